This design comes from an exercise in tuning for small area, a short achievable clock period and few clock cycles per item on the open sky130 flow, not from production work.
Function was checked by simulation only, so behaviour that the tests miss may differ from the original.
Order is by start time. A run may have started before the one above it ended, and the first run may already hold edits.
Not every run is shown, and edits may drop behaviour that the tests do not exercise.
Power and IR drop assume default switching activity.

==> flow/design.v <==
module frc_enc (
    input  wire        clk,
    input  wire        rst,
    input  wire [4:0]  cfg_depth,    
    input  wire [2:0]  cfg_ratio,    
    input  wire [1:0]  cfg_ph,       
    input  wire [1:0]  cfg_pv,       
    input  wire        in_valid,
    output wire        in_ready,
    input  wire [15:0] in_data,
    output wire        out_valid,
    input  wire        out_ready,
    output wire [31:0] out_data,
    output wire        out_last
);
    localparam S_LOAD  = 3'd0;
    localparam S_COUNT = 3'd1;
    localparam S_PICK  = 3'd2;
    localparam S_EMIT  = 3'd3;
    localparam S_SAFE  = 3'd4;
    localparam S_PAD   = 3'd5;
    reg  [2:0]  state;
    reg  [7:0]  idx;           
    reg  [3:0]  q;             
    reg  [2:0]  tbl;           
    reg         hdr_pending;   
    reg  [4:0]  depth;
    reg  [2:0]  ratio;
    reg  [1:0]  ph_lg, pv_lg;
    wire [8:0]  d16 = {depth, 4'b0};
    reg  [8:0]  quot;
    always @(*) begin
        case (ratio)
            3'd0: quot = d16 / 2;
            3'd1: quot = d16 / 3;
            3'd2: quot = d16 / 4;
            3'd3: quot = d16 / 5;
            3'd4: quot = d16 / 6;
            default: quot = d16 / 8;
        endcase
    end
    wire [8:0]  bq      = {quot[8:2], 2'b00};
    wire [7:0]  budget  = bq[7:0];                     
    wire [10:0] lim_bits = {budget, 3'b000};           
    wire [5:0]  nwords  = budget[7:2];                 
    wire [3:0]  qmax    = (depth > 5'd16) ? 4'd15 : depth[3:0] - 4'd1;
    wire [10:0] safe_t_full = (lim_bits - 11'd2) >> 7;
    wire [4:0]  safe_t  = (safe_t_full[4:0] < depth) ? safe_t_full[4:0] : depth;
    wire [4:0]  safe_sh = depth - safe_t;
    reg  [15:0] xbuf [0:127];
    wire [15:0] dmask = 16'hFFFF >> (5'd16 - cfg_depth);
    wire [15:0] x = xbuf[0];
    reg  [15:0] rhist [0:71];
    wire [3:0]  ph  = 4'd1 << ph_lg;
    wire [2:0]  pv  = 3'd1 << pv_lg;
    wire [1:0]  row = idx[6:5];
    wire [4:0]  col = idx[4:0];
    reg  [15:0] ra, rb, rc;    
    always @(*) begin
        case (ph_lg)
            2'd0: ra = rhist[0];
            2'd1: ra = rhist[1];
            2'd2: ra = rhist[3];
            default: ra = rhist[7];
        endcase
        case (pv_lg[0])
            1'b0: rb = rhist[31];
            default: rb = rhist[63];
        endcase
        case ({pv_lg[0], ph_lg})
            3'b0_00: rc = rhist[32];
            3'b0_01: rc = rhist[33];
            3'b0_10: rc = rhist[35];
            3'b0_11: rc = rhist[39];
            3'b1_00: rc = rhist[64];
            3'b1_01: rc = rhist[65];
            3'b1_10: rc = rhist[67];
            default: rc = rhist[71];
        endcase
    end
    wire        top_rows  = pv_lg[1] || ({1'b0, row} < pv);
    wire        left_cols = {1'b0, col} < {2'b0, ph};
    reg  [16:0] pred;
    always @(*) begin
        if (top_rows && left_cols)
            pred = 17'd1 << (depth - 5'd1);
        else if (top_rows)
            pred = {1'b0, ra};
        else if (left_cols)
            pred = {1'b0, rb};
        else if (rc >= ((ra > rb) ? ra : rb))
            pred = {1'b0, (ra < rb) ? ra : rb};
        else if (rc <= ((ra < rb) ? ra : rb))
            pred = {1'b0, (ra > rb) ? ra : rb};
        else
            pred = {1'b0, ra} + {1'b0, rb} - {1'b0, rc};
    end
    wire signed [18:0] e     = $signed({3'b0, x}) - $signed({2'b0, pred});
    wire        [17:0] e_abs = e[18] ? -e[17:0] : e[17:0];
    wire        [17:0] half  = (q == 4'd0) ? 18'd0 : (18'd1 << (q - 4'd1));
    wire        [17:0] k_abs = (e_abs + half) >> q;
    wire        [18:0] kq_abs = {1'b0, k_abs} << q;
    wire signed [20:0] rsum  = e[18] ? $signed({4'b0, pred}) - $signed({2'b0, kq_abs})
                                     : $signed({4'b0, pred}) + $signed({2'b0, kq_abs});
    wire        [15:0] dtop  = 16'hFFFF >> (5'd16 - depth);
    wire        [15:0] rec   = rsum[20] ? 16'd0 :
                               (rsum > $signed({5'b0, dtop})) ? dtop : rsum[15:0];
    wire        [17:0] m_cur = (k_abs == 18'd0) ? 18'd0 :
                               e[18] ? ({k_abs[16:0], 1'b0} - 18'd1) : {k_abs[16:0], 1'b0};
    reg  [16:0] m_r;
    reg         m_v;
    reg  [12:0] cnt [0:7];
    integer t;
    function [5:0] rice_len(input [16:0] m, input [2:0] tt);
        reg [16:0] u;
        begin
            u = m >> tt;
            if (u < 17'd24) rice_len = u[5:0] + 6'd1 + {3'b0, tt};
            else            rice_len = 6'd41;
        end
    endfunction
    reg  [2:0]  best_t;
    reg         best_ok;
    reg  [12:0] best_n;
    always @(*) begin
        best_ok = 1'b0;
        best_t  = 3'd0;
        best_n  = 13'd0;
        for (t = 0; t < 8; t = t + 1) begin
            if (cnt[t] <= {2'b0, lim_bits} && (!best_ok || cnt[t] < best_n)) begin
                best_ok = 1'b1;
                best_t  = t[2:0];
                best_n  = cnt[t];
            end
        end
    end
    reg  [79:0] acc;
    reg  [6:0]  fill;
    reg  [5:0]  wcnt;
    reg         code_v;
    reg  [40:0] code_val;
    reg  [5:0]  code_len;
    wire [2:0]  tt = tbl;
    wire [16:0] u_e = m_r >> tt;
    wire [16:0] tmask = (17'd1 << tt) - 17'd1;
    always @(*) begin
        code_v   = 1'b0;
        code_val = 41'd0;
        code_len = 6'd0;
        if (state == S_EMIT) begin
            if (hdr_pending) begin
                code_v   = 1'b1;
                code_val = {31'd0, 2'b00, q, 1'b0, tbl};
                code_len = 6'd10;
            end else if (m_v) begin
                code_v = 1'b1;
                if (u_e < 17'd24) begin
                    code_val = ((41'd1 << u_e[4:0]) - 41'd1) << ({1'b0, tt} + 4'd1) | {24'd0, m_r & tmask};
                    code_len = u_e[5:0] + 6'd1 + {3'b0, tt};
                end else begin
                    code_val = {24'hFFFFFF, m_r};
                    code_len = 6'd41;
                end
            end
        end else if (state == S_SAFE) begin
            if (hdr_pending) begin
                code_v   = 1'b1;
                code_val = 41'd1;
                code_len = 6'd2;
            end else if (idx < 8'd128) begin
                code_v   = 1'b1;
                code_val = {25'd0, x >> safe_sh};
                code_len = {1'b0, safe_t};
            end
        end
    end
    wire        word_rdy  = (fill >= 7'd32) || (state == S_PAD && wcnt < nwords);
    wire        emit      = word_rdy && out_ready;
    wire [6:0]  fill_rm   = emit ? ((fill >= 7'd32) ? fill - 7'd32 : 7'd0) : fill;
    wire [79:0] acc_rm    = emit ? {acc[47:0], 32'd0} : acc;
    wire        take      = code_v && (fill_rm <= 7'd39);
    wire [6:0]  ins_sh    = 7'd80 - fill_rm - {1'b0, code_len};
    wire [79:0] ins       = {39'd0, code_val} << ins_sh;
    assign out_valid = word_rdy;
    assign out_data  = acc[79:48];
    assign out_last  = (wcnt == nwords - 6'd1);
    assign in_ready  = (state == S_LOAD);
    wire        emit_adv = !m_v || (take && !hdr_pending);
    integer n;
    always @(posedge clk) begin
        if (rst) begin
            state       <= S_LOAD;
            idx         <= 8'd0;
            q           <= 4'd0;
            tbl         <= 3'd0;
            hdr_pending <= 1'b0;
            m_v         <= 1'b0;
            fill        <= 7'd0;
            wcnt        <= 6'd0;
            acc         <= 80'd0;
        end else begin
            if (emit) wcnt <= wcnt + 6'd1;
            case (state)
                S_LOAD: begin
                    if (in_valid) begin
                        if (idx == 8'd0) begin
                            depth <= cfg_depth;
                            ratio <= cfg_ratio;
                            ph_lg <= cfg_ph;
                            pv_lg <= cfg_pv;
                        end
                        for (n = 0; n < 127; n = n + 1) xbuf[n] <= xbuf[n + 1];
                        xbuf[127] <= in_data & ((idx == 8'd0) ? dmask
                                                : (16'hFFFF >> (5'd16 - depth)));
                        if (idx == 8'd127) begin
                            idx   <= 8'd0;
                            q     <= 4'd0;
                            state <= S_COUNT;
                            for (n = 0; n < 8; n = n + 1) cnt[n] <= 13'd10;
                        end else begin
                            idx <= idx + 8'd1;
                        end
                    end
                end
                S_COUNT: begin
                    if (idx < 8'd128) begin
                        for (n = 0; n < 127; n = n + 1) xbuf[n] <= xbuf[n + 1];
                        xbuf[127] <= xbuf[0];
                        for (n = 0; n < 71; n = n + 1) rhist[n + 1] <= rhist[n];
                        rhist[0] <= rec;
                        m_r <= m_cur[16:0];
                        m_v <= 1'b1;
                        idx <= idx + 8'd1;
                    end else begin
                        m_v   <= 1'b0;
                        state <= S_PICK;
                    end
                    if (m_v)
                        for (n = 0; n < 8; n = n + 1)
                            cnt[n] <= cnt[n] + {7'd0, rice_len(m_r, n[2:0])};
                end
                S_PICK: begin
                    idx <= 8'd0;
                    if (best_ok) begin
                        tbl         <= best_t;
                        hdr_pending <= 1'b1;
                        state       <= S_EMIT;
                    end else if (q == qmax) begin
                        hdr_pending <= 1'b1;
                        state       <= S_SAFE;
                    end else begin
                        q     <= q + 4'd1;
                        state <= S_COUNT;
                        for (n = 0; n < 8; n = n + 1) cnt[n] <= 13'd10;
                    end
                end
                S_EMIT: begin
                    if (hdr_pending) begin
                        if (take) hdr_pending <= 1'b0;
                    end else begin
                        if (emit_adv) begin
                            if (idx < 8'd128) begin
                                for (n = 0; n < 127; n = n + 1) xbuf[n] <= xbuf[n + 1];
                                xbuf[127] <= xbuf[0];
                                for (n = 0; n < 71; n = n + 1) rhist[n + 1] <= rhist[n];
                                rhist[0] <= rec;
                                m_r <= m_cur[16:0];
                                m_v <= 1'b1;
                                idx <= idx + 8'd1;
                            end else begin
                                m_v   <= 1'b0;
                                state <= S_PAD;
                            end
                        end
                    end
                end
                S_SAFE: begin
                    if (hdr_pending) begin
                        if (take) hdr_pending <= 1'b0;
                    end else if (idx < 8'd128) begin
                        if (take) begin
                            for (n = 0; n < 127; n = n + 1) xbuf[n] <= xbuf[n + 1];
                            xbuf[127] <= xbuf[0];
                            idx <= idx + 8'd1;
                        end
                    end else begin
                        state <= S_PAD;
                    end
                end
                S_PAD: begin
                    if (emit && out_last) begin
                        state <= S_LOAD;
                        idx   <= 8'd0;
                        wcnt  <= 6'd0;
                    end
                end
                default: state <= S_LOAD;
            endcase
            if (take)
                acc <= acc_rm | ins;
            else
                acc <= acc_rm;
            fill <= take ? fill_rm + {1'b0, code_len} : fill_rm;
            if (state == S_PAD && emit && out_last)
                fill <= 7'd0;
        end
    end
endmodule
==> flow/run.sh <==
#!/bin/bash
# synth_recipe.tcl (not shown) runs the flow's synth.tcl, then flattens the netlist and writes it again
# the make line also repeats each setting of config.mk as NAME=value (left out here)
make -C /OpenROAD-flow-scripts/flow DESIGN_CONFIG=/design/flow/config.mk WORK_HOME=/design/flow/orfs CLKGATE_MAP_FILE= SYNTH_SCRIPT=/design/flow/synth_recipe.tcl finish
==> flow/config.mk <==
export PLATFORM = sky130hd
export DESIGN_NAME = frc_enc
export DESIGN_NICKNAME = frc_enc
export VERILOG_FILES = /design/flow/design.v
export SDC_FILE = /design/flow/constraint.sdc
export NUM_CORES = 4
export LEC_CHECK = 0
export CAP_MARGIN = 20
export CORE_MARGIN = 2
export CORE_UTILIZATION = 40
export PLACE_DENSITY = 0.6
export SLEW_MARGIN = 20
==> flow/constraint.sdc <==
create_clock -name core_clock -period 25.0 [get_ports {clk}]
set_input_delay 5.0000 -clock core_clock [delete_from_list [all_inputs] [get_ports {clk}]]
set_output_delay 5.0000 -clock core_clock [all_outputs]
set_load 0.01 [all_outputs]
==> run summary, run 1 <==
- Result of the run: timing/DRC/antenna clean
- Placeable core area: 337000 sq um
- Floorplan die height: 586 um
- Crit path max-delay cell type: or4_1
- Wire length on met1: 146 mm
- Library cell with the largest summed area after synthesis: edfxtp_1
- Summed negative setup slack over all endpoints: 0 ns
- CP required: 25.80 ns
- Most used flip-flop cell after synthesis: edfxtp_1
- Fin Hold WS: 0.374 ns
- Average vias per placed instance: 5.34
- Area of the mapped netlist: 135000 sq um
- Number of port buffers: 66
- CP Capture Type: flop
- Highest net fanout along the worst path: 9
- Final setup violation count: 0
- TritonCTS clock tree: done
- P_leak: 0.0474 uW
- Wire per inst: 22.7 um
- Amount of wire on met2 after detailed routing: 139 mm
- Setup skew after layout: 0.0602 ns
- Number of enable flip-flop cells after synthesis: 3333
- # hold bufs at CTS: 0
- Number of nets in the layout: 9324
- Total of warnings raised by yosys: 4
- Top post-synthesis cells by area: edfxtp_1 (74%), ha_1 (3.8%), dfxtp_1 (1.7%), nand2_1 (1.5%), nor2_1 (1.4%)
- Root cell of the clock tree: clkbuf_16
- Critical setup path kind: reg2reg
- Highest routed layer: met4
- Weighted congestion at the end of routability-driven global placement: 0.923
- Share of flip-flops with an asynchronous set or reset after synthesis: 0
- Peak supply drop: 0.0757 mV
- Worst setup SP type: flop
- Final cell area excluding filler cells: 154000 sq um
- Synthesized flop and latch total: 3446
- Half-perimeter wire length of the detailed placement result: 202 mm
- Slowest Stage Delay on Critical Path: 0.53 ns
- Clock period minus final worst setup slack: 23.02 ns
- Clock-pin slew of the registers on the worst-case setup and hold paths: 0.07 ns
- Fraction of final layout cells sized beyond drive strength 1: 0.117
- Dpl cell area: 143000 sq um
- Routed wire length: 309 mm
- Number of filler instances in the final layout: 29200
- Layout-stage area growth over the synthesis result: 13.9%
- Number of instances in the synthesized netlist: 8417
- Initial DRT Pass Iterations: 8
- Syn Area/Cell: 16.1 sq um
- Routed vias: 72800
- Final period util: 0.921
- Area occupied by multi-input gates: 31100 sq um
- Clock buffer depth: 4
- Initial standard-cell utilization of the core: 0.402
- Initial antenna violation count: 9
- Pin count of the biggest net entering global routing: 210
- Worst hold path class: reg2reg
- DIE AREA: 343000 sq um
- Cell Pwr Density: 104 nW/um^2
- Clock latency at the later pin of the worst-skew pair: 0.90 ns
- FMAX: 0.0434 GHz
- Area share of the largest cell type after synthesis: 0.739
- Number of levels the H-tree was split into: 5
- DIE WIDTH: 586 um
- Leading cell type by number of instances after synthesis: edfxtp_1
- Top-level port count: 67
- Total congestion overflow: 0
- Vias in the first global route: 71200
- Number of maximum-capacitance constraint violations: 0
- Row Count: 213
- Final Hold Violating Endpoints: 0
- Sequential cell area fraction in the yosys report: 0.755
- Number of distinct library cells after synthesis: 111
- DRC viols: 0
- CP arrival: 23.82 ns
- Clk sink count: 3446
- Initial DRC count: 7263
- Most Frequent Cell on Critical Path: ha_1
- Met3 wire length: 13.8 mm
- Remaining number of nets flagged by the antenna check after routing: 0
- Wire length of the first global-routing pass: 461 mm
- Storage cell area: 102000 sq um
- Worst slew slack as a fraction of its limit: 0.159
- GRT Overall Usage: 0.176
- Synth cell count leaders: edfxtp_1 (3333), nand2_1 (544), nor2_1 (500), ha_1 (416), a21oi_1 (364)
- Total CTS buffers: 342
- Tightest Pin Transition: 1.25 ns
- Pins Over Slew Limit: 0
repair_timing:
| item | 4_1_cts | 5_1_grt |
|---|---|---|
| resized for setup | 0 | 37 |
| setup endpoints to repair | 0 | 3 |
| setup buffers | 0 | 3 |
metal layers:
| layer | vias up | global-route usage |
|---|---|---|
| li1 | 33400 | - |
| met1 | 37000 | 0.260 |
| met2 | 1941 | 0.270 |
| met3 | 498 | 0.0215 |
| met4 | 0 | 0.0603 |
| met5 | - | 0 |
cell families (layout without fill, tap and decap cells):
| logic type | count (synthesis) | count (layout) | synth area share |
|---|---|---|---|
| simple gates | 1838 | 1838 | 0.0646 |
| buf+inv | 596 | 1286 | 0.0177 |
| flops | 3446 | 3446 | 0.755 |
| compound gates | 1611 | 1611 | 0.0789 |
| mux | 287 | 287 | 0.0275 |
| fa+ha+maj | 451 | 451 | 0.0436 |
| xor+xnor | 187 | 187 | 0.0123 |
| other cells | 1 | 16 | 0.0000277 |
critical path, delay by kind of cell (launching register included):
family	cells	cell delay, ns
AOI/OAI and AO/OA	55	10.05
and+or+nand+nor	32	4.87
adders and majority gates	14	4.03
buffers and inverters	13	1.94
muxes	6	1.46
DFF	1	0.39
xor gates and xnor gates	1	0.16
area by class of cell:
| class | count | area share |
|---|---|---|
| antenna | 2 | 0.0000324 |
| clock buffer | 411 | 0.0579 |
| clock inverter | 212 | 0.0137 |
| inverter | 289 | 0.00703 |
| multi-input combinational | 4388 | 0.202 |
| sequential | 3446 | 0.663 |
| tap | 4515 | 0.0366 |
| timing repair buffer | 374 | 0.0197 |
final timing paths:
path                         start                     to  slack (ns)  cells past startpoint
max             ratio[0]$_DFFE_PP_    tbl[1]$_SDFFE_PP0P_        1.98                    121
min reg2reg  xbuf[66][0]$_DFFE_PP_  xbuf[65][0]$_DFFE_PP_        0.37                      0
max reg2reg     ratio[0]$_DFFE_PP_    tbl[1]$_SDFFE_PP0P_        1.98                    121
min          xbuf[66][0]$_DFFE_PP_  xbuf[65][0]$_DFFE_PP_        0.37                      0
per-stage QoR:
stage,setup slack (ns),total power [uW],instances,utilization
2_1_floorplan,-45.76,11300,8430,-
3_3_place_gp,0.734,11100,13000,0.425
3_5_place_dp,0.570,11100,13000,0.425
4_1_cts,0.388,16200,13600,0.457
5_1_grt,-0.0897,16900,13600,0.458
6_report,1.98,16100,13600,0.458
report_power, final:
group          internal [uW]  total (uW)  leakage (uW)  switching (uW)
Sequential              6990        7160        0.0266             167
Combinational           1370        3880        0.0154            2510
Clock                   2900        5050       0.00537            2150
Total                  11300       16100        0.0474            4820
registers in the layout, indices dropped and copies added (netlist names):
signal and flops:
acc 80, cnt 104, depth 5, fill 7, hdr_pending 1, idx 8
m_r 17, m_v 1, ph_lg 2, pv_lg 2, q 4, ratio 3
rhist 1152, state 3, tbl 3, wcnt 6, xbuf 2048
cell usage in the layout (no fill, tap or decap), drive strengths merged, types with 63 or more instances in the layout:
| cell | Yosys | final |
|---|---|---|
| a211oi | 80 | 80 |
| a21o | 113 | 113 |
| a21oi | 366 | 366 |
| a31oi | 75 | 75 |
| and2 | 80 | 80 |
| buf | 98 | 309 |
| clkbuf | 209 | 411 |
| clkdlybuf4s50 | 0 | 65 |
| clkinv | 7 | 153 |
| dfxtp | 113 | 113 |
| edfxtp | 3333 | 3333 |
| ha | 416 | 416 |
| inv | 282 | 299 |
| mux2i | 164 | 164 |
| nand2 | 546 | 546 |
| nand3 | 125 | 125 |
| nand4 | 81 | 81 |
| nor2 | 500 | 500 |
| nor2b | 85 | 85 |
| nor3 | 134 | 134 |
| o21ai | 372 | 372 |
| xnor2 | 122 | 122 |
| xor2 | 63 | 63 |
Testbench counts, summed over its fixed seeds: cycles 376,404, blocks 320.
==> run 2: changes to the inputs <==
==> flow/design.v (replaced) <==
module frc_enc (
    input  wire        clk,
    input  wire        rst,
    input  wire [4:0]  cfg_depth,    
    input  wire [2:0]  cfg_ratio,    
    input  wire [1:0]  cfg_ph,       
    input  wire [1:0]  cfg_pv,       
    input  wire        in_valid,
    output wire        in_ready,
    input  wire [15:0] in_data,
    output wire        out_valid,
    input  wire        out_ready,
    output wire [31:0] out_data,
    output wire        out_last
);
    localparam M_LOAD = 2'd0;
    localparam M_EVAL = 2'd1;
    localparam M_EMIT = 2'd2;
    localparam M_SAFE = 2'd3;
    localparam P_IDLE  = 2'd0;
    localparam P_CODES = 2'd1;
    localparam P_PAD   = 2'd2;
    reg  [4:0]  depth;
    reg  [2:0]  ratio;
    reg  [1:0]  ph_lg, pv_lg;
    wire [8:0]  d16 = {depth, 4'b0};
    reg  [8:0]  quot;
    always @(*) begin
        case (ratio)
            3'd0: quot = d16 / 2;
            3'd1: quot = d16 / 3;
            3'd2: quot = d16 / 4;
            3'd3: quot = d16 / 5;
            3'd4: quot = d16 / 6;
            default: quot = d16 / 8;
        endcase
    end
    wire [8:0]  bq       = {quot[8:2], 2'b00};
    wire [7:0]  budget   = bq[7:0];                    
    wire [10:0] lim_bits = {budget, 3'b000};           
    wire [5:0]  nwords   = budget[7:2];                
    wire [3:0]  qmax     = (depth > 5'd16) ? 4'd15 : depth[3:0] - 4'd1;
    wire [10:0] safe_t_full = (lim_bits - 11'd2) >> 7;
    wire [4:0]  safe_t   = (safe_t_full[4:0] < depth) ? safe_t_full[4:0] : depth;
    wire [4:0]  safe_sh  = depth - safe_t;
    wire [15:0] dtop     = 16'hFFFF >> (5'd16 - depth);
    wire [15:0] dmid     = 16'd1 << (depth - 5'd1);
    reg  [4:0]  cph;
    reg         in_ready_r;
    reg         first;         
    reg         ld_busy;       
    reg  [6:0]  lpos;          
    reg         wr_v;
    reg  [1:0]  wr_row;
    reg  [15:0] wr_d;
    wire        acc_in   = in_valid & in_ready_r;
    wire        last_smp = (lpos == 7'd127);
    wire        blk_done;      
    wire        hdr_take;      
    assign in_ready = in_ready_r;
    reg  [511:0] ring0, ring1, ring2, ring3;
    wire [15:0]  wdat = wr_d & dtop;
    always @(posedge clk) begin
        ring0 <= {ring0[15:0], ring0[511:16]};
        ring1 <= {ring1[15:0], ring1[511:16]};
        ring2 <= {ring2[15:0], ring2[511:16]};
        ring3 <= {ring3[15:0], ring3[511:16]};
        if (wr_v) begin
            case (wr_row)
                2'd0: ring0[495:480] <= wdat;
                2'd1: ring1[495:480] <= wdat;
                2'd2: ring2[495:480] <= wdat;
                default: ring3[495:480] <= wdat;
            endcase
        end
    end
    wire [15:0] x0 = ring0[15:0];           
    wire [15:0] x1 = ring1[511:496];        
    wire [15:0] x2 = ring2[495:480];        
    wire [15:0] x3 = ring3[479:464];        
    wire [15:0] xs0 = ring0[495:480];       
    wire [15:0] xs1 = ring1[479:464];       
    wire [15:0] xs2 = ring2[463:448];       
    wire [15:0] xs3 = ring3[447:432];       
    reg  [3:0]  q_run;                       
    reg  [3:0]  qu1, qu2, qu3;
    reg  [3:0]  qm0, qm1, qm2, qm3;          
    always @(posedge clk) begin
        qu1 <= q_run; qu2 <= qu1; qu3 <= qu2;
        qm0 <= q_run; qm1 <= qu1; qm2 <= qu2; qm3 <= qu3;
    end
    reg  [159:0] hv0, hv1, hv2, hv3;
    wire [15:0]  rec0, rec1, rec2, rec3;
    always @(posedge clk) begin
        hv0 <= {hv0[143:0], rec0};
        hv1 <= {hv1[143:0], rec1};
        hv2 <= {hv2[143:0], rec2};
        hv3 <= {hv3[143:0], rec3};
    end
    function [15:0] hsel(input [159:0] hv, input [3:0] k);
        hsel = hv[k * 16 +: 16];
    endfunction
    wire [3:0]  phm1 = (4'd1 << ph_lg) - 4'd1;      
    wire [3:0]  phv  = (4'd1 << ph_lg);             
    wire        pv1  = (pv_lg == 2'd0);
    wire        pv2  = (pv_lg == 2'd1);
    wire [15:0] a0 = hsel(hv0, phm1);
    wire [15:0] a1 = hsel(hv1, phm1);
    wire [15:0] a2 = hsel(hv2, phm1);
    wire [15:0] a3 = hsel(hv3, phm1);
    wire [15:0] b1 = hv0[15:0];
    wire [15:0] c1 = hsel(hv0, phv);
    wire [15:0] b2 = pv1 ? hv1[15:0] : hv0[31:16];
    wire [15:0] c2 = pv1 ? hsel(hv1, phv) : hsel(hv0, phv + 4'd1);
    wire [15:0] b3 = pv1 ? hv2[15:0] : hv1[31:16];
    wire [15:0] c3 = pv1 ? hsel(hv2, phv) : hsel(hv1, phv + 4'd1);
    wire [4:0]  col0 = cph;
    wire [4:0]  col1 = cph - 5'd1;
    wire [4:0]  col2 = cph - 5'd2;
    wire [4:0]  col3 = cph - 5'd3;
    wire        lf0 = (col0 >> ph_lg) == 5'd0;
    wire        lf1 = (col1 >> ph_lg) == 5'd0;
    wire        lf2 = (col2 >> ph_lg) == 5'd0;
    wire        lf3 = (col3 >> ph_lg) == 5'd0;
    wire        tp1 = pv1 == 1'b0;
    wire        tp23 = pv_lg[1];
    wire [18:0] dh0, dh1, dh2, dh3;
    wire        sh0, sh1, sh2, sh3;
    frc_unit u0 (.x(x0), .a(a0), .b(16'd0), .c(16'd0), .topr(1'b1), .left(lf0),
                 .q(q_run), .dtop(dtop), .dmid(dmid), .rec(rec0), .dh(dh0), .sel(sh0));
    frc_unit u1 (.x(x1), .a(a1), .b(b1), .c(c1), .topr(tp1), .left(lf1),
                 .q(qu1), .dtop(dtop), .dmid(dmid), .rec(rec1), .dh(dh1), .sel(sh1));
    frc_unit u2 (.x(x2), .a(a2), .b(b2), .c(c2), .topr(tp23), .left(lf2),
                 .q(qu2), .dtop(dtop), .dmid(dmid), .rec(rec2), .dh(dh2), .sel(sh2));
    frc_unit u3 (.x(x3), .a(a3), .b(b3), .c(c3), .topr(tp23), .left(lf3),
                 .q(qu3), .dtop(dtop), .dmid(dmid), .rec(rec3), .dh(dh3), .sel(sh3));
    reg  [18:0] dr0, dr1, dr2, dr3;
    reg         sr0, sr1, sr2, sr3;
    always @(posedge clk) begin
        dr0 <= dh0; dr1 <= dh1; dr2 <= dh2; dr3 <= dh3;
        sr0 <= sh0; sr1 <= sh1; sr2 <= sh2; sr3 <= sh3;
    end
    wire [16:0] mw0, mw1, mw2, mw3;
    frc_mcalc mc0 (.dh(dr0), .sel(sr0), .q(qm0), .m(mw0));
    frc_mcalc mc1 (.dh(dr1), .sel(sr1), .q(qm1), .m(mw1));
    frc_mcalc mc2 (.dh(dr2), .sel(sr2), .q(qm2), .m(mw2));
    frc_mcalc mc3 (.dh(dr3), .sel(sr3), .q(qm3), .m(mw3));
    reg  [16:0] mr0, mr1, mr2, mr3;
    reg  [16:0] md0a, md0b, md0c, md1a, md1b, md2a;
    always @(posedge clk) begin
        mr0 <= mw0; mr1 <= mw1; mr2 <= mw2; mr3 <= mw3;
        md0a <= mr0; md0b <= md0a; md0c <= md0b;
        md1a <= mr1; md1b <= md1a;
        md2a <= mr2;
    end
    function [5:0] fcode(input [16:0] m, input [2:0] t);
        reg [16:0] u;
        begin
            u = m >> t;
            if (u < 17'd24) fcode = {1'b0, u[4:0]};
            else            fcode = 6'd40 - {3'b0, t};
        end
    endfunction
    reg  [7:0]  fs [0:7];
    reg  [13:0] acc [0:7];
    reg  [13:0] snap [0:7];
    integer t;
    wire [13:0] lim_neg = 14'd137 - {3'b0, lim_bits};
    always @(posedge clk) begin
        for (t = 0; t < 8; t = t + 1) begin
            fs[t] <= {2'b0, fcode(md0c, t[2:0])} + {2'b0, fcode(md1b, t[2:0])}
                   + {2'b0, fcode(md2a, t[2:0])} + {2'b0, fcode(mr3, t[2:0])};
            if (cph == 5'd6) begin
                acc[t]  <= lim_neg + {t[6:0], 7'd0} + {6'd0, fs[t]};
                snap[t] <= acc[t];
            end else begin
                acc[t]  <= acc[t] + {6'd0, fs[t]};
                snap[t] <= (t == 7) ? 14'd0 : snap[(t + 1) % 8];
            end
        end
    end
    reg         pk_found;
    reg  [2:0]  pk_t;
    reg  [13:0] pk_best;
    wire [2:0]  scan_t = cph[2:0] + 3'd1;           
    wire        scan_on = (cph >= 5'd7) && (cph <= 5'd14);
    always @(posedge clk) begin
        if (cph == 5'd6) begin
            pk_found <= 1'b0;
        end else if (scan_on && snap[0][13] &&
                     (!pk_found || $signed(snap[0]) < $signed(pk_best))) begin
            pk_found <= 1'b1;
            pk_t     <= scan_t;
            pk_best  <= snap[0];
        end
    end
    reg  [1:0]  mode;
    reg         cur_pass, pk_pass;
    reg  [3:0]  cur_q, pk_q;
    reg  [3:0]  qs;
    reg  [2:0]  ts;
    reg         hdr_pend;
    wire        rend = (cph == 5'd31);
    wire [6:0]  lpos_nx = lpos + {6'd0, acc_in};
    wire        load_end = acc_in & last_smp;
    always @(posedge clk) begin
        if (rst) begin
            mode     <= M_LOAD;
            cur_pass <= 1'b0;
            pk_pass  <= 1'b0;
            hdr_pend <= 1'b0;
            q_run    <= 4'd0;
        end else begin
            if (blk_done) begin
                mode <= M_LOAD;
            end else if (rend) begin
                case (mode)
                    M_LOAD: begin
                        if (load_end) begin
                            mode    <= M_EVAL;
                            pk_pass <= cur_pass;
                            pk_q    <= 4'd0;
                            cur_pass <= 1'b1;
                            cur_q   <= cur_pass ? 4'd1 : 4'd0;
                            q_run   <= cur_pass ? 4'd1 : 4'd0;
                        end else begin
                            pk_pass  <= 1'b0;
                            cur_pass <= ld_busy && (lpos_nx == 7'd96);
                            cur_q    <= 4'd0;
                            q_run    <= 4'd0;
                        end
                    end
                    M_EVAL: begin
                        if (pk_pass && pk_found) begin
                            mode     <= M_EMIT;
                            qs       <= pk_q;
                            ts       <= pk_t;
                            q_run    <= pk_q;
                            hdr_pend <= 1'b1;
                            cur_pass <= 1'b0;
                            pk_pass  <= 1'b0;
                        end else if (pk_pass && pk_q == qmax) begin
                            mode     <= M_SAFE;
                            hdr_pend <= 1'b1;
                            cur_pass <= 1'b0;
                            pk_pass  <= 1'b0;
                        end else begin
                            pk_pass  <= cur_pass;
                            pk_q     <= cur_q;
                            cur_pass <= cur_pass && (cur_q != qmax);
                            cur_q    <= cur_q + 4'd1;
                            q_run    <= cur_q + 4'd1;
                        end
                    end
                    default: ;
                endcase
            end
            if (hdr_take) hdr_pend <= 1'b0;
        end
    end
    always @(posedge clk) begin
        if (rst) begin
            first      <= 1'b1;
            ld_busy    <= 1'b0;
            in_ready_r <= 1'b1;
            lpos       <= 7'd0;
            wr_v       <= 1'b0;
            cph        <= 5'd0;
        end else begin
            wr_v   <= acc_in;
            wr_row <= lpos[6:5];
            wr_d   <= in_data;
            if (first && acc_in) cph <= 5'd1;
            else                 cph <= cph + 5'd1;
            if (acc_in) begin
                lpos <= lpos + 7'd1;
                if (first) begin
                    first   <= 1'b0;
                    ld_busy <= 1'b1;
                    depth   <= cfg_depth;
                    ratio   <= cfg_ratio;
                    ph_lg   <= cfg_ph;
                    pv_lg   <= cfg_pv;
                end
                if (last_smp) ld_busy <= 1'b0;
            end
            if (blk_done) first <= 1'b1;
            if (acc_in)
                in_ready_r <= !last_smp;
            else if (first || blk_done)
                in_ready_r <= 1'b1;
            else if (ld_busy)
                in_ready_r <= (cph + 5'd1 == lpos[4:0]);
            else
                in_ready_r <= 1'b0;
        end
    end
    reg  [79:0] pacc;
    reg  [6:0]  fill;
    reg  [5:0]  wcnt;
    reg  [5:0]  pnw;
    reg  [1:0]  pst;
    reg  [6:0]  epos;           
    reg  [1:0]  fcnt;           
    reg  [32:0] f0, f1;
    wire        push_ok  = (fcnt != 2'd2);
    wire        word_rdy = (fill >= 7'd32) || (pst == P_PAD && wcnt != pnw);
    wire        push     = word_rdy && push_ok;
    wire [6:0]  fill_rm  = push ? ((fill >= 7'd32) ? fill - 7'd32 : 7'd0) : fill;
    wire [79:0] pacc_rm  = push ? {pacc[47:0], 32'd0} : pacc;
    wire        w_last   = (wcnt == pnw - 6'd1);
    wire [1:0]  erow = epos[6:5];
    wire [4:0]  ecol = epos[4:0];
    wire [4:0]  ocol = cph - 5'd2 - {3'd0, erow};
    reg  [16:0] em;
    reg  [15:0] ex;
    always @(*) begin
        case (erow)
            2'd0: begin em = mr0; ex = xs0; end
            2'd1: begin em = mr1; ex = xs1; end
            2'd2: begin em = mr2; ex = xs2; end
            default: begin em = mr3; ex = xs3; end
        endcase
    end
    assign      hdr_take = hdr_pend && (pst == P_IDLE);
    wire        offer    = (pst == P_CODES) && (ocol == ecol) &&
                           (mode == M_EMIT || mode == M_SAFE);
    wire        code_take = offer && (fill_rm <= 7'd39);
    assign      blk_done = code_take && (epos == 7'd127);
    reg  [40:0] code_val;
    reg  [5:0]  code_len;
    wire [16:0] u_e   = em >> ts;
    wire [16:0] tmask = (17'd1 << ts) - 17'd1;
    always @(*) begin
        code_val = 41'd0;
        code_len = 6'd0;
        if (hdr_take) begin
            if (mode == M_SAFE) begin
                code_val = 41'd1;
                code_len = 6'd2;
            end else begin
                code_val = {31'd0, 2'b00, qs, 1'b0, ts};
                code_len = 6'd10;
            end
        end else if (mode == M_SAFE) begin
            code_val = {25'd0, ex >> safe_sh};
            code_len = {1'b0, safe_t};
        end else if (u_e < 17'd24) begin
            code_val = ((41'd1 << u_e[4:0]) - 41'd1) << ({1'b0, ts} + 4'd1) | {24'd0, em & tmask};
            code_len = u_e[5:0] + 6'd1 + {3'b0, ts};
        end else begin
            code_val = {24'hFFFFFF, em};
            code_len = 6'd41;
        end
    end
    wire        ins_v = hdr_take || code_take;
    wire [6:0]  ins_sh = 7'd80 - fill_rm - {1'b0, code_len};
    wire [79:0] ins    = {39'd0, code_val} << ins_sh;
    always @(posedge clk) begin
        if (rst) begin
            pacc <= 80'd0;
            fill <= 7'd0;
            wcnt <= 6'd0;
            pst  <= P_IDLE;
            epos <= 7'd0;
        end else begin
            pacc <= ins_v ? (pacc_rm | ins) : pacc_rm;
            fill <= ins_v ? fill_rm + {1'b0, code_len} : fill_rm;
            if (push) wcnt <= wcnt + 6'd1;
            if (hdr_take) begin
                pst  <= P_CODES;
                pnw  <= nwords;
                epos <= 7'd0;
            end
            if (code_take) begin
                epos <= epos + 7'd1;
                if (epos == 7'd127) pst <= P_PAD;
            end
            if (push && w_last) begin
                pst  <= P_IDLE;
                wcnt <= 6'd0;
                fill <= 7'd0;
                pacc <= 80'd0;
            end
        end
    end
    wire        pop = (fcnt != 2'd0) && out_ready;
    wire [32:0] pword = {w_last, pacc[79:48]};
    always @(posedge clk) begin
        if (rst) begin
            fcnt <= 2'd0;
        end else begin
            case ({push, pop})
                2'b10: begin
                    if (fcnt == 2'd0) f0 <= pword; else f1 <= pword;
                    fcnt <= fcnt + 2'd1;
                end
                2'b01: begin
                    f0   <= f1;
                    fcnt <= fcnt - 2'd1;
                end
                2'b11: begin
                    if (fcnt == 2'd1) f0 <= pword;
                    else begin f0 <= f1; f1 <= pword; end
                end
                default: ;
            endcase
        end
    end
    assign out_valid = (fcnt != 2'd0);
    assign out_data  = f0[31:0];
    assign out_last  = f0[32];
endmodule
module frc_unit (
    input  wire [15:0] x,
    input  wire [15:0] a,
    input  wire [15:0] b,
    input  wire [15:0] c,
    input  wire        topr,
    input  wire        left,
    input  wire [3:0]  q,
    input  wire [15:0] dtop,
    input  wire [15:0] dmid,
    output wire [15:0] rec,
    output wire [18:0] dh,
    output wire        sel
);
    wire        lt_ab = a < b;
    wire        c_ge  = (c >= a) && (c >= b);
    wire        c_le  = (c <= a) && (c <= b);
    wire [15:0] abc   = a + b - c;
    reg  [15:0] p;
    always @(*) begin
        if (topr && left)  p = dmid;
        else if (topr)     p = a;
        else if (left)     p = b;
        else if (c_ge)     p = lt_ab ? a : b;
        else if (c_le)     p = lt_ab ? b : a;
        else               p = abc;
    end
    wire [15:0] h    = (q == 4'd0) ? 16'd0 : (16'd1 << (q - 4'd1));
    wire [15:0] lm   = (16'd1 << q) - 16'd1;
    wire [16:0] y    = {1'b0, x} + {1'b0, h};
    wire [16:0] yy   = y & ~{1'b0, lm};
    wire [16:0] yy1  = yy - ({1'b0, lm} + 17'd1);
    wire [15:0] yl   = y[15:0] & lm;
    wire [15:0] pl   = p & lm;
    wire        neg  = x < p;
    wire        ovy  = yy > {1'b0, dtop};
    wire        zy   = (yy == 17'd0);
    assign sel = (pl < yl) || ((pl == yl) && (!neg || q == 4'd0));
    wire [15:0] rec_a = ovy ? dtop : (yy[15:0] | pl);
    wire [15:0] rec_b = zy ? 16'd0 : (yy1[15:0] | pl);
    assign rec = sel ? rec_a : rec_b;
    assign dh  = {2'b0, yy} - {3'b0, p & ~lm};
endmodule
module frc_mcalc (
    input  wire [18:0] dh,
    input  wire        sel,
    input  wire [3:0]  q,
    output wire [16:0] m
);
    wire signed [18:0] kq = $signed(dh) >>> q;
    wire signed [18:0] k  = kq - {18'd0, !sel};
    wire        [18:0] k2 = {k[17:0], 1'b0};
    assign m = k[18] ? ~k2[16:0] : k2[16:0];
endmodule
==> run 2 against run 1 <==
Effect of this change:
- via count up 33%
- highest routed layer is now met5
- flip-flop and latch count rose by 8
- synthesized area rose by 0.23%
- first-iteration DRC count grew 32%
- register-to-register slack better by 5.3 ns
- largest power group unchanged
- count of clock-buffer cells in the layout rose by 72
- final area down 0.64%
- synthesized cell count rose by 55%
- die area up 0.23%
- final cell count is 31% higher
- utilization is 0.37 points lower
==> run summary, run 2 <==
- Clock latency at the later pin of the worst-skew pair: 0.97 ns
- Most congested layer reported by global routing: met2
- Wire length of the first global-routing pass: 601 mm
- Share of flip-flops with an asynchronous set or reset after synthesis: 0
- Clk sink count: 3454
- RSZ-0062 raised after global routing: no
- DIE AREA: 344000 sq um
- Initial DRT Pass Iterations: 6
- Worst hold path class: reg2reg
- Remaining number of nets flagged by the antenna check after routing: 0
- Total CTS buffers: 335
- Final period util: 0.710
- Crit path max-delay cell type: fa_2
- Highest net fanout along the worst path: 25
- Result of the run: timing/DRC/antenna clean
- Tightest Pin Transition: 1.16 ns
- GRT Overall Usage: 0.229
- Gates resized, CTS repair: 0
- Number of maximum-capacitance constraint violations: 0
- Number of levels the H-tree was split into: 5
- DIE WIDTH: 587 um
- Capture instance of the worst register-to-register path: pacc[53]$_SDFF_PP0_
- Final Hold Violating Endpoints: 0
- Initial standard-cell utilization of the core: 0.403
- Routed vias: 96600
- Number of distinct library cells after synthesis: 123
- Synth cell count leaders: dfxtp_1 (3320), nand2_1 (1406), nor2_1 (936), ha_1 (808), inv_1 (700)
- Vias in the first global route: 91300
- Number of enable flip-flop cells after synthesis: 134
- Worst slew slack as a fraction of its limit: 0.224
- Row Count: 213
- FMAX: 0.0563 GHz
- DRC viols: 0
- Source of the worst register-to-register timing path: ratio[1]$_DFFE_PP_
- Total congestion overflow: 0
- Clock buffer depth: 4
- Setup skew after layout: 0.0811 ns
- Worst R2R Setup Slack: 7.24 ns
- Placeable core area: 337000 sq um
- Most frequent standard cell in the layout excluding fill and tap cells: dfxtp_1
- Slowest Stage Delay on Critical Path: 0.99 ns
- Area share of the largest cell type after synthesis: 0.489
- Most Frequent Cell on Critical Path: ha_1
- Area of the mapped netlist: 136000 sq um
- Initial antenna violation count: 36
- Number of port buffers: 66
- Fraction of met3 tracks used by global routing: 0.0374
- Critical setup path kind: reg2reg
- Routed wire length: 406 mm
- P_leak: 0.0627 uW
- Share of the core filled with cells in the final layout: 0.454
- Synthesized flop and latch total: 3454
- Critical hold path startpoint: ring3[81]$_DFF_P_
- Syn Area/Cell: 10.4 sq um
- Worst setup SP type: flop
- Clock-pin slew of the registers on the worst-case setup and hold paths: 0.06 ns
- Most used flip-flop cell after synthesis: dfxtp_1
- Cell Pwr Density: 103 nW/um^2
- Met2 track demand over resource in global routing: 0.338
- Commonest cells after routing, fill and taps aside: dfxtp_1 (3318), nand2_1 (1404), nor2_1 (933), ha_1 (807), inv_1 (699)
- Sequential cell area fraction in the yosys report: 0.519
- GR met1 Demand/Resource: 0.333
- Pin count of the biggest net entering global routing: 221
- Cell count of the worst hold path: 0
- Total of warnings raised by yosys: 5
- # hold bufs at CTS: 0
- CP arrival: 18.59 ns
- Top post-synthesis cells by area: dfxtp_1 (49%), ha_1 (7.4%), nand2_1 (3.9%), mux4_2 (3.9%), edfxtp_1 (3.0%)
- Average vias per placed instance: 5.39
- Buffers inserted by post-CTS timing repair: 0
- Clock period minus final worst setup slack: 17.76 ns
- Peak supply drop: 0.0813 mV
- Wire per inst: 22.6 um
- Leading cell type by number of instances after synthesis: dfxtp_1
- Worst r2r path cells: 58
- Number of instances in the synthesized netlist: 13000
- Top-level port count: 67
- CP required: 25.83 ns
- Layout-stage area growth over the synthesis result: 12.9%
- Worst hold path endpoint: ring3[65]$_DFF_P_
- Final setup violation count: 0
- Initial DRC count: 9600
- CP Capture Type: flop
- Floorplan die height: 587 um
- Library cell with the largest summed area after synthesis: dfxtp_1
- Summed negative setup slack over all endpoints: 0 ns
- Weighted congestion at the end of routability-driven global placement: 0.983
- Fraction of final layout cells sized beyond drive strength 1: 0.0927
- Number of nets in the layout: 14100
- Root cell of the clock tree: clkbuf_16
- Pins Over Slew Limit: 0
- TritonCTS clock tree: done
- Half-perimeter wire length of the detailed placement result: 308 mm
- Post-route total power: 15800 uW
-- run 2: report_power, final --
| part | switching (uW) | total, uW | internal [uW] |
|---|---|---|---|
| sequential | 422 | 6430 | 6010 |
| combinational | 2610 | 4300 | 1690 |
| clock | 2150 | 5100 | 2950 |
-- run 2: kinds of logic (layout without fill, tap and decap cells) --
kind of cell,count (synthesis),after routing,share of synthesized area
AND/OR/NAND/NOR,3526,3526,0.118
XOR/XNOR,542,542,0.0350
multiplexers,494,494,0.0589
AO/OA/AOI/OAI,2819,2819,0.137
buffers and inverters,1198,1589,0.0342
flip-flops,3454,3454,0.519
adder cells (fa/ha/maj),971,971,0.0985
other,2,22,0.0000553
-- run 2: per-stage QoR --
stage	worst slack [ns]	std cells	hold slack, ns	area (sq um)
floorplan	10.34	13000	0.310	136000
global placement	7.37	17300	0.309	142000
detailed placement	7.44	17300	0.312	142000
CTS	7.34	17900	0.279	153000
global route	6.14	17900	0.283	153000
finish	7.24	17900	0.293	153000
-- run 2: final cells by class --
type	count	area [sq um]
fillers	31700	184000
flip-flops and latches	3454	70500
multi-input cells	8360	61000
clock buffers	483	9790
well taps	4515	5650
inverters	714	2680
repair buffers	263	2180
clock inverters	129	1500
diodes	14	35.0
-- run 2: how the worst max path moves through the flow --
| stage | from | end |
|---|---|---|
| 3_5_place_dp | ratio[1]$_DFFE_PP_ | pacc[53]$_SDFF_PP0_ |
| 5_1_grt | ratio[1]$_DFFE_PP_ | pacc[53]$_SDFF_PP0_ |
| 3_3_place_gp | ratio[1]$_DFFE_PP_ | pacc[51]$_SDFF_PP0_ |
| 4_1_cts | ratio[1]$_DFFE_PP_ | pacc[53]$_SDFF_PP0_ |
| 2_1_floorplan | ratio[1]$_DFFE_PP_ | pacc[16]$_SDFF_PP0_ |
| 6_report | ratio[1]$_DFFE_PP_ | pacc[53]$_SDFF_PP0_ |
-- run 2: worst max-delay path, delay by kind of cell (launching register included) --
kind / cells / cell delay [ns]
flip-flops: 1 / 0.62
adder cells (fa/ha/maj): 8 / 3.08
AND/OR/NAND/NOR: 11 / 2.51
multiplexers: 8 / 3.31
AO/OA/AOI/OAI: 22 / 6.26
buffers and inverters: 7 / 1.47
XOR/XNOR: 2 / 0.32
-- run 2: routing by layer --
| metal | wire length, um | vias to the layer above | part of all wire |
|---|---|---|---|
| met4 | 18100 | 6 | 0.045 |
| met1 | 188000 | 46500 | 0.46 |
| met5 | 40 | - | 0.000099 |
| met3 | 30500 | 763 | 0.075 |
| met2 | 169000 | 3627 | 0.42 |
| li1 | - | 45800 | - |
Testbench counts for the RTL of run 2, summed over its fixed seeds: cycles 156,629, blocks 320.
==> run 3: changes to the inputs <==
--- a/flow/design.v
+++ b/flow/design.v
@@ -23,28 +23,91 @@
     reg  [4:0]  depth;
     reg  [2:0]  ratio;
     reg  [1:0]  ph_lg, pv_lg;
-    wire [8:0]  d16 = {depth, 4'b0};
-    reg  [8:0]  quot;
+    reg  [10:0] bt;
     always @(*) begin
-        case (ratio)
-            3'd0: quot = d16 / 2;
-            3'd1: quot = d16 / 3;
-            3'd2: quot = d16 / 4;
-            3'd3: quot = d16 / 5;
-            3'd4: quot = d16 / 6;
-            default: quot = d16 / 8;
+        case ({depth, ratio})
+            8'd64: bt = {6'd16, 5'd3};
+            8'd65: bt = {6'd10, 5'd2};
+            8'd66: bt = {6'd8, 5'd1};
+            8'd67: bt = {6'd6, 5'd1};
+            8'd68: bt = {6'd5, 5'd1};
+            8'd69: bt = {6'd4, 5'd0};
+            8'd70: bt = {6'd4, 5'd0};
+            8'd71: bt = {6'd4, 5'd0};
+            8'd72: bt = {6'd18, 5'd4};
+            8'd73: bt = {6'd12, 5'd2};
+            8'd74: bt = {6'd9, 5'd2};
+            8'd75: bt = {6'd7, 5'd1};
+            8'd76: bt = {6'd6, 5'd1};
+            8'd77: bt = {6'd4, 5'd0};
+            8'd78: bt = {6'd4, 5'd0};
+            8'd79: bt = {6'd4, 5'd0};
+            8'd80: bt = {6'd20, 5'd4};
+            8'd81: bt = {6'd13, 5'd3};
+            8'd82: bt = {6'd10, 5'd2};
+            8'd83: bt = {6'd8, 5'd1};
+            8'd84: bt = {6'd6, 5'd1};
+            8'd85: bt = {6'd5, 5'd1};
+            8'd86: bt = {6'd5, 5'd1};
+            8'd87: bt = {6'd5, 5'd1};
+            8'd88: bt = {6'd22, 5'd5};
+            8'd89: bt = {6'd14, 5'd3};
+            8'd90: bt = {6'd11, 5'd2};
+            8'd91: bt = {6'd8, 5'd1};
+            8'd92: bt = {6'd7, 5'd1};
+            8'd93: bt = {6'd5, 5'd1};
+            8'd94: bt = {6'd5, 5'd1};
+            8'd95: bt = {6'd5, 5'd1};
+            8'd96: bt = {6'd24, 5'd5};
+            8'd97: bt = {6'd16, 5'd3};
+            8'd98: bt = {6'd12, 5'd2};
+            8'd99: bt = {6'd9, 5'd2};
+            8'd100: bt = {6'd8, 5'd1};
+            8'd101: bt = {6'd6, 5'd1};
+            8'd102: bt = {6'd6, 5'd1};
+            8'd103: bt = {6'd6, 5'd1};
+            8'd104: bt = {6'd26, 5'd6};
+            8'd105: bt = {6'd17, 5'd4};
+            8'd106: bt = {6'd13, 5'd3};
+            8'd107: bt = {6'd10, 5'd2};
+            8'd108: bt = {6'd8, 5'd1};
+            8'd109: bt = {6'd6, 5'd1};
+            8'd110: bt = {6'd6, 5'd1};
+            8'd111: bt = {6'd6, 5'd1};
+            8'd112: bt = {6'd28, 5'd6};
+            8'd113: bt = {6'd18, 5'd4};
+            8'd114: bt = {6'd14, 5'd3};
+            8'd115: bt = {6'd11, 5'd2};
+            8'd116: bt = {6'd9, 5'd2};
+            8'd117: bt = {6'd7, 5'd1};
+            8'd118: bt = {6'd7, 5'd1};
+            8'd119: bt = {6'd7, 5'd1};
+            8'd120: bt = {6'd30, 5'd7};
+            8'd121: bt = {6'd20, 5'd4};
+            8'd122: bt = {6'd15, 5'd3};
+            8'd123: bt = {6'd12, 5'd2};
+            8'd124: bt = {6'd10, 5'd2};
+            8'd125: bt = {6'd7, 5'd1};
+            8'd126: bt = {6'd7, 5'd1};
+            8'd127: bt = {6'd7, 5'd1};
+            8'd128: bt = {6'd32, 5'd7};
+            8'd129: bt = {6'd21, 5'd5};
+            8'd130: bt = {6'd16, 5'd3};
+            8'd131: bt = {6'd12, 5'd2};
+            8'd132: bt = {6'd10, 5'd2};
+            8'd133: bt = {6'd8, 5'd1};
+            8'd134: bt = {6'd8, 5'd1};
+            8'd135: bt = {6'd8, 5'd1};
+            default: bt = {depth, ratio, 3'd0};    
         endcase
     end
-    wire [8:0]  bq       = {quot[8:2], 2'b00};
-    wire [7:0]  budget   = bq[7:0];                    
-    wire [10:0] lim_bits = {budget, 3'b000};           
-    wire [5:0]  nwords   = budget[7:2];                
-    wire [3:0]  qmax     = (depth > 5'd16) ? 4'd15 : depth[3:0] - 4'd1;
-    wire [10:0] safe_t_full = (lim_bits - 11'd2) >> 7;
-    wire [4:0]  safe_t   = (safe_t_full[4:0] < depth) ? safe_t_full[4:0] : depth;
+    wire [5:0]  nwords   = bt[10:5];                   
+    wire [4:0]  safe_t   = bt[4:0];
     wire [4:0]  safe_sh  = depth - safe_t;
+    wire [3:0]  qmax     = (depth > 5'd16) ? 4'd15 : depth[3:0] - 4'd1;
     wire [15:0] dtop     = 16'hFFFF >> (5'd16 - depth);
     wire [15:0] dmid     = 16'd1 << (depth - 5'd1);
+    wire [13:0] cnt0     = 14'd137 - {3'b0, nwords, 5'b0};
     reg  [4:0]  cph;
     reg         in_ready_r;
     reg         first;         
@@ -56,7 +119,7 @@
     wire        acc_in   = in_valid & in_ready_r;
     wire        last_smp = (lpos == 7'd127);
     wire        blk_done;      
-    wire        hdr_take;      
+    wire        hdr_go;        
     assign in_ready = in_ready_r;
     reg  [511:0] ring0, ring1, ring2, ring3;
     wire [15:0]  wdat = wr_d & dtop;
@@ -100,39 +163,50 @@
     function [15:0] hsel(input [159:0] hv, input [3:0] k);
         hsel = hv[k * 16 +: 16];
     endfunction
-    wire [3:0]  phm1 = (4'd1 << ph_lg) - 4'd1;      
-    wire [3:0]  phv  = (4'd1 << ph_lg);             
-    wire        pv1  = (pv_lg == 2'd0);
-    wire        pv2  = (pv_lg == 2'd1);
-    wire [15:0] a0 = hsel(hv0, phm1);
-    wire [15:0] a1 = hsel(hv1, phm1);
-    wire [15:0] a2 = hsel(hv2, phm1);
-    wire [15:0] a3 = hsel(hv3, phm1);
+    reg  [1:0]  ph1, ph2, ph3, pv2, pv3;
+    always @(posedge clk) begin
+        ph1 <= ph_lg; ph2 <= ph1; ph3 <= ph2;
+        pv2 <= pv_lg; pv3 <= pv2;
+    end
+    wire [3:0]  phm1_0 = (4'd1 << ph_lg) - 4'd1;    
+    wire [3:0]  phm1_1 = (4'd1 << ph1) - 4'd1;
+    wire [3:0]  phm1_2 = (4'd1 << ph2) - 4'd1;
+    wire [3:0]  phm1_3 = (4'd1 << ph3) - 4'd1;
+    wire [3:0]  phv_1  = (4'd1 << ph1);             
+    wire [3:0]  phv_2  = (4'd1 << ph2);
+    wire [3:0]  phv_3  = (4'd1 << ph3);
+    wire        pv1_2  = (pv2 == 2'd0);             
+    wire        pv1_3  = (pv3 == 2'd0);
+    wire [15:0] a0 = hsel(hv0, phm1_0);
+    wire [15:0] a1 = hsel(hv1, phm1_1);
+    wire [15:0] a2 = hsel(hv2, phm1_2);
+    wire [15:0] a3 = hsel(hv3, phm1_3);
     wire [15:0] b1 = hv0[15:0];
-    wire [15:0] c1 = hsel(hv0, phv);
-    wire [15:0] b2 = pv1 ? hv1[15:0] : hv0[31:16];
-    wire [15:0] c2 = pv1 ? hsel(hv1, phv) : hsel(hv0, phv + 4'd1);
-    wire [15:0] b3 = pv1 ? hv2[15:0] : hv1[31:16];
-    wire [15:0] c3 = pv1 ? hsel(hv2, phv) : hsel(hv1, phv + 4'd1);
+    wire [15:0] c1 = hsel(hv0, phv_1);
+    wire [15:0] b2 = pv1_2 ? hv1[15:0] : hv0[31:16];
+    wire [15:0] c2 = pv1_2 ? hsel(hv1, phv_2) : hsel(hv0, phv_2 + 4'd1);
+    wire [15:0] b3 = pv1_3 ? hv2[15:0] : hv1[31:16];
+    wire [15:0] c3 = pv1_3 ? hsel(hv2, phv_3) : hsel(hv1, phv_3 + 4'd1);
     wire [4:0]  col0 = cph;
     wire [4:0]  col1 = cph - 5'd1;
     wire [4:0]  col2 = cph - 5'd2;
     wire [4:0]  col3 = cph - 5'd3;
     wire        lf0 = (col0 >> ph_lg) == 5'd0;
-    wire        lf1 = (col1 >> ph_lg) == 5'd0;
-    wire        lf2 = (col2 >> ph_lg) == 5'd0;
-    wire        lf3 = (col3 >> ph_lg) == 5'd0;
-    wire        tp1 = pv1 == 1'b0;
-    wire        tp23 = pv_lg[1];
+    wire        lf1 = (col1 >> ph1) == 5'd0;
+    wire        lf2 = (col2 >> ph2) == 5'd0;
+    wire        lf3 = (col3 >> ph3) == 5'd0;
+    wire        tp1 = (pv_lg != 2'd0);
+    wire        tp2 = pv2[1];
+    wire        tp3 = pv3[1];
     wire [18:0] dh0, dh1, dh2, dh3;
     wire        sh0, sh1, sh2, sh3;
     frc_unit u0 (.x(x0), .a(a0), .b(16'd0), .c(16'd0), .topr(1'b1), .left(lf0),
                  .q(q_run), .dtop(dtop), .dmid(dmid), .rec(rec0), .dh(dh0), .sel(sh0));
     frc_unit u1 (.x(x1), .a(a1), .b(b1), .c(c1), .topr(tp1), .left(lf1),
                  .q(qu1), .dtop(dtop), .dmid(dmid), .rec(rec1), .dh(dh1), .sel(sh1));
-    frc_unit u2 (.x(x2), .a(a2), .b(b2), .c(c2), .topr(tp23), .left(lf2),
+    frc_unit u2 (.x(x2), .a(a2), .b(b2), .c(c2), .topr(tp2), .left(lf2),
                  .q(qu2), .dtop(dtop), .dmid(dmid), .rec(rec2), .dh(dh2), .sel(sh2));
-    frc_unit u3 (.x(x3), .a(a3), .b(b3), .c(c3), .topr(tp23), .left(lf3),
+    frc_unit u3 (.x(x3), .a(a3), .b(b3), .c(c3), .topr(tp3), .left(lf3),
                  .q(qu3), .dtop(dtop), .dmid(dmid), .rec(rec3), .dh(dh3), .sel(sh3));
     reg  [18:0] dr0, dr1, dr2, dr3;
     reg         sr0, sr1, sr2, sr3;
@@ -161,37 +235,42 @@
             else            fcode = 6'd40 - {3'b0, t};
         end
     endfunction
-    reg  [7:0]  fs [0:7];
     reg  [13:0] acc [0:7];
-    reg  [13:0] snap [0:7];
     integer t;
-    wire [13:0] lim_neg = 14'd137 - {3'b0, lim_bits};
+    wire        rstart = (cph == 5'd5);
     always @(posedge clk) begin
         for (t = 0; t < 8; t = t + 1) begin
-            fs[t] <= {2'b0, fcode(md0c, t[2:0])} + {2'b0, fcode(md1b, t[2:0])}
-                   + {2'b0, fcode(md2a, t[2:0])} + {2'b0, fcode(mr3, t[2:0])};
-            if (cph == 5'd6) begin
-                acc[t]  <= lim_neg + {t[6:0], 7'd0} + {6'd0, fs[t]};
-                snap[t] <= acc[t];
-            end else begin
-                acc[t]  <= acc[t] + {6'd0, fs[t]};
-                snap[t] <= (t == 7) ? 14'd0 : snap[(t + 1) % 8];
-            end
+            acc[t] <= (rstart ? cnt0 + {t[6:0], 7'd0} : acc[t])
+                    + {8'd0, fcode(md0c, t[2:0])} + {8'd0, fcode(md1b, t[2:0])}
+                    + {8'd0, fcode(md2a, t[2:0])} + {8'd0, fcode(mr3, t[2:0])};
         end
     end
+    function [17:0] pbest(input [17:0] l, input [17:0] r);    
+        begin
+            if (l[17] && (!r[17] || $signed(l[13:0]) <= $signed(r[13:0]))) pbest = l;
+            else pbest = r;
+        end
+    endfunction
+    wire [17:0] pl0 = {acc[0][13], 3'd0, acc[0]};
+    wire [17:0] pl1 = {acc[1][13], 3'd1, acc[1]};
+    wire [17:0] pl2 = {acc[2][13], 3'd2, acc[2]};
+    wire [17:0] pl3 = {acc[3][13], 3'd3, acc[3]};
+    wire [17:0] pl4 = {acc[4][13], 3'd4, acc[4]};
+    wire [17:0] pl5 = {acc[5][13], 3'd5, acc[5]};
+    wire [17:0] pl6 = {acc[6][13], 3'd6, acc[6]};
+    wire [17:0] pl7 = {acc[7][13], 3'd7, acc[7]};
+    reg  [17:0] pbh0, pbh1;
+    wire [17:0] pbst = pbest(pbh0, pbh1);
     reg         pk_found;
     reg  [2:0]  pk_t;
-    reg  [13:0] pk_best;
-    wire [2:0]  scan_t = cph[2:0] + 3'd1;           
-    wire        scan_on = (cph >= 5'd7) && (cph <= 5'd14);
     always @(posedge clk) begin
+        if (rstart) begin
+            pbh0 <= pbest(pbest(pl0, pl1), pbest(pl2, pl3));
+            pbh1 <= pbest(pbest(pl4, pl5), pbest(pl6, pl7));
+        end
         if (cph == 5'd6) begin
-            pk_found <= 1'b0;
-        end else if (scan_on && snap[0][13] &&
-                     (!pk_found || $signed(snap[0]) < $signed(pk_best))) begin
-            pk_found <= 1'b1;
-            pk_t     <= scan_t;
-            pk_best  <= snap[0];
+            pk_found <= pbst[17];
+            pk_t     <= pbst[16:14];
         end
     end
     reg  [1:0]  mode;
@@ -217,12 +296,12 @@
                 case (mode)
                     M_LOAD: begin
                         if (load_end) begin
-                            mode    <= M_EVAL;
-                            pk_pass <= cur_pass;
-                            pk_q    <= 4'd0;
+                            mode     <= M_EVAL;
+                            pk_pass  <= cur_pass;
+                            pk_q     <= 4'd0;
                             cur_pass <= 1'b1;
-                            cur_q   <= cur_pass ? 4'd1 : 4'd0;
-                            q_run   <= cur_pass ? 4'd1 : 4'd0;
+                            cur_q    <= cur_pass ? 4'd1 : 4'd0;
+                            q_run    <= cur_pass ? 4'd1 : 4'd0;
                         end else begin
                             pk_pass  <= 1'b0;
                             cur_pass <= ld_busy && (lpos_nx == 7'd96);
@@ -255,7 +334,7 @@
                     default: ;
                 endcase
             end
-            if (hdr_take) hdr_pend <= 1'b0;
+            if (hdr_go) hdr_pend <= 1'b0;
         end
     end
     always @(posedge clk) begin
@@ -300,7 +379,11 @@
     reg  [5:0]  wcnt;
     reg  [5:0]  pnw;
     reg  [1:0]  pst;
-    reg  [6:0]  epos;           
+    reg  [7:0]  epos;           
+    reg  [6:0]  cpos;           
+    reg         creg_v, creg_end;
+    reg  [40:0] creg_val;
+    reg  [5:0]  creg_len;
     reg  [1:0]  fcnt;           
     reg  [32:0] f0, f1;
     wire        push_ok  = (fcnt != 2'd2);
@@ -322,19 +405,18 @@
             default: begin em = mr3; ex = xs3; end
         endcase
     end
-    assign      hdr_take = hdr_pend && (pst == P_IDLE);
-    wire        offer    = (pst == P_CODES) && (ocol == ecol) &&
-                           (mode == M_EMIT || mode == M_SAFE);
-    wire        code_take = offer && (fill_rm <= 7'd39);
-    assign      blk_done = code_take && (epos == 7'd127);
+    wire        take   = creg_v && (fill_rm <= 7'd39);
+    wire        rfail  = creg_v && !take;
+    assign      hdr_go = hdr_pend && (pst == P_IDLE);
+    wire        offer  = (pst == P_CODES) && !epos[7] && (ocol == ecol) &&
+                         (mode == M_EMIT || mode == M_SAFE);
+    assign      blk_done = take && creg_end;
     reg  [40:0] code_val;
     reg  [5:0]  code_len;
     wire [16:0] u_e   = em >> ts;
     wire [16:0] tmask = (17'd1 << ts) - 17'd1;
     always @(*) begin
-        code_val = 41'd0;
-        code_len = 6'd0;
-        if (hdr_take) begin
+        if (hdr_go) begin
             if (mode == M_SAFE) begin
                 code_val = 41'd1;
                 code_len = 6'd2;
@@ -353,31 +435,49 @@
             code_len = 6'd41;
         end
     end
-    wire        ins_v = hdr_take || code_take;
-    wire [6:0]  ins_sh = 7'd80 - fill_rm - {1'b0, code_len};
-    wire [79:0] ins    = {39'd0, code_val} << ins_sh;
+    always @(posedge clk) begin
+        if (rst) begin
+            creg_v <= 1'b0;
+            pst    <= P_IDLE;
+            epos   <= 8'd0;
+        end else begin
+            if (hdr_go) begin
+                creg_v   <= 1'b1;
+                creg_end <= 1'b0;
+                pst      <= P_CODES;
+                pnw      <= nwords;
+                epos     <= 8'd0;
+            end else if (rfail) begin
+                creg_v <= 1'b0;
+                epos   <= {1'b0, cpos};
+            end else if (offer) begin
+                creg_v   <= 1'b1;
+                creg_end <= (epos == 8'd127);
+                cpos     <= epos[6:0];
+                epos     <= epos + 8'd1;
+            end else begin
+                creg_v <= 1'b0;
+            end
+            if (hdr_go || (!rfail && offer)) begin
+                creg_val <= code_val;
+                creg_len <= code_len;
+            end
+            if (blk_done) pst <= P_PAD;
+            if (push && w_last) pst <= P_IDLE;
+        end
+    end
+    wire [6:0]  ins_sh = 7'd80 - fill_rm - {1'b0, creg_len};
+    wire [79:0] ins    = {39'd0, creg_val} << ins_sh;
     always @(posedge clk) begin
         if (rst) begin
             pacc <= 80'd0;
             fill <= 7'd0;
             wcnt <= 6'd0;
-            pst  <= P_IDLE;
-            epos <= 7'd0;
         end else begin
-            pacc <= ins_v ? (pacc_rm | ins) : pacc_rm;
-            fill <= ins_v ? fill_rm + {1'b0, code_len} : fill_rm;
+            pacc <= take ? (pacc_rm | ins) : pacc_rm;
+            fill <= take ? fill_rm + {1'b0, creg_len} : fill_rm;
             if (push) wcnt <= wcnt + 6'd1;
-            if (hdr_take) begin
-                pst  <= P_CODES;
-                pnw  <= nwords;
-                epos <= 7'd0;
-            end
-            if (code_take) begin
-                epos <= epos + 7'd1;
-                if (epos == 7'd127) pst <= P_PAD;
-            end
             if (push && w_last) begin
-                pst  <= P_IDLE;
                 wcnt <= 6'd0;
                 fill <= 7'd0;
                 pacc <= 80'd0;
@@ -411,6 +511,35 @@
     assign out_data  = f0[31:0];
     assign out_last  = f0[32];
 endmodule
+module frc_gp16 (
+    input  wire [15:0] g,
+    input  wire [15:0] p,
+    output wire        go,
+    output wire        po
+);
+    reg [15:0] gg, pp;
+    integer i, w;
+    always @(*) begin
+        gg = g;
+        pp = p;
+        for (w = 1; w < 16; w = w * 2)
+            for (i = 0; i < 16; i = i + 2 * w) begin
+                gg[i + 2 * w - 1] = gg[i + 2 * w - 1] | (pp[i + 2 * w - 1] & gg[i + w - 1]);
+                pp[i + 2 * w - 1] = pp[i + 2 * w - 1] & pp[i + w - 1];
+            end
+    end
+    assign go = gg[15];
+    assign po = pp[15];
+endmodule
+module frc_ge16 (
+    input  wire [15:0] a,
+    input  wire [15:0] b,
+    output wire        ge
+);
+    wire g, p;
+    frc_gp16 t (.g(a & ~b), .p(a | ~b), .go(g), .po(p));
+    assign ge = g | p;
+endmodule
 module frc_unit (
     input  wire [15:0] x,
     input  wire [15:0] a,
@@ -425,30 +554,36 @@
     output wire [18:0] dh,
     output wire        sel
 );
-    wire        lt_ab = a < b;
-    wire        c_ge  = (c >= a) && (c >= b);
-    wire        c_le  = (c <= a) && (c <= b);
+    wire        ge_ab, ge_ca, ge_cb, ge_ac, ge_bc;
+    frc_ge16 k0 (.a(a), .b(b), .ge(ge_ab));
+    frc_ge16 k1 (.a(c), .b(a), .ge(ge_ca));
+    frc_ge16 k2 (.a(c), .b(b), .ge(ge_cb));
+    frc_ge16 k3 (.a(a), .b(c), .ge(ge_ac));
+    frc_ge16 k4 (.a(b), .b(c), .ge(ge_bc));
+    wire        c_ge  = ge_ca & ge_cb;      
+    wire        c_le  = ge_ac & ge_bc;      
     wire [15:0] abc   = a + b - c;
-    reg  [15:0] p;
-    always @(*) begin
-        if (topr && left)  p = dmid;
-        else if (topr)     p = a;
-        else if (left)     p = b;
-        else if (c_ge)     p = lt_ab ? a : b;
-        else if (c_le)     p = lt_ab ? b : a;
-        else               p = abc;
-    end
-    wire [15:0] h    = (q == 4'd0) ? 16'd0 : (16'd1 << (q - 4'd1));
-    wire [15:0] lm   = (16'd1 << q) - 16'd1;
+    wire        med   = !topr && !left;
+    wire        s_mid = topr && left;
+    wire        s_a   = (topr && !left) || (med && ((c_ge && !ge_ab) || (!c_ge && c_le && ge_ab)));
+    wire        s_b   = (!topr && left) || (med && ((c_ge && ge_ab) || (!c_ge && c_le && !ge_ab)));
+    wire        s_abc = med && !c_ge && !c_le;
+    wire [15:0] p = ({16{s_mid}} & dmid) | ({16{s_a}} & a) | ({16{s_b}} & b) | ({16{s_abc}} & abc);
+    wire [15:0] lm   = ~(16'hFFFF << q);              
+    wire [15:0] h    = lm ^ {1'b0, lm[15:1]};         
     wire [16:0] y    = {1'b0, x} + {1'b0, h};
     wire [16:0] yy   = y & ~{1'b0, lm};
-    wire [16:0] yy1  = yy - ({1'b0, lm} + 17'd1);
-    wire [15:0] yl   = y[15:0] & lm;
-    wire [15:0] pl   = p & lm;
-    wire        neg  = x < p;
+    wire [16:0] yy1  = yy + {1'b1, ~lm};               
     wire        ovy  = yy > {1'b0, dtop};
     wire        zy   = (yy == 17'd0);
-    assign sel = (pl < yl) || ((pl == yl) && (!neg || q == 4'd0));
+    wire        pos;                                  
+    frc_ge16 kx (.a(x), .b(p), .ge(pos));
+    wire        gq, pq;
+    wire [15:0] sa = y[15:0] | ~lm;
+    wire [15:0] sb = ~p & lm;
+    frc_gp16 ks (.g(sa & sb), .p(sa | sb), .go(gq), .po(pq));
+    assign sel = (q == 4'd0) || gq || (pq && pos);
+    wire [15:0] pl    = p & lm;
     wire [15:0] rec_a = ovy ? dtop : (yy[15:0] | pl);
     wire [15:0] rec_b = zy ? 16'd0 : (yy1[15:0] | pl);
     assign rec = sel ? rec_a : rec_b;
==> run 3 against run 2 <==
Effect of this change:
- still clean
- clock skew increased by 0.035 ns
- power shrank 12%
- clock power fell by 4.1%
- setup slack improved by 8.6 ns
- wire length shrank 7.9%
- global-route usage down 0.62 points
- critical path depth shrank 24
==> run summary, run 3 <==
- Switching share of power: 0.297
- Syn Area/Cell: 10.8 sq um
- # hold bufs at CTS: 0
- Routed vias: 87700
- Number of maximum-capacitance constraint violations: 0
- Flop pwr share: 0.438
- Wire length of the first global-routing pass: 548 mm
- Net switching component of the power: 4160 uW
- Setup crit end: dr2[15]$_DFF_P_
- Top-level port count: 67
- Initial DRC count: 7697
- Cell Pwr Density: 96.2 nW/um^2
- CP required: 25.70 ns
- Final critical-path setup slack: 15.86 ns
- CP arrival: 9.84 ns
- Final Hold Violating Endpoints: 0
- Most used flip-flop cell after synthesis: dfxtp_1
- Gates resized, CTS repair: 0
- Critical hold path startpoint: ring2[118]$_DFF_P_
- Critical setup path kind: reg2reg
- Setup skew after layout: 0.116 ns
- Number of instances in the synthesized netlist: 11900
- Total CTS buffers: 324
- Highest net fanout along the worst path: 50
- Fraction of final layout cells sized beyond drive strength 1: 0.0965
- Result of the run: timing/DRC/antenna clean
- Peak supply drop: 0.0779 mV
- Final period util: 0.365
- Total of warnings raised by yosys: 3
- GRT Overall Usage: 0.223
- Int Pwr: 9840 uW
- Pins Over Slew Limit: 0
- Clk sink count: 3363
- Initial antenna violation count: 27
- Crit path max-delay cell type: buf_4
- CP Capture Type: flop
- Weighted congestion at the end of routability-driven global placement: 1.00
- Top post-synthesis cells by area: dfxtp_1 (49%), ha_1 (6.0%), edfxtp_1 (4.8%), mux4_2 (3.3%), nand2_1 (3.3%)
- DIE WIDTH: 572 um
- Average vias per placed instance: 5.28
- Most Frequent Cell on Critical Path: o21ai_0
- Source of the worst register-to-register timing path: ph2[0]$_DFF_P_
- Most frequent standard cell in the layout excluding fill and tap cells: dfxtp_1
- Number of levels the H-tree was split into: 5
- Setup slack after placement: 16.03 ns
- Layout-stage area growth over the synthesis result: 12.7%
- Clk pwr share: 0.350
- Number of enable flip-flop cells after synthesis: 208
- Library cell with the largest summed area after synthesis: dfxtp_1
- Leading cell type by number of instances after synthesis: dfxtp_1
- Initial DRT Pass Iterations: 8
- Buffers inserted by post-CTS timing repair: 0
- Clock latency at the later pin of the worst-skew pair: 0.92 ns
- Routed wire length: 374 mm
- Worst setup SP type: flop
- Clock buffer depth: 4
- FMAX: 0.109 GHz
- Number of nets in the layout: 12900
- Pin count of the biggest net entering global routing: 95
- DIE AREA: 327000 sq um
- Clock period minus final worst setup slack: 9.14 ns
- Worst slew slack as a fraction of its limit: 0.196
- Number of filler instances in the final layout: 29900
- Tightest Pin Transition: 1.19 ns
- Number of port buffers: 66
- Total congestion overflow: 0
- Capture instance of the worst register-to-register path: dr2[15]$_DFF_P_
- Area of the mapped netlist: 129000 sq um
- Worst r2r path cells: 34
- RSZ-0062 raised after global routing: no
- Vias in the first global route: 83500
- Synthesized flop and latch total: 3363
- Half-perimeter wire length of the detailed placement result: 283 mm
- Wire per inst: 22.5 um
- Remaining number of nets flagged by the antenna check after routing: 0
- Initial standard-cell utilization of the core: 0.402
- Clock-pin slew of the registers on the worst-case setup and hold paths: 0.06 ns
- Commonest cells after routing, fill and taps aside: dfxtp_1 (3148), nand2_1 (1139), nor2_1 (731), inv_1 (713), ha_1 (617)
- Area share of the largest cell type after synthesis: 0.489
- Row Count: 208
- TritonCTS clock tree: done
- Placeable core area: 321000 sq um
- Synth cell count leaders: dfxtp_1 (3155), nand2_1 (1141), nor2_1 (736), inv_1 (715), ha_1 (619)
- Number of distinct library cells after synthesis: 132
- Worst hold path class: reg2reg
- Sequential cell area fraction in the yosys report: 0.537
- Root cell of the clock tree: clkbuf_16
- DRC viols: 0
- Combinational Power Share: 0.212
- P_leak: 0.0590 uW
- Summed negative setup slack over all endpoints: 0 ns
- Slowest Stage Delay on Critical Path: 0.77 ns
- Final setup violation count: 0
- Worst R2R Setup Slack: 15.86 ns
- Share of flip-flops with an asynchronous set or reset after synthesis: 0
- Crit. Startpoint: ph2[0]$_DFF_P_
- Floorplan die height: 572 um
-- run 3: cell types whose count changed in the layout (fill, tap and decap cells not counted), sizes merged, moves of 74 or more --
cell	delta
dfxtp	-165
nor2	-198
mux2i	+192
ha	-189
nand2	-265
edfxtp	+74
-- run 3: per-layer routing --
layer | up-vias | part of all wire | routed length, um | track usage
met2 | 2902 | 0.44 | 164000 | 0.346
met4 | 8 | 0.042 | 15600 | 0.0864
met5 | - | 0.00016 | 59 | 0
met3 | 690 | 0.070 | 26300 | 0.0427
met1 | 42400 | 0.45 | 168000 | 0.307
li1 | 41700 | - | - | -
-- run 3: critical path, delay by kind of cell (launching register included) --
kind / cells / cell delay [ns]
flops: 1 / 0.67
mux: 2 / 1.18
compound gates: 17 / 3.84
fa+ha+maj: 2 / 0.57
xor+xnor: 1 / 0.15
simple gates: 9 / 1.46
buf+inv: 3 / 1.08
-- run 3: how the worst min path moves through the flow --
| stage | cells after the start | slack, ns | end |
|---|---|---|---|
| after floorplan | 0 | 0.31 | hv0[112]$_DFF_P_ |
| after global placement | 0 | 0.31 | ring1[510]$_DFF_P_ |
| after detailed placement | 0 | 0.31 | ring0[15]$_DFF_P_ |
| after CTS | 0 | 0.27 | ring0[435]$_DFF_P_ |
| after global routing | 0 | 0.28 | ring2[102]$_DFF_P_ |
| final | 0 | 0.28 | ring2[102]$_DFF_P_ |
-- run 3: power by group through the flow --
stage               Clock [uW]  Combinational, uW  Sequential, uW
global placement             0               2900            6250
finish                    4890               2970            6130
floorplan                    0               2170            6070
CTS                       5000               2950            6130
global route              5220               3290            6170
detailed placement           0               2920            6250
-- run 3: area by class of cell --
class                      instances  area (sq um)  share of cell area
antenna                           11          27.5            0.000189
clock buffer                     453          9290              0.0639
clock inverter                   126          1510              0.0104
inverter                         735          2760              0.0190
multi-input combinational       7378         55200               0.379
sequential                      3363         69400               0.477
tap                             4305          5390              0.0370
timing repair buffer             230          1890              0.0130
-- run 3: logic make-up (layout without fill, tap and decap cells) --
logic type / count (synthesis) / after routing / share of synthesized area
compound gates: 2459 / 2459 / 0.125
xor+xnor: 465 / 465 / 0.0315
fa+ha+maj: 843 / 843 / 0.0923
buf+inv: 1185 / 1544 / 0.0366
flops: 3363 / 3363 / 0.537
mux: 660 / 660 / 0.0710
other cells: 0 / 11 / 0
simple gates: 2951 / 2951 / 0.106
-- run 3: per-stage QoR --
step	cell area, sq um	hold slack (ns)	total power [uW]	std cells	util
3_3_place_gp	135000	0.310	9150	16000	0.419
3_5_place_dp	135000	0.312	9170	16000	0.419
2_1_floorplan	129000	0.310	8240	11900	-
6_report	145000	0.276	14000	16600	0.453
4_1_cts	145000	0.272	14100	16600	0.453
5_1_grt	145000	0.283	14700	16600	0.453
Testbench counts for the RTL of run 3, summed over its fixed seeds: cycles 156,949, blocks 320.
==> run 4: changes to the inputs <==
--- a/flow/design.v
+++ b/flow/design.v
@@ -163,62 +163,71 @@
     function [15:0] hsel(input [159:0] hv, input [3:0] k);
         hsel = hv[k * 16 +: 16];
     endfunction
-    reg  [1:0]  ph1, ph2, ph3, pv2, pv3;
+    wire [3:0]  ph_oh = 4'd1 << ph_lg;
+    reg  [3:0]  as0, as1, as2, as3;         
+    reg  [3:0]  cs1;                        
+    reg  [7:0]  cs2, cs3;                   
+    reg         bs2, bs3;                   
+    reg  [1:0]  pha0, pha1, pha2, pha3;
+    reg  [1:0]  pv2, pv3;
+    reg  [4:0]  dep1, dep2, dep3;
     always @(posedge clk) begin
-        ph1 <= ph_lg; ph2 <= ph1; ph3 <= ph2;
+        as0 <= ph_oh; as1 <= as0; as2 <= as1; as3 <= as2;
+        cs1 <= ph_oh;
+        cs2 <= (pv_lg == 2'd0) ? {4'd0, ph_oh} : {ph_oh, 4'd0};
+        cs3 <= cs2;
+        bs2 <= (pv_lg == 2'd0); bs3 <= bs2;
+        pha0 <= ph_lg; pha1 <= pha0; pha2 <= pha1; pha3 <= pha2;
         pv2 <= pv_lg; pv3 <= pv2;
+        dep1 <= depth; dep2 <= dep1; dep3 <= dep2;
     end
-    wire [3:0]  phm1_0 = (4'd1 << ph_lg) - 4'd1;    
-    wire [3:0]  phm1_1 = (4'd1 << ph1) - 4'd1;
-    wire [3:0]  phm1_2 = (4'd1 << ph2) - 4'd1;
-    wire [3:0]  phm1_3 = (4'd1 << ph3) - 4'd1;
-    wire [3:0]  phv_1  = (4'd1 << ph1);             
-    wire [3:0]  phv_2  = (4'd1 << ph2);
-    wire [3:0]  phv_3  = (4'd1 << ph3);
-    wire        pv1_2  = (pv2 == 2'd0);             
-    wire        pv1_3  = (pv3 == 2'd0);
-    wire [15:0] a0 = hsel(hv0, phm1_0);
-    wire [15:0] a1 = hsel(hv1, phm1_1);
-    wire [15:0] a2 = hsel(hv2, phm1_2);
-    wire [15:0] a3 = hsel(hv3, phm1_3);
+    function [15:0] hpick4(input [159:0] hv, input [3:0] s, input [3:0] base);
+        hpick4 = ({16{s[0]}} & hv[(base + 0) * 16 +: 16]) | ({16{s[1]}} & hv[(base + 1) * 16 +: 16])
+               | ({16{s[2]}} & hv[(base + 3) * 16 +: 16]) | ({16{s[3]}} & hv[(base + 7) * 16 +: 16]);
+    endfunction
+    wire [15:0] a0 = hpick4(hv0, as0, 4'd0);
+    wire [15:0] a1 = hpick4(hv1, as1, 4'd0);
+    wire [15:0] a2 = hpick4(hv2, as2, 4'd0);
+    wire [15:0] a3 = hpick4(hv3, as3, 4'd0);
     wire [15:0] b1 = hv0[15:0];
-    wire [15:0] c1 = hsel(hv0, phv_1);
-    wire [15:0] b2 = pv1_2 ? hv1[15:0] : hv0[31:16];
-    wire [15:0] c2 = pv1_2 ? hsel(hv1, phv_2) : hsel(hv0, phv_2 + 4'd1);
-    wire [15:0] b3 = pv1_3 ? hv2[15:0] : hv1[31:16];
-    wire [15:0] c3 = pv1_3 ? hsel(hv2, phv_3) : hsel(hv1, phv_3 + 4'd1);
+    wire [15:0] c1 = hpick4(hv0, cs1, 4'd1);
+    wire [15:0] b2 = bs2 ? hv1[15:0] : hv0[31:16];
+    wire [15:0] c2 = hpick4(hv1, cs2[3:0], 4'd1) | hpick4(hv0, cs2[7:4], 4'd2);
+    wire [15:0] b3 = bs3 ? hv2[15:0] : hv1[31:16];
+    wire [15:0] c3 = hpick4(hv2, cs3[3:0], 4'd1) | hpick4(hv1, cs3[7:4], 4'd2);
     wire [4:0]  col0 = cph;
     wire [4:0]  col1 = cph - 5'd1;
     wire [4:0]  col2 = cph - 5'd2;
     wire [4:0]  col3 = cph - 5'd3;
-    wire        lf0 = (col0 >> ph_lg) == 5'd0;
-    wire        lf1 = (col1 >> ph1) == 5'd0;
-    wire        lf2 = (col2 >> ph2) == 5'd0;
-    wire        lf3 = (col3 >> ph3) == 5'd0;
+    wire        lf0 = (col0 >> pha0) == 5'd0;
+    wire        lf1 = (col1 >> pha1) == 5'd0;
+    wire        lf2 = (col2 >> pha2) == 5'd0;
+    wire        lf3 = (col3 >> pha3) == 5'd0;
     wire        tp1 = (pv_lg != 2'd0);
     wire        tp2 = pv2[1];
     wire        tp3 = pv3[1];
-    wire [18:0] dh0, dh1, dh2, dh3;
-    wire        sh0, sh1, sh2, sh3;
+    wire [15:0] p0, p1, p2, p3;
+    wire        ov0, ov1, ov2, ov3, un0, un1, un2, un3;
     frc_unit u0 (.x(x0), .a(a0), .b(16'd0), .c(16'd0), .topr(1'b1), .left(lf0),
-                 .q(q_run), .dtop(dtop), .dmid(dmid), .rec(rec0), .dh(dh0), .sel(sh0));
+                 .q(q_run), .dep(depth), .rec(rec0), .p(p0), .ov(ov0), .un(un0));
     frc_unit u1 (.x(x1), .a(a1), .b(b1), .c(c1), .topr(tp1), .left(lf1),
-                 .q(qu1), .dtop(dtop), .dmid(dmid), .rec(rec1), .dh(dh1), .sel(sh1));
+                 .q(qu1), .dep(dep1), .rec(rec1), .p(p1), .ov(ov1), .un(un1));
     frc_unit u2 (.x(x2), .a(a2), .b(b2), .c(c2), .topr(tp2), .left(lf2),
-                 .q(qu2), .dtop(dtop), .dmid(dmid), .rec(rec2), .dh(dh2), .sel(sh2));
+                 .q(qu2), .dep(dep2), .rec(rec2), .p(p2), .ov(ov2), .un(un2));
     frc_unit u3 (.x(x3), .a(a3), .b(b3), .c(c3), .topr(tp3), .left(lf3),
-                 .q(qu3), .dtop(dtop), .dmid(dmid), .rec(rec3), .dh(dh3), .sel(sh3));
-    reg  [18:0] dr0, dr1, dr2, dr3;
-    reg         sr0, sr1, sr2, sr3;
+                 .q(qu3), .dep(dep3), .rec(rec3), .p(p3), .ov(ov3), .un(un3));
+    reg  [15:0] pr0, pr1, pr2, pr3;
+    reg         or0, or1, or2, or3, ur0, ur1, ur2, ur3;
     always @(posedge clk) begin
-        dr0 <= dh0; dr1 <= dh1; dr2 <= dh2; dr3 <= dh3;
-        sr0 <= sh0; sr1 <= sh1; sr2 <= sh2; sr3 <= sh3;
+        pr0 <= p0; pr1 <= p1; pr2 <= p2; pr3 <= p3;
+        or0 <= ov0; or1 <= ov1; or2 <= ov2; or3 <= ov3;
+        ur0 <= un0; ur1 <= un1; ur2 <= un2; ur3 <= un3;
     end
     wire [16:0] mw0, mw1, mw2, mw3;
-    frc_mcalc mc0 (.dh(dr0), .sel(sr0), .q(qm0), .m(mw0));
-    frc_mcalc mc1 (.dh(dr1), .sel(sr1), .q(qm1), .m(mw1));
-    frc_mcalc mc2 (.dh(dr2), .sel(sr2), .q(qm2), .m(mw2));
-    frc_mcalc mc3 (.dh(dr3), .sel(sr3), .q(qm3), .m(mw3));
+    frc_mcalc mc0 (.rec(hv0[15:0]), .p(pr0), .ov(or0), .un(ur0), .q(qm0), .dep(depth), .m(mw0));
+    frc_mcalc mc1 (.rec(hv1[15:0]), .p(pr1), .ov(or1), .un(ur1), .q(qm1), .dep(dep1), .m(mw1));
+    frc_mcalc mc2 (.rec(hv2[15:0]), .p(pr2), .ov(or2), .un(ur2), .q(qm2), .dep(dep2), .m(mw2));
+    frc_mcalc mc3 (.rec(hv3[15:0]), .p(pr3), .ov(or3), .un(ur3), .q(qm3), .dep(dep3), .m(mw3));
     reg  [16:0] mr0, mr1, mr2, mr3;
     reg  [16:0] md0a, md0b, md0c, md1a, md1b, md2a;
     always @(posedge clk) begin
@@ -484,12 +493,15 @@
             end
         end
     end
-    wire        pop = (fcnt != 2'd0) && out_ready;
+    wire        pop = ov_r && out_ready;
     wire [32:0] pword = {w_last, pacc[79:48]};
+    reg         ov_r;
     always @(posedge clk) begin
         if (rst) begin
             fcnt <= 2'd0;
+            ov_r <= 1'b0;
         end else begin
+            ov_r <= (fcnt + {1'b0, push} - {1'b0, pop}) != 2'd0;
             case ({push, pop})
                 2'b10: begin
                     if (fcnt == 2'd0) f0 <= pword; else f1 <= pword;
@@ -507,7 +519,7 @@
             endcase
         end
     end
-    assign out_valid = (fcnt != 2'd0);
+    assign out_valid = ov_r;
     assign out_data  = f0[31:0];
     assign out_last  = f0[32];
 endmodule
@@ -548,12 +560,14 @@
     input  wire        topr,
     input  wire        left,
     input  wire [3:0]  q,
-    input  wire [15:0] dtop,
-    input  wire [15:0] dmid,
+    input  wire [4:0]  dep,
     output wire [15:0] rec,
-    output wire [18:0] dh,
-    output wire        sel
+    output wire [15:0] p,
+    output wire        ov,
+    output wire        un
 );
+    wire [15:0] dtop = 16'hFFFF >> (5'd16 - dep);
+    wire [15:0] dmid = 16'd1 << (dep - 5'd1);
     wire        ge_ab, ge_ca, ge_cb, ge_ac, ge_bc;
     frc_ge16 k0 (.a(a), .b(b), .ge(ge_ab));
     frc_ge16 k1 (.a(c), .b(a), .ge(ge_ca));
@@ -568,7 +582,7 @@
     wire        s_a   = (topr && !left) || (med && ((c_ge && !ge_ab) || (!c_ge && c_le && ge_ab)));
     wire        s_b   = (!topr && left) || (med && ((c_ge && ge_ab) || (!c_ge && c_le && !ge_ab)));
     wire        s_abc = med && !c_ge && !c_le;
-    wire [15:0] p = ({16{s_mid}} & dmid) | ({16{s_a}} & a) | ({16{s_b}} & b) | ({16{s_abc}} & abc);
+    assign p = ({16{s_mid}} & dmid) | ({16{s_a}} & a) | ({16{s_b}} & b) | ({16{s_abc}} & abc);
     wire [15:0] lm   = ~(16'hFFFF << q);              
     wire [15:0] h    = lm ^ {1'b0, lm[15:1]};         
     wire [16:0] y    = {1'b0, x} + {1'b0, h};
@@ -576,27 +590,44 @@
     wire [16:0] yy1  = yy + {1'b1, ~lm};               
     wire        ovy  = yy > {1'b0, dtop};
     wire        zy   = (yy == 17'd0);
-    wire        pos;                                  
-    frc_ge16 kx (.a(x), .b(p), .ge(pos));
-    wire        gq, pq;
-    wire [15:0] sa = y[15:0] | ~lm;
-    wire [15:0] sb = ~p & lm;
-    frc_gp16 ks (.g(sa & sb), .p(sa | sb), .go(gq), .po(pq));
-    assign sel = (q == 4'd0) || gq || (pq && pos);
+    wire [15:0] sa   = y[15:0] | ~lm;
+    wire        qz   = (q == 4'd0);
+    wire        pos_a, pos_b, pos_c, pos_m;            
+    frc_ge16 xa (.a(x), .b(a), .ge(pos_a));
+    frc_ge16 xb (.a(x), .b(b), .ge(pos_b));
+    frc_ge16 xc (.a(x), .b(abc), .ge(pos_c));
+    frc_ge16 xm (.a(x), .b(dmid), .ge(pos_m));
+    wire        ga, pa, gb, pb, gc, pc;
+    frc_gp16 ya (.g(sa & ~a & lm), .p(sa | (~a & lm)), .go(ga), .po(pa));
+    frc_gp16 yb (.g(sa & ~b & lm), .p(sa | (~b & lm)), .go(gb), .po(pb));
+    frc_gp16 yc (.g(sa & ~abc & lm), .p(sa | (~abc & lm)), .go(gc), .po(pc));
+    wire        sel_a = qz || ga || (pa && pos_a);
+    wire        sel_b = qz || gb || (pb && pos_b);
+    wire        sel_c = qz || gc || (pc && pos_c);
+    wire        sel_m = qz || (y[15:0] & lm) != 16'd0 || pos_m;    
+    wire        sel   = (s_a && sel_a) || (s_b && sel_b) || (s_abc && sel_c) || (s_mid && sel_m);
     wire [15:0] pl    = p & lm;
     wire [15:0] rec_a = ovy ? dtop : (yy[15:0] | pl);
     wire [15:0] rec_b = zy ? 16'd0 : (yy1[15:0] | pl);
     assign rec = sel ? rec_a : rec_b;
-    assign dh  = {2'b0, yy} - {3'b0, p & ~lm};
+    assign ov  = sel && ovy;
+    assign un  = !sel && zy;
 endmodule
 module frc_mcalc (
-    input  wire [18:0] dh,
-    input  wire        sel,
+    input  wire [15:0] rec,
+    input  wire [15:0] p,
+    input  wire        ov,
+    input  wire        un,
     input  wire [3:0]  q,
+    input  wire [4:0]  dep,
     output wire [16:0] m
 );
-    wire signed [18:0] kq = $signed(dh) >>> q;
-    wire signed [18:0] k  = kq - {18'd0, !sel};
-    wire        [18:0] k2 = {k[17:0], 1'b0};
-    assign m = k[18] ? ~k2[16:0] : k2[16:0];
+    wire [15:0] lm  = ~(16'hFFFF << q);
+    wire [15:0] pl  = p & lm;
+    wire [17:0] ru  = ov ? {1'b0, (17'd1 << dep) | {1'b0, pl}} :
+                      un ? {2'b11, ~lm | pl} : {2'b00, rec};
+    wire [17:0] d   = ru - {2'b00, p};
+    wire [17:0] k   = $signed(d) >>> q;
+    wire [17:0] k2  = {k[16:0], 1'b0};
+    assign m = k[17] ? ~k2[16:0] : k2[16:0];
 endmodule
==> run 4 against run 3 <==
Effect of this change:
- critical path depth shrank 14
- fmax is 21% higher
- via count is 15% higher
- global-route usage up 2.0 points
- flip-flop and latch count grew 46
- hold slack improved by 0.0055 ns
- final cell count rose by 9.5%
- combinational power is about 90% higher
- first-iteration DRC count increased by 41%
- utilization rose by 0.19 points
- final area grew 5.3%
==> run summary, run 4 <==
- Capture instance of the worst register-to-register path: hv2[15]$_DFF_P_
- CP delay by family, top: compound AO/OA/AOI/OAI gates
- CP arrival: 8.43 ns
- Initial antenna violation count: 34
- Slowest Stage Delay on Critical Path: 0.97 ns
- Vias in the first global route: 94500
- Clock buffer depth: 4
- Leading cell type by number of instances after synthesis: dfxtp_1
- Number of levels the H-tree was split into: 5
- Number of enable flip-flop cells after synthesis: 208
- Wire per inst: 23.7 um
- P_leak: 0.0617 uW
- Routed wire length: 430 mm
- Highest net fanout along the worst path: 34
- Clock-pin slew of the registers on the worst-case setup and hold paths: 0.07 ns
- Post-route total power: 17300 uW
- Number of instances in the synthesized netlist: 13300
- Source of the worst register-to-register timing path: bs2$_DFF_P_
- Clk pwr share: 0.301
- Total CTS buffers: 334
- Final Hold Violating Endpoints: 0
- DRC viols: 0
- Worst r2r path cells: 20
- Worst R2R Setup Slack: 17.44 ns
- Synth cell count leaders: dfxtp_1 (3201), nand2_1 (1243), nor2_1 (857), inv_1 (844), o21ai_0 (766)
- Combinational Power Share: 0.325
- Crit path max-delay cell type: dfxtp_1
- Int Pwr: 11300 uW
- Top post-synthesis cells by area: dfxtp_1 (47%), ha_1 (6.0%), edfxtp_1 (4.6%), nand2_1 (3.4%), fa_1 (2.9%)
- Number of maximum-capacitance constraint violations: 0
- Pin count of the biggest net entering global routing: 96
- Wire length of the first global-routing pass: 624 mm
- Worst slew slack as a fraction of its limit: 0.190
- Fin Hold WS: 0.282 ns
- Half-perimeter wire length of the detailed placement result: 328 mm
- Peak supply drop: 0.0825 mV
- Average vias per placed instance: 5.53
- Clk sink count: 3409
- Buffers inserted by post-CTS timing repair: 0
- # hold bufs at CTS: 0
- Root cell of the clock tree: clkbuf_16
- Result of the run: timing/DRC/antenna clean
- Critical hold path startpoint: ring1[425]$_DFF_P_
- RSZ-0062 raised after global routing: no
- Critical setup path kind: reg2reg
- Sequence of cells on the critical path: mux2i_1, inv_1, fa_1, fa_1, a211o_1, a2111oi_0, o31ai_1, o41ai_1, o21bai_1, a21oi_1, xnor2_1, nor2b_1, maj3_1, nand2_1, a21boi_0, o31a_1, nor4_4, buf_4, mux2_2, o221ai_1
- Row Count: 213
- Switching share of power: 0.349
- Net switching component of the power: 6050 uW
- Share of flip-flops with an asynchronous set or reset after synthesis: 0
- Syn Area/Cell: 10.2 sq um
- Top-level port count: 67
- Placeable core area: 337000 sq um
- Fraction of final layout cells sized beyond drive strength 1: 0.0836
- Worst setup SP type: flop
- Cell Pwr Density: 113 nW/um^2
- Most frequent standard cell in the layout excluding fill and tap cells: dfxtp_1
- DIE WIDTH: 586 um
- FMAX: 0.132 GHz
- Floorplan die height: 586 um
- Library cell with the largest summed area after synthesis: dfxtp_1
- Summed negative setup slack over all endpoints: 0 ns
- Remaining number of nets flagged by the antenna check after routing: 0
- Number of distinct library cells after synthesis: 118
- CP required: 25.87 ns
- Initial DRC count: 10800
- Number of buffer and inverter stages on the critical path: 2
- Synthesized flop and latch total: 3409
- Weighted congestion at the end of routability-driven global placement: 0.998
- Tightest Pin Transition: 1.21 ns
- Final period util: 0.303
- Worst hold path class: reg2reg
- Initial standard-cell utilization of the core: 0.402
- Cell count of the worst hold path: 0
- Clock latency at the later pin of the worst-skew pair: 0.96 ns
- GRT Overall Usage: 0.243
- Sequential cell area fraction in the yosys report: 0.519
- Most Frequent Cell on Critical Path: fa_1
- Clock period minus final worst setup slack: 7.56 ns
- DIE AREA: 343000 sq um
- Number of port buffers: 66
- Most used flip-flop cell after synthesis: dfxtp_1
- Area of the mapped netlist: 135000 sq um
- TritonCTS clock tree: done
- Total congestion overflow: 0
- Initial DRT Pass Iterations: 7
- Gates resized, CTS repair: 0
- CP Capture Type: flop
- Area share of the largest cell type after synthesis: 0.473
- Pins Over Slew Limit: 0
- Flop pwr share: 0.374
- Worst hold path endpoint: ring1[409]$_DFF_P_
- Final setup violation count: 0
- Setup skew after layout: 0.0863 ns
- Total of warnings raised by yosys: 3
- Routed vias: 101000
- Number of nets in the layout: 14200
- Commonest cells after routing, fill and taps aside: dfxtp_1 (3197), nand2_1 (1242), nor2_1 (854), inv_1 (844), o21ai_0 (762)
- Layout-stage area growth over the synthesis result: 13.1%
## run 4: power by group through the flow
stage	Clock, uW	Sequential (uW)	Combinational, uW
6_report	5200	6470	5630
4_1_cts	5310	6460	5530
3_5_place_dp	0	6580	5500
3_3_place_gp	0	6570	5470
5_1_grt	5520	6500	6180
2_1_floorplan	0	6320	4080
## run 4: per-layer routing
layer | part of all wire | GRT usage
met3 | 0.082 | 0.0423
met5 | 0.00015 | 0
met2 | 0.42 | 0.365
met4 | 0.065 | 0.138
met1 | 0.43 | 0.329
## run 4: how the worst max path moves through the flow
stage,startpoint,to,slack [ns],cells after the start
6_report,bs2$_DFF_P_,hv2[15]$_DFF_P_,17.44,20
5_1_grt,bs2$_DFF_P_,hv2[15]$_DFF_P_,16.89,20
4_1_cts,bs2$_DFF_P_,hv2[15]$_DFF_P_,17.50,20
3_5_place_dp,bs2$_DFF_P_,hv2[15]$_DFF_P_,17.52,20
3_3_place_gp,bs2$_DFF_P_,hv2[15]$_DFF_P_,17.48,20
2_1_floorplan,out_ready,f1[0]$_DFFE_PP_,16.49,6
## run 4: kinds of logic after synthesis
kind of cell,after synthesis,share of synthesized area
flops,3409,0.519
simple gates,3370,0.115
compound gates,3262,0.162
buf+inv,1444,0.0406
fa+ha+maj,935,0.0954
mux,456,0.0412
xor+xnor,421,0.0273
## run 4: stage by stage
stage,setup slack (ns),area (sq um),util,cells
after CTS,17.50,153000,0.455,18200
final,17.44,153000,0.455,18200
after floorplan,16.49,136000,-,13300
after detailed placement,17.52,142000,0.420,17500
after global placement,17.48,142000,0.420,17500
after global routing,16.89,153000,0.455,18200
## run 4: worst register-to-register path: cells and delay by family (launching register included)
family,cells,cell delay (ns)
AO/OA/AOI/OAI,9,2.72
XOR/XNOR,1,0.27
adder cells (fa/ha/maj),3,1.44
buffers and inverters,2,0.58
flip-flops,1,0.97
multiplexers,2,1.00
AND/OR/NAND/NOR,3,0.49
## run 4: final cells by class
class / count / area [sq um]
multi-input cells: 8444 / 59900
repair buffers: 304 / 2430
flip-flops and latches: 3409 / 70300
inverters: 868 / 3260
clock inverters: 136 / 1830
diodes: 19 / 47.5
fillers: 31800 / 184000
well taps: 4515 / 5650
clock buffers: 478 / 9760
Testbench counts for the RTL of run 4, summed over its fixed seeds: cycles 156,949, blocks 320.
==> run 5: changes to the inputs <==
--- a/flow/design.v
+++ b/flow/design.v
@@ -244,32 +244,42 @@
             else            fcode = 6'd40 - {3'b0, t};
         end
     endfunction
-    reg  [13:0] acc [0:7];
+    reg  [10:0] acc [0:7];
+    reg  [7:0]  nf;
+    reg  [7:0]  fs [0:7];           
+    reg  [13:0] cnt0_r;
     integer t;
-    wire        rstart = (cph == 5'd5);
+    wire        rstart = (cph == 5'd6);
+    reg  [13:0] nsum;
     always @(posedge clk) begin
+        cnt0_r <= cnt0;
         for (t = 0; t < 8; t = t + 1) begin
-            acc[t] <= (rstart ? cnt0 + {t[6:0], 7'd0} : acc[t])
-                    + {8'd0, fcode(md0c, t[2:0])} + {8'd0, fcode(md1b, t[2:0])}
-                    + {8'd0, fcode(md2a, t[2:0])} + {8'd0, fcode(mr3, t[2:0])};
+            fs[t] <= {2'd0, fcode(md0c, t[2:0])} + {2'd0, fcode(md1b, t[2:0])}
+                   + {2'd0, fcode(md2a, t[2:0])} + {2'd0, fcode(mr3, t[2:0])};
+            if (rstart)
+                nsum = cnt0_r + {t[6:0], 7'd0} + {6'd0, fs[t]};
+            else
+                nsum = {{3{acc[t][10]}}, acc[t]} + {6'd0, fs[t]};
+            acc[t] <= nsum[10:0];
+            nf[t]  <= (rstart ? 1'b0 : nf[t]) || !nsum[13];
         end
     end
-    function [17:0] pbest(input [17:0] l, input [17:0] r);    
+    function [14:0] pbest(input [14:0] l, input [14:0] r);    
         begin
-            if (l[17] && (!r[17] || $signed(l[13:0]) <= $signed(r[13:0]))) pbest = l;
+            if (l[14] && (!r[14] || $signed(l[10:0]) <= $signed(r[10:0]))) pbest = l;
             else pbest = r;
         end
     endfunction
-    wire [17:0] pl0 = {acc[0][13], 3'd0, acc[0]};
-    wire [17:0] pl1 = {acc[1][13], 3'd1, acc[1]};
-    wire [17:0] pl2 = {acc[2][13], 3'd2, acc[2]};
-    wire [17:0] pl3 = {acc[3][13], 3'd3, acc[3]};
-    wire [17:0] pl4 = {acc[4][13], 3'd4, acc[4]};
-    wire [17:0] pl5 = {acc[5][13], 3'd5, acc[5]};
-    wire [17:0] pl6 = {acc[6][13], 3'd6, acc[6]};
-    wire [17:0] pl7 = {acc[7][13], 3'd7, acc[7]};
-    reg  [17:0] pbh0, pbh1;
-    wire [17:0] pbst = pbest(pbh0, pbh1);
+    wire [14:0] pl0 = {!nf[0], 3'd0, acc[0]};
+    wire [14:0] pl1 = {!nf[1], 3'd1, acc[1]};
+    wire [14:0] pl2 = {!nf[2], 3'd2, acc[2]};
+    wire [14:0] pl3 = {!nf[3], 3'd3, acc[3]};
+    wire [14:0] pl4 = {!nf[4], 3'd4, acc[4]};
+    wire [14:0] pl5 = {!nf[5], 3'd5, acc[5]};
+    wire [14:0] pl6 = {!nf[6], 3'd6, acc[6]};
+    wire [14:0] pl7 = {!nf[7], 3'd7, acc[7]};
+    reg  [14:0] pbh0, pbh1;
+    wire [14:0] pbst = pbest(pbh0, pbh1);
     reg         pk_found;
     reg  [2:0]  pk_t;
     always @(posedge clk) begin
@@ -277,9 +287,9 @@
             pbh0 <= pbest(pbest(pl0, pl1), pbest(pl2, pl3));
             pbh1 <= pbest(pbest(pl4, pl5), pbest(pl6, pl7));
         end
-        if (cph == 5'd6) begin
-            pk_found <= pbst[17];
-            pk_t     <= pbst[16:14];
+        if (cph == 5'd7) begin
+            pk_found <= pbst[14];
+            pk_t     <= pbst[13:11];
         end
     end
     reg  [1:0]  mode;
==> run 5 against run 4 <==
Effect of this change:
- wire length rose by 1.2%
- non-clock buffer count rose by 15
- critical endpoint is now in_ready
- combinational power shrank 8.5%
- clock skew up 0.035 ns
- setup slack improved by 0.49 ns
- count of clock-buffer cells in the layout decreased by 4
- hold slack gained 0.0017 ns
- register-to-register slack better by 0.77 ns
==> run summary, run 5 <==
- Result of the run: timing/DRC/antenna clean
- CP Capture Type: primary output
- Weighted congestion at the end of routability-driven global placement: 1.02
- Number of filler instances in the final layout: 32600
- Number of maximum-capacitance constraint violations: 0
- Row Count: 216
- Total congestion overflow: 0
- Clock latency at the later pin of the worst-skew pair: 0.98 ns
- Most frequent standard cell in the layout excluding fill and tap cells: dfxtp_1
- Layout-stage area growth over the synthesis result: 12.7%
- Initial DRC count: 10300
- Peak supply drop: 0.0720 mV
- Total of warnings raised by yosys: 4
- Sequential cell area fraction in the yosys report: 0.513
- Summed negative setup slack over all endpoints: 0 ns
- Clk pwr share: 0.308
- Initial DRT Pass Iterations: 8
- DRC viols: 0
- Number of levels the H-tree was split into: 5
- Routed vias: 103000
- Buffers inserted by post-CTS timing repair: 0
- Share of flip-flops with an asynchronous set or reset after synthesis: 0
- Commonest cells after routing, fill and taps aside: dfxtp_1 (3253), nand2_1 (1163), nor2_1 (870), inv_1 (818), o21ai_0 (733)
- Synthesized flop and latch total: 3460
- Number of distinct library cells after synthesis: 128
- Half-perimeter wire length of the detailed placement result: 331 mm
- FMAX: 0.141 GHz
- Final period util: 0.283
- Vias in the first global route: 97600
- Flop pwr share: 0.386
- Remaining number of nets flagged by the antenna check after routing: 0
- Top post-synthesis cells by area: dfxtp_1 (47%), ha_1 (6.2%), edfxtp_1 (4.4%), nand2_1 (3.1%), o21ai_0 (2.6%)
- Final setup violation count: 0
- Area share of the largest cell type after synthesis: 0.469
- Clock buffer depth: 4
- Highest net fanout along the worst path: 2
- Leading cell type by number of instances after synthesis: dfxtp_1
- Library cell with the largest summed area after synthesis: dfxtp_1
- CP arrival: 2.07 ns
- Top-level port count: 67
- Floorplan die height: 594 um
- Number of instances in the synthesized netlist: 13700
- Sequence of cells on the critical path: clkdlybuf4s50_1
- Number of port buffers: 66
- Worst r2r path cells: 21
- Initial standard-cell utilization of the core: 0.402
- RSZ-0062 raised after global routing: no
- Gates resized, CTS repair: 0
- Number of enable flip-flop cells after synthesis: 204
- Tightest Pin Transition: 1.22 ns
- Final Hold Violating Endpoints: 0
- GRT Overall Usage: 0.238
- Number of nets in the layout: 14600
- Fraction of final layout cells sized beyond drive strength 1: 0.0848
- TritonCTS clock tree: done
- Clock period minus final worst setup slack: 7.07 ns
- CP delay by family, top: buffers and inverters
- Most used flip-flop cell after synthesis: dfxtp_1
- Placeable core area: 346000 sq um
- Pins Over Slew Limit: 0
- P_leak: 0.0632 uW
- Root cell of the clock tree: clkbuf_16
- CP required: 20.00 ns
- Int Pwr: 11000 uW
- Synth cell count leaders: dfxtp_1 (3256), nand2_1 (1164), nor2_1 (875), inv_1 (819), o21ai_0 (736)
- Switching share of power: 0.345
- DIE WIDTH: 594 um
- Combinational Power Share: 0.306
- Critical setup path kind: reg2out
- Area of the mapped netlist: 139000 sq um
- Net switching component of the power: 5810 uW
- Average vias per placed instance: 5.56
- Worst setup SP type: flop
- Worst slew slack as a fraction of its limit: 0.184
- Worst hold path class: reg2reg
- Post-route total power: 16900 uW
- Initial antenna violation count: 13
- Cell count of the worst hold path: 0
- Pin count of the biggest net entering global routing: 90
- Path length in cells of the critical path: 1
- Routed wire length: 435 mm
- # hold bufs at CTS: 0
- Wire length of the first global-routing pass: 638 mm
- Total CTS buffers: 336
- Syn Area/Cell: 10.2 sq um
- Clock-pin slew of the registers on the worst-case setup and hold paths: 0.06 ns
- Crit path max-delay cell type: clkdlybuf4s50_1
- Cell Pwr Density: 108 nW/um^2
- Clk sink count: 3460
- Slowest Stage Delay on Critical Path: 0.63 ns
- Setup skew after layout: 0.122 ns
- DIE AREA: 352000 sq um
- Number of buffer and inverter stages on the critical path: 1
- Wire per inst: 23.4 um
run 5: changes by cell type in the layout (fill, tap and decap cells not counted), sizes merged, moves of 18 or more:
cell,previous run,this run
inv,879,861
a21o,138,161
a21oi,628,689
fa,194,162
mux2i,307,346
nor2,857,880
dfxtp,3201,3256
nand2b,119,137
o21bai,43,66
nand2,1244,1167
ha,647,693
xor2,164,134
o21a,92,113
xnor2,257,315
run 5: cells by family (layout without fill, tap and decap cells):
kind of cell             count (synthesis)  count (layout)  synth area share
adder cells (fa/ha/maj)                943             943            0.0921
buffers and inverters                 1432            1780            0.0401
AO/OA/AOI/OAI                         3432            3432             0.166
AND/OR/NAND/NOR                       3434            3434             0.116
multiplexers                           504             504            0.0449
XOR/XNOR                               449             449            0.0285
other                                    0              13                 0
flip-flops                            3460            3460             0.513
run 5: through the flow:
| step | instances | cell area [sq um] | utilization | worst slack (ns) | hold WS [ns] |
|---|---|---|---|---|---|
| floorplan | 13700 | 139000 | - | 16.49 | 0.310 |
| global placement | 18000 | 145000 | 0.419 | 17.62 | 0.310 |
| detailed placement | 18000 | 145000 | 0.419 | 17.62 | 0.312 |
| CTS | 18600 | 157000 | 0.453 | 17.91 | 0.281 |
| global route | 18600 | 157000 | 0.453 | 17.73 | 0.286 |
| finish | 18600 | 157000 | 0.453 | 17.93 | 0.283 |
run 5: cell type report:
type,instances,area [sq um],share of cell area
inverter,848,3180,0.0203
multi-input combinational,8762,62300,0.398
antenna,13,32.5,0.000208
timing repair buffer,319,2560,0.0164
sequential,3460,71300,0.455
clock inverter,139,1860,0.0119
tap,4578,5730,0.0365
clock buffer,474,9700,0.0619
run 5: power by group through the flow:
| stage | Sequential (uW) | Combinational (uW) | Clock [uW] |
|---|---|---|---|
| after floorplan | 6340 | 3750 | 0 |
| after global placement | 6610 | 4960 | 0 |
| after detailed placement | 6610 | 4990 | 0 |
| after CTS | 6490 | 5030 | 5310 |
| after global routing | 6530 | 5600 | 5530 |
| final | 6500 | 5150 | 5190 |
run 5: path summary, 6_finish.rpt:
kind	startpoint	to	slack (ns)
setup / recovery	in_ready_r$_SDFF_PP1_	in_ready	17.93
hold / removal	ring1[138]$_DFF_P_	ring1[122]$_DFF_P_	0.28
setup reg to reg	qu1[1]$_DFF_P_	hv1[9]$_DFF_P_	18.21
hold reg to reg	ring1[138]$_DFF_P_	ring1[122]$_DFF_P_	0.28
run 5: worst register-to-register path, delay by kind of cell, from the launching register on:
| kind | cells | cell delay [ns] |
|---|---|---|
| AOI/OAI and AO/OA | 8 | 2.48 |
| adders and majority gates | 2 | 0.72 |
| buffers and inverters | 3 | 0.72 |
| xor gates and xnor gates | 1 | 0.57 |
| DFF | 1 | 0.30 |
| and+or+nand+nor | 6 | 1.65 |
| muxes | 1 | 0.28 |
run 5: metal layers:
layer	vias up	part of all wire	global-route usage
li1	48600	-	-
met1	49300	0.43	0.321
met2	4467	0.42	0.358
met3	983	0.086	0.0476
met4	4	0.061	0.125
met5	-	0.000074	0
Testbench counts for the RTL of run 5, summed over its fixed seeds: cycles 156,949, blocks 320.
==> run 6: changes to the inputs <==
--- a/flow/design.v
+++ b/flow/design.v
@@ -165,18 +165,20 @@
     endfunction
     wire [3:0]  ph_oh = 4'd1 << ph_lg;
     reg  [3:0]  as0, as1, as2, as3;         
-    reg  [3:0]  cs1;                        
-    reg  [7:0]  cs2, cs3;                   
-    reg         bs2, bs3;                   
+    reg  [3:0]  as0h, as1h, as2h, as3h;
+    reg  [3:0]  cs1, cs1h;                  
+    reg  [7:0]  cs2, cs3, cs2h, cs3h;       
+    reg         bs2, bs3, bs2h, bs3h;       
     reg  [1:0]  pha0, pha1, pha2, pha3;
     reg  [1:0]  pv2, pv3;
     reg  [4:0]  dep1, dep2, dep3;
     always @(posedge clk) begin
         as0 <= ph_oh; as1 <= as0; as2 <= as1; as3 <= as2;
-        cs1 <= ph_oh;
+        as0h <= as0; as1h <= as1; as2h <= as2; as3h <= as3;
+        cs1 <= ph_oh; cs1h <= cs1;
         cs2 <= (pv_lg == 2'd0) ? {4'd0, ph_oh} : {ph_oh, 4'd0};
-        cs3 <= cs2;
-        bs2 <= (pv_lg == 2'd0); bs3 <= bs2;
+        cs3 <= cs2; cs2h <= cs2; cs3h <= cs3;
+        bs2 <= (pv_lg == 2'd0); bs3 <= bs2; bs2h <= bs2; bs3h <= bs3;
         pha0 <= ph_lg; pha1 <= pha0; pha2 <= pha1; pha3 <= pha2;
         pv2 <= pv_lg; pv3 <= pv2;
         dep1 <= depth; dep2 <= dep1; dep3 <= dep2;
@@ -185,16 +187,27 @@
         hpick4 = ({16{s[0]}} & hv[(base + 0) * 16 +: 16]) | ({16{s[1]}} & hv[(base + 1) * 16 +: 16])
                | ({16{s[2]}} & hv[(base + 3) * 16 +: 16]) | ({16{s[3]}} & hv[(base + 7) * 16 +: 16]);
     endfunction
-    wire [15:0] a0 = hpick4(hv0, as0, 4'd0);
-    wire [15:0] a1 = hpick4(hv1, as1, 4'd0);
-    wire [15:0] a2 = hpick4(hv2, as2, 4'd0);
-    wire [15:0] a3 = hpick4(hv3, as3, 4'd0);
+    function [15:0] hpick(input [159:0] hv, input [3:0] sl, input [3:0] sh, input [3:0] base);
+        reg [15:0] lo, hi;
+        begin
+            lo = hpick4(hv, sl, base);
+            hi = hpick4(hv, sh, base);
+            hpick = {hi[15:8], lo[7:0]};
+        end
+    endfunction
+    function [15:0] bpick(input [15:0] u, input [15:0] v, input sl, input sh);
+        bpick = {sh ? u[15:8] : v[15:8], sl ? u[7:0] : v[7:0]};
+    endfunction
+    wire [15:0] a0 = hpick(hv0, as0, as0h, 4'd0);
+    wire [15:0] a1 = hpick(hv1, as1, as1h, 4'd0);
+    wire [15:0] a2 = hpick(hv2, as2, as2h, 4'd0);
+    wire [15:0] a3 = hpick(hv3, as3, as3h, 4'd0);
     wire [15:0] b1 = hv0[15:0];
-    wire [15:0] c1 = hpick4(hv0, cs1, 4'd1);
-    wire [15:0] b2 = bs2 ? hv1[15:0] : hv0[31:16];
-    wire [15:0] c2 = hpick4(hv1, cs2[3:0], 4'd1) | hpick4(hv0, cs2[7:4], 4'd2);
-    wire [15:0] b3 = bs3 ? hv2[15:0] : hv1[31:16];
-    wire [15:0] c3 = hpick4(hv2, cs3[3:0], 4'd1) | hpick4(hv1, cs3[7:4], 4'd2);
+    wire [15:0] c1 = hpick(hv0, cs1, cs1h, 4'd1);
+    wire [15:0] b2 = bpick(hv1[15:0], hv0[31:16], bs2, bs2h);
+    wire [15:0] c2 = hpick(hv1, cs2[3:0], cs2h[3:0], 4'd1) | hpick(hv0, cs2[7:4], cs2h[7:4], 4'd2);
+    wire [15:0] b3 = bpick(hv2[15:0], hv1[31:16], bs3, bs3h);
+    wire [15:0] c3 = hpick(hv2, cs3[3:0], cs3h[3:0], 4'd1) | hpick(hv1, cs3[7:4], cs3h[7:4], 4'd2);
     wire [4:0]  col0 = cph;
     wire [4:0]  col1 = cph - 5'd1;
     wire [4:0]  col2 = cph - 5'd2;
==> run 6 against run 5 <==
Effect of this change:
- die area down 0.73%
- register-to-register slack worse by 0.88 ns
- utilization is 0.092 points higher
- via count decreased by 1.4%
- largest cell class unchanged
- non-clock buffer count decreased by 8
- highest routed layer unchanged
- synthesized area decreased by 0.73%
- synthesized cell count fell by 0.45%
==> run summary, run 6 <==
- Result of the run: timing/DRC/antenna clean
- Final Hold Violating Endpoints: 0
- # hold bufs at CTS: 0
- Vias in the first global route: 96600
- Worst slew slack as a fraction of its limit: 0.139
- Row Count: 215
- Weighted congestion at the end of routability-driven global placement: 0.993
- Setup skew after layout: 0.0870 ns
- Fraction of final layout cells sized beyond drive strength 1: 0.0820
- Cell Pwr Density: 107 nW/um^2
- Clock period minus final worst setup slack: 7.67 ns
- Number of enable flip-flop cells after synthesis: 204
- Peak supply drop: 0.0976 mV
- Area of the mapped netlist: 138000 sq um
- Summed negative setup slack over all endpoints: 0 ns
- Worst setup SP type: flop
- Floorplan die height: 591 um
- Layout-stage area growth over the synthesis result: 12.9%
- Total congestion overflow: 0
- Area share of the largest cell type after synthesis: 0.474
- Number of distinct library cells after synthesis: 109
- DRC viols: 0
- DIE WIDTH: 591 um
- Initial antenna violation count: 29
- Commonest cells after routing, fill and taps aside: dfxtp_1 (3266), nand2_1 (1231), nor2_1 (963), inv_1 (800), o21ai_0 (772)
- Worst r2r path cells: 20
- P_leak: 0.0629 uW
- Pin count of the biggest net entering global routing: 96
- Remaining number of nets flagged by the antenna check after routing: 0
- Tightest Pin Transition: 1.29 ns
- Synthesized flop and latch total: 3473
- Number of port buffers: 66
- Top-level port count: 67
- FMAX: 0.130 GHz
- Placeable core area: 343000 sq um
- Library cell with the largest summed area after synthesis: dfxtp_1
- Final critical-path setup slack: 17.33 ns
- TritonCTS clock tree: done
- Root cell of the clock tree: clkbuf_16
- Final period util: 0.307
- Initial DRT Pass Iterations: 10
- Critical hold path startpoint: ring2[388]$_DFF_P_
- Initial DRC count: 10500
- Routed wire length: 430 mm
- Clk sink count: 3473
- Worst hold path class: reg2reg
- Most used flip-flop cell after synthesis: dfxtp_1
- Sequence of cells on the critical path: a22o_1, a221oi_1, fa_1, inv_1, fa_1, maj3_2, maj3_2, maj3_2, maj3_2, maj3_2, maj3_2, maj3_2, o21a_1, maj3_2, o21ai_1, a41oi_1, o21ai_1, nand4_2, a2111oi_0, a31o_1
- Final setup violation count: 0
- Wire per inst: 23.2 um
- Worst hold path endpoint: ring2[372]$_DFF_P_
- Slowest Stage Delay on Critical Path: 0.78 ns
- Pins Over Slew Limit: 0
- CP Capture Type: flop
- Clock latency at the later pin of the worst-skew pair: 0.96 ns
- Initial standard-cell utilization of the core: 0.402
- Sequential cell area fraction in the yosys report: 0.519
- RSZ-0062 raised after global routing: no
- Dpl cell area: 144000 sq um
- Total of warnings raised by yosys: 4
- Critical setup path kind: reg2reg
- Setup slack after placement: 17.46 ns
- Wire length of the first global-routing pass: 632 mm
- Most Frequent Cell on Critical Path: maj3_2
- Clock-pin slew of the registers on the worst-case setup and hold paths: 0.06 ns
- Gates resized, CTS repair: 0
- DIE AREA: 350000 sq um
- Clock buffer depth: 4
- Number of maximum-capacitance constraint violations: 0
- Average vias per placed instance: 5.50
- Half-perimeter wire length of the detailed placement result: 326 mm
- Capture instance of the worst register-to-register path: hv1[12]$_DFF_P_
- Total CTS buffers: 337
- Synth cell count leaders: dfxtp_1 (3269), nand2_1 (1232), nor2_1 (968), inv_1 (800), o21ai_0 (774)
- Most frequent standard cell in the layout excluding fill and tap cells: dfxtp_1
- Highest net fanout along the worst path: 32
- Number of instances in the synthesized netlist: 13600
- Buffers inserted by post-CTS timing repair: 0
- Worst R2R Setup Slack: 17.33 ns
- GRT Overall Usage: 0.239
- Cell count of the worst hold path: 0
- Share of flip-flops with an asynchronous set or reset after synthesis: 0
- Crit path max-delay cell type: nand4_2
- CP required: 25.85 ns
- Top post-synthesis cells by area: dfxtp_1 (47%), ha_1 (6.3%), edfxtp_1 (4.4%), nand2_1 (3.4%), o21ai_0 (2.8%)
- Number of nets in the layout: 14600
- Routed vias: 102000
- Syn Area/Cell: 10.2 sq um
- Source of the worst register-to-register timing path: as0[2]$_DFF_P_
- Number of levels the H-tree was split into: 5
- Leading cell type by number of instances after synthesis: dfxtp_1
- CP arrival: 8.52 ns
- Final cell area excluding filler cells: 156000 sq um
[run 6: cell types whose count changed in the layout (fill, tap and decap cells not counted), sizes merged, moves of 16 or more]
| cell | change |
|---|---|
| a21oi | +42 |
| xor2 | +19 |
| o31ai | -20 |
| o21ai | +35 |
| inv | -21 |
| or4 | -16 |
| nand2 | +65 |
| o2111ai | -16 |
| mux4 | +21 |
| nand4 | -21 |
| nor2 | +88 |
| nand3 | -49 |
| mux2i | -66 |
[run 6: cell type report]
type,instances,area (sq um)
antenna,11,27.5
clock inverter,129,1620
clock buffer,489,9880
tap,4557,5700
multi-input combinational,8715,61300
timing repair buffer,311,2550
sequential,3473,71600
fill,32400,187000
inverter,837,3140
[run 6: how the worst max path moves through the flow]
stage | start | to | slack (ns)
after floorplan | out_ready | f1[0]$_DFFE_PP_ | 16.49
after global placement | as0h[0]$_DFF_P_ | hv1[5]$_DFF_P_ | 17.54
after detailed placement | as0h[0]$_DFF_P_ | hv1[12]$_DFF_P_ | 17.46
after CTS | as0[2]$_DFF_P_ | hv1[12]$_DFF_P_ | 17.41
after global routing | as0h[0]$_DFF_P_ | hv1[12]$_DFF_P_ | 16.95
final | as0[2]$_DFF_P_ | hv1[12]$_DFF_P_ | 17.33
[run 6: worst max-delay path: cells and delay by family (launching register included)]
kind,cells,cell delay (ns)
AO/OA/AOI/OAI,8,2.57
adder cells (fa/ha/maj),10,3.60
buffers and inverters,1,0.09
flip-flops,1,0.51
AND/OR/NAND/NOR,1,0.78
[run 6: where the power goes]
group	switching, uW	internal, uW	total (uW)	leakage (uW)
Clock	2170	2990	5160	0.00563
Combinational	3010	1980	4990	0.0289
Sequential	474	6060	6540	0.0284
[run 6: kinds of logic (layout without fill, tap and decap cells)]
kind of cell	count (synthesis)	in the layout	synth area share
AO/OA/AOI/OAI	3364	3364	0.160
XOR/XNOR	480	480	0.0305
adder cells (fa/ha/maj)	944	944	0.0929
buffers and inverters	1404	1766	0.0388
flip-flops	3473	3473	0.519
multiplexers	468	468	0.0443
other	0	11	0
AND/OR/NAND/NOR	3459	3459	0.115
[run 6: layer usage]
metal | global-route usage | vias to the layer above | wire, um
met2 | 0.366 | 4270 | 184000
met1 | 0.322 | 48600 | 187000
li1 | - | 48100 | -
met4 | 0.124 | 10 | 24800
met5 | 0 | - | 77
met3 | 0.0448 | 989 | 35100
[run 6: through the flow]
stage,util,std cells,total power [uW],hold WS (ns)
4_1_cts,0.454,18500,16700,0.268
5_1_grt,0.454,18500,17500,0.285
3_3_place_gp,0.420,17900,11500,0.309
2_1_floorplan,-,13600,10000,0.310
3_5_place_dp,0.420,17900,11500,0.312
6_report,0.454,18500,16700,0.268
Testbench counts for the RTL of run 6, summed over its fixed seeds: cycles 156,949, blocks 320.
==> run 7: changes to the inputs <==
--- a/flow/design.v
+++ b/flow/design.v
@@ -152,22 +152,17 @@
         qu1 <= q_run; qu2 <= qu1; qu3 <= qu2;
         qm0 <= q_run; qm1 <= qu1; qm2 <= qu2; qm3 <= qu3;
     end
-    reg  [159:0] hv0, hv1, hv2, hv3;
+    reg  [127:0] hv0, hv1, hv2, hv3;
     wire [15:0]  rec0, rec1, rec2, rec3;
     always @(posedge clk) begin
-        hv0 <= {hv0[143:0], rec0};
-        hv1 <= {hv1[143:0], rec1};
-        hv2 <= {hv2[143:0], rec2};
-        hv3 <= {hv3[143:0], rec3};
+        hv0 <= {hv0[111:0], rec0};
+        hv1 <= {hv1[111:0], rec1};
+        hv2 <= {hv2[111:0], rec2};
+        hv3 <= {hv3[111:0], rec3};
     end
-    function [15:0] hsel(input [159:0] hv, input [3:0] k);
-        hsel = hv[k * 16 +: 16];
-    endfunction
     wire [3:0]  ph_oh = 4'd1 << ph_lg;
     reg  [3:0]  as0, as1, as2, as3;         
     reg  [3:0]  as0h, as1h, as2h, as3h;
-    reg  [3:0]  cs1, cs1h;                  
-    reg  [7:0]  cs2, cs3, cs2h, cs3h;       
     reg         bs2, bs3, bs2h, bs3h;       
     reg  [1:0]  pha0, pha1, pha2, pha3;
     reg  [1:0]  pv2, pv3;
@@ -175,39 +170,42 @@
     always @(posedge clk) begin
         as0 <= ph_oh; as1 <= as0; as2 <= as1; as3 <= as2;
         as0h <= as0; as1h <= as1; as2h <= as2; as3h <= as3;
-        cs1 <= ph_oh; cs1h <= cs1;
-        cs2 <= (pv_lg == 2'd0) ? {4'd0, ph_oh} : {ph_oh, 4'd0};
-        cs3 <= cs2; cs2h <= cs2; cs3h <= cs3;
         bs2 <= (pv_lg == 2'd0); bs3 <= bs2; bs2h <= bs2; bs3h <= bs3;
         pha0 <= ph_lg; pha1 <= pha0; pha2 <= pha1; pha3 <= pha2;
         pv2 <= pv_lg; pv3 <= pv2;
         dep1 <= depth; dep2 <= dep1; dep3 <= dep2;
     end
-    function [15:0] hpick4(input [159:0] hv, input [3:0] s, input [3:0] base);
-        hpick4 = ({16{s[0]}} & hv[(base + 0) * 16 +: 16]) | ({16{s[1]}} & hv[(base + 1) * 16 +: 16])
-               | ({16{s[2]}} & hv[(base + 3) * 16 +: 16]) | ({16{s[3]}} & hv[(base + 7) * 16 +: 16]);
+    function [15:0] hpick4(input [127:0] hv, input [3:0] s);
+        hpick4 = ({16{s[0]}} & hv[15:0]) | ({16{s[1]}} & hv[31:16])
+               | ({16{s[2]}} & hv[63:48]) | ({16{s[3]}} & hv[127:112]);
     endfunction
-    function [15:0] hpick(input [159:0] hv, input [3:0] sl, input [3:0] sh, input [3:0] base);
+    function [15:0] hpick(input [127:0] hv, input [3:0] sl, input [3:0] sh);
         reg [15:0] lo, hi;
         begin
-            lo = hpick4(hv, sl, base);
-            hi = hpick4(hv, sh, base);
+            lo = hpick4(hv, sl);
+            hi = hpick4(hv, sh);
             hpick = {hi[15:8], lo[7:0]};
         end
     endfunction
     function [15:0] bpick(input [15:0] u, input [15:0] v, input sl, input sh);
         bpick = {sh ? u[15:8] : v[15:8], sl ? u[7:0] : v[7:0]};
     endfunction
-    wire [15:0] a0 = hpick(hv0, as0, as0h, 4'd0);
-    wire [15:0] a1 = hpick(hv1, as1, as1h, 4'd0);
-    wire [15:0] a2 = hpick(hv2, as2, as2h, 4'd0);
-    wire [15:0] a3 = hpick(hv3, as3, as3h, 4'd0);
+    wire [15:0] a0 = hpick(hv0, as0, as0h);
+    wire [15:0] a1 = hpick(hv1, as1, as1h);
+    wire [15:0] a2 = hpick(hv2, as2, as2h);
+    wire [15:0] a3 = hpick(hv3, as3, as3h);
+    reg  [15:0] a0d1, a0d2, a1d1, a1d2, a2d1;
+    always @(posedge clk) begin
+        a0d1 <= a0; a0d2 <= a0d1;
+        a1d1 <= a1; a1d2 <= a1d1;
+        a2d1 <= a2;
+    end
     wire [15:0] b1 = hv0[15:0];
-    wire [15:0] c1 = hpick(hv0, cs1, cs1h, 4'd1);
+    wire [15:0] c1 = a0d1;
     wire [15:0] b2 = bpick(hv1[15:0], hv0[31:16], bs2, bs2h);
-    wire [15:0] c2 = hpick(hv1, cs2[3:0], cs2h[3:0], 4'd1) | hpick(hv0, cs2[7:4], cs2h[7:4], 4'd2);
+    wire [15:0] c2 = bpick(a1d1, a0d2, bs2, bs2h);
     wire [15:0] b3 = bpick(hv2[15:0], hv1[31:16], bs3, bs3h);
-    wire [15:0] c3 = hpick(hv2, cs3[3:0], cs3h[3:0], 4'd1) | hpick(hv1, cs3[7:4], cs3h[7:4], 4'd2);
+    wire [15:0] c3 = bpick(a2d1, a1d2, bs3, bs3h);
     wire [4:0]  col0 = cph;
     wire [4:0]  col1 = cph - 5'd1;
     wire [4:0]  col2 = cph - 5'd2;
==> run 7 against run 6 <==
Effect of this change:
- sequential share of layout area barely moved
- fmax up 3.7%
- clock power is essentially flat
- count of clock-buffer cells in the layout down 13
- critical endpoint is now hv0[4]$_DFF_P_
- final area down 0.63%
- synthesized area is 0.58% lower
==> run summary, run 7 <==
- Worst setup SP type: flop
- Highest net fanout along the worst path: 31
- Routed vias: 101000
- Summed negative setup slack over all endpoints: 0 ns
- CP Capture Type: flop
- Final Hold Violating Endpoints: 0
- Number of filler instances in the final layout: 32300
- Gates resized, CTS repair: 0
- Pins Over Slew Limit: 0
- CP required: 25.87 ns
- Total CTS buffers: 338
- DIE AREA: 348000 sq um
- Worst r2r path cells: 25
- Worst slew slack as a fraction of its limit: 0.239
- Initial DRC count: 9897
- Row Count: 215
- Area share of the largest cell type after synthesis: 0.473
- P_leak: 0.0634 uW
- Initial antenna violation count: 34
- Top-level port count: 67
- Average vias per placed instance: 5.48
- TritonCTS clock tree: done
- Number of distinct library cells after synthesis: 118
- Leading cell type by number of instances after synthesis: dfxtp_1
- Cell count of the worst hold path: 0
- Number of instances in the synthesized netlist: 13500
- Post-route total power: 16400 uW
- Critical setup path kind: reg2reg
- Root cell of the clock tree: clkbuf_16
- Buffers inserted by post-CTS timing repair: 0
- Routed wire length: 430 mm
- Number of maximum-capacitance constraint violations: 0
- Share of the core filled with cells in the final layout: 0.453
- Weighted congestion at the end of routability-driven global placement: 1.02
- Clock period minus final worst setup slack: 7.40 ns
- Share of flip-flops with an asynchronous set or reset after synthesis: 0
- Remaining number of nets flagged by the antenna check after routing: 0
- Vias in the first global route: 94600
- Result of the run: timing/DRC/antenna clean
- Wire length of the first global-routing pass: 627 mm
- Initial standard-cell utilization of the core: 0.401
- Number of placed instances with taps included: 17800
- Number of nets in the layout: 14400
- Final period util: 0.296
- Setup skew after layout: 0.104 ns
- Commonest cells after routing, fill and taps aside: dfxtp_1 (3242), nand2_1 (1139), nor2_1 (919), inv_1 (883), o21ai_0 (732)
- Amount of wire on met2 after detailed routing: 187 mm
- Area of the mapped netlist: 137000 sq um
- Fin Hold WS: 0.265 ns
- Clock latency at the later pin of the worst-skew pair: 0.97 ns
- Final non-filler cell total: 18400
- Met3 wire length: 31.6 mm
- Wire length on met1: 186 mm
- Total of warnings raised by yosys: 4
- Clock buffer depth: 4
- Initial DRT Pass Iterations: 9
- GRT Overall Usage: 0.240
- Synthesized flop and latch total: 3449
- Peak supply drop: 0.0699 mV
- Tightest Pin Transition: 1.14 ns
- FMAX: 0.135 GHz
- Most frequent standard cell in the layout excluding fill and tap cells: dfxtp_1
- Final setup violation count: 0
- RSZ-0062 raised after global routing: no
- Fraction of final layout cells sized beyond drive strength 1: 0.0793
- Library cell with the largest summed area after synthesis: dfxtp_1
- Wire per inst: 23.4 um
- Highest routed layer: met5
- Half-perimeter wire length of the detailed placement result: 328 mm
- Sequential cell area fraction in the yosys report: 0.518
- DRC viols: 0
- Floorplan die height: 590 um
- Top post-synthesis cells by area: dfxtp_1 (47%), ha_1 (6.3%), edfxtp_1 (4.5%), nand2_1 (3.1%), o21ai_0 (2.7%)
- Number of levels the H-tree was split into: 5
- # hold bufs at CTS: 0
- Pin count of the biggest net entering global routing: 89
- CP arrival: 8.27 ns
- Syn Area/Cell: 10.2 sq um
- Clk sink count: 3449
- Synth cell count leaders: dfxtp_1 (3245), nand2_1 (1140), nor2_1 (921), inv_1 (883), o21ai_0 (733)
- Layout-stage area growth over the synthesis result: 12.9%
- Number of port buffers: 66
- Clock-pin slew of the registers on the worst-case setup and hold paths: 0.07 ns
- Worst hold path class: reg2reg
- Most used flip-flop cell after synthesis: dfxtp_1
- DIE WIDTH: 590 um
- Total congestion overflow: 0
- Placeable core area: 342000 sq um
- Number of enable flip-flop cells after synthesis: 204
- Cell Pwr Density: 106 nW/um^2
## run 7: cell type report
cell class / count / area (sq um) / area share
Sequential cell: 3449 / 71100 / 0.459
Antenna cell: 22 / 55.1 / 0.000356
Clock inverter: 134 / 1780 / 0.0115
Timing Repair Buffer: 280 / 2280 / 0.0147
Multi-Input combinational cell: 8562 / 60700 / 0.392
Inverter: 915 / 3440 / 0.0222
Tap cell: 4557 / 5700 / 0.0368
Clock buffer: 476 / 9780 / 0.0632
## run 7: power breakdown
group	switching, uW	internal (uW)
logic	2880	1870
registers	435	6010
clock network	2180	3000
## run 7: worst max-delay path: stages, from the launching register on
cell      delay [ns]
edfxtp_1        0.32
buf_4           0.33
clkinv_1        0.44
ha_1            0.50
nand2b_1        0.15
nor2_1          0.06
xor2_1          0.52
clkinv_1        0.50
a21oi_1         0.57
o21ai_0         0.40
inv_1           0.13
ha_1            0.24
nor2b_1         0.13
o21a_1          0.16
o21a_1          0.17
o21a_1          0.16
o21a_1          0.16
o21a_1          0.17
o21a_1          0.16
o21ai_0         0.14
a21oi_1         0.08
o31a_1          0.25
o31ai_1         0.34
nand2_1         0.65
mux2_2          0.50
mux2i_1         0.14
## run 7: logic make-up after synthesis
group	share of synthesized area
AO/OA/AOI/OAI	0.159
multiplexers	0.0461
adder cells (fa/ha/maj)	0.0922
XOR/XNOR	0.0299
AND/OR/NAND/NOR	0.114
buffers and inverters	0.0408
flip-flops	0.518
## run 7: path summary, 6_finish.rpt
kind         slack, ns               to                from
min reg2reg       0.26  hv1[56]$_DFF_P_     hv1[40]$_DFF_P_
max reg2reg      17.60   hv0[4]$_DFF_P_  depth[0]$_DFFE_PP_
min               0.26  hv1[56]$_DFF_P_     hv1[40]$_DFF_P_
max              17.60   hv0[4]$_DFF_P_  depth[0]$_DFFE_PP_
## run 7: per-layer routing
| layer | vias to the layer above | track usage |
|---|---|---|
| li1 | 47600 | - |
| met1 | 48500 | 0.320 |
| met2 | 3778 | 0.373 |
| met3 | 868 | 0.0423 |
| met4 | 6 | 0.120 |
| met5 | - | 0 |
## run 7: through the flow
| step | setup slack [ns] | area [sq um] |
|---|---|---|
| floorplan | 16.49 | 137000 |
| global placement | 17.73 | 143000 |
| detailed placement | 17.66 | 143000 |
| CTS | 17.84 | 155000 |
| global route | 17.27 | 155000 |
| finish | 17.60 | 155000 |
Testbench counts for the RTL of run 7, summed over its fixed seeds: cycles 156,949, blocks 320.
==> run 8: changes to the inputs <==
==> flow/flow/run.sh (new file) <==
#!/bin/bash
# The standard layout (standard.sh: the standard synthesis, then ORFS
# floorplan to finish), with ORFS's timing repair aimed at 18.3 ns of setup
# slack instead of 0, so that it also shortens the paths that already meet
# the 25 ns clock. Constraints and clock period are the standard flow's, unchanged.
set -euo pipefail
bash standard.sh SETUP_SLACK_MARGIN=18.3 finish > flow_standard.log 2>&1
==> flow/standard.sh (new file) <==
#!/bin/bash
# synth_recipe.tcl (not shown) runs the flow's synth.tcl, then flattens the netlist and writes it again
# the make line also repeats each setting of config.mk as NAME=value (left out here)
make -C /OpenROAD-flow-scripts/flow DESIGN_CONFIG=/design/flow/config.mk WORK_HOME=/design/flow/orfs CLKGATE_MAP_FILE= SYNTH_SCRIPT=/design/flow/synth_recipe.tcl "${@:-finish}"
removed: flow/run.sh
==> run 8 against run 7 <==
Effect of this change:
- still clean
- first-iteration DRC count decreased by 0.50%
- count of clock-buffer cells in the layout decreased by 9
- power about the same
- sequential share of layout area decreased by 0.13 points
- critical path type is now reg2out
==> run summary, run 8 <==
- Worst hold path class: reg2reg
- Crit path max-delay cell type: dfxtp_4
- Share of flip-flops with an asynchronous set or reset after synthesis: 0
- Initial standard-cell utilization of the core: 0.401
- Half-perimeter wire length of the detailed placement result: 332 mm
- GRT Overall Usage: 0.241
- Syn Area/Cell: 10.2 sq um
- Row Count: 215
- Critical setup path kind: reg2out
- Setup slack after placement: 17.62 ns
- Slowest Stage Delay on Critical Path: 0.41 ns
- Sequence of cells on the critical path: clkdlybuf4s15_1
- Wire per inst: 23.5 um
- Leading cell type by number of instances after synthesis: dfxtp_1
- CP delay by family, top: flip-flops
- Top post-synthesis cells by area: dfxtp_1 (47%), ha_1 (6.3%), edfxtp_1 (4.5%), nand2_1 (3.1%), o21ai_0 (2.7%)
- Area share of the largest cell type after synthesis: 0.473
- Share of the core filled with cells in the final layout: 0.454
- DIE WIDTH: 590 um
- Fin Hold WS: 0.275 ns
- Storage cell area: 71100 sq um
- Worst setup SP type: flop
- Final Hold Violating Endpoints: 0
- Final setup violation count: 0
- Total congestion overflow: 0
- Most frequent standard cell in the layout excluding fill and tap cells: dfxtp_1
- Final critical-path setup slack: 18.40 ns
- CP required: 20.00 ns
- Tightest Pin Transition: 1.29 ns
- Setup skew after layout: 0.0810 ns
- Floorplan die height: 590 um
- Number of buffer and inverter stages on the critical path: 1
- Number of maximum-capacitance constraint violations: 0
- # hold bufs at CTS: 0
- Wire length of the first global-routing pass: 631 mm
- Result of the run: timing/DRC/antenna clean
- Summed negative setup slack over all endpoints: 0 ns
- Peak supply drop: 0.0762 mV
- Total of warnings raised by yosys: 4
- Vias in the first global route: 94900
- Number of instances in the synthesized netlist: 13500
- Weighted congestion at the end of routability-driven global placement: 1.03
- Number of port buffers: 66
- Top-level port count: 67
- Highest net fanout along the worst path: 2
- Synthesized flop and latch total: 3449
- Initial DRC count: 9848
- CP Capture Type: primary output
- Layout-stage area growth over the synthesis result: 13.2%
- Final period util: 0.264
- Clk sink count: 3449
- Placeable core area: 342000 sq um
- Worst R2R Setup Slack: 18.49 ns
- Cell Pwr Density: 105 nW/um^2
- Clock-pin slew of the registers on the worst-case setup and hold paths: 0.06 ns
- Number of nets in the layout: 14500
- Initial antenna violation count: 37
- Number of filler instances in the final layout: 32400
- TritonCTS clock tree: done
- Number of enable flip-flop cells after synthesis: 204
- Area occupied by multi-input gates: 61000 sq um
- Total CTS buffers: 332
- Worst slew slack as a fraction of its limit: 0.113
- Clock period minus final worst setup slack: 6.60 ns
- Pin count of the biggest net entering global routing: 92
- Fraction of final layout cells sized beyond drive strength 1: 0.0867
- Remaining number of nets flagged by the antenna check after routing: 0
- Routed wire length: 434 mm
- FMAX: 0.151 GHz
- Clock latency at the later pin of the worst-skew pair: 0.95 ns
- Most used flip-flop cell after synthesis: dfxtp_1
- Number of levels the H-tree was split into: 5
- Pins Over Slew Limit: 0
- Synth cell count leaders: dfxtp_1 (3245), nand2_1 (1140), nor2_1 (921), inv_1 (883), o21ai_0 (733)
- Library cell with the largest summed area after synthesis: dfxtp_1
- DRC viols: 0
- Average vias per placed instance: 5.48
- DIE AREA: 348000 sq um
- CP arrival: 1.60 ns
- Root cell of the clock tree: clkbuf_16
- Area of the mapped netlist: 137000 sq um
- P_leak: 0.0637 uW
- Number of distinct library cells after synthesis: 118
- Routed vias: 101000
- Clock buffer depth: 4
- Initial DRT Pass Iterations: 9
- Sequential cell area fraction in the yosys report: 0.518
- Commonest cells after routing, fill and taps aside: dfxtp_1 (3230), nand2_1 (1132), nor2_1 (915), inv_1 (878), o21ai_0 (731)
- RSZ-0062 raised after global routing: yes
-- run 8: worst register-to-register path, cell delays in order, from the launching register on --
cell and delay [ns]:
dfxtp_1 0.31, buf_4 0.24, a22oi_1 0.87, and2_1 0.58, fa_1 0.27, inv_1 0.05
ha_1 0.23, nor3_2 0.22, a21boi_1 0.40, nor3_1 0.17, or4_1 0.59, a31oi_2 0.27
nor3_1 0.10, a211oi_1 0.25, nand3_1 0.13, maj3_1 0.42, o2111a_1 0.29, nor4_4 0.27
buf_4 0.35, nand2_2 0.18, o31ai_1 0.25
-- run 8: per-stage QoR --
stage / area, sq um / power (uW) / std cells
final: 155000 / 16400 / 18400
after global routing: 155000 / 17200 / 18400
after CTS: 155000 / 16400 / 18400
after detailed placement: 143000 / 11200 / 17800
after global placement: 143000 / 11200 / 17800
after floorplan: 137000 / 9720 / 13500
-- run 8: layer usage --
metal | vias to the layer above | wire length (um) | global-route usage
met4 | 12 | 25800 | 0.126
met1 | 48400 | 188000 | 0.322
met2 | 4013 | 185000 | 0.368
li1 | 47600 | - | -
met5 | - | 68 | 0
met3 | 986 | 34300 | 0.0491
-- run 8: timing repair --
action | 4_1_cts | 5_1_grt
resized for setup | 62 | 60
pin swaps | 1 | 3
setup buffers | 0 | 15
gates cloned | 1 | 1
endpoints found under the setup margin | 104 | 115
-- run 8: logic make-up (layout without fill, tap and decap cells) --
logic type | count (synthesis) | after routing | share of synthesized area
buffers and inverters | 1456 | 1824 | 0.0408
and+or+nand+nor | 3361 | 3362 | 0.114
DFF | 3449 | 3449 | 0.518
other | 0 | 26 | 0
xor gates and xnor gates | 468 | 468 | 0.0299
adders and majority gates | 927 | 927 | 0.0922
muxes | 520 | 520 | 0.0461
AOI/OAI and AO/OA | 3286 | 3287 | 0.159
-- run 8: power by group --
part           internal [uW]  leakage [uW]  switching [uW]
Combinational           1870        0.0298            2910
Clock                   2990       0.00563            2170
Sequential              6010        0.0282             420
-- run 8: path summary, 6_finish.rpt --
check | start | to | cells after the start
max | in_ready_r$_SDFF_PP1_ | in_ready | 1
min | hv3[109]$_DFF_P_ | hv3[125]$_DFF_P_ | 0
max reg2reg | as2[2]$_DFF_P_ | hv2[8]$_DFF_P_ | 20
min reg2reg | hv3[109]$_DFF_P_ | hv3[125]$_DFF_P_ | 0
-- run 8: cell type report --
cell class / instances / area share
clock inverter: 142 / 0.0121
inverter: 915 / 0.0223
multi-input combinational: 8564 / 0.393
clock buffer: 467 / 0.0622
sequential: 3449 / 0.458
timing repair buffer: 300 / 0.0157
tap: 4557 / 0.0367
antenna: 26 / 0.000419
==> run 9: changes to the inputs <==
==> flow/design.v: back to that of run 5 <==
==> run 9 against run 8 <==
Effect of this change:
- largest cell class unchanged
- synthesized area is 1.3% higher
- sequential share of layout area is 0.25 points lower
- utilization is 0.11 points lower
- sequential power is 1% higher
- non-clock buffer count is 16 higher
- register-to-register slack better by 0.02 ns
- fmax is 0.31% lower
- via count is 2.8% higher
- setup slack worse by 0.020 ns
- still clean
==> run summary, run 9 <==
- Initial standard-cell utilization of the core: 0.402
- Setup skew after layout: 0.116 ns
- Number of port buffers: 66
- Crit path max-delay cell type: edfxtp_1
- Setup slack after placement: 17.62 ns
- Synth cell count leaders: dfxtp_1 (3256), nand2_1 (1164), nor2_1 (875), inv_1 (819), o21ai_0 (736)
- Worst setup SP type: flop
- Vias in the first global route: 97100
- Storage cell area: 71300 sq um
- Combinational family with the most area after synthesis: compound AO/OA/AOI/OAI gates
- TritonCTS clock tree: done
- Multiplexer share of the synthesized area: 0.0449
- RSZ-0062 raised after global routing: yes
- DRC viols: 0
- Final period util: 0.265
- Number of buffer and inverter stages on the critical path: 1
- Root cell of the clock tree: clkbuf_16
- Placeable core area: 346000 sq um
- Tightest Pin Transition: 1.16 ns
- Most used flip-flop cell after synthesis: dfxtp_1
- Leading cell type by number of instances after synthesis: dfxtp_1
- Initial DRT Pass Iterations: 6
- Simple-Gate Fraction of Synth Area: 0.116
- Number of enable flip-flop cells after synthesis: 204
- Area occupied by multi-input gates: 62500 sq um
- Half-perimeter wire length of the detailed placement result: 332 mm
- Arithmetic-cell share of the synthesized area counting full adders, half adders and majority gates: 0.0921
- Floorplan die height: 594 um
- Worst hold path class: reg2reg
- Share of flip-flops with an asynchronous set or reset after synthesis: 0
- Clock buffer depth: 4
- Clock-pin slew of the registers on the worst-case setup and hold paths: 0.06 ns
- Final setup violation count: 0
- Wire per inst: 23.5 um
- Pin count of the biggest net entering global routing: 96
- Sequential cell area fraction in the yosys report: 0.513
- CP Capture Type: primary output
- Number of filler instances in the final layout: 32700
- Synthesized flop and latch total: 3460
- Summed negative setup slack over all endpoints: 0 ns
- Library cell with the largest summed area after synthesis: dfxtp_1
- Area of the mapped netlist: 139000 sq um
- Clk sink count: 3460
- Final critical-path setup slack: 18.38 ns
- Post-synthesis compound-gate area fraction: 0.166
- Initial antenna violation count: 21
- GRT Overall Usage: 0.238
- Top post-synthesis cells by area: dfxtp_1 (47%), ha_1 (6.2%), edfxtp_1 (4.4%), nand2_1 (3.1%), o21ai_0 (2.6%)
- Slowest Stage Delay on Critical Path: 0.40 ns
- Layout-stage area growth over the synthesis result: 12.7%
- Top-level port count: 67
- Syn Area/Cell: 10.2 sq um
- Pins Over Slew Limit: 0
- Total of warnings raised by yosys: 4
- Remaining number of nets flagged by the antenna check after routing: 0
- Area share of the largest cell type after synthesis: 0.469
- Final Hold Violating Endpoints: 0
- Clock latency at the later pin of the worst-skew pair: 1.02 ns
- Number of distinct library cells after synthesis: 128
- CP arrival: 1.62 ns
- Highest net fanout along the worst path: 1
- Initial DRC count: 10700
- Total congestion overflow: 0
- P_leak: 0.0632 uW
- Wire length of the first global-routing pass: 639 mm
- Most frequent standard cell in the layout excluding fill and tap cells: dfxtp_1
- Cell Pwr Density: 107 nW/um^2
- Row Count: 216
- Number of levels the H-tree was split into: 5
- Number of instances in the synthesized netlist: 13700
- Routed vias: 104000
- Clock period minus final worst setup slack: 6.62 ns
- Total CTS buffers: 336
- Peak supply drop: 0.0713 mV
- Weighted congestion at the end of routability-driven global placement: 1.02
- CP required: 20.00 ns
- CP delay by family, top: flip-flops
- Commonest cells after routing, fill and taps aside: dfxtp_1 (3242), nand2_1 (1156), nor2_1 (866), inv_1 (817), o21ai_0 (732)
- DIE AREA: 352000 sq um
- Fraction of final layout cells sized beyond drive strength 1: 0.0871
- Post-synthesis share of cell area spent on xor and xnor gates: 0.0285
- Number of maximum-capacitance constraint violations: 0
- FMAX: 0.151 GHz
- DIE WIDTH: 594 um
- Routed wire length: 436 mm
- Number of nets in the layout: 14600
- # hold bufs at CTS: 0
- Average vias per placed instance: 5.59
- Sequence of cells on the critical path: dlygate4sd2_1
- Result of the run: timing/DRC/antenna clean
- Critical setup path kind: reg2out
- Worst slew slack as a fraction of its limit: 0.223
==> run 9: final timing paths <==
kind / from / endpoint / slack (ns) / cells past startpoint
worst max-delay path: f0[7]$_DFFE_PP_ / out_data[7] / 18.38 / 1
worst min-delay path: ring2[289]$_DFF_P_ / ring2[273]$_DFF_P_ / 0.26 / 0
worst max register to register: cs3[4]$_DFF_P_ / hv3[14]$_DFF_P_ / 18.51 / 21
worst min register to register: ring2[289]$_DFF_P_ / ring2[273]$_DFF_P_ / 0.26 / 0
==> run 9: cell type report <==
type | count | area share
Inverter | 848 | 0.0205
Clock inverter | 139 | 0.0110
Timing Repair Buffer | 316 | 0.0161
Multi-Input combinational cell | 8762 | 0.399
Clock buffer | 467 | 0.0613
Sequential cell | 3460 | 0.455
Antenna cell | 13 | 0.000208
Tap cell | 4578 | 0.0366
==> run 9: metrics by stage <==
step           instances  total power [uW]  cell area, sq um   util  hold slack (ns)
4_1_cts            18600             16800            156000  0.452            0.250
5_1_grt            18600             17600            157000  0.453            0.260
3_3_place_gp       18000             11600            145000  0.420            0.310
3_5_place_dp       18000             11600            145000  0.420            0.312
6_report           18600             16800            157000  0.453            0.260
2_1_floorplan      13700             10100            139000      -            0.310
==> run 9: power by group <==
| part | switching (uW) | internal (uW) |
|---|---|---|
| Sequential | 455 | 6040 |
| Combinational | 3150 | 2030 |
| Clock | 2180 | 2930 |
==> run 9: logic make-up after synthesis <==
logic type               after synthesis
flip-flops                          3460
AND/OR/NAND/NOR                     3434
AO/OA/AOI/OAI                       3432
buffers and inverters               1432
adder cells (fa/ha/maj)              943
multiplexers                         504
XOR/XNOR                             449
==> run 9: per-layer routing <==
| layer | part of all wire | vias up | global-route usage |
|---|---|---|---|
| li1 | - | 48600 | - |
| met3 | 0.086 | 1008 | 0.0472 |
| met2 | 0.42 | 4551 | 0.357 |
| met4 | 0.062 | 6 | 0.130 |
| met5 | 0.00062 | - | 0 |
| met1 | 0.43 | 49700 | 0.323 |
==> run 9: what timing repair did <==
item                                    CTS  global route
setup buffers                             0             1
endpoints found under the setup margin   67           163
pin swaps                                 0             0
gates resized for setup                  42            49
endpoints found under the hold margin     0             0
Testbench counts for the RTL of run 9, summed over its fixed seeds: cycles 156,949, blocks 320.
==> run 10: changes to the inputs <==
==> flow/design.v: back to that of run 7 <==
==> flow/flow/run.sh (replaced) <==
#!/bin/bash
# The standard layout (standard.sh: the standard synthesis, then ORFS
# floorplan to finish), with ORFS's timing repair aimed at 18.6 ns of setup
# slack instead of 0, so that it also shortens the paths that already meet
# the 25 ns clock. Constraints and clock period are the standard flow's, unchanged.
set -euo pipefail
bash standard.sh SETUP_SLACK_MARGIN=18.6 finish > flow_standard.log 2>&1
==> run 10 against run 9 <==
Effect of this change:
- synthesized area is 1.3% lower
- largest power group unchanged
- utilization up 0.21 points
- clock power up 3%
- final cell count shrank 0.78%
- synthesized cell count shrank 1.4%
- global-route usage down 0.10 points
- still clean on timing, DRC and antenna
- via count down 2.5%
- critical path depth did not move
- die area down 1.3%
==> run summary, run 10 <==
- Row Count: 215
- Routed wire length: 427 mm
- Number of enable flip-flop cells after synthesis: 204
- Total CTS buffers: 337
- Area of the mapped netlist: 137000 sq um
- Pin count of the biggest net entering global routing: 90
- Leading cell type by number of instances after synthesis: dfxtp_1
- Number of port buffers: 66
- Final Hold Violating Endpoints: 0
- Root cell of the clock tree: clkbuf_16
- CP arrival: 1.46 ns
- Number of distinct library cells after synthesis: 118
- Peak supply drop: 0.0729 mV
- Worst setup SP type: flop
- Crit path max-delay cell type: edfxtp_1
- RSZ-0062 raised after global routing: yes
- Share of flip-flops with an asynchronous set or reset after synthesis: 0
- Combinational Power Share: 0.290
- Final period util: 0.258
- Average vias per placed instance: 5.49
- Critical setup path kind: reg2out
- DIE WIDTH: 590 um
- Vias in the first global route: 94800
- Sequence of cells on the critical path: buf_2
- Commonest cells after routing, fill and taps aside: dfxtp_1 (3219), nand2_1 (1126), nor2_1 (915), inv_1 (875), o21ai_0 (729)
- Worst r2r path cells: 20
- Total of warnings raised by yosys: 4
- Clock latency at the later pin of the worst-skew pair: 0.97 ns
- Final non-filler cell total: 18400
- Initial DRT Pass Iterations: 8
- Number of levels the H-tree was split into: 5
- Clock period minus final worst setup slack: 6.46 ns
- Synth cell count leaders: dfxtp_1 (3245), nand2_1 (1140), nor2_1 (921), inv_1 (883), o21ai_0 (733)
- CP Capture Type: primary output
- Worst hold path endpoint: ring3[388]$_DFF_P_
- Wire per inst: 23.2 um
- Number of placed instances with taps included: 17800
- Source of the worst register-to-register timing path: hv1[17]$_DFF_P_
- GRT Overall Usage: 0.237
- Layout-stage area growth over the synthesis result: 13.5%
- Library cell with the largest summed area after synthesis: dfxtp_1
- Final setup violation count: 0
- Slowest Stage Delay on Critical Path: 0.38 ns
- Floorplan die height: 590 um
- Clock-pin slew of the registers on the worst-case setup and hold paths: 0.06 ns
- Switching share of power: 0.335
- Tightest Pin Transition: 1.17 ns
- Half-perimeter wire length of the detailed placement result: 325 mm
- Number of maximum-capacitance constraint violations: 0
- Top post-synthesis cells by area: dfxtp_1 (47%), ha_1 (6.3%), edfxtp_1 (4.5%), nand2_1 (3.1%), o21ai_0 (2.7%)
- P_leak: 0.0638 uW
- Syn Area/Cell: 10.2 sq um
- Number of nets in the layout: 14500
- Initial DRC count: 10200
- Pins Over Slew Limit: 0
- Remaining number of nets flagged by the antenna check after routing: 0
- Routed vias: 101000
- CP required: 20.00 ns
- Top-level port count: 67
- DIE AREA: 348000 sq um
- FMAX: 0.155 GHz
- Number of instances in the synthesized netlist: 13500
- Worst slew slack as a fraction of its limit: 0.217
- Weighted congestion at the end of routability-driven global placement: 1.02
- CP delay by family, top: flip-flops
- Setup skew after layout: 0.110 ns
- Worst R2R Setup Slack: 18.79 ns
- Initial standard-cell utilization of the core: 0.401
- Total congestion overflow: 0
- Placeable core area: 342000 sq um
- Clk pwr share: 0.318
- Flop pwr share: 0.392
- Synthesized flop and latch total: 3449
- Cell Pwr Density: 106 nW/um^2
- # hold bufs at CTS: 0
- Int Pwr: 10900 uW
- Result of the run: timing/DRC/antenna clean
- Most used flip-flop cell after synthesis: dfxtp_1
- Sequential cell area fraction in the yosys report: 0.518
- Fraction of final layout cells sized beyond drive strength 1: 0.0930
- Summed negative setup slack over all endpoints: 0 ns
- Cell count of the worst hold path: 0
- Worst hold path class: reg2reg
- Wire length of the first global-routing pass: 622 mm
- Critical hold path startpoint: ring3[404]$_DFF_P_
- DRC viols: 0
- Most frequent standard cell in the layout excluding fill and tap cells: dfxtp_1
- Area share of the largest cell type after synthesis: 0.473
- Clk sink count: 3449
- Highest net fanout along the worst path: 1
- Net switching component of the power: 5510 uW
- Number of buffer and inverter stages on the critical path: 1
- Initial antenna violation count: 24
- Clock buffer depth: 4
- Capture instance of the worst register-to-register path: hv1[10]$_DFF_P_
- TritonCTS clock tree: done
==> run 10: stage by stage <==
step / utilization / hold WS [ns] / setup slack, ns / power (uW) / instance area, sq um
after floorplan: - / 0.310 / 18.33 / 9720 / 137000
after CTS: 0.453 / 0.280 / 18.39 / 16400 / 155000
after detailed placement: 0.419 / 0.312 / 17.68 / 11200 / 143000
final: 0.455 / 0.287 / 18.54 / 16500 / 156000
after global placement: 0.418 / 0.310 / 17.69 / 11100 / 143000
after global routing: 0.455 / 0.287 / 18.47 / 17200 / 156000
==> run 10: how the worst max path moves through the flow <==
| stage | startpoint | to | slack [ns] | depth (start not counted) |
|---|---|---|---|---|
| floorplan | out_ready | f1[0]$_DFFE_PP_ | 18.33 | 6 |
| global placement | out_ready | f0[32]$_DFFE_PP_ | 17.69 | 7 |
| detailed placement | rst | pacc[25]$_SDFF_PP0_ | 17.68 | 6 |
| CTS | in_ready_r$_SDFF_PP1_ | in_ready | 18.39 | 1 |
| global route | f0[8]$_DFFE_PP_ | out_data[8] | 18.47 | 1 |
| finish | f0[8]$_DFFE_PP_ | out_data[8] | 18.54 | 1 |
==> run 10: what timing repair did <==
item                                    in CTS  in global routing
endpoints found under the setup margin     132                257
pin swaps                                    2                  5
setup buffers                                6                 22
resized for setup                          197                106
cloned                                       0                  4
==> run 10: metal layers <==
layer  global-route usage  share of wire  up-vias
met5                    0       0.000037        -
met4                0.134          0.063        4
met3               0.0355          0.075      944
met2                0.366           0.43     4105
met1                0.318           0.43    48600
li1                     -              -    47600
==> run 10: power groups by stage <==
stage / Clock, uW / Sequential, uW / Combinational (uW)
after CTS: 5360 / 6440 / 4640
final: 5240 / 6450 / 4770
after global routing: 5570 / 6470 / 5200
after floorplan: 0 / 6300 / 3420
after global placement: 0 / 6550 / 4590
after detailed placement: 0 / 6560 / 4620
==> run 10: kinds of logic after synthesis <==
family | after synthesis | share of synthesized area
DFF | 3449 | 0.518
and+or+nand+nor | 3361 | 0.114
AOI/OAI and AO/OA | 3286 | 0.159
buffers and inverters | 1456 | 0.0408
adders and majority gates | 927 | 0.0922
muxes | 520 | 0.0461
xor gates and xnor gates | 468 | 0.0299
==> run 10: area by class of cell <==
| class | instances | area (sq um) |
|---|---|---|
| antenna | 28 | 70.1 |
| clock buffer | 459 | 9640 |
| inverter | 915 | 3470 |
| tap | 4557 | 5700 |
| sequential | 3449 | 71100 |
| fill | 32300 | 186000 |
| clock inverter | 159 | 2080 |
| timing repair inverter | 2 | 10.0 |
| timing repair buffer | 307 | 2420 |
| multi-input combinational | 8562 | 61200 |
Testbench counts for the RTL of run 10, summed over its fixed seeds: cycles 156,949, blocks 320.

==> port drivers added, routing unchanged <==
The results above use ideal ports. As a check the final layouts listed here were re-extracted and re-timed, cells and wires unchanged.
Step 1 assumes that a clkbuf_16 drives the clock port and a buf_2 every other input.
Step 2 times the ports against the registers' clock, not the clock port: input delays grow and output delays shrink by t, the midpoint of the rising clock arrivals with the driver on.
a / b / c = no drivers / after step 1 / after step 2; a / b = the first two.
| run | t, ns | setup WS [ns] | clock arrival spread, ns | cell pins on the clock port's net |
|---|---|---|---|---|
| run 1 | 0.973 | 1.982 / 1.982 / 1.982 | 0.071 / 0.070 | 1 |
| run 2 | 1.034 | 7.240 / 7.240 / 7.240 | 0.107 / 0.107 | 1 |
| run 3 | 0.961 | 15.865 / 15.865 / 15.865 | 0.123 / 0.123 | 1 |
| run 4 | 1.028 | 17.437 / 17.437 / 17.437 | 0.092 / 0.092 | 1 |
| run 5 | 1.038 | 17.930 / 17.822 / 17.556 | 0.144 / 0.144 | 1 |
| run 6 | 1.026 | 17.329 / 17.329 / 17.329 | 0.091 / 0.091 | 1 |
| run 7 | 1.030 | 17.600 / 17.600 / 17.600 | 0.114 / 0.114 | 1 |
| run 8 | 1.020 | 18.398 / 18.292 / 17.496 | 0.094 / 0.093 | 1 |
| run 9 | 1.036 | 18.377 / 18.290 / 17.576 | 0.152 / 0.153 | 1 |
| run 10 | 1.022 | 18.544 / 18.442 / 17.689 | 0.123 / 0.123 | 1 |
After both steps every run listed still meets setup and hold. For run 8, which loses most, drivers alone change the setup slack by -0.106 ns; drivers and shift together by -0.902 ns.
